From an optimization exercise on the open Yosys and OpenROAD flow, aimed at small area, a short achievable clock period and few clock cycles; shortcuts taken in it are not production practice. The RTL was checked by simulation tests, not by an equivalence proof against the original design. Runs are listed by start time; runs that overlapped did not see each other's results, and the first one shown may already differ from the original design. Not every run is shown, and edits may drop behaviour that the tests do not exercise. Power and IR drop assume default switching activity.

==> flow/design.v <==
module echo_corr (
    input  wire               clk,
    input  wire               rst,         
    input  wire               start,       
    output wire [7:0]         tpl_addr,
    input  wire [31:0]        tpl_data,
    output wire [8:0]         cap_addr,
    input  wire [13:0]        cap_data,
    output reg                done,        
    output reg                clip,        
    output reg                unlock,      
    output reg                neg,         
    output reg signed [6:0]   lag,         
    output reg signed [38:0]  r_prev,      
    output reg signed [38:0]  r_peak,      
    output reg signed [38:0]  r_next,      
    output reg signed [38:0]  rq_peak,     
    output reg        [35:0]  xe           
);
    localparam [2:0] S_IDLE = 3'd0,
                     S_CORR = 3'd1,    
                     S_WAIT = 3'd2,    
                     S_PICK = 3'd3,    
                     S_EN   = 3'd4,    
                     S_EWT  = 3'd5;    
    reg [2:0] state;
    reg [7:0] tap;         
    reg [6:0] lcnt;        
    reg [6:0] sel_l;       
    assign tpl_addr = tap;
    assign cap_addr = (state == S_EN) ? ({2'b00, sel_l} + {1'b0, tap})
                                      : ({2'b00, lcnt}  + {1'b0, tap});
    reg       c_v, c_first, c_last;    
    reg [6:0] c_l;
    reg       e_v, e_first, e_last;    
    reg       t_v;
    reg [6:0] t_l;
    always @(posedge clk) begin
        if (rst) begin
            state <= S_IDLE;
            c_v   <= 1'b0;
            e_v   <= 1'b0;
        end else begin
            c_v <= 1'b0;
            e_v <= 1'b0;
            case (state)
                S_IDLE: if (start) begin
                    state <= S_CORR;
                    tap   <= 8'd0;
                    lcnt  <= 7'd0;
                end
                S_CORR: begin
                    c_v     <= 1'b1;
                    c_first <= (tap == 8'd0);
                    c_last  <= (tap == 8'd255);
                    c_l     <= lcnt;
                    tap     <= tap + 8'd1;
                    if (tap == 8'd255) begin
                        lcnt <= lcnt + 7'd1;
                        if (lcnt == 7'd64)
                            state <= S_WAIT;
                    end
                end
                S_WAIT: if (t_v && t_l == 7'd64)
                    state <= S_PICK;
                S_PICK: begin
                    state <= S_EN;
                    tap   <= 8'd0;
                end
                S_EN: begin
                    e_v     <= 1'b1;
                    e_first <= (tap == 8'd0);
                    e_last  <= (tap == 8'd255);
                    tap     <= tap + 8'd1;
                    if (tap == 8'd255)
                        state <= S_EWT;
                end
                S_EWT: if (e_v && e_last)
                    state <= S_IDLE;
                default: state <= S_IDLE;
            endcase
        end
    end
    wire signed [15:0] t_i  = tpl_data[15:0];
    wire signed [15:0] tq_i = tpl_data[31:16];
    wire signed [14:0] x_s  = $signed({1'b0, cap_data});
    wire signed [30:0] p_r  = t_i  * x_s;
    wire signed [30:0] p_q  = tq_i * x_s;
    reg  signed [38:0] acc_r, acc_q;
    wire signed [38:0] sum_r = (c_first ? 39'sd0 : acc_r) + p_r;
    wire signed [38:0] sum_q = (c_first ? 39'sd0 : acc_q) + p_q;
    reg signed [38:0]  t_r, t_q;
    reg clip_acc;
    always @(posedge clk) begin
        if (rst) begin
            t_v <= 1'b0;
        end else begin
            t_v <= c_v && c_last;
            if (c_v) begin
                acc_r <= sum_r;
                acc_q <= sum_q;
                if (c_last) begin
                    t_r <= sum_r;
                    t_q <= sum_q;
                    t_l <= c_l;
                end
            end
        end
    end
    always @(posedge clk) begin
        if (state == S_IDLE && start)
            clip_acc <= 1'b0;
        else if (c_v && (cap_data == 14'd0 || cap_data == 14'd16383))
            clip_acc <= 1'b1;
    end
    function [6:0] dist0;            
        input [6:0] l;
        dist0 = (l >= 7'd32) ? (l - 7'd32) : (7'd32 - l);
    endfunction
    reg signed [38:0] prev_r;        
    reg        [6:0]  mx_l, mn_l;
    reg signed [38:0] mx_r, mx_p, mx_n, mx_q;
    reg signed [38:0] mn_r, mn_p, mn_n, mn_q;
    wire mx_take = (t_l == 7'd0) || (t_r > mx_r) ||
                   (t_r == mx_r && dist0(t_l) < dist0(mx_l));
    wire mn_take = (t_l == 7'd0) || (t_r < mn_r) ||
                   (t_r == mn_r && dist0(t_l) < dist0(mn_l));
    always @(posedge clk) begin
        if (t_v) begin
            prev_r <= t_r;
            if (mx_take) begin
                mx_l <= t_l;
                mx_r <= t_r;
                mx_q <= t_q;
                mx_p <= (t_l == 7'd0) ? 39'sd0 : prev_r;
                mx_n <= 39'sd0;
            end else if (mx_l == t_l - 7'd1) begin
                mx_n <= t_r;
            end
            if (mn_take) begin
                mn_l <= t_l;
                mn_r <= t_r;
                mn_q <= t_q;
                mn_p <= (t_l == 7'd0) ? 39'sd0 : prev_r;
                mn_n <= 39'sd0;
            end else if (mn_l == t_l - 7'd1) begin
                mn_n <= t_r;
            end
        end
    end
    wire signed [39:0] mn_neg = -$signed({mn_r[38], mn_r});
    wire               pick_neg = mn_neg > $signed({mx_r[38], mx_r});
    reg                s_neg;
    reg signed [38:0]  s_p, s_r, s_n, s_q;
    always @(posedge clk) begin
        if (state == S_PICK) begin
            s_neg <= pick_neg;
            sel_l <= pick_neg ? mn_l : mx_l;
            s_p   <= pick_neg ? mn_p : mx_p;
            s_r   <= pick_neg ? mn_r : mx_r;
            s_n   <= pick_neg ? mn_n : mx_n;
            s_q   <= pick_neg ? mn_q : mx_q;
        end
    end
    reg  [35:0] acc_e;
    wire [27:0] x_sq  = cap_data * cap_data;
    wire [35:0] sum_e = (e_first ? 36'd0 : acc_e) + {8'd0, x_sq};
    always @(posedge clk) begin
        if (e_v)
            acc_e <= sum_e;
    end
    always @(posedge clk) begin
        if (rst) begin
            done <= 1'b0;
        end else begin
            done <= 1'b0;
            if (e_v && e_last) begin
                done    <= 1'b1;
                clip    <= clip_acc;
                neg     <= s_neg;
                lag     <= $signed(sel_l - 7'd32);
                unlock  <= (sel_l == 7'd0) || (sel_l == 7'd64);
                r_prev  <= s_p;
                r_peak  <= s_r;
                r_next  <= s_n;
                rq_peak <= s_q;
                xe      <= sum_e;
            end
        end
    end
endmodule
==> flow/run.sh <==
#!/bin/bash
# synth_recipe.tcl (not shown) runs the flow's synth.tcl, then flattens the netlist and writes it again
# the make line also repeats each setting of config.mk as NAME=value (left out here)
make -C /OpenROAD-flow-scripts/flow DESIGN_CONFIG=/design/flow/config.mk WORK_HOME=/design/flow/orfs CLKGATE_MAP_FILE= SYNTH_SCRIPT=/design/flow/synth_recipe.tcl finish
==> flow/config.mk <==
export PLATFORM = sky130hd
export DESIGN_NAME = echo_corr
export DESIGN_NICKNAME = echo_corr
export VERILOG_FILES = /design/flow/design.v
export SDC_FILE = /design/flow/constraint.sdc
export NUM_CORES = 4
export LEC_CHECK = 0
export CAP_MARGIN = 20
export CORE_MARGIN = 10
export CORE_UTILIZATION = 40
export SLEW_MARGIN = 20
==> flow/constraint.sdc <==
create_clock -name core_clock -period 10.0 [get_ports {clk}]
set_input_delay 2.0000 -clock core_clock [delete_from_list [all_inputs] [get_ports {clk}]]
set_output_delay 2.0000 -clock core_clock [all_outputs]
set_load 0.01 [all_outputs]
==> summary.md, run 1 <==
| Metric | Value |
|---|---|
| Status | complete, no violations |
| Number of flops mapped to enable cells by yosys | 956 |
| Critical R2R Launch | mn_r[10] |
| Rel. slew slack | 0.316 |
| Worst Path Buf+Inv | 5 |
| Pre-Repair DR Iteration Count | 5 |
| Routability cong. | 0.846 |
| Fmax | 115 MHz |
| CTS Buffer Depth | 3 |
| HPWL after detailed placement | 112000 microns |
| DIE AREA | 179000 sq um |
| Core region area | 161000 sq um |
| Setup TNS Final | 0 ns |
| Rows | 147 |
| Post-synthesis sequential area ratio | 0.444 |
| CTS sink count | 964 |
| Vias per inst | 4.88 |
| Die width | 423 microns |
| Worst Max-Slew Pin Slew | 1.03 ns |
| Via count | 37798 |
| Post-Synthesis Cells | 5205 |
| Fin. max-slew vios | 0 |
| Reg-to-Reg End | s_q[20] |
| Share of layout cells above drive strength 1 | 0.0747 |
| Post-synthesis register bit count | 964 |
| Hold EP | rq_peak[8] |
| Grt total ovfl | 0 |
| Commonest non-fill, non-tap cell in the layout | edfxtp_1 |
| Reg2reg path depth | 19 |
| CTS root buf | clkbuf_16 |
| Class of the worst hold path | reg -> reg |
| Endpoints failing setup | 0 |
| Final antenna-violating net count | 0 |
| RSZ-0062 raised after global routing | no |
| Number of buffer cells added on primary ports | 268 |
| Syn nets | 6370 |
| Hold Fails Final Rpt | 0 |
| Starting density of the core | 0.404 |
| Cell mode on critical path | fa_1 |
| Arrival @ worst endpoint | 9.12 ns |
| Crit share post-route | 0.866 |
| CTS buffer count | 106 |
| Slowest cell on crit path | clkdlybuf4s50_1 |
| Reg2reg setup slack | 2.50 ns |
| Worst setup path category | in -> reg |
| Worst Setup Start Kind | input pin |
| Largest net degree at the start of global routing | 119 |
| Most frequent cells in the layout | 956 x edfxtp_1, 930 x inv_1, 688 x fa_1, 428 x ha_1, 363 x nand2_1 |
| Worst-path clk slew | 0.06 ns |
| Crit path time final | 8.66 ns |
| Worst Clk Skew | 0.0414 ns |
| Routed met1 length | 64400 microns |
| FFs w/ async S/R, synth | 0 |
| Req. time, crit path | 10.46 ns |
| Top sig layer | met5 |
| Clk Latency, worst-skew pair | 0.74 ns |
| Primary FF master, synth | edfxtp_1 |
| Worst path max stage delay | 1.02 ns |
| Nets | 6658 |
| Mean post-synth cell area | 12.5 sq um |
| DR iter-0 viols | 1850 |
| Unique masters post-synth | 72 |
| Met2 WL post-DR | 75100 microns |
| Critical path cell sequence | clkdlybuf4s50_1, buf_4, nand2_1, fa_1, inv_1, fa_1, fa_1, fa_1, fa_1, inv_1, fa_1, inv_1, ha_1, a21o_1, a21o_1, a211oi_1, o32ai_1, o41ai_1, o311ai_0, nand2_1, xor2_1, nor2_1 |
| Ys Warns | 1 |
| Final WL | 148000 microns |
| Layout Area Growth over Synthesis | 13.8% |
| Met3 WL | 5340 microns |
| Hold-fix buffers, CTS | 0 |
| Max capacitance violation total | 0 |
| IO Count | 269 |
| DRC Markers | 0 |
| Setup crit end kind | flop |
| # Post-CTS Setup Buffers | 0 |
| Post-Syn Area | 65000 sq um |
| Initial antenna violation count | 4 |
| GRT Overall Usage | 0.165 |
| Die height | 423 microns |
| DR WL/cell | 19.2 microns |
| Hold Path Origin | s_q[8] |
| Hold path depth | 0 |
| TritonCTS clock tree | built |
| H-tree depth | 3 |
| CTS resizes | 0 |
| Vias in the first global route | 41055 |
| Cell family with most CP delay | adder cells |
| Crit path max fanout | 15 |
| First-pass GRT wire length | 234000 microns |
==> how the worst max path moves through the flow <==
stage | from | to | cells after the start
CTS | cap_data[5] | acc_e[34] | 22
finish | cap_data[5] | acc_e[34] | 22
floorplan | t_l[0] | mn_l[0] | 17
global placement | cap_data[5] | acc_e[34] | 23
global route | cap_data[5] | acc_e[34] | 23
detailed placement | cap_data[5] | acc_e[34] | 22
==> registers in the layout (all words and copies together), names as in the netlist, 39 cells and up <==
| name | count |
|---|---|
| r_prev | 39 |
| acc_q | 39 |
| mx_p | 39 |
| prev_r | 39 |
| r_peak | 39 |
| s_p | 39 |
| mn_p | 39 |
| mn_n | 39 |
| r_next | 39 |
| t_q | 39 |
| mx_q | 39 |
| s_q | 39 |
| t_r | 39 |
| s_r | 39 |
| mx_n | 39 |
| mn_r | 39 |
| rq_peak | 39 |
| mx_r | 39 |
| s_n | 39 |
| acc_r | 39 |
| mn_q | 39 |
==> per-stage QoR <==
stage	std cells	hold WS, ns	area (sq um)	worst slack (ns)	util
after floorplan	5205	0.400	65000	1.10	-
after global placement	7545	0.402	70400	0.642	0.437
after detailed placement	7545	0.405	70400	0.619	0.437
after CTS	7740	0.415	73900	1.40	0.459
after global routing	7741	0.423	73900	0.671	0.459
final	7741	0.414	73900	1.34	0.459
==> cells by family (layout without fill, tap and decap cells) <==
| family | count (synthesis) | after routing | synth area share |
|---|---|---|---|
| AND/OR/NAND/NOR | 1226 | 1226 | 0.0998 |
| adder cells (fa/ha/maj) | 1116 | 1116 | 0.294 |
| buffers and inverters | 1092 | 1467 | 0.0634 |
| flip-flops | 964 | 964 | 0.444 |
| AO/OA/AOI/OAI | 437 | 437 | 0.0424 |
| XOR/XNOR | 197 | 197 | 0.0266 |
| multiplexers | 173 | 173 | 0.0292 |
| other | 0 | 1 | 0 |
==> cell usage after synthesis (18+ instances only) <==
cell	n	area (sq um)
o21a_1	18	135
a21o_1	76	571
xnor2_1	142	1240
o21ai_0	81	405
edfxtp_1	956	28700
a31oi_1	18	113
nand2_1	363	1360
mux2_2	130	1460
nand4_1	46	288
ha_1	428	5360
a21oi_1	143	716
xor2_1	55	482
clkbuf_1	140	526
and2_1	363	2270
fa_1	688	13800
nand2b_1	48	300
inv_1	930	3490
nor2_1	121	454
nor3_1	33	165
o21bai_1	18	135
nand3_1	42	210
nor2b_1	137	857
mux2i_1	43	430
==> area by class of cell <==
type,instances,area [sq um]
Multi-Input combinational cell,3149,32100
Clock buffer,129,2770
Inverter,931,3490
Antenna cell,1,2.50
Clock inverter,66,767
Timing Repair Buffer,341,3230
Fill cell,14462,87000
Tap cell,2160,2700
Sequential cell,964,28900
==> per-layer routing <==
metal,global-route usage,vias to the layer above
met3,0.0247,211
li1,-,17680
met5,0,-
met2,0.294,702
met1,0.211,19199
met4,0.0403,6
Testbench counts, summed over its fixed seeds: cycles 811,248.
Power of run 1 is not shown: default switching activity piles up to over one toggle a cycle in this logic, so the estimate is an artifact.
==> run 2: changes to the inputs <==
==> flow/design.v (replaced) <==
module echo_corr (
    input  wire               clk,
    input  wire               rst,         
    input  wire               start,       
    output wire [7:0]         tpl_addr,
    input  wire [31:0]        tpl_data,
    output wire [8:0]         cap_addr,
    input  wire [13:0]        cap_data,
    output reg                done,        
    output wire               clip,        
    output reg                unlock,      
    output reg                neg,         
    output wire signed [6:0]  lag,         
    output wire signed [38:0] r_prev,      
    output wire signed [38:0] r_peak,      
    output wire signed [38:0] r_next,      
    output wire signed [38:0] rq_peak,     
    output wire        [35:0] xe           
);
    localparam integer N  = 13;                  
    localparam integer NB = (65 + N - 1) / N;    
    localparam integer CL = N + 255;             
    localparam integer AW = 38;                  
    localparam [2:0] S_IDLE = 3'd0,
                     S_STR  = 3'd1,    
                     S_TAIL = 3'd2,    
                     S_PICK = 3'd3,    
                     S_FIX  = 3'd4,    
                     S_FWT  = 3'd5;    
    reg [2:0] state;
    reg [3:0] blk;
    reg [8:0] c;           
    reg [8:0] ca;          
    reg [7:0] ta;          
    reg [3:0] fk;          
    reg       ph;          
    reg [1:0] wc;
    assign tpl_addr = ta;
    assign cap_addr = ca;
    wire i_tap    = (state == S_STR) && (c >= N - 1);
    wire i_first  = (state == S_STR) && (c == N - 1);
    wire i_last   = (state == S_STR) && (c == CL - 1);
    wire i_clip   = (state == S_STR) && (ca < 9'd320);
    wire i_cfirst = (state == S_STR) && (blk == 4'd0) && (c == 9'd0);
    wire i_ev     = (state == S_STR) && (c <= 9'd255);
    wire i_efirst = (state == S_STR) && (c == 9'd0);
    wire i_elast  = (state == S_STR) && (c == 9'd255);
    wire i_fix    = (state == S_FIX);
    reg d1_tap, d1_first, d1_last, d1_clip, d1_cfirst, d1_ev, d1_efirst, d1_elast, d1_fix, d1_fsub;
    reg d2_tap, d2_first, d2_last, d2_clip, d2_cfirst, d2_ev, d2_efirst, d2_elast, d2_fix, d2_fsub;
    reg d3_accum, d3_last, d3_ev, d3_efirst, d3_elast, d3_fix, d3_fsub;
    wire signed [6:0] sel_lag;
    wire        [3:0] sel_k;
    always @(posedge clk) begin
        if (rst) begin
            state <= S_IDLE;
            done  <= 1'b0;
            {d1_tap, d1_first, d1_last, d1_clip, d1_cfirst, d1_ev, d1_efirst, d1_elast, d1_fix, d1_fsub} <= 10'd0;
            {d2_tap, d2_first, d2_last, d2_clip, d2_cfirst, d2_ev, d2_efirst, d2_elast, d2_fix, d2_fsub} <= 10'd0;
            {d3_accum, d3_last, d3_ev, d3_efirst, d3_elast, d3_fix, d3_fsub} <= 7'd0;
        end else begin
            d1_tap <= i_tap;   d1_first <= i_first; d1_last <= i_last;
            d1_clip <= i_clip; d1_cfirst <= i_cfirst;
            d1_ev <= i_ev;     d1_efirst <= i_efirst; d1_elast <= i_elast;
            d1_fix <= i_fix;   d1_fsub <= ph;
            d2_tap <= d1_tap;     d2_first <= d1_first; d2_last <= d1_last;
            d2_clip <= d1_clip;   d2_cfirst <= d1_cfirst;
            d2_ev <= d1_ev;       d2_efirst <= d1_efirst; d2_elast <= d1_elast;
            d2_fix <= d1_fix;     d2_fsub <= d1_fsub;
            d3_accum <= d2_tap && !d2_first; d3_last <= d2_last;
            d3_ev <= d2_ev;       d3_efirst <= d2_efirst; d3_elast <= d2_elast;
            d3_fix <= d2_fix;     d3_fsub <= d2_fsub;
            done <= 1'b0;
            case (state)
                S_IDLE: if (start) begin
                    state <= S_STR;
                    blk   <= 4'd0;
                    c     <= 9'd0;
                    ca    <= 9'd0;
                    ta    <= 8'd0 - (N - 1);
                end
                S_STR: begin
                    c  <= c + 9'd1;
                    ca <= ca + 9'd1;
                    ta <= ta + 8'd1;
                    if (c == CL - 1) begin
                        c   <= 9'd0;
                        ca  <= ca - 9'd254;
                        ta  <= 8'd0 - (N - 1);
                        blk <= blk + 4'd1;
                        if (blk == NB - 1)
                            state <= S_TAIL;
                    end
                end
                S_TAIL: begin
                    c <= c + 9'd1;
                    if (c == N + 3)
                        state <= S_PICK;
                end
                S_PICK: begin
                    ca <= {{2{sel_lag[6]}}, sel_lag} + 9'd287;
                    fk <= sel_k;
                    ph <= 1'b0;
                    if (sel_k == 4'd0) begin
                        done  <= 1'b1;
                        state <= S_IDLE;
                    end else
                        state <= S_FIX;
                end
                S_FIX: begin
                    ph <= ~ph;
                    if (!ph)
                        ca <= ca - 9'd256;
                    else begin
                        ca <= ca + 9'd255;
                        fk <= fk - 4'd1;
                        if (fk == 4'd1) begin
                            state <= S_FWT;
                            wc    <= 2'd0;
                        end
                    end
                end
                S_FWT: begin
                    wc <= wc + 2'd1;
                    if (wc == 2'd2) begin
                        done  <= 1'b1;
                        state <= S_IDLE;
                    end
                end
                default: state <= S_IDLE;
            endcase
        end
    end
    reg [13:0] w [0:N-1];
    reg [31:0] treg;
    integer n;
    always @(posedge clk) begin
        for (n = 0; n < N - 1; n = n + 1)
            w[n] <= w[n + 1];
        w[N-1] <= cap_data;
        treg   <= d1_tap ? tpl_data : 32'd0;
    end
    wire   x_clip = (w[N-1] == 14'd0) || (w[N-1] == 14'd16383);
    reg    clip_acc;
    assign clip = clip_acc;
    always @(posedge clk) begin
        if (d2_clip) begin
            if (d2_cfirst)
                clip_acc <= x_clip;
            else if (x_clip)
                clip_acc <= 1'b1;
        end
    end
    wire signed [15:0] t_i  = treg[15:0];
    wire signed [15:0] tq_i = treg[31:16];
    wire signed [AW-1:0] acc_r [0:N];
    wire signed [AW-1:0] acc_q [0:N];
    assign acc_r[N] = {AW{1'b0}};
    assign acc_q[N] = {AW{1'b0}};
    genvar k;
    generate
        for (k = 0; k < N; k = k + 1) begin : u
            wire signed [14:0] xs = $signed({1'b0, w[k]});
            reg  signed [29:0] p_r, p_q;
            reg  signed [AW-1:0] a_r, a_q;
            always @(posedge clk) begin
                p_r <= t_i  * xs;
                p_q <= tq_i * xs;
                a_r <= (d3_accum ? a_r : acc_r[k+1]) + p_r;
                a_q <= (d3_accum ? a_q : acc_q[k+1]) + p_q;
            end
            assign acc_r[k] = a_r;
            assign acc_q[k] = a_q;
        end
    endgenerate
    reg [27:0] sq;
    reg [35:0] e_cur, e_blk;
    always @(posedge clk) begin
        sq <= w[N-1] * w[N-1];
    end
    wire [35:0] e_sum = (d3_efirst ? 36'd0 : e_cur) + {8'd0, sq};
    always @(posedge clk) begin
        if (d3_ev) begin
            e_cur <= e_sum;
            if (d3_elast)
                e_blk <= e_sum;
        end
    end
    reg        dr_act;
    reg  [3:0] dr_k;
    reg  [6:0] dl;         
    reg                t_v;
    reg  [3:0]         t_k;
    reg  signed [6:0]  t_lag;
    reg  signed [AW-1:0] t_r, t_q;
    always @(posedge clk) begin
        if (rst) begin
            dr_act <= 1'b0;
            t_v    <= 1'b0;
        end else begin
            if (state == S_IDLE && start)
                dl <= 7'd0;
            if (d3_last) begin
                dr_act <= 1'b1;
                dr_k   <= 4'd0;
            end else if (dr_act) begin
                dr_k <= dr_k + 4'd1;
                dl   <= dl + 7'd1;
                if (dr_k == N - 1)
                    dr_act <= 1'b0;
            end
            t_v   <= dr_act && (dl <= 7'd64);
            t_k   <= dr_k;
            t_lag <= $signed(dl - 7'd32);
            t_r   <= acc_r[0];
            t_q   <= acc_q[0];
        end
    end
    function [5:0] mag;              
        input [6:0] l;
        mag = l[6] ? (6'd0 - l[5:0]) : l[5:0];
    endfunction
    reg signed [AW-1:0] prev_r;      
    reg signed [6:0]  mx_lag, mn_lag;
    reg        [3:0]  mx_k,   mn_k;
    reg               mx_jt,  mn_jt;      
    reg signed [AW-1:0] mx_r, mx_p, mx_n, mx_q;
    reg signed [AW-1:0] mn_r, mn_p, mn_n, mn_q;
    reg        [35:0] mx_e, mn_e;
    wire t_first = (t_lag == -7'sd32);
    wire mx_take = t_first || (t_r > mx_r) ||
                   (t_r == mx_r && mag(t_lag) < mag(mx_lag));
    wire mn_take = t_first || (t_r < mn_r) ||
                   (t_r == mn_r && mag(t_lag) < mag(mn_lag));
    wire signed [AW:0] mn_neg   = -$signed({mn_r[AW-1], mn_r});
    wire               pick_neg = mn_neg > $signed({mx_r[AW-1], mx_r});
    assign sel_lag = pick_neg ? mn_lag : mx_lag;
    assign sel_k   = pick_neg ? mn_k   : mx_k;
    wire [35:0] e_fix = d3_fsub ? (mx_e - {8'd0, sq}) : (mx_e + {8'd0, sq});
    always @(posedge clk) begin
        if (t_v) begin
            prev_r <= t_r;
            if (mx_take) begin
                mx_lag <= t_lag;
                mx_k   <= t_k;
                mx_r   <= t_r;
                mx_q   <= t_q;
                mx_p   <= t_first ? {AW{1'b0}} : prev_r;
                mx_n   <= {AW{1'b0}};
                mx_e   <= e_blk;
                mx_jt  <= 1'b1;
            end else begin
                if (mx_jt)
                    mx_n <= t_r;
                mx_jt <= 1'b0;
            end
            if (mn_take) begin
                mn_lag <= t_lag;
                mn_k   <= t_k;
                mn_r   <= t_r;
                mn_q   <= t_q;
                mn_p   <= t_first ? {AW{1'b0}} : prev_r;
                mn_n   <= {AW{1'b0}};
                mn_e   <= e_blk;
                mn_jt  <= 1'b1;
            end else begin
                if (mn_jt)
                    mn_n <= t_r;
                mn_jt <= 1'b0;
            end
        end else if (state == S_PICK) begin
            neg    <= pick_neg;
            unlock <= (sel_lag == -7'sd32) || (sel_lag == 7'sd32);
            if (pick_neg) begin
                mx_lag <= mn_lag;
                mx_r   <= mn_r;
                mx_q   <= mn_q;
                mx_p   <= mn_p;
                mx_n   <= mn_n;
                mx_e   <= mn_e;
            end
        end else if (d3_fix) begin
            mx_e <= e_fix;
        end
    end
    assign lag     = mx_lag;
    assign r_peak  = {mx_r[AW-1], mx_r};
    assign r_prev  = {mx_p[AW-1], mx_p};
    assign r_next  = {mx_n[AW-1], mx_n};
    assign rq_peak = {mx_q[AW-1], mx_q};
    assign xe      = mx_e;
endmodule
==> run 2 against run 1 <==
Effect of this change:
- utilization shrank 2.8 points
- clock skew grew 0.085 ns
- area after synthesis grew to 5.4 times the previous value
- die area grew to 5.1 times the previous value
- sequential cell count grew 1725
- first-iteration DRC count grew to 8.6 times the previous value
- wire length grew to 6.4 times the previous value
- final area grew to 5.1 times the previous value
- highest routed layer unchanged
- hold slack lost 0.036 ns
==> summary.md, run 2 <==
| Metric | Value |
|---|---|
| Status | complete, no violations |
| Setup TNS Final | 0 ns (unchanged) |
| Slowest cell on crit path | dfxtp_4 |
| Top flop regs | u.a_q: 494 flops, u.a_r: 494 flops |
| Nets | 45112 (+580%) |
| Number of buffer cells added on primary ports | 268 (unchanged) |
| Hold-fix buffers, CTS | 0 (unchanged) |
| Yosys top cell area share | 0.327 (-0.115) |
| Placed insts | 47449 (+530%) |
| Starting density of the core | 0.401 (-0.00294) |
| Largest net degree at the start of global routing | 170 (+43%) |
| Core region area | 871000 sq um (+440%) |
| DR iter-0 viols | 15987 (+760%) |
| Most frequent cells in the layout | 6807 x inv_1, 5708 x fa_1, 3786 x nand2_1, 3134 x ha_1, 3122 x and2_1 |
| Initial antenna violation count | 87 (+83) |
| Top cells by area, synth | fa_1 33%, dfxtp_1 12%, ha_1 11% |
| Crit path time final | 7.87 ns (-0.789 ns) |
| Fin. max-slew vios | 0 (unchanged) |
| Peak supply drop | 0.267 mV |
| Commonest non-fill, non-tap cell in the layout | inv_1 |
| DR WL/cell | 19.9 microns (+3.7%) |
| Vias per inst | 5.14 (+5.2%) |
| Final antenna-violating net count | 0 (unchanged) |
| Hold path depth | 0 (unchanged) |
| Worst path max stage delay | 0.93 ns (-0.09 ns) |
| Setup crit end kind | flop |
| Crit share post-route | 0.787 (-0.0789) |
| Final WL | 956000 microns (+540%) |
| Share of layout cells above drive strength 1 | 0.0583 (-0.0165) |
| H-tree depth | 5 (+2) |
| Post-synth top cells | 6809 x inv_1, 5708 x fa_1, 3787 x nand2_1, 3134 x ha_1, 3122 x and2_1 |
| RSZ-0062 raised after global routing | no |
| Hold Fails Final Rpt | 0 (unchanged) |
| Layout Area Growth over Synthesis | 7.57% |
| Post-Synthesis Cells | 36756 (+610%) |
| Worst setup path category | reg -> reg |
| Worst-path clk slew | 0.06 ns (about the same) |
| Post-Syn Area | 349000 sq um (+440%) |
| Endpoints failing setup | 0 (unchanged) |
| Fmax | 127 MHz (+10%) |
| Rel. slew slack | 0.159 (-0.157) |
| Seq. cell area | 60600 sq um (+110%) |
| Reg2reg path depth | 22 (+3) |
| Routability cong. | 0.886 (+4.7%) |
| Vias in the first global route | 263630 (+540%) |
| Arrival @ worst endpoint | 8.76 ns (-0.36 ns) |
| First-pass GRT wire length | 1520000 microns (+550%) |
| Reg2reg setup slack | 2.13 ns (-0.37 ns) |
| CTS buffer count | 327 (+210%) |
| Primary FF master, synth | dfxtp_1 |
| Power, Total | 70500 uW |
| Ys Warns | 2 (+1) |
| Syn nets | 45647 (+620%) |
| Most frequent cell after synthesis | inv_1 |
| Rows | 343 (+130%) |
| Mean post-synth cell area | 9.50 sq um (-24%) |
| TritonCTS clock tree | built |
| Worst Setup Start Kind | flop |
| # Post-CTS Setup Buffers | 0 (unchanged) |
| Post-synthesis register bit count | 2689 (+180%) |
| Crit path max fanout | 48 (+33) |
| FFs w/ async S/R, synth | 0 (unchanged) |
| CTS Buffer Depth | 4 (+1) |
| Number of flops mapped to enable cells by yosys | 648 (-32%) |
| Die height | 954 microns (+130%) |
| HPWL after detailed placement | 751000 microns (+570%) |
| Grt total ovfl | 0 (unchanged) |
| Cell leakage power | 0.181 uW |
| Hold Path Origin | w[11][13] |
| Class of the worst hold path | reg -> reg |
| Worst Path Buf+Inv | 5 (unchanged) |
| Area leader, netlist | fa_1 |
| Critical path cell sequence | buf_12, buf_4, nand2_1, fa_1, fa_1, inv_1, fa_1, fa_1, fa_1, inv_1, fa_1, inv_1, ha_1, and3_1, nand3_1, o31ai_1, o41ai_1, o21ai_0, nand4_1, nand3b_1, a21oi_1, xnor2_1 |
| Worst Clk Skew | 0.127 ns (+0.0854 ns) |
| IO Count | 269 (unchanged) |
| Max capacitance violation total | 0 (unchanged) |
| Cell mode on critical path | fa_1 |
| Reg-to-Reg End | u[9].p_q[29] |
| Final instance area | 376000 sq um (+410%) |
| Critical R2R Launch | treg[25] |
| FILL cells | 83946 (+480%) |
| Unique masters post-synth | 96 (+33%) |
| Final std cells w/o fill | 48125 (+520%) |
| Cell family with most CP delay | adder cells |
| Post-synthesis sequential area ratio | 0.173 (-0.272) |
| CTS resizes | 0 (unchanged) |
| Worst Max-Slew Pin Slew | 1.26 ns (+0.235 ns) |
| Req. time, crit path | 10.89 ns (+0.43 ns) |
| Pre-Repair DR Iteration Count | 6 (+1) |
| CTS sink count | 2689 (+180%) |
| Pwr Density | 188 nW/um^2 |
| CTS root buf | clkbuf_16 |
| Dpl cell area | 364000 sq um (+420%) |
| DIE AREA | 911000 sq um (+410%) |
| DRC Markers | 0 (unchanged) |
| Area of the multi-input gates | 258000 sq um (+700%) |
| Hold EP | w[10][13] |
| Clk Latency, worst-skew pair | 1.05 ns (+0.31 ns) |
| Die width | 954 microns (+130%) |
| Via count | 247290 (+550%) |
| GRT Overall Usage | 0.209 (+0.0437) |
| Final hold slack | 0.378 ns (-0.0362 ns) |
==> run 2: cell count changes after synthesis, sizes merged, moves of 2033 or more <==
cell / before / now
inv: 930 / 6809
fa: 688 / 5708
nand2: 364 / 3787
and2: 363 / 3122
ha: 428 / 3134
dfxtp: 8 / 2041
==> run 2: area by class of cell <==
type / count / area share
clock buffers: 431 / 0.0244
flip-flops and latches: 2689 / 0.161
clock inverters: 169 / 0.00581
multi-input cells: 25796 / 0.687
well taps: 11557 / 0.0385
diodes: 76 / 0.000506
repair buffers: 598 / 0.0149
inverters: 6809 / 0.0681
==> run 2: report_power, final <==
group / total (uW) / internal (uW) / switching, uW / leakage (uW)
sequential: 19600 / 15300 / 4300 / 0.0231
clock: 12800 / 7380 / 5430 / 0.00552
combinational: 38100 / 17200 / 21000 / 0.153
==> run 2: metal layers <==
metal,vias up,global-route usage,wire length (microns)
met5,-,0,169
met4,24,0.0574,30400
met3,1305,0.0362,65600
met2,6903,0.335,430000
met1,124966,0.291,429000
li1,114092,-,-
==> run 2: metrics by stage <==
step                worst slack (ns)  utilization
CTS                             2.18        0.431
global placement                2.13        0.418
global route                    1.70        0.431
detailed placement              2.21        0.418
finish                          2.13        0.431
floorplan                      0.274            -
==> run 2: worst max path at each step <==
stage,from,endpoint,cells past startpoint
after global placement,treg[23],u[11].p_q[28],23
after detailed placement,treg[24],u[12].p_q[29],23
after global routing,treg[23],u[11].p_q[28],23
after CTS,treg[24],u[11].p_q[28],23
after floorplan,mn_lag[3],mn_e[0],12
final,treg[25],u[9].p_q[29],22
==> run 2: worst register-to-register path, cell delays in order, from the launching register on <==
cell,delay [ns]
dfxtp_4,0.93
buf_12,0.40
buf_4,0.37
nand2_1,0.16
fa_1,0.53
fa_1,0.54
inv_1,0.06
fa_1,0.56
fa_1,0.43
fa_1,0.50
inv_1,0.05
fa_1,0.48
inv_1,0.05
ha_1,0.33
and3_1,0.21
nand3_1,0.09
o31ai_1,0.59
o41ai_1,0.28
o21ai_0,0.65
nand4_1,0.19
nand3b_1,0.12
a21oi_1,0.08
xnor2_1,0.12
==> run 2: logic make-up (layout without fill, tap and decap cells) <==
logic type	after synthesis	count (layout)	share of synthesized area
flip-flops	2689	2689	0.173
adder cells (fa/ha/maj)	8842	8842	0.440
XOR/XNOR	1896	1896	0.0476
buffers and inverters	8271	8007	0.0890
AO/OA/AOI/OAI	4430	4430	0.0819
multiplexers	1039	1039	0.0333
other	0	76	0
AND/OR/NAND/NOR	9589	9589	0.136
Testbench counts for the RTL of run 2, summed over its fixed seeds: cycles 65,934.
==> run 3: changes to the inputs <==
==> flow/design.v (replaced) <==
module echo_corr (
    input  wire               clk,
    input  wire               rst,         
    input  wire               start,       
    output wire [7:0]         tpl_addr,
    input  wire [31:0]        tpl_data,
    output wire [8:0]         cap_addr,
    input  wire [13:0]        cap_data,
    output reg                done,        
    output wire               clip,        
    output wire               unlock,      
    output wire               neg,         
    output wire signed [6:0]  lag,         
    output wire signed [38:0] r_prev,      
    output wire signed [38:0] r_peak,      
    output wire signed [38:0] r_next,      
    output wire signed [38:0] rq_peak,     
    output wire        [35:0] xe           
);
    localparam integer N  = 13;                  
    localparam integer NB = (65 + N - 1) / N;    
    localparam integer CL = N + 255;             
    localparam integer AW = 38;                  
    localparam [AW-1:0] KC = 38'd91628765184;
    localparam [2:0] S_IDLE = 3'd0,
                     S_STR  = 3'd1,    
                     S_TAIL = 3'd2,    
                     S_PICK = 3'd3,    
                     S_FIX  = 3'd4,    
                     S_FWT  = 3'd5;    
    reg [2:0] state;
    reg [3:0] blk;
    reg [8:0] c;           
    reg [8:0] ca;          
    reg [7:0] ta;          
    reg [3:0] fk;          
    reg       ph;          
    reg [1:0] wc;
    assign tpl_addr = ta;
    assign cap_addr = ca;
    wire i_tap    = (state == S_STR) && (c >= N - 1);
    wire i_first  = (state == S_STR) && (c == N - 1);
    wire i_last   = (state == S_STR) && (c == CL - 1);
    wire i_clip   = (state == S_STR) && (ca < 9'd320);
    wire i_cfirst = (state == S_STR) && (blk == 4'd0) && (c == 9'd0);
    wire i_ev     = (state == S_STR) && (c <= 9'd255);
    wire i_efirst = (state == S_STR) && (c == 9'd0);
    wire i_elast  = (state == S_STR) && (c == 9'd255);
    wire i_fix    = (state == S_FIX);
    reg d1_tap, d1_first, d1_last, d1_clip, d1_cfirst, d1_ev, d1_efirst, d1_elast, d1_fix, d1_fsub;
    reg d2_tap, d2_first, d2_last, d2_clip, d2_cfirst, d2_ev, d2_efirst, d2_elast, d2_fix, d2_fsub;
    reg d3_ev, d3_efirst, d3_elast, d3_fix, d3_fsub;
    reg d4_ev, d4_efirst, d4_elast, d4_fix, d4_fsub;
    wire signed [6:0] cur_lag;
    wire        [3:0] cur_k;
    always @(posedge clk) begin
        if (rst) begin
            state <= S_IDLE;
            done  <= 1'b0;
            {d1_tap, d1_first, d1_last, d1_clip, d1_cfirst, d1_ev, d1_efirst, d1_elast, d1_fix, d1_fsub} <= 10'd0;
            {d2_tap, d2_first, d2_last, d2_clip, d2_cfirst, d2_ev, d2_efirst, d2_elast, d2_fix, d2_fsub} <= 10'd0;
            {d3_ev, d3_efirst, d3_elast, d3_fix, d3_fsub} <= 5'd0;
            {d4_ev, d4_efirst, d4_elast, d4_fix, d4_fsub} <= 5'd0;
        end else begin
            d1_tap <= i_tap;   d1_first <= i_first; d1_last <= i_last;
            d1_clip <= i_clip; d1_cfirst <= i_cfirst;
            d1_ev <= i_ev;     d1_efirst <= i_efirst; d1_elast <= i_elast;
            d1_fix <= i_fix;   d1_fsub <= ph;
            d2_tap <= d1_tap;     d2_first <= d1_first; d2_last <= d1_last;
            d2_clip <= d1_clip;   d2_cfirst <= d1_cfirst;
            d2_ev <= d1_ev;       d2_efirst <= d1_efirst; d2_elast <= d1_elast;
            d2_fix <= d1_fix;     d2_fsub <= d1_fsub;
            d3_ev <= d2_ev;       d3_efirst <= d2_efirst; d3_elast <= d2_elast;
            d3_fix <= d2_fix;     d3_fsub <= d2_fsub;
            d4_ev <= d3_ev;       d4_efirst <= d3_efirst; d4_elast <= d3_elast;
            d4_fix <= d3_fix;     d4_fsub <= d3_fsub;
            done <= 1'b0;
            case (state)
                S_IDLE: if (start) begin
                    state <= S_STR;
                    blk   <= 4'd0;
                    c     <= 9'd0;
                    ca    <= 9'd0;
                    ta    <= 8'd0 - (N - 1);
                end
                S_STR: begin
                    c  <= c + 9'd1;
                    ca <= ca + 9'd1;
                    ta <= ta + 8'd1;
                    if (c == CL - 1) begin
                        c   <= 9'd0;
                        ca  <= ca - 9'd254;
                        ta  <= 8'd0 - (N - 1);
                        blk <= blk + 4'd1;
                        if (blk == NB - 1)
                            state <= S_TAIL;
                    end
                end
                S_TAIL: begin
                    c <= c + 9'd1;
                    if (c == N + 3)
                        state <= S_PICK;
                end
                S_PICK: begin
                    ca <= {{2{cur_lag[6]}}, cur_lag} + 9'd287;
                    fk <= cur_k;
                    ph <= 1'b0;
                    if (cur_k == 4'd0) begin
                        done  <= 1'b1;
                        state <= S_IDLE;
                    end else
                        state <= S_FIX;
                end
                S_FIX: begin
                    ph <= ~ph;
                    if (!ph)
                        ca <= ca - 9'd256;
                    else begin
                        ca <= ca + 9'd255;
                        fk <= fk - 4'd1;
                        if (fk == 4'd1) begin
                            state <= S_FWT;
                            wc    <= 2'd0;
                        end
                    end
                end
                S_FWT: begin
                    wc <= wc + 2'd1;
                    if (wc == 2'd3) begin
                        done  <= 1'b1;
                        state <= S_IDLE;
                    end
                end
                default: state <= S_IDLE;
            endcase
        end
    end
    reg [13:0] w [0:N-1];
    reg [7:0]  one_r, two_r, neg_r, sgn_r;      
    reg [7:0]  one_q, two_q, neg_q, sgn_q;      
    wire [16:0] tr = {tpl_data[15:0], 1'b0};
    wire [16:0] tq = {tpl_data[31:16], 1'b0};
    integer n;
    always @(posedge clk) begin
        for (n = 0; n < N - 1; n = n + 1)
            w[n] <= w[n + 1];
        w[N-1] <= cap_data;
        for (n = 0; n < 8; n = n + 1) begin
            one_r[n] <= d1_tap & (tr[2*n+1] ^ tr[2*n]);
            two_r[n] <= d1_tap & ((tr[2*n+2] & ~tr[2*n+1] & ~tr[2*n]) | (~tr[2*n+2] & tr[2*n+1] & tr[2*n]));
            neg_r[n] <= d1_tap & tr[2*n+2] & ~(tr[2*n+1] & tr[2*n]);
            sgn_r[n] <= d1_tap & ~(tr[2*n+2] & ~(tr[2*n+1] & tr[2*n]));
            one_q[n] <= d1_tap & (tq[2*n+1] ^ tq[2*n]);
            two_q[n] <= d1_tap & ((tq[2*n+2] & ~tq[2*n+1] & ~tq[2*n]) | (~tq[2*n+2] & tq[2*n+1] & tq[2*n]));
            neg_q[n] <= d1_tap & tq[2*n+2] & ~(tq[2*n+1] & tq[2*n]);
            sgn_q[n] <= d1_tap & ~(tq[2*n+2] & ~(tq[2*n+1] & tq[2*n]));
        end
    end
    wire   x_clip = (w[N-1] == 14'd0) || (w[N-1] == 14'd16383);
    reg    clip_acc;
    assign clip = clip_acc;
    always @(posedge clk) begin
        if (d2_clip) begin
            if (d2_cfirst)
                clip_acc <= x_clip;
            else if (x_clip)
                clip_acc <= 1'b1;
        end
    end
    wire accum = d2_tap && !d2_first;
    wire [AW-1:0] as_r [0:N];
    wire [AW-1:0] ac_r [0:N];
    wire [AW-1:0] as_q [0:N];
    wire [AW-1:0] ac_q [0:N];
    assign as_r[N] = {AW{1'b0}};
    assign ac_r[N] = {AW{1'b0}};
    assign as_q[N] = {AW{1'b0}};
    assign ac_q[N] = {AW{1'b0}};
    genvar k;
    generate
        for (k = 0; k < N; k = k + 1) begin : u
            reg  [AW-1:0] sr, cr, sq, cq;
            wire [AW-1:0] nsr, ncr, nsq, ncq;
            ec_mac mr (.x(w[k]), .one(one_r), .two(two_r), .neg(neg_r), .sgn(sgn_r),
                       .as(accum ? sr : as_r[k+1]), .ac(accum ? cr : ac_r[k+1]),
                       .s(nsr), .c(ncr));
            ec_mac mq (.x(w[k]), .one(one_q), .two(two_q), .neg(neg_q), .sgn(sgn_q),
                       .as(accum ? sq : as_q[k+1]), .ac(accum ? cq : ac_q[k+1]),
                       .s(nsq), .c(ncq));
            always @(posedge clk) begin
                sr <= nsr;
                cr <= ncr;
                sq <= nsq;
                cq <= ncq;
            end
            assign as_r[k] = sr;
            assign ac_r[k] = cr;
            assign as_q[k] = sq;
            assign ac_q[k] = cq;
        end
    endgenerate
    wire [27:0] sqs_n, sqc_n;
    reg  [27:0] sqs, sqc, sqv;
    reg  [35:0] e_cur, e_blk;
    ec_sq msq (.x(w[N-1]), .s(sqs_n), .c(sqc_n));
    always @(posedge clk) begin
        sqs <= sqs_n;
        sqc <= sqc_n;
        sqv <= sqs + sqc;
    end
    wire [35:0] e_sum = (d4_efirst ? 36'd0 : e_cur) + {8'd0, sqv};
    always @(posedge clk) begin
        if (d4_ev) begin
            e_cur <= e_sum;
            if (d4_elast)
                e_blk <= e_sum;
        end
    end
    reg        dr_act;
    reg  [3:0] dr_k;
    reg  [6:0] dl;         
    reg                  t1_v, t2_v;
    reg  [3:0]           t1_k, t2_k;
    reg  signed [6:0]    t1_lag, t2_lag;
    reg  signed [AW-1:0] t1_r, t1_q, t2_r, t2_q;
    reg  [AW-2:0]        t2_abs;
    always @(posedge clk) begin
        if (rst) begin
            dr_act <= 1'b0;
            t1_v   <= 1'b0;
            t2_v   <= 1'b0;
        end else begin
            if (state == S_IDLE && start)
                dl <= 7'd0;
            if (d2_last) begin
                dr_act <= 1'b1;
                dr_k   <= 4'd0;
            end else if (dr_act) begin
                dr_k <= dr_k + 4'd1;
                dl   <= dl + 7'd1;
                if (dr_k == N - 1)
                    dr_act <= 1'b0;
            end
            t1_v   <= dr_act && (dl <= 7'd64);
            t1_k   <= dr_k;
            t1_lag <= $signed(dl - 7'd32);
            t1_r   <= as_r[0] + ac_r[0] + KC;
            t1_q   <= as_q[0] + ac_q[0] + KC;
            t2_v   <= t1_v;
            t2_k   <= t1_k;
            t2_lag <= t1_lag;
            t2_r   <= t1_r;
            t2_q   <= t1_q;
            t2_abs <= t1_r[AW-1] ? -t1_r[AW-2:0] : t1_r[AW-2:0];
        end
    end
    function [5:0] mag;              
        input [6:0] l;
        mag = l[6] ? (6'd0 - l[5:0]) : l[5:0];
    endfunction
    reg signed [AW-1:0] prev_r;      
    reg signed [6:0]    c_lag;
    reg        [3:0]    c_k;
    reg                 c_jt;        
    reg                 c_unl;
    reg signed [AW-1:0] c_r, c_p, c_n, c_q;
    reg        [AW-2:0] c_abs;
    reg        [35:0]   c_e;
    assign cur_lag = c_lag;
    assign cur_k   = c_k;
    wire [AW-1:0] key_t = {t2_abs, ~t2_r[AW-1]};
    wire [AW-1:0] key_c = {c_abs,  ~c_r[AW-1]};
    wire t_first = (t2_lag == -7'sd32);
    wire take    = t_first || (key_t > key_c) ||
                   (key_t == key_c && mag(t2_lag) < mag(c_lag));
    wire [35:0] e_fix = d4_fsub ? (c_e - {8'd0, sqv}) : (c_e + {8'd0, sqv});
    always @(posedge clk) begin
        if (t2_v) begin
            prev_r <= t2_r;
            if (take) begin
                c_lag <= t2_lag;
                c_k   <= t2_k;
                c_r   <= t2_r;
                c_abs <= t2_abs;
                c_q   <= t2_q;
                c_p   <= t_first ? {AW{1'b0}} : prev_r;
                c_n   <= {AW{1'b0}};
                c_e   <= e_blk;
                c_jt  <= 1'b1;
                c_unl <= (t2_lag == -7'sd32) || (t2_lag == 7'sd32);
            end else begin
                if (c_jt)
                    c_n <= t2_r;
                c_jt <= 1'b0;
            end
        end else if (d4_fix) begin
            c_e <= e_fix;
        end
    end
    assign lag     = c_lag;
    assign neg     = c_r[AW-1];
    assign unlock  = c_unl;
    assign r_peak  = {c_r[AW-1], c_r};
    assign r_prev  = {c_p[AW-1], c_p};
    assign r_next  = {c_n[AW-1], c_n};
    assign rq_peak = {c_q[AW-1], c_q};
    assign xe      = c_e;
endmodule
module ec_mac (
    input  wire [13:0]   x,
    input  wire [7:0]    one,
    input  wire [7:0]    two,
    input  wire [7:0]    neg,
    input  wire [7:0]    sgn,
    input  wire [37:0]   as,
    input  wire [37:0]   ac,
    output wire [37:0]   s,
    output wire [37:0]   c
);
    wire b0_0 = (one[0] & x[0]) ^ neg[0];
    wire b0_1 = ((one[0] & x[1]) | (two[0] & x[0])) ^ neg[0];
    wire b0_2 = ((one[0] & x[2]) | (two[0] & x[1])) ^ neg[0];
    wire b0_3 = ((one[0] & x[3]) | (two[0] & x[2])) ^ neg[0];
    wire b0_4 = ((one[0] & x[4]) | (two[0] & x[3])) ^ neg[0];
    wire b0_5 = ((one[0] & x[5]) | (two[0] & x[4])) ^ neg[0];
    wire b0_6 = ((one[0] & x[6]) | (two[0] & x[5])) ^ neg[0];
    wire b0_7 = ((one[0] & x[7]) | (two[0] & x[6])) ^ neg[0];
    wire b0_8 = ((one[0] & x[8]) | (two[0] & x[7])) ^ neg[0];
    wire b0_9 = ((one[0] & x[9]) | (two[0] & x[8])) ^ neg[0];
    wire b0_10 = ((one[0] & x[10]) | (two[0] & x[9])) ^ neg[0];
    wire b0_11 = ((one[0] & x[11]) | (two[0] & x[10])) ^ neg[0];
    wire b0_12 = ((one[0] & x[12]) | (two[0] & x[11])) ^ neg[0];
    wire b0_13 = ((one[0] & x[13]) | (two[0] & x[12])) ^ neg[0];
    wire b0_14 = (two[0] & x[13]) ^ neg[0];
    wire b0_15 = sgn[0];
    wire b1_0 = (one[1] & x[0]) ^ neg[1];
    wire b1_1 = ((one[1] & x[1]) | (two[1] & x[0])) ^ neg[1];
    wire b1_2 = ((one[1] & x[2]) | (two[1] & x[1])) ^ neg[1];
    wire b1_3 = ((one[1] & x[3]) | (two[1] & x[2])) ^ neg[1];
    wire b1_4 = ((one[1] & x[4]) | (two[1] & x[3])) ^ neg[1];
    wire b1_5 = ((one[1] & x[5]) | (two[1] & x[4])) ^ neg[1];
    wire b1_6 = ((one[1] & x[6]) | (two[1] & x[5])) ^ neg[1];
    wire b1_7 = ((one[1] & x[7]) | (two[1] & x[6])) ^ neg[1];
    wire b1_8 = ((one[1] & x[8]) | (two[1] & x[7])) ^ neg[1];
    wire b1_9 = ((one[1] & x[9]) | (two[1] & x[8])) ^ neg[1];
    wire b1_10 = ((one[1] & x[10]) | (two[1] & x[9])) ^ neg[1];
    wire b1_11 = ((one[1] & x[11]) | (two[1] & x[10])) ^ neg[1];
    wire b1_12 = ((one[1] & x[12]) | (two[1] & x[11])) ^ neg[1];
    wire b1_13 = ((one[1] & x[13]) | (two[1] & x[12])) ^ neg[1];
    wire b1_14 = (two[1] & x[13]) ^ neg[1];
    wire b1_15 = sgn[1];
    wire b2_0 = (one[2] & x[0]) ^ neg[2];
    wire b2_1 = ((one[2] & x[1]) | (two[2] & x[0])) ^ neg[2];
    wire b2_2 = ((one[2] & x[2]) | (two[2] & x[1])) ^ neg[2];
    wire b2_3 = ((one[2] & x[3]) | (two[2] & x[2])) ^ neg[2];
    wire b2_4 = ((one[2] & x[4]) | (two[2] & x[3])) ^ neg[2];
    wire b2_5 = ((one[2] & x[5]) | (two[2] & x[4])) ^ neg[2];
    wire b2_6 = ((one[2] & x[6]) | (two[2] & x[5])) ^ neg[2];
    wire b2_7 = ((one[2] & x[7]) | (two[2] & x[6])) ^ neg[2];
    wire b2_8 = ((one[2] & x[8]) | (two[2] & x[7])) ^ neg[2];
    wire b2_9 = ((one[2] & x[9]) | (two[2] & x[8])) ^ neg[2];
    wire b2_10 = ((one[2] & x[10]) | (two[2] & x[9])) ^ neg[2];
    wire b2_11 = ((one[2] & x[11]) | (two[2] & x[10])) ^ neg[2];
    wire b2_12 = ((one[2] & x[12]) | (two[2] & x[11])) ^ neg[2];
    wire b2_13 = ((one[2] & x[13]) | (two[2] & x[12])) ^ neg[2];
    wire b2_14 = (two[2] & x[13]) ^ neg[2];
    wire b2_15 = sgn[2];
    wire b3_0 = (one[3] & x[0]) ^ neg[3];
    wire b3_1 = ((one[3] & x[1]) | (two[3] & x[0])) ^ neg[3];
    wire b3_2 = ((one[3] & x[2]) | (two[3] & x[1])) ^ neg[3];
    wire b3_3 = ((one[3] & x[3]) | (two[3] & x[2])) ^ neg[3];
    wire b3_4 = ((one[3] & x[4]) | (two[3] & x[3])) ^ neg[3];
    wire b3_5 = ((one[3] & x[5]) | (two[3] & x[4])) ^ neg[3];
    wire b3_6 = ((one[3] & x[6]) | (two[3] & x[5])) ^ neg[3];
    wire b3_7 = ((one[3] & x[7]) | (two[3] & x[6])) ^ neg[3];
    wire b3_8 = ((one[3] & x[8]) | (two[3] & x[7])) ^ neg[3];
    wire b3_9 = ((one[3] & x[9]) | (two[3] & x[8])) ^ neg[3];
    wire b3_10 = ((one[3] & x[10]) | (two[3] & x[9])) ^ neg[3];
    wire b3_11 = ((one[3] & x[11]) | (two[3] & x[10])) ^ neg[3];
    wire b3_12 = ((one[3] & x[12]) | (two[3] & x[11])) ^ neg[3];
    wire b3_13 = ((one[3] & x[13]) | (two[3] & x[12])) ^ neg[3];
    wire b3_14 = (two[3] & x[13]) ^ neg[3];
    wire b3_15 = sgn[3];
    wire b4_0 = (one[4] & x[0]) ^ neg[4];
    wire b4_1 = ((one[4] & x[1]) | (two[4] & x[0])) ^ neg[4];
    wire b4_2 = ((one[4] & x[2]) | (two[4] & x[1])) ^ neg[4];
    wire b4_3 = ((one[4] & x[3]) | (two[4] & x[2])) ^ neg[4];
    wire b4_4 = ((one[4] & x[4]) | (two[4] & x[3])) ^ neg[4];
    wire b4_5 = ((one[4] & x[5]) | (two[4] & x[4])) ^ neg[4];
    wire b4_6 = ((one[4] & x[6]) | (two[4] & x[5])) ^ neg[4];
    wire b4_7 = ((one[4] & x[7]) | (two[4] & x[6])) ^ neg[4];
    wire b4_8 = ((one[4] & x[8]) | (two[4] & x[7])) ^ neg[4];
    wire b4_9 = ((one[4] & x[9]) | (two[4] & x[8])) ^ neg[4];
    wire b4_10 = ((one[4] & x[10]) | (two[4] & x[9])) ^ neg[4];
    wire b4_11 = ((one[4] & x[11]) | (two[4] & x[10])) ^ neg[4];
    wire b4_12 = ((one[4] & x[12]) | (two[4] & x[11])) ^ neg[4];
    wire b4_13 = ((one[4] & x[13]) | (two[4] & x[12])) ^ neg[4];
    wire b4_14 = (two[4] & x[13]) ^ neg[4];
    wire b4_15 = sgn[4];
    wire b5_0 = (one[5] & x[0]) ^ neg[5];
    wire b5_1 = ((one[5] & x[1]) | (two[5] & x[0])) ^ neg[5];
    wire b5_2 = ((one[5] & x[2]) | (two[5] & x[1])) ^ neg[5];
    wire b5_3 = ((one[5] & x[3]) | (two[5] & x[2])) ^ neg[5];
    wire b5_4 = ((one[5] & x[4]) | (two[5] & x[3])) ^ neg[5];
    wire b5_5 = ((one[5] & x[5]) | (two[5] & x[4])) ^ neg[5];
    wire b5_6 = ((one[5] & x[6]) | (two[5] & x[5])) ^ neg[5];
    wire b5_7 = ((one[5] & x[7]) | (two[5] & x[6])) ^ neg[5];
    wire b5_8 = ((one[5] & x[8]) | (two[5] & x[7])) ^ neg[5];
    wire b5_9 = ((one[5] & x[9]) | (two[5] & x[8])) ^ neg[5];
    wire b5_10 = ((one[5] & x[10]) | (two[5] & x[9])) ^ neg[5];
    wire b5_11 = ((one[5] & x[11]) | (two[5] & x[10])) ^ neg[5];
    wire b5_12 = ((one[5] & x[12]) | (two[5] & x[11])) ^ neg[5];
    wire b5_13 = ((one[5] & x[13]) | (two[5] & x[12])) ^ neg[5];
    wire b5_14 = (two[5] & x[13]) ^ neg[5];
    wire b5_15 = sgn[5];
    wire b6_0 = (one[6] & x[0]) ^ neg[6];
    wire b6_1 = ((one[6] & x[1]) | (two[6] & x[0])) ^ neg[6];
    wire b6_2 = ((one[6] & x[2]) | (two[6] & x[1])) ^ neg[6];
    wire b6_3 = ((one[6] & x[3]) | (two[6] & x[2])) ^ neg[6];
    wire b6_4 = ((one[6] & x[4]) | (two[6] & x[3])) ^ neg[6];
    wire b6_5 = ((one[6] & x[5]) | (two[6] & x[4])) ^ neg[6];
    wire b6_6 = ((one[6] & x[6]) | (two[6] & x[5])) ^ neg[6];
    wire b6_7 = ((one[6] & x[7]) | (two[6] & x[6])) ^ neg[6];
    wire b6_8 = ((one[6] & x[8]) | (two[6] & x[7])) ^ neg[6];
    wire b6_9 = ((one[6] & x[9]) | (two[6] & x[8])) ^ neg[6];
    wire b6_10 = ((one[6] & x[10]) | (two[6] & x[9])) ^ neg[6];
    wire b6_11 = ((one[6] & x[11]) | (two[6] & x[10])) ^ neg[6];
    wire b6_12 = ((one[6] & x[12]) | (two[6] & x[11])) ^ neg[6];
    wire b6_13 = ((one[6] & x[13]) | (two[6] & x[12])) ^ neg[6];
    wire b6_14 = (two[6] & x[13]) ^ neg[6];
    wire b6_15 = sgn[6];
    wire b7_0 = (one[7] & x[0]) ^ neg[7];
    wire b7_1 = ((one[7] & x[1]) | (two[7] & x[0])) ^ neg[7];
    wire b7_2 = ((one[7] & x[2]) | (two[7] & x[1])) ^ neg[7];
    wire b7_3 = ((one[7] & x[3]) | (two[7] & x[2])) ^ neg[7];
    wire b7_4 = ((one[7] & x[4]) | (two[7] & x[3])) ^ neg[7];
    wire b7_5 = ((one[7] & x[5]) | (two[7] & x[4])) ^ neg[7];
    wire b7_6 = ((one[7] & x[6]) | (two[7] & x[5])) ^ neg[7];
    wire b7_7 = ((one[7] & x[7]) | (two[7] & x[6])) ^ neg[7];
    wire b7_8 = ((one[7] & x[8]) | (two[7] & x[7])) ^ neg[7];
    wire b7_9 = ((one[7] & x[9]) | (two[7] & x[8])) ^ neg[7];
    wire b7_10 = ((one[7] & x[10]) | (two[7] & x[9])) ^ neg[7];
    wire b7_11 = ((one[7] & x[11]) | (two[7] & x[10])) ^ neg[7];
    wire b7_12 = ((one[7] & x[12]) | (two[7] & x[11])) ^ neg[7];
    wire b7_13 = ((one[7] & x[13]) | (two[7] & x[12])) ^ neg[7];
    wire b7_14 = (two[7] & x[13]) ^ neg[7];
    wire b7_15 = sgn[7];
    wire n1 = b0_12 ^ b1_10;
    wire n2 = b0_12 & b1_10;
    wire n3 = b0_13 ^ b1_11;
    wire n4 = b0_13 & b1_11;
    wire n5 = b0_14 ^ b1_12 ^ b2_10;
    wire n6 = (b0_14 & b1_12) | (b0_14 & b2_10) | (b1_12 & b2_10);
    wire n7 = b3_8 ^ b4_6;
    wire n8 = b3_8 & b4_6;
    wire n9 = b0_15 ^ b1_13 ^ b2_11;
    wire n10 = (b0_15 & b1_13) | (b0_15 & b2_11) | (b1_13 & b2_11);
    wire n11 = b3_9 ^ b4_7;
    wire n12 = b3_9 & b4_7;
    wire n13 = b1_14 ^ b2_12 ^ b3_10;
    wire n14 = (b1_14 & b2_12) | (b1_14 & b3_10) | (b2_12 & b3_10);
    wire n15 = b1_15 ^ b2_13;
    wire n16 = b1_15 & b2_13;
    wire n17 = b0_6 ^ b1_4;
    wire n18 = b0_6 & b1_4;
    wire n19 = b0_7 ^ b1_5;
    wire n20 = b0_7 & b1_5;
    wire n21 = b0_8 ^ b1_6 ^ b2_4;
    wire n22 = (b0_8 & b1_6) | (b0_8 & b2_4) | (b1_6 & b2_4);
    wire n23 = b3_2 ^ b4_0;
    wire n24 = b3_2 & b4_0;
    wire n25 = b0_9 ^ b1_7 ^ b2_5;
    wire n26 = (b0_9 & b1_7) | (b0_9 & b2_5) | (b1_7 & b2_5);
    wire n27 = b3_3 ^ b4_1;
    wire n28 = b3_3 & b4_1;
    wire n29 = b0_10 ^ b1_8 ^ b2_6;
    wire n30 = (b0_10 & b1_8) | (b0_10 & b2_6) | (b1_8 & b2_6);
    wire n31 = b3_4 ^ b4_2 ^ b5_0;
    wire n32 = (b3_4 & b4_2) | (b3_4 & b5_0) | (b4_2 & b5_0);
    wire n33 = neg[5] ^ as[10];
    wire n34 = neg[5] & as[10];
    wire n35 = b0_11 ^ b1_9 ^ b2_7;
    wire n36 = (b0_11 & b1_9) | (b0_11 & b2_7) | (b1_9 & b2_7);
    wire n37 = b3_5 ^ b4_3 ^ b5_1;
    wire n38 = (b3_5 & b4_3) | (b3_5 & b5_1) | (b4_3 & b5_1);
    wire n39 = as[11] ^ ac[11];
    wire n40 = as[11] & ac[11];
    wire n41 = n1 ^ b2_8 ^ b3_6;
    wire n42 = (n1 & b2_8) | (n1 & b3_6) | (b2_8 & b3_6);
    wire n43 = b4_4 ^ b5_2 ^ b6_0;
    wire n44 = (b4_4 & b5_2) | (b4_4 & b6_0) | (b5_2 & b6_0);
    wire n45 = neg[6] ^ as[12] ^ ac[12];
    wire n46 = (neg[6] & as[12]) | (neg[6] & ac[12]) | (as[12] & ac[12]);
    wire n47 = n3 ^ b2_9 ^ b3_7;
    wire n48 = (n3 & b2_9) | (n3 & b3_7) | (b2_9 & b3_7);
    wire n49 = b4_5 ^ b5_3 ^ b6_1;
    wire n50 = (b4_5 & b5_3) | (b4_5 & b6_1) | (b5_3 & b6_1);
    wire n51 = as[13] ^ ac[13] ^ n2;
    wire n52 = (as[13] & ac[13]) | (as[13] & n2) | (ac[13] & n2);
    wire n53 = n5 ^ n7 ^ b5_4;
    wire n54 = (n5 & n7) | (n5 & b5_4) | (n7 & b5_4);
    wire n55 = b6_2 ^ b7_0 ^ neg[7];
    wire n56 = (b6_2 & b7_0) | (b6_2 & neg[7]) | (b7_0 & neg[7]);
    wire n57 = as[14] ^ ac[14] ^ n4;
    wire n58 = (as[14] & ac[14]) | (as[14] & n4) | (ac[14] & n4);
    wire n59 = n9 ^ n11 ^ b5_5;
    wire n60 = (n9 & n11) | (n9 & b5_5) | (n11 & b5_5);
    wire n61 = b6_3 ^ b7_1 ^ as[15];
    wire n62 = (b6_3 & b7_1) | (b6_3 & as[15]) | (b7_1 & as[15]);
    wire n63 = ac[15] ^ n6 ^ n8;
    wire n64 = (ac[15] & n6) | (ac[15] & n8) | (n6 & n8);
    wire n65 = n13 ^ b4_8 ^ b5_6;
    wire n66 = (n13 & b4_8) | (n13 & b5_6) | (b4_8 & b5_6);
    wire n67 = b6_4 ^ b7_2 ^ as[16];
    wire n68 = (b6_4 & b7_2) | (b6_4 & as[16]) | (b7_2 & as[16]);
    wire n69 = ac[16] ^ n10 ^ n12;
    wire n70 = (ac[16] & n10) | (ac[16] & n12) | (n10 & n12);
    wire n71 = n15 ^ b3_11 ^ b4_9;
    wire n72 = (n15 & b3_11) | (n15 & b4_9) | (b3_11 & b4_9);
    wire n73 = b5_7 ^ b6_5 ^ b7_3;
    wire n74 = (b5_7 & b6_5) | (b5_7 & b7_3) | (b6_5 & b7_3);
    wire n75 = as[17] ^ ac[17] ^ n14;
    wire n76 = (as[17] & ac[17]) | (as[17] & n14) | (ac[17] & n14);
    wire n77 = b2_14 ^ b3_12 ^ b4_10;
    wire n78 = (b2_14 & b3_12) | (b2_14 & b4_10) | (b3_12 & b4_10);
    wire n79 = b5_8 ^ b6_6 ^ b7_4;
    wire n80 = (b5_8 & b6_6) | (b5_8 & b7_4) | (b6_6 & b7_4);
    wire n81 = as[18] ^ ac[18] ^ n16;
    wire n82 = (as[18] & ac[18]) | (as[18] & n16) | (ac[18] & n16);
    wire n83 = b2_15 ^ b3_13 ^ b4_11;
    wire n84 = (b2_15 & b3_13) | (b2_15 & b4_11) | (b3_13 & b4_11);
    wire n85 = b5_9 ^ b6_7 ^ b7_5;
    wire n86 = (b5_9 & b6_7) | (b5_9 & b7_5) | (b6_7 & b7_5);
    wire n87 = as[19] ^ ac[19];
    wire n88 = as[19] & ac[19];
    wire n89 = b3_14 ^ b4_12 ^ b5_10;
    wire n90 = (b3_14 & b4_12) | (b3_14 & b5_10) | (b4_12 & b5_10);
    wire n91 = b6_8 ^ b7_6 ^ as[20];
    wire n92 = (b6_8 & b7_6) | (b6_8 & as[20]) | (b7_6 & as[20]);
    wire n93 = b3_15 ^ b4_13 ^ b5_11;
    wire n94 = (b3_15 & b4_13) | (b3_15 & b5_11) | (b4_13 & b5_11);
    wire n95 = b6_9 ^ b7_7;
    wire n96 = b6_9 & b7_7;
    wire n97 = b4_14 ^ b5_12 ^ b6_10;
    wire n98 = (b4_14 & b5_12) | (b4_14 & b6_10) | (b5_12 & b6_10);
    wire n99 = b4_15 ^ b5_13;
    wire n100 = b4_15 & b5_13;
    wire n101 = b0_2 ^ b1_0;
    wire n102 = b0_2 & b1_0;
    wire n103 = b0_3 ^ b1_1;
    wire n104 = b0_3 & b1_1;
    wire n105 = b0_4 ^ b1_2 ^ b2_0;
    wire n106 = (b0_4 & b1_2) | (b0_4 & b2_0) | (b1_2 & b2_0);
    wire n107 = neg[2] ^ as[4];
    wire n108 = neg[2] & as[4];
    wire n109 = b0_5 ^ b1_3 ^ b2_1;
    wire n110 = (b0_5 & b1_3) | (b0_5 & b2_1) | (b1_3 & b2_1);
    wire n111 = as[5] ^ ac[5];
    wire n112 = as[5] & ac[5];
    wire n113 = n17 ^ b2_2 ^ b3_0;
    wire n114 = (n17 & b2_2) | (n17 & b3_0) | (b2_2 & b3_0);
    wire n115 = neg[3] ^ as[6] ^ ac[6];
    wire n116 = (neg[3] & as[6]) | (neg[3] & ac[6]) | (as[6] & ac[6]);
    wire n117 = n19 ^ b2_3 ^ b3_1;
    wire n118 = (n19 & b2_3) | (n19 & b3_1) | (b2_3 & b3_1);
    wire n119 = as[7] ^ ac[7] ^ n18;
    wire n120 = (as[7] & ac[7]) | (as[7] & n18) | (ac[7] & n18);
    wire n121 = n21 ^ n23 ^ neg[4];
    wire n122 = (n21 & n23) | (n21 & neg[4]) | (n23 & neg[4]);
    wire n123 = as[8] ^ ac[8] ^ n20;
    wire n124 = (as[8] & ac[8]) | (as[8] & n20) | (ac[8] & n20);
    wire n125 = n25 ^ n27 ^ as[9];
    wire n126 = (n25 & n27) | (n25 & as[9]) | (n27 & as[9]);
    wire n127 = ac[9] ^ n22 ^ n24;
    wire n128 = (ac[9] & n22) | (ac[9] & n24) | (n22 & n24);
    wire n129 = n29 ^ n31 ^ n33;
    wire n130 = (n29 & n31) | (n29 & n33) | (n31 & n33);
    wire n131 = ac[10] ^ n26 ^ n28;
    wire n132 = (ac[10] & n26) | (ac[10] & n28) | (n26 & n28);
    wire n133 = n35 ^ n37 ^ n39;
    wire n134 = (n35 & n37) | (n35 & n39) | (n37 & n39);
    wire n135 = n30 ^ n32 ^ n34;
    wire n136 = (n30 & n32) | (n30 & n34) | (n32 & n34);
    wire n137 = n41 ^ n43 ^ n45;
    wire n138 = (n41 & n43) | (n41 & n45) | (n43 & n45);
    wire n139 = n36 ^ n38 ^ n40;
    wire n140 = (n36 & n38) | (n36 & n40) | (n38 & n40);
    wire n141 = n47 ^ n49 ^ n51;
    wire n142 = (n47 & n49) | (n47 & n51) | (n49 & n51);
    wire n143 = n42 ^ n44 ^ n46;
    wire n144 = (n42 & n44) | (n42 & n46) | (n44 & n46);
    wire n145 = n53 ^ n55 ^ n57;
    wire n146 = (n53 & n55) | (n53 & n57) | (n55 & n57);
    wire n147 = n48 ^ n50 ^ n52;
    wire n148 = (n48 & n50) | (n48 & n52) | (n50 & n52);
    wire n149 = n59 ^ n61 ^ n63;
    wire n150 = (n59 & n61) | (n59 & n63) | (n61 & n63);
    wire n151 = n54 ^ n56 ^ n58;
    wire n152 = (n54 & n56) | (n54 & n58) | (n56 & n58);
    wire n153 = n65 ^ n67 ^ n69;
    wire n154 = (n65 & n67) | (n65 & n69) | (n67 & n69);
    wire n155 = n60 ^ n62 ^ n64;
    wire n156 = (n60 & n62) | (n60 & n64) | (n62 & n64);
    wire n157 = n71 ^ n73 ^ n75;
    wire n158 = (n71 & n73) | (n71 & n75) | (n73 & n75);
    wire n159 = n66 ^ n68 ^ n70;
    wire n160 = (n66 & n68) | (n66 & n70) | (n68 & n70);
    wire n161 = n77 ^ n79 ^ n81;
    wire n162 = (n77 & n79) | (n77 & n81) | (n79 & n81);
    wire n163 = n72 ^ n74 ^ n76;
    wire n164 = (n72 & n74) | (n72 & n76) | (n74 & n76);
    wire n165 = n83 ^ n85 ^ n87;
    wire n166 = (n83 & n85) | (n83 & n87) | (n85 & n87);
    wire n167 = n78 ^ n80 ^ n82;
    wire n168 = (n78 & n80) | (n78 & n82) | (n80 & n82);
    wire n169 = n89 ^ n91 ^ ac[20];
    wire n170 = (n89 & n91) | (n89 & ac[20]) | (n91 & ac[20]);
    wire n171 = n84 ^ n86 ^ n88;
    wire n172 = (n84 & n86) | (n84 & n88) | (n86 & n88);
    wire n173 = n93 ^ n95 ^ as[21];
    wire n174 = (n93 & n95) | (n93 & as[21]) | (n95 & as[21]);
    wire n175 = ac[21] ^ n90 ^ n92;
    wire n176 = (ac[21] & n90) | (ac[21] & n92) | (n90 & n92);
    wire n177 = n97 ^ b7_8 ^ as[22];
    wire n178 = (n97 & b7_8) | (n97 & as[22]) | (b7_8 & as[22]);
    wire n179 = ac[22] ^ n94 ^ n96;
    wire n180 = (ac[22] & n94) | (ac[22] & n96) | (n94 & n96);
    wire n181 = n99 ^ b6_11 ^ b7_9;
    wire n182 = (n99 & b6_11) | (n99 & b7_9) | (b6_11 & b7_9);
    wire n183 = as[23] ^ ac[23] ^ n98;
    wire n184 = (as[23] & ac[23]) | (as[23] & n98) | (ac[23] & n98);
    wire n185 = b5_14 ^ b6_12 ^ b7_10;
    wire n186 = (b5_14 & b6_12) | (b5_14 & b7_10) | (b6_12 & b7_10);
    wire n187 = as[24] ^ ac[24] ^ n100;
    wire n188 = (as[24] & ac[24]) | (as[24] & n100) | (ac[24] & n100);
    wire n189 = b5_15 ^ b6_13 ^ b7_11;
    wire n190 = (b5_15 & b6_13) | (b5_15 & b7_11) | (b6_13 & b7_11);
    wire n191 = as[25] ^ ac[25];
    wire n192 = as[25] & ac[25];
    wire n193 = b6_14 ^ b7_12 ^ as[26];
    wire n194 = (b6_14 & b7_12) | (b6_14 & as[26]) | (b7_12 & as[26]);
    wire n195 = b6_15 ^ b7_13;
    wire n196 = b6_15 & b7_13;
    wire n197 = b0_0 ^ neg[0];
    wire n198 = b0_0 & neg[0];
    wire n199 = b0_1 ^ as[1];
    wire n200 = b0_1 & as[1];
    wire n201 = n101 ^ neg[1] ^ as[2];
    wire n202 = (n101 & neg[1]) | (n101 & as[2]) | (neg[1] & as[2]);
    wire n203 = n103 ^ as[3] ^ ac[3];
    wire n204 = (n103 & as[3]) | (n103 & ac[3]) | (as[3] & ac[3]);
    wire n205 = n105 ^ n107 ^ ac[4];
    wire n206 = (n105 & n107) | (n105 & ac[4]) | (n107 & ac[4]);
    wire n207 = n109 ^ n111 ^ n106;
    wire n208 = (n109 & n111) | (n109 & n106) | (n111 & n106);
    wire n209 = n113 ^ n115 ^ n110;
    wire n210 = (n113 & n115) | (n113 & n110) | (n115 & n110);
    wire n211 = n117 ^ n119 ^ n114;
    wire n212 = (n117 & n119) | (n117 & n114) | (n119 & n114);
    wire n213 = n121 ^ n123 ^ n118;
    wire n214 = (n121 & n123) | (n121 & n118) | (n123 & n118);
    wire n215 = n125 ^ n127 ^ n122;
    wire n216 = (n125 & n127) | (n125 & n122) | (n127 & n122);
    wire n217 = n129 ^ n131 ^ n126;
    wire n218 = (n129 & n131) | (n129 & n126) | (n131 & n126);
    wire n219 = n133 ^ n135 ^ n130;
    wire n220 = (n133 & n135) | (n133 & n130) | (n135 & n130);
    wire n221 = n137 ^ n139 ^ n134;
    wire n222 = (n137 & n139) | (n137 & n134) | (n139 & n134);
    wire n223 = n141 ^ n143 ^ n138;
    wire n224 = (n141 & n143) | (n141 & n138) | (n143 & n138);
    wire n225 = n145 ^ n147 ^ n142;
    wire n226 = (n145 & n147) | (n145 & n142) | (n147 & n142);
    wire n227 = n149 ^ n151 ^ n146;
    wire n228 = (n149 & n151) | (n149 & n146) | (n151 & n146);
    wire n229 = n153 ^ n155 ^ n150;
    wire n230 = (n153 & n155) | (n153 & n150) | (n155 & n150);
    wire n231 = n157 ^ n159 ^ n154;
    wire n232 = (n157 & n159) | (n157 & n154) | (n159 & n154);
    wire n233 = n161 ^ n163 ^ n158;
    wire n234 = (n161 & n163) | (n161 & n158) | (n163 & n158);
    wire n235 = n165 ^ n167 ^ n162;
    wire n236 = (n165 & n167) | (n165 & n162) | (n167 & n162);
    wire n237 = n169 ^ n171 ^ n166;
    wire n238 = (n169 & n171) | (n169 & n166) | (n171 & n166);
    wire n239 = n173 ^ n175 ^ n170;
    wire n240 = (n173 & n175) | (n173 & n170) | (n175 & n170);
    wire n241 = n177 ^ n179 ^ n174;
    wire n242 = (n177 & n179) | (n177 & n174) | (n179 & n174);
    wire n243 = n181 ^ n183 ^ n178;
    wire n244 = (n181 & n183) | (n181 & n178) | (n183 & n178);
    wire n245 = n185 ^ n187 ^ n182;
    wire n246 = (n185 & n187) | (n185 & n182) | (n187 & n182);
    wire n247 = n189 ^ n191 ^ n186;
    wire n248 = (n189 & n191) | (n189 & n186) | (n191 & n186);
    wire n249 = n193 ^ ac[26] ^ n190;
    wire n250 = (n193 & ac[26]) | (n193 & n190) | (ac[26] & n190);
    wire n251 = n195 ^ as[27] ^ ac[27];
    wire n252 = (n195 & as[27]) | (n195 & ac[27]) | (as[27] & ac[27]);
    wire n253 = b7_14 ^ as[28] ^ ac[28];
    wire n254 = (b7_14 & as[28]) | (b7_14 & ac[28]) | (as[28] & ac[28]);
    wire n255 = b7_15 ^ as[29];
    wire n256 = b7_15 & as[29];
    wire n257 = n197 ^ as[0];
    wire n258 = n197 & as[0];
    wire n259 = n199 ^ ac[1] ^ n198;
    wire n260 = (n199 & ac[1]) | (n199 & n198) | (ac[1] & n198);
    wire n261 = n201 ^ ac[2] ^ n200;
    wire n262 = (n201 & ac[2]) | (n201 & n200) | (ac[2] & n200);
    wire n263 = n203 ^ n102 ^ n202;
    wire n264 = (n203 & n102) | (n203 & n202) | (n102 & n202);
    wire n265 = n205 ^ n104 ^ n204;
    wire n266 = (n205 & n104) | (n205 & n204) | (n104 & n204);
    wire n267 = n207 ^ n108 ^ n206;
    wire n268 = (n207 & n108) | (n207 & n206) | (n108 & n206);
    wire n269 = n209 ^ n112 ^ n208;
    wire n270 = (n209 & n112) | (n209 & n208) | (n112 & n208);
    wire n271 = n211 ^ n116 ^ n210;
    wire n272 = (n211 & n116) | (n211 & n210) | (n116 & n210);
    wire n273 = n213 ^ n120 ^ n212;
    wire n274 = (n213 & n120) | (n213 & n212) | (n120 & n212);
    wire n275 = n215 ^ n124 ^ n214;
    wire n276 = (n215 & n124) | (n215 & n214) | (n124 & n214);
    wire n277 = n217 ^ n128 ^ n216;
    wire n278 = (n217 & n128) | (n217 & n216) | (n128 & n216);
    wire n279 = n219 ^ n132 ^ n218;
    wire n280 = (n219 & n132) | (n219 & n218) | (n132 & n218);
    wire n281 = n221 ^ n136 ^ n220;
    wire n282 = (n221 & n136) | (n221 & n220) | (n136 & n220);
    wire n283 = n223 ^ n140 ^ n222;
    wire n284 = (n223 & n140) | (n223 & n222) | (n140 & n222);
    wire n285 = n225 ^ n144 ^ n224;
    wire n286 = (n225 & n144) | (n225 & n224) | (n144 & n224);
    wire n287 = n227 ^ n148 ^ n226;
    wire n288 = (n227 & n148) | (n227 & n226) | (n148 & n226);
    wire n289 = n229 ^ n152 ^ n228;
    wire n290 = (n229 & n152) | (n229 & n228) | (n152 & n228);
    wire n291 = n231 ^ n156 ^ n230;
    wire n292 = (n231 & n156) | (n231 & n230) | (n156 & n230);
    wire n293 = n233 ^ n160 ^ n232;
    wire n294 = (n233 & n160) | (n233 & n232) | (n160 & n232);
    wire n295 = n235 ^ n164 ^ n234;
    wire n296 = (n235 & n164) | (n235 & n234) | (n164 & n234);
    wire n297 = n237 ^ n168 ^ n236;
    wire n298 = (n237 & n168) | (n237 & n236) | (n168 & n236);
    wire n299 = n239 ^ n172 ^ n238;
    wire n300 = (n239 & n172) | (n239 & n238) | (n172 & n238);
    wire n301 = n241 ^ n176 ^ n240;
    wire n302 = (n241 & n176) | (n241 & n240) | (n176 & n240);
    wire n303 = n243 ^ n180 ^ n242;
    wire n304 = (n243 & n180) | (n243 & n242) | (n180 & n242);
    wire n305 = n245 ^ n184 ^ n244;
    wire n306 = (n245 & n184) | (n245 & n244) | (n184 & n244);
    wire n307 = n247 ^ n188 ^ n246;
    wire n308 = (n247 & n188) | (n247 & n246) | (n188 & n246);
    wire n309 = n249 ^ n192 ^ n248;
    wire n310 = (n249 & n192) | (n249 & n248) | (n192 & n248);
    wire n311 = n251 ^ n194 ^ n250;
    wire n312 = (n251 & n194) | (n251 & n250) | (n194 & n250);
    wire n313 = n253 ^ n196 ^ n252;
    wire n314 = (n253 & n196) | (n253 & n252) | (n196 & n252);
    wire n315 = n255 ^ ac[29] ^ n254;
    wire n316 = (n255 & ac[29]) | (n255 & n254) | (ac[29] & n254);
    wire n317 = as[30] ^ ac[30] ^ n256;
    wire n318 = (as[30] & ac[30]) | (as[30] & n256) | (ac[30] & n256);
    wire n319 = as[31] ^ ac[31];
    wire n320 = as[31] & ac[31];
    wire n321 = as[32] ^ ac[32];
    wire n322 = as[32] & ac[32];
    wire n323 = as[33] ^ ac[33];
    wire n324 = as[33] & ac[33];
    wire n325 = as[34] ^ ac[34];
    wire n326 = as[34] & ac[34];
    wire n327 = as[35] ^ ac[35];
    wire n328 = as[35] & ac[35];
    wire n329 = as[36] ^ ac[36];
    wire n330 = as[36] & ac[36];
    wire n331 = as[37] ^ ac[37];
    wire n332 = as[37] & ac[37];
    assign s[0] = n257;
    assign c[0] = ac[0];
    assign s[1] = n259;
    assign c[1] = n258;
    assign s[2] = n261;
    assign c[2] = n260;
    assign s[3] = n263;
    assign c[3] = n262;
    assign s[4] = n265;
    assign c[4] = n264;
    assign s[5] = n267;
    assign c[5] = n266;
    assign s[6] = n269;
    assign c[6] = n268;
    assign s[7] = n271;
    assign c[7] = n270;
    assign s[8] = n273;
    assign c[8] = n272;
    assign s[9] = n275;
    assign c[9] = n274;
    assign s[10] = n277;
    assign c[10] = n276;
    assign s[11] = n279;
    assign c[11] = n278;
    assign s[12] = n281;
    assign c[12] = n280;
    assign s[13] = n283;
    assign c[13] = n282;
    assign s[14] = n285;
    assign c[14] = n284;
    assign s[15] = n287;
    assign c[15] = n286;
    assign s[16] = n289;
    assign c[16] = n288;
    assign s[17] = n291;
    assign c[17] = n290;
    assign s[18] = n293;
    assign c[18] = n292;
    assign s[19] = n295;
    assign c[19] = n294;
    assign s[20] = n297;
    assign c[20] = n296;
    assign s[21] = n299;
    assign c[21] = n298;
    assign s[22] = n301;
    assign c[22] = n300;
    assign s[23] = n303;
    assign c[23] = n302;
    assign s[24] = n305;
    assign c[24] = n304;
    assign s[25] = n307;
    assign c[25] = n306;
    assign s[26] = n309;
    assign c[26] = n308;
    assign s[27] = n311;
    assign c[27] = n310;
    assign s[28] = n313;
    assign c[28] = n312;
    assign s[29] = n315;
    assign c[29] = n314;
    assign s[30] = n317;
    assign c[30] = n316;
    assign s[31] = n319;
    assign c[31] = n318;
    assign s[32] = n321;
    assign c[32] = n320;
    assign s[33] = n323;
    assign c[33] = n322;
    assign s[34] = n325;
    assign c[34] = n324;
    assign s[35] = n327;
    assign c[35] = n326;
    assign s[36] = n329;
    assign c[36] = n328;
    assign s[37] = n331;
    assign c[37] = n330;
endmodule
module ec_sq (
    input  wire [13:0] x,
    output wire [27:0] s,
    output wire [27:0] c
);
    wire p0_1 = x[0] & x[1];
    wire p0_2 = x[0] & x[2];
    wire p0_3 = x[0] & x[3];
    wire p0_4 = x[0] & x[4];
    wire p0_5 = x[0] & x[5];
    wire p0_6 = x[0] & x[6];
    wire p0_7 = x[0] & x[7];
    wire p0_8 = x[0] & x[8];
    wire p0_9 = x[0] & x[9];
    wire p0_10 = x[0] & x[10];
    wire p0_11 = x[0] & x[11];
    wire p0_12 = x[0] & x[12];
    wire p0_13 = x[0] & x[13];
    wire p1_2 = x[1] & x[2];
    wire p1_3 = x[1] & x[3];
    wire p1_4 = x[1] & x[4];
    wire p1_5 = x[1] & x[5];
    wire p1_6 = x[1] & x[6];
    wire p1_7 = x[1] & x[7];
    wire p1_8 = x[1] & x[8];
    wire p1_9 = x[1] & x[9];
    wire p1_10 = x[1] & x[10];
    wire p1_11 = x[1] & x[11];
    wire p1_12 = x[1] & x[12];
    wire p1_13 = x[1] & x[13];
    wire p2_3 = x[2] & x[3];
    wire p2_4 = x[2] & x[4];
    wire p2_5 = x[2] & x[5];
    wire p2_6 = x[2] & x[6];
    wire p2_7 = x[2] & x[7];
    wire p2_8 = x[2] & x[8];
    wire p2_9 = x[2] & x[9];
    wire p2_10 = x[2] & x[10];
    wire p2_11 = x[2] & x[11];
    wire p2_12 = x[2] & x[12];
    wire p2_13 = x[2] & x[13];
    wire p3_4 = x[3] & x[4];
    wire p3_5 = x[3] & x[5];
    wire p3_6 = x[3] & x[6];
    wire p3_7 = x[3] & x[7];
    wire p3_8 = x[3] & x[8];
    wire p3_9 = x[3] & x[9];
    wire p3_10 = x[3] & x[10];
    wire p3_11 = x[3] & x[11];
    wire p3_12 = x[3] & x[12];
    wire p3_13 = x[3] & x[13];
    wire p4_5 = x[4] & x[5];
    wire p4_6 = x[4] & x[6];
    wire p4_7 = x[4] & x[7];
    wire p4_8 = x[4] & x[8];
    wire p4_9 = x[4] & x[9];
    wire p4_10 = x[4] & x[10];
    wire p4_11 = x[4] & x[11];
    wire p4_12 = x[4] & x[12];
    wire p4_13 = x[4] & x[13];
    wire p5_6 = x[5] & x[6];
    wire p5_7 = x[5] & x[7];
    wire p5_8 = x[5] & x[8];
    wire p5_9 = x[5] & x[9];
    wire p5_10 = x[5] & x[10];
    wire p5_11 = x[5] & x[11];
    wire p5_12 = x[5] & x[12];
    wire p5_13 = x[5] & x[13];
    wire p6_7 = x[6] & x[7];
    wire p6_8 = x[6] & x[8];
    wire p6_9 = x[6] & x[9];
    wire p6_10 = x[6] & x[10];
    wire p6_11 = x[6] & x[11];
    wire p6_12 = x[6] & x[12];
    wire p6_13 = x[6] & x[13];
    wire p7_8 = x[7] & x[8];
    wire p7_9 = x[7] & x[9];
    wire p7_10 = x[7] & x[10];
    wire p7_11 = x[7] & x[11];
    wire p7_12 = x[7] & x[12];
    wire p7_13 = x[7] & x[13];
    wire p8_9 = x[8] & x[9];
    wire p8_10 = x[8] & x[10];
    wire p8_11 = x[8] & x[11];
    wire p8_12 = x[8] & x[12];
    wire p8_13 = x[8] & x[13];
    wire p9_10 = x[9] & x[10];
    wire p9_11 = x[9] & x[11];
    wire p9_12 = x[9] & x[12];
    wire p9_13 = x[9] & x[13];
    wire p10_11 = x[10] & x[11];
    wire p10_12 = x[10] & x[12];
    wire p10_13 = x[10] & x[13];
    wire p11_12 = x[11] & x[12];
    wire p11_13 = x[11] & x[13];
    wire p12_13 = x[12] & x[13];
    wire n1 = x[6] ^ p0_11;
    wire n2 = x[6] & p0_11;
    wire n3 = p0_12 ^ p1_11;
    wire n4 = p0_12 & p1_11;
    wire n5 = x[7] ^ p0_13 ^ p1_12;
    wire n6 = (x[7] & p0_13) | (x[7] & p1_12) | (p0_13 & p1_12);
    wire n7 = p2_11 ^ p3_10;
    wire n8 = p2_11 & p3_10;
    wire n9 = p1_13 ^ p2_12 ^ p3_11;
    wire n10 = (p1_13 & p2_12) | (p1_13 & p3_11) | (p2_12 & p3_11);
    wire n11 = x[8] ^ p2_13 ^ p3_12;
    wire n12 = (x[8] & p2_13) | (x[8] & p3_12) | (p2_13 & p3_12);
    wire n13 = x[4] ^ p0_7;
    wire n14 = x[4] & p0_7;
    wire n15 = p0_8 ^ p1_7;
    wire n16 = p0_8 & p1_7;
    wire n17 = x[5] ^ p0_9 ^ p1_8;
    wire n18 = (x[5] & p0_9) | (x[5] & p1_8) | (p0_9 & p1_8);
    wire n19 = p2_7 ^ p3_6;
    wire n20 = p2_7 & p3_6;
    wire n21 = p0_10 ^ p1_9 ^ p2_8;
    wire n22 = (p0_10 & p1_9) | (p0_10 & p2_8) | (p1_9 & p2_8);
    wire n23 = p3_7 ^ p4_6;
    wire n24 = p3_7 & p4_6;
    wire n25 = n1 ^ p1_10 ^ p2_9;
    wire n26 = (n1 & p1_10) | (n1 & p2_9) | (p1_10 & p2_9);
    wire n27 = p3_8 ^ p4_7 ^ p5_6;
    wire n28 = (p3_8 & p4_7) | (p3_8 & p5_6) | (p4_7 & p5_6);
    wire n29 = n3 ^ p2_10 ^ p3_9;
    wire n30 = (n3 & p2_10) | (n3 & p3_9) | (p2_10 & p3_9);
    wire n31 = p4_8 ^ p5_7 ^ n2;
    wire n32 = (p4_8 & p5_7) | (p4_8 & n2) | (p5_7 & n2);
    wire n33 = n5 ^ n7 ^ p4_9;
    wire n34 = (n5 & n7) | (n5 & p4_9) | (n7 & p4_9);
    wire n35 = p5_8 ^ p6_7 ^ n4;
    wire n36 = (p5_8 & p6_7) | (p5_8 & n4) | (p6_7 & n4);
    wire n37 = n9 ^ p4_10 ^ p5_9;
    wire n38 = (n9 & p4_10) | (n9 & p5_9) | (p4_10 & p5_9);
    wire n39 = p6_8 ^ n6 ^ n8;
    wire n40 = (p6_8 & n6) | (p6_8 & n8) | (n6 & n8);
    wire n41 = n11 ^ p4_11 ^ p5_10;
    wire n42 = (n11 & p4_11) | (n11 & p5_10) | (p4_11 & p5_10);
    wire n43 = p6_9 ^ p7_8 ^ n10;
    wire n44 = (p6_9 & p7_8) | (p6_9 & n10) | (p7_8 & n10);
    wire n45 = p3_13 ^ p4_12 ^ p5_11;
    wire n46 = (p3_13 & p4_12) | (p3_13 & p5_11) | (p4_12 & p5_11);
    wire n47 = p6_10 ^ p7_9 ^ n12;
    wire n48 = (p6_10 & p7_9) | (p6_10 & n12) | (p7_9 & n12);
    wire n49 = x[9] ^ p4_13 ^ p5_12;
    wire n50 = (x[9] & p4_13) | (x[9] & p5_12) | (p4_13 & p5_12);
    wire n51 = p6_11 ^ p7_10 ^ p8_9;
    wire n52 = (p6_11 & p7_10) | (p6_11 & p8_9) | (p7_10 & p8_9);
    wire n53 = p5_13 ^ p6_12 ^ p7_11;
    wire n54 = (p5_13 & p6_12) | (p5_13 & p7_11) | (p6_12 & p7_11);
    wire n55 = x[10] ^ p6_13 ^ p7_12;
    wire n56 = (x[10] & p6_13) | (x[10] & p7_12) | (p6_13 & p7_12);
    wire n57 = x[3] ^ p0_5;
    wire n58 = x[3] & p0_5;
    wire n59 = p0_6 ^ p1_5;
    wire n60 = p0_6 & p1_5;
    wire n61 = n13 ^ p1_6 ^ p2_5;
    wire n62 = (n13 & p1_6) | (n13 & p2_5) | (p1_6 & p2_5);
    wire n63 = n15 ^ p2_6 ^ p3_5;
    wire n64 = (n15 & p2_6) | (n15 & p3_5) | (p2_6 & p3_5);
    wire n65 = n17 ^ n19 ^ p4_5;
    wire n66 = (n17 & n19) | (n17 & p4_5) | (n19 & p4_5);
    wire n67 = n21 ^ n23 ^ n18;
    wire n68 = (n21 & n23) | (n21 & n18) | (n23 & n18);
    wire n69 = n25 ^ n27 ^ n22;
    wire n70 = (n25 & n27) | (n25 & n22) | (n27 & n22);
    wire n71 = n29 ^ n31 ^ n26;
    wire n72 = (n29 & n31) | (n29 & n26) | (n31 & n26);
    wire n73 = n33 ^ n35 ^ n30;
    wire n74 = (n33 & n35) | (n33 & n30) | (n35 & n30);
    wire n75 = n37 ^ n39 ^ n34;
    wire n76 = (n37 & n39) | (n37 & n34) | (n39 & n34);
    wire n77 = n41 ^ n43 ^ n38;
    wire n78 = (n41 & n43) | (n41 & n38) | (n43 & n38);
    wire n79 = n45 ^ n47 ^ n42;
    wire n80 = (n45 & n47) | (n45 & n42) | (n47 & n42);
    wire n81 = n49 ^ n51 ^ n46;
    wire n82 = (n49 & n51) | (n49 & n46) | (n51 & n46);
    wire n83 = n53 ^ p8_10 ^ n50;
    wire n84 = (n53 & p8_10) | (n53 & n50) | (p8_10 & n50);
    wire n85 = n55 ^ p8_11 ^ p9_10;
    wire n86 = (n55 & p8_11) | (n55 & p9_10) | (p8_11 & p9_10);
    wire n87 = p7_13 ^ p8_12 ^ p9_11;
    wire n88 = (p7_13 & p8_12) | (p7_13 & p9_11) | (p8_12 & p9_11);
    wire n89 = x[11] ^ p8_13 ^ p9_12;
    wire n90 = (x[11] & p8_13) | (x[11] & p9_12) | (p8_13 & p9_12);
    wire n91 = x[2] ^ p0_3;
    wire n92 = x[2] & p0_3;
    wire n93 = p0_4 ^ p1_3;
    wire n94 = p0_4 & p1_3;
    wire n95 = n57 ^ p1_4 ^ p2_3;
    wire n96 = (n57 & p1_4) | (n57 & p2_3) | (p1_4 & p2_3);
    wire n97 = n59 ^ p2_4 ^ n58;
    wire n98 = (n59 & p2_4) | (n59 & n58) | (p2_4 & n58);
    wire n99 = n61 ^ p3_4 ^ n60;
    wire n100 = (n61 & p3_4) | (n61 & n60) | (p3_4 & n60);
    wire n101 = n63 ^ n14 ^ n62;
    wire n102 = (n63 & n14) | (n63 & n62) | (n14 & n62);
    wire n103 = n65 ^ n16 ^ n64;
    wire n104 = (n65 & n16) | (n65 & n64) | (n16 & n64);
    wire n105 = n67 ^ n20 ^ n66;
    wire n106 = (n67 & n20) | (n67 & n66) | (n20 & n66);
    wire n107 = n69 ^ n24 ^ n68;
    wire n108 = (n69 & n24) | (n69 & n68) | (n24 & n68);
    wire n109 = n71 ^ n28 ^ n70;
    wire n110 = (n71 & n28) | (n71 & n70) | (n28 & n70);
    wire n111 = n73 ^ n32 ^ n72;
    wire n112 = (n73 & n32) | (n73 & n72) | (n32 & n72);
    wire n113 = n75 ^ n36 ^ n74;
    wire n114 = (n75 & n36) | (n75 & n74) | (n36 & n74);
    wire n115 = n77 ^ n40 ^ n76;
    wire n116 = (n77 & n40) | (n77 & n76) | (n40 & n76);
    wire n117 = n79 ^ n44 ^ n78;
    wire n118 = (n79 & n44) | (n79 & n78) | (n44 & n78);
    wire n119 = n81 ^ n48 ^ n80;
    wire n120 = (n81 & n48) | (n81 & n80) | (n48 & n80);
    wire n121 = n83 ^ n52 ^ n82;
    wire n122 = (n83 & n52) | (n83 & n82) | (n52 & n82);
    wire n123 = n85 ^ n54 ^ n84;
    wire n124 = (n85 & n54) | (n85 & n84) | (n54 & n84);
    wire n125 = n87 ^ n56 ^ n86;
    wire n126 = (n87 & n56) | (n87 & n86) | (n56 & n86);
    wire n127 = n89 ^ p10_11 ^ n88;
    wire n128 = (n89 & p10_11) | (n89 & n88) | (p10_11 & n88);
    wire n129 = p9_13 ^ p10_12 ^ n90;
    wire n130 = (p9_13 & p10_12) | (p9_13 & n90) | (p10_12 & n90);
    wire n131 = x[12] ^ p10_13 ^ p11_12;
    wire n132 = (x[12] & p10_13) | (x[12] & p11_12) | (p10_13 & p11_12);
    assign s[0] = x[0];
    assign c[0] = 1'b0;
    assign s[1] = 1'b0;
    assign c[1] = 1'b0;
    assign s[2] = x[1];
    assign c[2] = p0_1;
    assign s[3] = p0_2;
    assign c[3] = 1'b0;
    assign s[4] = n91;
    assign c[4] = p1_2;
    assign s[5] = n93;
    assign c[5] = n92;
    assign s[6] = n95;
    assign c[6] = n94;
    assign s[7] = n97;
    assign c[7] = n96;
    assign s[8] = n99;
    assign c[8] = n98;
    assign s[9] = n101;
    assign c[9] = n100;
    assign s[10] = n103;
    assign c[10] = n102;
    assign s[11] = n105;
    assign c[11] = n104;
    assign s[12] = n107;
    assign c[12] = n106;
    assign s[13] = n109;
    assign c[13] = n108;
    assign s[14] = n111;
    assign c[14] = n110;
    assign s[15] = n113;
    assign c[15] = n112;
    assign s[16] = n115;
    assign c[16] = n114;
    assign s[17] = n117;
    assign c[17] = n116;
    assign s[18] = n119;
    assign c[18] = n118;
    assign s[19] = n121;
    assign c[19] = n120;
    assign s[20] = n123;
    assign c[20] = n122;
    assign s[21] = n125;
    assign c[21] = n124;
    assign s[22] = n127;
    assign c[22] = n126;
    assign s[23] = n129;
    assign c[23] = n128;
    assign s[24] = n131;
    assign c[24] = n130;
    assign s[25] = p11_13;
    assign c[25] = n132;
    assign s[26] = x[13];
    assign c[26] = p12_13;
    assign s[27] = 1'b0;
    assign c[27] = 1'b0;
endmodule
==> run 3 against run 2 <==
Effect of this change:
- register-to-register slack improved by 2.8 ns
- highest routed layer unchanged
- critical path depth fell by 12
- hold slack lost 0.024 ns
- sequential power is 5% lower
- area after synthesis fell by 29%
- fmax is 56% higher
==> summary.md, run 3 <==
| Metric | Value |
|---|---|
| Max capacitance violation total | 0 (unchanged) |
| Die height | 810 microns (-15%) |
| Req. time, crit path | 10.90 ns (about the same) |
| Final antenna-violating net count | 0 (unchanged) |
| Layout Area Growth over Synthesis | 8.67% |
| Post-Synthesis Cells | 24922 (-32%) |
| Initial antenna violation count | 30 (-66%) |
| Most frequent cell after synthesis | nand2_1 |
| Post-synthesis simple-gate area fraction | 0.0767 (-0.0592) |
| CTS resizes | 0 (unchanged) |
| Top flop regs | u.sq: 494 flops, u.sr: 494 flops |
| Largest family of logic cells by synthesized area | adder cells |
| Top cells by area, synth | fa_1 28%, dfxtp_1 19%, xnor2_1 8.2% |
| Vias in the first global route | 195031 (-26%) |
| # Post-CTS Setup Buffers | 0 (unchanged) |
| Crit path max fanout | 50 (+4.2%) |
| Most frequent cells in the layout | 3769 x nand2_1, 3541 x fa_1, 3287 x inv_1, 2706 x a22oi_1, 2344 x xnor2_1 |
| Routed met1 length | 325000 microns (-24%) |
| Rows | 289 (-16%) |
| Seq. cell area | 64600 sq um (+6.6%) |
| CTS sink count | 2912 (+8.3%) |
| GRT Overall Usage | 0.250 (+0.0406) |
| Starting density of the core | 0.402 (+0.00104) |
| Adder-cell share of the synthesized area | 0.339 (-0.100) |
| Crit path time final | 5.04 ns (-2.83 ns) |
| Endpoints failing setup | 0 (unchanged) |
| Post-synthesis register bit count | 2912 (+8.3%) |
| Core region area | 621000 sq um (-29%) |
| Pwr Density | 209 nW/um^2 (+11%) |
| Status | complete, no violations |
| Worst-path clk slew | 0.06 ns (about the same) |
| DR iter-0 viols | 17515 (+9.6%) |
| Crit share post-route | 0.504 (-0.283) |
| FILL cells | 59079 (-30%) |
| FFs w/ async S/R, synth | 0 (unchanged) |
| Pre-Repair DR Iteration Count | 6 (unchanged) |
| Cell leakage power | 0.121 uW (-33%) |
| DIE AREA | 655000 sq um (-28%) |
| Peak supply drop | 0.146 mV (-45%) |
| Primary FF master, synth | dfxtp_1 |
| Post-synthesis sequential area ratio | 0.258 (+0.0854) |
| Post-synthesis compound-gate area fraction | 0.0979 (+0.0160) |
| Worst setup path category | reg -> reg |
| CTS root buf | clkbuf_16 |
| Via count | 180149 (-27%) |
| RSZ-0062 raised after global routing | no |
| DR WL/cell | 25.5 microns (+28%) |
| Post-synth top cells | 3770 x nand2_1, 3541 x fa_1, 3288 x inv_1, 2706 x a22oi_1, 2344 x xnor2_1 |
| Commonest non-fill, non-tap cell in the layout | nand2_1 |
| Clk Latency, worst-skew pair | 1.08 ns (+0.03 ns) |
| Rel. slew slack | 0.194 (+0.0351) |
| Worst Setup Start Kind | flop |
| Fin. max-slew vios | 0 (unchanged) |
| Final hold slack | 0.354 ns (-0.0238 ns) |
| Area of the multi-input gates | 165000 sq um (-36%) |
| Number of flops mapped to enable cells by yosys | 606 (-6.5%) |
| Nets | 28679 (-36%) |
| First-pass GRT wire length | 1260000 microns (-17%) |
| CTS buffer count | 342 (+4.6%) |
| Routability cong. | 0.878 (-0.94%) |
| Grt total ovfl | 0 (unchanged) |
| H-tree depth | 5 (unchanged) |
| CTS Buffer Depth | 4 (unchanged) |
| Setup crit end kind | flop |
| Largest net degree at the start of global routing | 167 (-1.8%) |
| Mean post-synth cell area | 10.0 sq um (+5.3%) |
| Worst Max-Slew Pin Slew | 1.21 ns (-0.0543 ns) |
| Slowest cell on crit path | buf_4 |
| Arrival @ worst endpoint | 5.95 ns (-2.81 ns) |
| Area share of xor/xnor cells in the synthesized design | 0.119 (+0.0713) |
| IO Count | 269 (unchanged) |
| Class of the worst hold path | reg -> reg |
| HPWL after detailed placement | 541000 microns (-28%) |
| Final WL | 829000 microns (-13%) |
| Met3 WL | 76700 microns (+17%) |
| Worst path max stage delay | 0.78 ns (-0.15 ns) |
| Die width | 810 microns (-15%) |
| Yosys top cell area share | 0.284 (-0.0430) |
| Unique masters post-synth | 81 (-16%) |
| Fmax | 198 MHz (+56%) |
| Area leader, netlist | fa_1 |
| Number of buffer cells added on primary ports | 268 (unchanged) |
| Critical path cell sequence | buf_4, buf_4, a22oi_1, xnor2_1, fa_1, fa_1, inv_1, fa_1, fa_1, fa_1 |
| Setup TNS Final | 0 ns (unchanged) |
| Hold Fails Final Rpt | 0 (unchanged) |
| Share of layout cells above drive strength 1 | 0.0473 (-0.0109) |
| Syn nets | 29607 (-35%) |
| Met2 WL post-DR | 375000 microns (-13%) |
| Vias per inst | 5.53 (+7.6%) |
| Worst Clk Skew | 0.102 ns (-0.0245 ns) |
| DRC Markers | 0 (unchanged) |
| Ys Warns | 3 (+1) |
| Top sig layer | met5 |
| Hold-fix buffers, CTS | 0 (unchanged) |
| Post-Syn Area | 249000 sq um (-29%) |
| Cell mode on critical path | fa_1 |
| TritonCTS clock tree | built |
| Multiplexer share of the synthesized area | 0.0298 (-0.00349) |
run 3: cell type report:
class / instances / area share
Tap cell: 8293 / 0.0383
Multi-Input combinational cell: 16752 / 0.610
Inverter: 3295 / 0.0458
Timing Repair Buffer: 691 / 0.0239
Sequential cell: 2912 / 0.238
Antenna cell: 20 / 0.000185
Clock buffer: 472 / 0.0363
Clock inverter: 152 / 0.00711
run 3: kinds of logic (layout without fill, tap and decap cells):
| logic type | after synthesis | count (layout) |
|---|---|---|
| xor gates and xnor gates | 3385 | 3385 |
| other | 0 | 20 |
| and+or+nand+nor | 4639 | 4639 |
| DFF | 2912 | 2912 |
| buffers and inverters | 5258 | 4610 |
| adders and majority gates | 4636 | 4636 |
| muxes | 738 | 738 |
| AOI/OAI and AO/OA | 3354 | 3354 |
run 3: final timing paths:
check | to | cells past startpoint | startpoint | slack (ns)
max reg2reg | u[2].sr[16] | 10 | one_r[1] | 4.96
min reg2reg | w[2][1] | 0 | w[3][1] | 0.35
max | u[2].sr[16] | 10 | one_r[1] | 4.96
min | w[2][1] | 0 | w[3][1] | 0.35
run 3: stage by stage:
stage | std cells | setup WS (ns) | power, uW | area (sq um) | utilization
global placement | 31942 | 4.96 | 42200 | 259000 | 0.418
CTS | 32567 | 4.92 | 56900 | 271000 | 0.437
global route | 32568 | 4.58 | 61800 | 271000 | 0.437
floorplan | 24922 | 0.132 | 35800 | 249000 | -
finish | 32587 | 4.96 | 56700 | 271000 | 0.437
detailed placement | 31943 | 4.91 | 43300 | 259000 | 0.418
run 3: power by group:
group          internal, uW  switching (uW)
logic                 10500           14200
clock network          7680            5720
registers             15800            2800
total                 33900           22800
run 3: worst max-delay path, delay by kind of cell, from the launching register on:
| family | cells | cell delay [ns] |
|---|---|---|
| adders and majority gates | 5 | 2.37 |
| buffers and inverters | 3 | 1.36 |
| AOI/OAI and AO/OA | 1 | 0.15 |
| DFF | 1 | 0.75 |
| xor gates and xnor gates | 1 | 0.19 |
run 3: per-layer routing:
metal  track usage  vias to the layer above
li1              -                    77450
met1         0.319                    91326
met2         0.396                     9226
met3        0.0521                     2133
met4         0.136                       14
met5             0                        -
Testbench counts for the RTL of run 3, summed over its fixed seeds: cycles 65,978.
==> run 4: changes to the inputs <==
--- a/flow/design.v
+++ b/flow/design.v
@@ -168,5 +168,11 @@
         end
     end
-    wire accum = d2_tap && !d2_first;
+    reg [N-1:0] sh1, sh2;
+    integer m;
+    always @(posedge clk) begin
+        for (m = 0; m < N; m = m + 1)
+            sh1[m] <= (state == S_STR || state == S_TAIL) && (c <= N - 1 - (m == 0 ? 0 : m));
+        sh2 <= sh1;
+    end
     wire [AW-1:0] as_r [0:N];
     wire [AW-1:0] ac_r [0:N];
@@ -183,8 +189,8 @@
             wire [AW-1:0] nsr, ncr, nsq, ncq;
             ec_mac mr (.x(w[k]), .one(one_r), .two(two_r), .neg(neg_r), .sgn(sgn_r),
-                       .as(accum ? sr : as_r[k+1]), .ac(accum ? cr : ac_r[k+1]),
+                       .as(sh2[k] ? as_r[k+1] : sr), .ac(sh2[k] ? ac_r[k+1] : cr),
                        .s(nsr), .c(ncr));
             ec_mac mq (.x(w[k]), .one(one_q), .two(two_q), .neg(neg_q), .sgn(sgn_q),
-                       .as(accum ? sq : as_q[k+1]), .ac(accum ? cq : ac_q[k+1]),
+                       .as(sh2[k] ? as_q[k+1] : sq), .ac(sh2[k] ? ac_q[k+1] : cq),
                        .s(nsq), .c(ncq));
             always @(posedge clk) begin
--- a/flow/config.mk
+++ b/flow/config.mk
@@ -8,4 +8,6 @@
 export CAP_MARGIN = 20
 export CORE_MARGIN = 10
-export CORE_UTILIZATION = 40
+export CORE_UTILIZATION = 55
+export PLACE_DENSITY = 0.65
+export SETUP_SLACK_MARGIN = 5
 export SLEW_MARGIN = 20
==> run 4 against run 3 <==
Effect of this change:
- still clean on timing, DRC and antenna
- fmax down 1.2%
- register-to-register slack got worse by 0.06 ns
- sequential share of layout area rose by 0.29 points
- combinational power increased by 14%
- non-clock buffer count is 27 lower
- die area down 26%
- first-iteration DRC count up 15%
- count of clock-buffer cells in the layout grew 22
- final cell count is 13% lower
- final area shrank 0.34%
- global-route usage grew 8.7 points
- highest routed layer unchanged
==> summary.md, run 4 <==
| Metric | Value |
|---|---|
| Status | complete, no violations |
| Rel. slew slack | 0.152 (-0.0416) |
| Arrival @ worst endpoint | 5.93 ns (-0.02 ns) |
| Most frequent cell after synthesis | fa_1 |
| Core region area | 453000 sq um (-27%) |
| Post-synthesis sequential area ratio | 0.259 (+0.00125) |
| Initial antenna violation count | 39 (+30%) |
| Post-synthesis register bit count | 2935 (+0.79%) |
| FILL cells | 37002 (-37%) |
| Most frequent cells in the layout | 3541 x fa_1, 3299 x inv_1, 2704 x a22oi_1, 2304 x xnor2_1, 2186 x dfxtp_1 |
| Post-Syn Area | 250000 sq um (+0.23%) |
| Number of buffer cells added on primary ports | 268 (unchanged) |
| Area of the multi-input gates | 166000 sq um (+0.31%) |
| Final hold slack | 0.299 ns (-0.0547 ns) |
| Via count | 172343 (-4.3%) |
| Hold-fix buffers, CTS | 0 (unchanged) |
| Core Util, Final | 0.596 (+0.160) |
| Largest net degree at the start of global routing | 142 (-15%) |
| HPWL after detailed placement | 521000 microns (-3.7%) |
| Place WS | 4.42 ns (-0.488 ns) |
| Yosys top cell area share | 0.284 (-0.000650) |
| Mean post-synth cell area | 11.0 sq um (+9.7%) |
| Share of layout cells above drive strength 1 | 0.102 (+0.0551) |
| DIE AREA | 482000 sq um (-26%) |
| Primary FF master, synth | dfxtp_1 |
| Syn nets | 27458 (-7.3%) |
| DRC Markers | 0 (unchanged) |
| Grt total ovfl | 0 (unchanged) |
| Final WL | 815000 microns (-1.7%) |
| FFs w/ async S/R, synth | 0 (unchanged) |
| Max capacitance violation total | 0 (unchanged) |
| Worst-path clk slew | 0.06 ns (about the same) |
| Cell leakage power | 0.113 uW (-6.6%) |
| Post-synth top cells | 3541 x fa_1, 3300 x inv_1, 2704 x a22oi_1, 2329 x dfxtp_1, 2304 x xnor2_1 |
| Fmax | 196 MHz (-1.2%) |
| H-tree depth | 5 (unchanged) |
| Pre-Repair DR Iteration Count | 7 (+1) |
| Slowest cell on crit path | dfxtp_4 |
| Unique masters post-synth | 89 (+9.9%) |
| CTS buffer count | 349 (+2.0%) |
| Worst Clk Skew | 0.0778 ns (-0.0244 ns) |
| CTS sink count | 2935 (+0.79%) |
| DR WL/cell | 28.8 microns (+13%) |
| Pwr Density | 230 nW/um^2 (+9.9%) |
| Fin. max-slew vios | 0 (unchanged) |
| Hold Fails Final Rpt | 0 (unchanged) |
| Endpoints failing setup | 0 (unchanged) |
| Top cells by area, synth | fa_1 28%, dfxtp_1 19%, a22oi_1 8.1% |
| Die height | 694 microns (-14%) |
| Routability cong. | 0.927 (+5.6%) |
| Die width | 694 microns (-14%) |
| CTS Buffer Depth | 4 (unchanged) |
| CTS root buf | clkbuf_16 |
| Nets | 26621 (-7.2%) |
| Ys Warns | 3 (unchanged) |
| First-pass GRT wire length | 1220000 microns (-3.0%) |
| Peak supply drop | 0.164 mV (+13%) |
| Top flop regs | u.sq: 494 flops, u.sr: 494 flops |
| Vias per inst | 6.09 (+10%) |
| Crit path time final | 5.10 ns (+0.0602 ns) |
| Area leader, netlist | fa_1 |
| Setup TNS Final | 0 ns (unchanged) |
| Vias in the first global route | 185149 (-5.1%) |
| IO Count | 269 (unchanged) |
| Number of flops mapped to enable cells by yosys | 606 (unchanged) |
| Rows | 247 (-15%) |
| Clk Latency, worst-skew pair | 1.01 ns (-0.07 ns) |
| Worst path max stage delay | 0.88 ns (+0.10 ns) |
| Worst setup path category | reg -> reg |
| Layout Area Growth over Synthesis | 8.05% |
| Post-Synthesis Cells | 22772 (-8.6%) |
| Seq. cell area | 65200 sq um (+0.86%) |
| Setup crit end kind | flop |
| Placed insts | 27542 (-14%) |
| Critical path cell sequence | buf_6, buf_6, a22oi_1, xnor2_1, fa_1, fa_1, inv_1, fa_1, fa_1, fa_1 |
| TritonCTS clock tree | built |
| Final std cells w/o fill | 28315 (-13%) |
| Commonest non-fill, non-tap cell in the layout | fa_1 |
| Crit path max fanout | 50 (unchanged) |
| Worst Setup Start Kind | flop |
| Crit share post-route | 0.510 (+0.00602) |
| Cell mode on critical path | fa_1 |
| DR iter-0 viols | 20080 (+15%) |
| Final antenna-violating net count | 0 (unchanged) |
| RSZ-0062 raised after global routing | yes |
| Starting density of the core | 0.552 (+0.150) |
| Class of the worst hold path | reg -> reg |
| Req. time, crit path | 10.83 ns (-0.07 ns) |
| Final worst slack | 4.90 ns (-0.0602 ns) |
| GRT Overall Usage | 0.337 (+0.0869) |
| Worst Max-Slew Pin Slew | 1.27 ns (+0.0641 ns) |
==> run 4: cell types whose count changed after synthesis, sizes merged, moves of 12 or more <==
cell and change:
mux2i -37, nand2b +29, and2 -106, and3 +17
xnor2 -40, nor2b +108, buf -36, inv +12
nor2 -41, clkbuf -75, mux2 +1087, nand2 -3161
dfxtp +23, xor2 +41
==> run 4: through the flow <==
step	power (uW)	instance area, sq um
final	62100	270000
after global routing	67300	270000
after CTS	61900	269000
after detailed placement	47500	257000
after global placement	46300	257000
after floorplan	38600	250000
==> run 4: cells by family after synthesis <==
| logic type | count (synthesis) | share of synthesized area |
|---|---|---|
| buffers and inverters | 5158 | 0.0776 |
| adders and majority gates | 4637 | 0.339 |
| xor gates and xnor gates | 3386 | 0.119 |
| AOI/OAI and AO/OA | 3385 | 0.0990 |
| DFF | 2935 | 0.259 |
| muxes | 1788 | 0.0772 |
| and+or+nand+nor | 1483 | 0.0296 |
==> run 4: timing repair <==
item	CTS	global route
setup endpoints to repair	215	238
setup buffers	1	15
cloned	0	2
gates resized for setup	21	27
pin swaps	0	8
==> run 4: path summary, 6_finish.rpt <==
| check | startpoint | end | slack, ns | cells past startpoint |
|---|---|---|---|---|
| min | sh1[6] | sh2[6] | 0.30 | 0 |
| max | two_q[1] | u[3].sq[16] | 4.90 | 10 |
| max reg2reg | two_q[1] | u[3].sq[16] | 4.90 | 10 |
| min reg2reg | sh1[6] | sh2[6] | 0.30 | 0 |
==> run 4: report_power, final <==
part / switching (uW) / internal [uW] / leakage [uW]
Combinational: 15800 / 12300 / 0.0820
Sequential: 3590 / 16400 / 0.0249
Clock: 5750 / 8270 / 0.00604
Total: 25100 / 36900 / 0.113
==> run 4: cell type report <==
cell class                      instances  area share
Antenna cell                          121     0.00112
Clock buffer                          494      0.0378
Clock inverter                        140     0.00822
Inverter                             3306      0.0461
Multi-Input combinational cell      14679       0.614
Sequential cell                      2935       0.241
Tap cell                             5976      0.0277
Timing Repair Buffer                  664      0.0238
==> run 4: critical path, delay by kind of cell (launching register included) <==
kind | cells | cell delay (ns)
buffers and inverters | 3 | 1.20
adders and majority gates | 5 | 2.38
xor gates and xnor gates | 1 | 0.19
DFF | 1 | 0.88
AOI/OAI and AO/OA | 1 | 0.23
==> run 4: per-layer routing <==
metal	vias to the layer above	GRT usage	wire length (microns)
met5	-	0.00196	584
li1	72512	-	-
met4	40	0.132	37500
met1	86151	0.456	318000
met3	1891	0.135	119000
met2	11749	0.482	341000
Testbench counts for the RTL of run 4, summed over its fixed seeds: cycles 65,978.
==> run 5: changes to the inputs <==
==> flow/flow/run.sh (new file) <==
#!/bin/bash
# Own layout flow: the standard synthesis, then flow/invopt.py removes the
# inverters that the adder extraction leaves between full adders (a full adder
# is self-dual, so it can compute the inverted sum and carry from inverted
# inputs; an XOR gate takes an inverted input by becoming an XNOR). The
# registers are not touched. Then the standard layout from that netlist.
set -euo pipefail
cd "$(dirname "$0")/.."
RES=orfs/results/${FLOW_PLATFORM}/echo_corr/base
bash standard.sh synth > synth.log 2>&1
cp "$RES/1_2_yosys.v" yosys_standard.v
python3 flow/invopt.py yosys_standard.v invopt.v > invopt.log 2>&1 || cp yosys_standard.v invopt.v
cp invopt.v "$RES/1_2_yosys.v"
touch "$RES/1_2_yosys.v"
bash standard.sh finish > layout.log 2>&1
==> flow/flow/invopt.py (new file) <==
#!/usr/bin/env python3
"""Remove inverters around full adders in a flat Yosys netlist of sky130hd cells.

A full adder is self-dual: FA(~a, ~b, ~c) = (~sum, ~cout). An XOR/XNOR gate
absorbs an inversion of any input by swapping XOR and XNOR. This script
chooses, for each full adder, whether it computes the true or the inverted
values, and for each XOR/XNOR gate which of the two it is, so that as few
inverters as possible are left; then rewrites the netlist.

usage: invopt.py in.v out.v
"""
import re, sys, collections

OUTS = {"X", "Y", "Q", "Q_N", "SUM", "COUT"}
PFX = "sky130_fd_sc_hd__"

def parse(txt):
    m = re.search(r"\n(  sky130_fd_sc_hd__\w+ )", txt)
    head = txt[:m.start() + 1]
    endm = txt.rindex("endmodule")
    body = txt[m.start() + 1:endm]
    cells = []
    for cm in re.finditer(r"  (sky130_fd_sc_hd__\w+) (\S+ ?) \((.*?)\);\n", body, re.S):
        typ, name, pins = cm.group(1), cm.group(2), cm.group(3)
        pl = [(p, n.strip()) for p, n in re.findall(r"\.(\w+)\(([^()]*?)\)", pins)]
        cells.append([typ, name, pl])
    # sanity: everything in body parsed
    n_inst = len(re.findall(r"\n  sky130_fd_sc_hd__\w+ ", "\n" + body))
    if n_inst != len(cells) or "assign " in body:
        raise SystemExit("unexpected netlist format: %d instances, %d parsed" % (n_inst, len(cells)))
    return head, cells, txt[endm:]

def main():
    txt = open(sys.argv[1]).read()
    head, cells, tail = parse(txt)
    ncell0 = len(cells)
    kind = lambda t: t[len(PFX):].rsplit("_", 1)[0]
    drv = {}
    for i, (t, n, pl) in enumerate(cells):
        for p, net in pl:
            if p in OUTS:
                drv[net] = (i, p)
    # collapse inverters: lit(net) = (base, pol)
    inv_in = {}
    for i, (t, n, pl) in enumerate(cells):
        if kind(t) in ("inv", "clkinv"):
            d = dict(pl)
            inv_in[d["Y"]] = d["A"]
    memo = {}
    def lit(net):
        if net in memo: return memo[net]
        b, p = net, 0
        seen = 0
        while b in inv_in:
            b = inv_in[b]; p ^= 1; seen += 1
            assert seen < 100
        memo[net] = (b, p)
        return b, p
    # which cells are flippable
    FA, XOR = set(), set()
    for i, (t, n, pl) in enumerate(cells):
        k = kind(t)
        if k == "fa": FA.add(i)
        elif k in ("xor2", "xnor2"): XOR.add(i)
    flip = collections.defaultdict(int)
    # loads: base net -> list of (cell, pin, pol)
    loads = collections.defaultdict(list)
    port_loads = []  # nets used as module outputs: handled by "keep" below
    for i, (t, n, pl) in enumerate(cells):
        if kind(t) in ("inv", "clkinv"): continue
        for p, net in pl:
            if p in OUTS or p == "CLK": 
                if p == "CLK":
                    b, q = lit(net); loads[b].append((i, p, q))
                continue
            b, q = lit(net)
            loads[b].append((i, p, q))
    outnets = set()
    for m in re.finditer(r"output (?:\[(\d+):(\d+)\] )?(\w+);", head):
        if m.group(1):
            for k in range(int(m.group(2)), int(m.group(1)) + 1):
                outnets.add("%s[%d]" % (m.group(3), k))
        else:
            outnets.add(m.group(3))
    # an output port net driven by an inverter chain: a fixed load wanting that literal
    for net in outnets:
        b, q = lit(net)
        if net != b:
            loads[b].append((-1, net, q))
    def drv_flip(b):
        d = drv.get(b)
        return flip[d[0]] if d else 0
    def want(l):
        i, p, q = l
        if i in FA: return q ^ flip[i]
        return q
    def cost(b):
        # XOR loads take any polarity; an XOR driver picks its own
        ws = set(want(l) for l in loads[b] if l[0] not in XOR)
        d = drv.get(b)
        if d and d[0] in XOR:
            return 1 if len(ws) == 2 else 0
        f = drv_flip(b)
        return 1 if any(w != f for w in ws) else 0
    def xor_best(b):
        ws = [want(l) for l in loads[b] if l[0] not in XOR]
        return 1 if ws and all(w == 1 for w in ws) else 0
    total0 = sum(cost(b) for b in loads)
    # nets each FA touches
    fa_nets = {}
    for i in FA:
        t, n, pl = cells[i]
        s = set()
        for p, net in pl:
            if p in OUTS: s.add(net)
            else: s.add(lit(net)[0])
        fa_nets[i] = s
    changed = True
    it = 0
    while changed and it < 50:
        changed = False; it += 1
        for i in sorted(FA):
            before = sum(cost(b) for b in fa_nets[i])
            flip[i] ^= 1
            after = sum(cost(b) for b in fa_nets[i])
            if after < before:
                changed = True
            else:
                flip[i] ^= 1
    for i in XOR:
        for p, net in cells[i][2]:
            if p in OUTS:
                flip[i] = xor_best(net)
    total1 = sum(cost(b) for b in loads)
    sys.stderr.write("inverters needed: %d -> %d (%d inverter cells before)\n" % (total0, total1, len(inv_in)))
    # rebuild
    out = []
    ninv = [0]
    invnet = {}
    def phys(b, q):
        """net carrying literal (b, q)"""
        if q == drv_flip(b) if (b in drv) else q == 0:
            return b
        if b not in invnet:
            ninv[0] += 1
            nn = "_invopt_%d_" % ninv[0]
            invnet[b] = nn
            out.append([PFX + "inv_1", "_invopt_c%d_" % ninv[0], [("A", b), ("Y", nn)]])
        return invnet[b]
    newcells = []
    for i, (t, n, pl) in enumerate(cells):
        k = kind(t)
        if k in ("inv", "clkinv"):
            continue
        npl = []
        if i in XOR:
            par = flip[i]
            for p, net in pl:
                if p in OUTS:
                    npl.append((p, net))
                else:
                    b, q = lit(net)
                    pb = drv_flip(b) if b in drv else 0
                    # physical net of b carries old(b) ^ pb; we need old(b) ^ q
                    par ^= (pb ^ q)
                    npl.append((p, b))
            # output must carry old_out ^ flip[i]; XOR of physical inputs gives
            # old_xor ^ (accumulated par ^ flip[i]) ... choose type
            is_xnor = (k == "xnor2")
            # out_phys = xor(phys) ^ is_xnor_new ; want old_out ^ flip = xor(old_in) ^ is_xnor ^ flip
            # xor(phys) = xor(old_in) ^ (par ^ flip[i])
            new_xnor = is_xnor ^ (par ^ flip[i]) ^ flip[i]
            t2 = t.replace("xnor2", "xor2") if not new_xnor else t.replace("xor2", "xnor2").replace("xnxnor2", "xnor2")
            if new_xnor and k == "xnor2": t2 = t
            if (not new_xnor) and k == "xor2": t2 = t
            if t2 != t:
                op = "Y" if "xnor2" in t2 else "X"
                npl = [(op if p in OUTS else p, net) for p, net in npl]
            newcells.append([t2, n, npl])
            continue
        for p, net in pl:
            if p in OUTS:
                npl.append((p, net))
            else:
                b, q = lit(net)
                if i in FA: q ^= flip[i]
                npl.append((p, phys(b, q)))
        newcells.append([t, n, npl])
    # output ports fed by inverter chains
    assigns = []
    for net in sorted(outnets):
        b, q = lit(net)
        if net != b:
            src = phys(b, q)
            # drive the port net with a buffer from src
            newcells.append([PFX + "buf_1", "_invopt_o%d_" % len(assigns), [("A", src), ("X", net)]])
            assigns.append(net)
    newcells += out
    # declare new wires
    decl = "".join("  wire %s;\n" % invnet[b] for b in invnet)
    body = []
    for t, n, pl in newcells:
        body.append("  %s %s (\n%s\n  );\n" % (t, n, ",\n".join("    .%s(%s)" % (p, net + (" " if net.startswith(chr(92)) else "")) for p, net in pl)))
    open(sys.argv[2], "w").write(head + decl + "".join(body) + tail)
    sys.stderr.write("cells %d -> %d\n" % (ncell0, len(newcells)))

main()
==> flow/standard.sh (new file) <==
#!/bin/bash
# synth_recipe.tcl (not shown) runs the flow's synth.tcl, then flattens the netlist and writes it again
# the make line also repeats each setting of config.mk as NAME=value (left out here)
make -C /OpenROAD-flow-scripts/flow DESIGN_CONFIG=/design/flow/config.mk WORK_HOME=/design/flow/orfs CLKGATE_MAP_FILE= SYNTH_SCRIPT=/design/flow/synth_recipe.tcl "${@:-finish}"
removed: flow/run.sh
==> run 5 against run 4 <==
Effect of this change:
- non-clock buffer count is 5 higher
- first-iteration DRC count is 3.2% higher
- wire length is 2.4% lower
- global-route usage is 0.43 points higher
- die area is 3.4% lower
- synthesized cell count is 10% lower
- area after synthesis is 3.5% lower
- final area is 3.7% lower
- sequential share of layout area is 0.93 points higher
- via count is 4.8% lower
- final cell count is 9.2% lower
- critical path type unchanged
==> summary.md, run 5 <==
| Metric | Value |
|---|---|
| Fin. max-slew vios | 0 (unchanged) |
| Vias in the first global route | 176601 (-4.6%) |
| Int Power | 36500 uW (-1.2%) |
| Share of layout cells above drive strength 1 | 0.114 (+0.0115) |
| Most frequent cells in the layout | 3541 x fa_1, 2704 x a22oi_1, 2608 x xnor2_1, 2174 x dfxtp_1, 1115 x mux2_2 |
| Crit share post-route | 0.508 (-0.00259) |
| Sw Share | 0.395 (-0.0101) |
| Routability cong. | 0.974 (+5.1%) |
| Nets | 24303 (-8.7%) |
| Critical path cell sequence | buf_6, buf_4, a22oi_1, xor2_1, fa_1, fa_1, inv_1, fa_1, fa_1 |
| TritonCTS clock tree | built |
| Setup TNS Final | 0 ns (unchanged) |
| Req. time, crit path | 10.86 ns (+0.03 ns) |
| Comb pwr share | 0.452 (about the same) |
| Final worst slack | 4.92 ns (+0.0259 ns) |
| GRT Overall Usage | 0.341 (+0.00434) |
| Die height | 682 microns (-1.7%) |
| DR iter-0 viols | 20728 (+3.2%) |
| Rows | 243 (-1.6%) |
| Mean post-synth cell area | 11.8 sq um (+7.5%) |
| Reg power frac | 0.327 (+0.005) |
| Vias per inst | 6.38 (+4.8%) |
| Max capacitance violation total | 0 (unchanged) |
| Final instance area | 260000 sq um (-3.7%) |
| Number of buffer cells added on primary ports | 268 (unchanged) |
| Crit path time final | 5.08 ns (-0.0259 ns) |
| CTS buffer count | 343 (-1.7%) |
| HPWL after detailed placement | 507000 microns (-2.7%) |
| Area of the multi-input gates | 166000 sq um (about the same) |
| Hold Fails Final Rpt | 0 (unchanged) |
| Largest net degree at the start of global routing | 137 (-3.5%) |
| Top flop regs | u.sq: 494 flops, u.sr: 494 flops |
| Commonest non-fill, non-tap cell in the layout | fa_1 |
| Post-Synthesis Cells | 20455 (-10%) |
| Place WS | 4.79 ns (+0.367 ns) |
| Clk Latency, worst-skew pair | 1.03 ns (+0.02 ns) |
| H-tree depth | 5 (unchanged) |
| Endpoints failing setup | 0 (unchanged) |
| NetSw | 23800 uW (-5.2%) |
| Starting density of the core | 0.551 (-0.000661) |
| Seq. cell area | 65200 sq um (about the same) |
| Power, Total | 60300 uW (-2.8%) |
| Worst setup path category | reg -> reg |
| Pre-Repair DR Iteration Count | 7 (unchanged) |
| Worst-path clk slew | 0.06 ns (about the same) |
| Class of the worst hold path | reg -> reg |
| Status | complete, no violations |
| Cell leakage power | 0.107 uW (-5.7%) |
| Crit path max fanout | 51 (+2.0%) |
| Final WL | 796000 microns (-2.4%) |
| Peak supply drop | 0.181 mV (+10%) |
| Ys Warns | 3 (unchanged) |
| Fmax | 197 MHz (+0.51%) |
| DRC Markers | 0 (unchanged) |
| DIE AREA | 465000 sq um (-3.4%) |
| Grt total ovfl | 0 (unchanged) |
| Hold-fix buffers, CTS | 0 (unchanged) |
| Worst Setup Start Kind | flop |
| Syn nets | 25141 (-8.4%) |
| Pwr Density | 232 nW/um^2 (+0.93%) |
| Dpl cell area | 248000 sq um (-3.5%) |
| CTS Buffer Depth | 4 (unchanged) |
| Rel. slew slack | 0.124 (-0.0280) |
| IO Count | 269 (unchanged) |
| Clock group share of total power | 0.221 (-0.005) |
| Setup crit end kind | flop |
| Worst Max-Slew Pin Slew | 1.31 ns (+0.0420 ns) |
| Slowest cell on crit path | dfxtp_4 |
| First-pass GRT wire length | 1190000 microns (-2.7%) |
| Worst Clk Skew | 0.0867 ns (+0.00888 ns) |
| Arrival @ worst endpoint | 5.94 ns (about the same) |
| Initial antenna violation count | 24 (-38%) |
| DR WL/cell | 30.9 microns (+7.5%) |
| CTS root buf | clkbuf_16 |
| Worst path max stage delay | 0.89 ns (about the same) |
| Via count | 164008 (-4.8%) |
| Die width | 682 microns (-1.7%) |
| RSZ-0062 raised after global routing | yes |
| FILL cells | 35129 (-5.1%) |
| Core region area | 438000 sq um (-3.4%) |
| Post-Syn Area | 241000 sq um (-3.5%) |
| Final antenna-violating net count | 0 (unchanged) |
| Cell mode on critical path | fa_1 |
| CTS sink count | 2935 (unchanged) |
| Layout Area Growth over Synthesis | 7.80% |
==> run 5: cell count changes in the layout (fill, tap and decap cells not counted), sizes merged, moves of 3 or more <==
cell / before / now
inv: 3315 / 1001
xnor2: 2304 / 2608
xor2: 1082 / 778
diode: 121 / 52
bufinv: 43 / 28
buf: 395 / 402
clkbuf: 496 / 499
clkinvlp: 16 / 13
==> run 5: power by group through the flow <==
stage / logic [uW] / registers (uW) / clock network (uW)
global route: 31300 / 19900 / 13900
CTS: 26900 / 19700 / 13500
floorplan: 20200 / 17700 / 0
global placement: 25400 / 19900 / 0
finish: 27300 / 19700 / 13300
detailed placement: 26600 / 19900 / 0
==> run 5: area by class of cell <==
class                      count  area share
sequential                  2935       0.251
inverter                     989      0.0144
timing repair buffer         669      0.0244
clock inverter               127     0.00614
multi-input combinational  14679       0.637
clock buffer                 499      0.0387
antenna                       52    0.000500
tap                         5757      0.0277
==> run 5: per-layer routing <==
| layer | vias up | part of all wire | GRT usage |
|---|---|---|---|
| met5 | - | 0.00036 | 0.00429 |
| li1 | 67840 | - | - |
| met3 | 2014 | 0.13 | 0.117 |
| met1 | 82295 | 0.38 | 0.461 |
| met4 | 14 | 0.054 | 0.150 |
| met2 | 11845 | 0.43 | 0.497 |
==> run 5: metrics by stage <==
| stage | std cells | hold slack (ns) | utilization |
|---|---|---|---|
| floorplan | 20455 | 0.310 | - |
| global placement | 25020 | 0.312 | 0.567 |
| detailed placement | 25020 | 0.316 | 0.567 |
| CTS | 25647 | 0.326 | 0.594 |
| global route | 25697 | 0.335 | 0.594 |
| finish | 25707 | 0.326 | 0.594 |
==> run 5: path summary, 6_finish.rpt <==
kind	from	end	slack (ns)	cells past startpoint
setup reg to reg	one_r[5]	u[1].sr[23]	4.92	9
setup / recovery	one_r[5]	u[1].sr[23]	4.92	9
hold reg to reg	sh1[12]	sh2[12]	0.33	0
hold / removal	sh1[12]	sh2[12]	0.33	0
==> run 5: worst max-delay path: cells and delay by family (launching register included) <==
family	cells	cell delay [ns]
adder cells (fa/ha/maj)	4	2.00
buffers and inverters	3	1.49
flip-flops	1	0.89
XOR/XNOR	1	0.22
AO/OA/AOI/OAI	1	0.21
==> run 5: timing repair <==
item / CTS / global route
setup endpoints to repair: 44 / 165
gates resized for setup: 5 / 16
cloned: 0 / 0
setup buffers: 1 / 7
pin swaps: 1 / 1
==> run 6: changes to the inputs <==
==> flow/design.v (replaced) <==
module echo_corr (
    input  wire               clk,
    input  wire               rst,         
    input  wire               start,       
    output wire [7:0]         tpl_addr,
    input  wire [31:0]        tpl_data,
    output wire [8:0]         cap_addr,
    input  wire [13:0]        cap_data,
    output reg                done,        
    output wire               clip,        
    output wire               unlock,      
    output wire               neg,         
    output wire signed [6:0]  lag,         
    output wire signed [38:0] r_prev,      
    output wire signed [38:0] r_peak,      
    output wire signed [38:0] r_next,      
    output wire signed [38:0] rq_peak,     
    output wire        [35:0] xe           
);
    localparam integer N  = 13;                  
    localparam integer NB = (65 + N - 1) / N;    
    localparam integer CL = N + 255;             
    localparam integer AW = 38;                  
    localparam [2:0] S_IDLE = 3'd0,
                     S_STR  = 3'd1,    
                     S_TAIL = 3'd2,    
                     S_PICK = 3'd3,    
                     S_FIX  = 3'd4,    
                     S_FWT  = 3'd5;    
    reg [2:0] state;
    reg [3:0] blk;
    reg [2:0] wc;
    reg [8:0] c;           
    reg [8:0] ca;          
    reg [7:0] ta;          
    reg [3:0] fk;          
    reg       ph;          
    assign tpl_addr = ta;
    assign cap_addr = ca;
    wire i_tap    = (state == S_STR) && (c >= N - 1);
    wire i_first  = (state == S_STR) && (c == N - 1);
    wire i_last   = (state == S_STR) && (c == CL - 1);
    wire i_clip   = (state == S_STR) && (ca < 9'd320);
    wire i_cfirst = (state == S_STR) && (blk == 4'd0) && (c == 9'd0);
    wire i_blk0   = (state == S_STR) && (blk == 4'd0);
    wire i_ev     = (state == S_STR) && (c <= 9'd255);
    wire i_efirst = (state == S_STR) && (c == 9'd0);
    wire i_elast  = (state == S_STR) && (c == 9'd255);
    wire i_fix    = (state == S_FIX);
    reg d1_blk0, d2_blk0;
    reg d1_tap, d1_first, d1_last, d1_clip, d1_cfirst, d1_ev, d1_efirst, d1_elast, d1_fix, d1_fsub;
    reg d2_tap, d2_first, d2_last, d2_clip, d2_cfirst, d2_ev, d2_efirst, d2_elast, d2_fix, d2_fsub;
    reg d3_last, d3_ev, d3_efirst, d3_elast, d3_fix, d3_fsub;
    reg d4_ev, d4_efirst, d4_elast, d4_fix, d4_fsub;
    reg d5_ev, d5_efirst, d5_elast, d5_fix;
    wire signed [6:0] cur_lag;
    wire        [3:0] cur_k;
    always @(posedge clk) begin
        if (rst) begin
            state <= S_IDLE;
            done  <= 1'b0;
            d1_blk0 <= 1'b0;
            d2_blk0 <= 1'b0;
            {d1_tap, d1_first, d1_last, d1_clip, d1_cfirst, d1_ev, d1_efirst, d1_elast, d1_fix, d1_fsub} <= 10'd0;
            {d2_tap, d2_first, d2_last, d2_clip, d2_cfirst, d2_ev, d2_efirst, d2_elast, d2_fix, d2_fsub} <= 10'd0;
            {d3_last, d3_ev, d3_efirst, d3_elast, d3_fix, d3_fsub} <= 6'd0;
            {d4_ev, d4_efirst, d4_elast, d4_fix, d4_fsub} <= 5'd0;
            {d5_ev, d5_efirst, d5_elast, d5_fix} <= 4'd0;
        end else begin
            d1_tap <= i_tap;   d1_first <= i_first; d1_last <= i_last;
            d1_blk0 <= i_blk0;
            d2_blk0 <= d1_blk0;
            d1_clip <= i_clip; d1_cfirst <= i_cfirst;
            d1_ev <= i_ev;     d1_efirst <= i_efirst; d1_elast <= i_elast;
            d1_fix <= i_fix;   d1_fsub <= i_fix & ph;
            d2_tap <= d1_tap;     d2_first <= d1_first; d2_last <= d1_last;
            d2_clip <= d1_clip;   d2_cfirst <= d1_cfirst;
            d2_ev <= d1_ev;       d2_efirst <= d1_efirst; d2_elast <= d1_elast;
            d2_fix <= d1_fix;     d2_fsub <= d1_fsub;
            d3_last <= d2_last;
            d3_ev <= d2_ev;       d3_efirst <= d2_efirst; d3_elast <= d2_elast;
            d3_fix <= d2_fix;     d3_fsub <= d2_fsub;
            d4_ev <= d3_ev;       d4_efirst <= d3_efirst; d4_elast <= d3_elast;
            d4_fix <= d3_fix;     d4_fsub <= d3_fsub;
            d5_ev <= d4_ev;       d5_efirst <= d4_efirst; d5_elast <= d4_elast;
            d5_fix <= d4_fix;
            done <= 1'b0;
            case (state)
                S_IDLE: if (start) begin
                    state <= S_STR;
                    blk   <= 4'd0;
                    c     <= 9'd0;
                    ca    <= 9'd0;
                    ta    <= 8'd0 - (N - 1);
                end
                S_STR: begin
                    c  <= c + 9'd1;
                    ca <= ca + 9'd1;
                    ta <= ta + 8'd1;
                    if (c == CL - 1) begin
                        c   <= 9'd0;
                        ca  <= ca - 9'd254;
                        ta  <= 8'd0 - (N - 1);
                        blk <= blk + 4'd1;
                        if (blk == NB - 1)
                            state <= S_TAIL;
                    end
                end
                S_TAIL: begin
                    c <= c + 9'd1;
                    if (c == N + 4)
                        state <= S_PICK;
                end
                S_PICK: begin
                    ca <= {{2{cur_lag[6]}}, cur_lag} + 9'd287;
                    fk <= cur_k;
                    ph <= 1'b0;
                    if (cur_k == 4'd0) begin
                        done  <= 1'b1;
                        state <= S_IDLE;
                    end else
                        state <= S_FIX;
                end
                S_FIX: begin
                    ph <= ~ph;
                    if (!ph)
                        ca <= ca - 9'd256;
                    else begin
                        ca <= ca + 9'd255;
                        fk <= fk - 4'd1;
                        if (fk == 4'd1) begin
                            state <= S_FWT;
                            wc    <= 3'd0;
                        end
                    end
                end
                S_FWT: begin
                    wc <= wc + 3'd1;
                    if (wc == 3'd4) begin
                        done  <= 1'b1;
                        state <= S_IDLE;
                    end
                end
                default: state <= S_IDLE;
            endcase
        end
    end
    reg [13:0] v [0:N];
    reg [31:0] treg;
    reg [6:0] p1_r, p2_r, m1_r, p1_q, p2_q, m1_q;
    reg       one7_r, two7_r, neg7_r, one7_q, two7_q, neg7_q;
    function [23:0] tcode;
        input [15:0] t;
        integer z;
        reg cy, hi, lo;
        reg [6:0] a1, a2, am;
        reg h, m, l;
        begin
            cy = 1'b0;
            for (z = 0; z < 7; z = z + 1) begin
                hi = t[2*z+1];
                lo = t[2*z];
                a1[z] = (~hi & lo & ~cy) | (~hi & ~lo & cy);
                a2[z] = (hi & ~lo & ~cy) | (~hi & lo & cy);
                am[z] = (hi & lo & ~cy) | (hi & ~lo & cy);
                cy    = hi & (lo | cy);
            end
            h = t[15];
            m = t[14];
            l = cy;
            tcode = {h & ~(m & l), (h & ~m & ~l) | (~h & m & l), m ^ l, am, a2, a1};
        end
    endfunction
    wire [23:0] tc_r = tcode(treg[15:0]);
    wire [23:0] tc_q = tcode(treg[31:16]);
    wire [7:0] nv_r = {tc_r[23], tc_r[20:14]};
    wire [7:0] nv_q = {tc_q[23], tc_q[20:14]};
    integer n;
    always @(posedge clk) begin
        for (n = 0; n < N; n = n + 1)
            v[n] <= v[n + 1];
        v[N] <= cap_data;
        treg <= d1_tap ? tpl_data : 32'd0;
        {neg7_r, two7_r, one7_r, m1_r, p2_r, p1_r} <= tc_r;
        {neg7_q, two7_q, one7_q, m1_q, p2_q, p1_q} <= tc_q;
    end
    function [15:0] spread;          
        input [7:0] b;
        integer z;
        begin
            spread = 16'd0;
            for (z = 0; z < 8; z = z + 1)
                spread[2*z] = b[z];
        end
    endfunction
    reg [22:0]   a_r, a_q;
    always @(posedge clk) begin
        if (d2_tap && d2_blk0) begin
            a_r <= (d2_first ? 23'd0 : a_r) + {7'd0, spread(nv_r)};
            a_q <= (d2_first ? 23'd0 : a_q) + {7'd0, spread(nv_q)};
        end
    end
    wire [AW-1:0] corr_r = {15'd0, a_r} - {a_r, 15'd0};
    wire [AW-1:0] corr_q = {15'd0, a_q} - {a_q, 15'd0};
    wire [13:0] xin = v[N];
    wire   x_clip = (xin == 14'd0) || (xin == 14'd16383);
    reg    clip_acc;
    assign clip = clip_acc;
    always @(posedge clk) begin
        if (d2_clip) begin
            if (d2_cfirst)
                clip_acc <= x_clip;
            else if (x_clip)
                clip_acc <= 1'b1;
        end
    end
    reg [N-1:0] sh1, sh2, sh3;
    integer m;
    always @(posedge clk) begin
        for (m = 0; m < N; m = m + 1)
            sh1[m] <= (state == S_STR || state == S_TAIL) && (c <= N - 1 - (m == 0 ? 0 : m));
        sh2 <= sh1;
        sh3 <= sh2;
    end
    wire [AW-1:0] as_r [0:N];
    wire [AW-1:0] ac_r [0:N];
    wire [AW-1:0] as_q [0:N];
    wire [AW-1:0] ac_q [0:N];
    assign as_r[N] = {AW{1'b0}};
    assign ac_r[N] = {AW{1'b0}};
    assign as_q[N] = {AW{1'b0}};
    assign ac_q[N] = {AW{1'b0}};
    genvar k;
    generate
        for (k = 0; k < N; k = k + 1) begin : u
            reg  [AW-1:0] sr, cr, sq, cq;
            wire [AW-1:0] nsr, ncr, nsq, ncq;
            ec_mac mr (.x(v[k]), .p1(p1_r), .p2(p2_r), .m1(m1_r),
                       .one7(one7_r), .two7(two7_r), .neg7(neg7_r),
                       .as(sh3[k] ? as_r[k+1] : sr), .ac(sh3[k] ? ac_r[k+1] : cr),
                       .s(nsr), .c(ncr));
            ec_mac mq (.x(v[k]), .p1(p1_q), .p2(p2_q), .m1(m1_q),
                       .one7(one7_q), .two7(two7_q), .neg7(neg7_q),
                       .as(sh3[k] ? as_q[k+1] : sq), .ac(sh3[k] ? ac_q[k+1] : cq),
                       .s(nsq), .c(ncq));
            always @(posedge clk) begin
                sr <= nsr;
                cr <= ncr;
                sq <= nsq;
                cq <= ncq;
            end
            assign as_r[k] = sr;
            assign ac_r[k] = cr;
            assign as_q[k] = sq;
            assign ac_q[k] = cq;
        end
    endgenerate
    wire [27:0] sqs_n, sqc_n;
    reg  [27:0] sqs, sqc, sqv;
    reg  [35:0] sqn;             
    reg  [35:0] e_cur, e_blk;
    ec_sq msq (.x(xin), .s(sqs_n), .c(sqc_n));
    always @(posedge clk) begin
        sqs <= sqs_n;
        sqc <= sqc_n;
        sqv <= sqs + sqc;
        sqn <= d4_fsub ? (36'd0 - {8'd0, sqv}) : {8'd0, sqv};
    end
    wire [35:0] e_sum = (d5_efirst ? 36'd0 : e_cur) + sqn;
    always @(posedge clk) begin
        if (d5_ev) begin
            e_cur <= e_sum;
            if (d5_elast)
                e_blk <= e_sum;
        end
    end
    reg        dr_act;
    reg  [3:0] dr_k;
    reg  [6:0] dl;         
    reg                  t1_v, t2_v;
    reg  [3:0]           t1_k, t2_k;
    reg  signed [6:0]    t1_lag, t2_lag;
    reg  signed [AW-1:0] t1_r, t1_q, t2_r, t2_q;
    reg  [AW-2:0]        t2_abs;
    always @(posedge clk) begin
        if (rst) begin
            dr_act <= 1'b0;
            t1_v   <= 1'b0;
            t2_v   <= 1'b0;
        end else begin
            if (state == S_IDLE && start)
                dl <= 7'd0;
            if (d3_last) begin
                dr_act <= 1'b1;
                dr_k   <= 4'd0;
            end else if (dr_act) begin
                dr_k <= dr_k + 4'd1;
                dl   <= dl + 7'd1;
                if (dr_k == N - 1)
                    dr_act <= 1'b0;
            end
            t1_v   <= dr_act && (dl <= 7'd64);
            t1_k   <= dr_k;
            t1_lag <= $signed(dl - 7'd32);
            t1_r   <= as_r[0] + ac_r[0] + corr_r;
            t1_q   <= as_q[0] + ac_q[0] + corr_q;
            t2_v   <= t1_v;
            t2_k   <= t1_k;
            t2_lag <= t1_lag;
            t2_r   <= t1_r;
            t2_q   <= t1_q;
            t2_abs <= t1_r[AW-1] ? -t1_r[AW-2:0] : t1_r[AW-2:0];
        end
    end
    function [5:0] mag;              
        input [6:0] l;
        mag = l[6] ? (6'd0 - l[5:0]) : l[5:0];
    endfunction
    reg signed [AW-1:0] prev_r;      
    reg signed [6:0]    c_lag;
    reg        [3:0]    c_k;
    reg                 c_jt;        
    reg                 c_unl;
    reg signed [AW-1:0] c_r, c_p, c_n, c_q;
    reg        [AW-2:0] c_abs;
    reg        [35:0]   c_e;
    assign cur_lag = c_lag;
    assign cur_k   = c_k;
    wire [AW-1:0] key_t = {t2_abs, ~t2_r[AW-1]};
    wire [AW-1:0] key_c = {c_abs,  ~c_r[AW-1]};
    wire t_first = (t2_lag == -7'sd32);
    wire take    = t_first || (key_t > key_c) ||
                   (key_t == key_c && mag(t2_lag) < mag(c_lag));
    wire [35:0] e_fix = c_e + sqn;
    always @(posedge clk) begin
        if (t2_v) begin
            prev_r <= t2_r;
            if (take) begin
                c_lag <= t2_lag;
                c_k   <= t2_k;
                c_r   <= t2_r;
                c_abs <= t2_abs;
                c_q   <= t2_q;
                c_p   <= t_first ? {AW{1'b0}} : prev_r;
                c_n   <= {AW{1'b0}};
                c_e   <= e_blk;
                c_jt  <= 1'b1;
                c_unl <= (t2_lag == -7'sd32) || (t2_lag == 7'sd32);
            end else begin
                if (c_jt)
                    c_n <= t2_r;
                c_jt <= 1'b0;
            end
        end else if (d5_fix) begin
            c_e <= e_fix;
        end
    end
    assign lag     = c_lag;
    assign neg     = c_r[AW-1];
    assign unlock  = c_unl;
    assign r_peak  = {c_r[AW-1], c_r};
    assign r_prev  = {c_p[AW-1], c_p};
    assign r_next  = {c_n[AW-1], c_n};
    assign rq_peak = {c_q[AW-1], c_q};
    assign xe      = c_e;
endmodule
module ec_mac (
    input  wire [13:0]   x,
    input  wire [6:0]    p1,
    input  wire [6:0]    p2,
    input  wire [6:0]    m1,
    input  wire          one7,
    input  wire          two7,
    input  wire          neg7,
    input  wire [37:0]   as,
    input  wire [37:0]   ac,
    output wire [37:0]   s,
    output wire [37:0]   c
);
    wire [13:0] nx = ~x;
    wire b0_0 = (p1[0] & x[0]) | (m1[0] & nx[0]);
    wire b0_1 = (p1[0] & x[1]) | (p2[0] & x[0]) | (m1[0] & nx[1]);
    wire b0_2 = (p1[0] & x[2]) | (p2[0] & x[1]) | (m1[0] & nx[2]);
    wire b0_3 = (p1[0] & x[3]) | (p2[0] & x[2]) | (m1[0] & nx[3]);
    wire b0_4 = (p1[0] & x[4]) | (p2[0] & x[3]) | (m1[0] & nx[4]);
    wire b0_5 = (p1[0] & x[5]) | (p2[0] & x[4]) | (m1[0] & nx[5]);
    wire b0_6 = (p1[0] & x[6]) | (p2[0] & x[5]) | (m1[0] & nx[6]);
    wire b0_7 = (p1[0] & x[7]) | (p2[0] & x[6]) | (m1[0] & nx[7]);
    wire b0_8 = (p1[0] & x[8]) | (p2[0] & x[7]) | (m1[0] & nx[8]);
    wire b0_9 = (p1[0] & x[9]) | (p2[0] & x[8]) | (m1[0] & nx[9]);
    wire b0_10 = (p1[0] & x[10]) | (p2[0] & x[9]) | (m1[0] & nx[10]);
    wire b0_11 = (p1[0] & x[11]) | (p2[0] & x[10]) | (m1[0] & nx[11]);
    wire b0_12 = (p1[0] & x[12]) | (p2[0] & x[11]) | (m1[0] & nx[12]);
    wire b0_13 = (p1[0] & x[13]) | (p2[0] & x[12]) | (m1[0] & nx[13]);
    wire b0_14 = (p2[0] & x[13]) | m1[0];
    wire b1_0 = (p1[1] & x[0]) | (m1[1] & nx[0]);
    wire b1_1 = (p1[1] & x[1]) | (p2[1] & x[0]) | (m1[1] & nx[1]);
    wire b1_2 = (p1[1] & x[2]) | (p2[1] & x[1]) | (m1[1] & nx[2]);
    wire b1_3 = (p1[1] & x[3]) | (p2[1] & x[2]) | (m1[1] & nx[3]);
    wire b1_4 = (p1[1] & x[4]) | (p2[1] & x[3]) | (m1[1] & nx[4]);
    wire b1_5 = (p1[1] & x[5]) | (p2[1] & x[4]) | (m1[1] & nx[5]);
    wire b1_6 = (p1[1] & x[6]) | (p2[1] & x[5]) | (m1[1] & nx[6]);
    wire b1_7 = (p1[1] & x[7]) | (p2[1] & x[6]) | (m1[1] & nx[7]);
    wire b1_8 = (p1[1] & x[8]) | (p2[1] & x[7]) | (m1[1] & nx[8]);
    wire b1_9 = (p1[1] & x[9]) | (p2[1] & x[8]) | (m1[1] & nx[9]);
    wire b1_10 = (p1[1] & x[10]) | (p2[1] & x[9]) | (m1[1] & nx[10]);
    wire b1_11 = (p1[1] & x[11]) | (p2[1] & x[10]) | (m1[1] & nx[11]);
    wire b1_12 = (p1[1] & x[12]) | (p2[1] & x[11]) | (m1[1] & nx[12]);
    wire b1_13 = (p1[1] & x[13]) | (p2[1] & x[12]) | (m1[1] & nx[13]);
    wire b1_14 = (p2[1] & x[13]) | m1[1];
    wire b2_0 = (p1[2] & x[0]) | (m1[2] & nx[0]);
    wire b2_1 = (p1[2] & x[1]) | (p2[2] & x[0]) | (m1[2] & nx[1]);
    wire b2_2 = (p1[2] & x[2]) | (p2[2] & x[1]) | (m1[2] & nx[2]);
    wire b2_3 = (p1[2] & x[3]) | (p2[2] & x[2]) | (m1[2] & nx[3]);
    wire b2_4 = (p1[2] & x[4]) | (p2[2] & x[3]) | (m1[2] & nx[4]);
    wire b2_5 = (p1[2] & x[5]) | (p2[2] & x[4]) | (m1[2] & nx[5]);
    wire b2_6 = (p1[2] & x[6]) | (p2[2] & x[5]) | (m1[2] & nx[6]);
    wire b2_7 = (p1[2] & x[7]) | (p2[2] & x[6]) | (m1[2] & nx[7]);
    wire b2_8 = (p1[2] & x[8]) | (p2[2] & x[7]) | (m1[2] & nx[8]);
    wire b2_9 = (p1[2] & x[9]) | (p2[2] & x[8]) | (m1[2] & nx[9]);
    wire b2_10 = (p1[2] & x[10]) | (p2[2] & x[9]) | (m1[2] & nx[10]);
    wire b2_11 = (p1[2] & x[11]) | (p2[2] & x[10]) | (m1[2] & nx[11]);
    wire b2_12 = (p1[2] & x[12]) | (p2[2] & x[11]) | (m1[2] & nx[12]);
    wire b2_13 = (p1[2] & x[13]) | (p2[2] & x[12]) | (m1[2] & nx[13]);
    wire b2_14 = (p2[2] & x[13]) | m1[2];
    wire b3_0 = (p1[3] & x[0]) | (m1[3] & nx[0]);
    wire b3_1 = (p1[3] & x[1]) | (p2[3] & x[0]) | (m1[3] & nx[1]);
    wire b3_2 = (p1[3] & x[2]) | (p2[3] & x[1]) | (m1[3] & nx[2]);
    wire b3_3 = (p1[3] & x[3]) | (p2[3] & x[2]) | (m1[3] & nx[3]);
    wire b3_4 = (p1[3] & x[4]) | (p2[3] & x[3]) | (m1[3] & nx[4]);
    wire b3_5 = (p1[3] & x[5]) | (p2[3] & x[4]) | (m1[3] & nx[5]);
    wire b3_6 = (p1[3] & x[6]) | (p2[3] & x[5]) | (m1[3] & nx[6]);
    wire b3_7 = (p1[3] & x[7]) | (p2[3] & x[6]) | (m1[3] & nx[7]);
    wire b3_8 = (p1[3] & x[8]) | (p2[3] & x[7]) | (m1[3] & nx[8]);
    wire b3_9 = (p1[3] & x[9]) | (p2[3] & x[8]) | (m1[3] & nx[9]);
    wire b3_10 = (p1[3] & x[10]) | (p2[3] & x[9]) | (m1[3] & nx[10]);
    wire b3_11 = (p1[3] & x[11]) | (p2[3] & x[10]) | (m1[3] & nx[11]);
    wire b3_12 = (p1[3] & x[12]) | (p2[3] & x[11]) | (m1[3] & nx[12]);
    wire b3_13 = (p1[3] & x[13]) | (p2[3] & x[12]) | (m1[3] & nx[13]);
    wire b3_14 = (p2[3] & x[13]) | m1[3];
    wire b4_0 = (p1[4] & x[0]) | (m1[4] & nx[0]);
    wire b4_1 = (p1[4] & x[1]) | (p2[4] & x[0]) | (m1[4] & nx[1]);
    wire b4_2 = (p1[4] & x[2]) | (p2[4] & x[1]) | (m1[4] & nx[2]);
    wire b4_3 = (p1[4] & x[3]) | (p2[4] & x[2]) | (m1[4] & nx[3]);
    wire b4_4 = (p1[4] & x[4]) | (p2[4] & x[3]) | (m1[4] & nx[4]);
    wire b4_5 = (p1[4] & x[5]) | (p2[4] & x[4]) | (m1[4] & nx[5]);
    wire b4_6 = (p1[4] & x[6]) | (p2[4] & x[5]) | (m1[4] & nx[6]);
    wire b4_7 = (p1[4] & x[7]) | (p2[4] & x[6]) | (m1[4] & nx[7]);
    wire b4_8 = (p1[4] & x[8]) | (p2[4] & x[7]) | (m1[4] & nx[8]);
    wire b4_9 = (p1[4] & x[9]) | (p2[4] & x[8]) | (m1[4] & nx[9]);
    wire b4_10 = (p1[4] & x[10]) | (p2[4] & x[9]) | (m1[4] & nx[10]);
    wire b4_11 = (p1[4] & x[11]) | (p2[4] & x[10]) | (m1[4] & nx[11]);
    wire b4_12 = (p1[4] & x[12]) | (p2[4] & x[11]) | (m1[4] & nx[12]);
    wire b4_13 = (p1[4] & x[13]) | (p2[4] & x[12]) | (m1[4] & nx[13]);
    wire b4_14 = (p2[4] & x[13]) | m1[4];
    wire b5_0 = (p1[5] & x[0]) | (m1[5] & nx[0]);
    wire b5_1 = (p1[5] & x[1]) | (p2[5] & x[0]) | (m1[5] & nx[1]);
    wire b5_2 = (p1[5] & x[2]) | (p2[5] & x[1]) | (m1[5] & nx[2]);
    wire b5_3 = (p1[5] & x[3]) | (p2[5] & x[2]) | (m1[5] & nx[3]);
    wire b5_4 = (p1[5] & x[4]) | (p2[5] & x[3]) | (m1[5] & nx[4]);
    wire b5_5 = (p1[5] & x[5]) | (p2[5] & x[4]) | (m1[5] & nx[5]);
    wire b5_6 = (p1[5] & x[6]) | (p2[5] & x[5]) | (m1[5] & nx[6]);
    wire b5_7 = (p1[5] & x[7]) | (p2[5] & x[6]) | (m1[5] & nx[7]);
    wire b5_8 = (p1[5] & x[8]) | (p2[5] & x[7]) | (m1[5] & nx[8]);
    wire b5_9 = (p1[5] & x[9]) | (p2[5] & x[8]) | (m1[5] & nx[9]);
    wire b5_10 = (p1[5] & x[10]) | (p2[5] & x[9]) | (m1[5] & nx[10]);
    wire b5_11 = (p1[5] & x[11]) | (p2[5] & x[10]) | (m1[5] & nx[11]);
    wire b5_12 = (p1[5] & x[12]) | (p2[5] & x[11]) | (m1[5] & nx[12]);
    wire b5_13 = (p1[5] & x[13]) | (p2[5] & x[12]) | (m1[5] & nx[13]);
    wire b5_14 = (p2[5] & x[13]) | m1[5];
    wire b6_0 = (p1[6] & x[0]) | (m1[6] & nx[0]);
    wire b6_1 = (p1[6] & x[1]) | (p2[6] & x[0]) | (m1[6] & nx[1]);
    wire b6_2 = (p1[6] & x[2]) | (p2[6] & x[1]) | (m1[6] & nx[2]);
    wire b6_3 = (p1[6] & x[3]) | (p2[6] & x[2]) | (m1[6] & nx[3]);
    wire b6_4 = (p1[6] & x[4]) | (p2[6] & x[3]) | (m1[6] & nx[4]);
    wire b6_5 = (p1[6] & x[5]) | (p2[6] & x[4]) | (m1[6] & nx[5]);
    wire b6_6 = (p1[6] & x[6]) | (p2[6] & x[5]) | (m1[6] & nx[6]);
    wire b6_7 = (p1[6] & x[7]) | (p2[6] & x[6]) | (m1[6] & nx[7]);
    wire b6_8 = (p1[6] & x[8]) | (p2[6] & x[7]) | (m1[6] & nx[8]);
    wire b6_9 = (p1[6] & x[9]) | (p2[6] & x[8]) | (m1[6] & nx[9]);
    wire b6_10 = (p1[6] & x[10]) | (p2[6] & x[9]) | (m1[6] & nx[10]);
    wire b6_11 = (p1[6] & x[11]) | (p2[6] & x[10]) | (m1[6] & nx[11]);
    wire b6_12 = (p1[6] & x[12]) | (p2[6] & x[11]) | (m1[6] & nx[12]);
    wire b6_13 = (p1[6] & x[13]) | (p2[6] & x[12]) | (m1[6] & nx[13]);
    wire b6_14 = (p2[6] & x[13]) | m1[6];
    wire b7_0 = (one7 & x[0]) ^ neg7;
    wire b7_1 = ((one7 & x[1]) | (two7 & x[0])) ^ neg7;
    wire b7_2 = ((one7 & x[2]) | (two7 & x[1])) ^ neg7;
    wire b7_3 = ((one7 & x[3]) | (two7 & x[2])) ^ neg7;
    wire b7_4 = ((one7 & x[4]) | (two7 & x[3])) ^ neg7;
    wire b7_5 = ((one7 & x[5]) | (two7 & x[4])) ^ neg7;
    wire b7_6 = ((one7 & x[6]) | (two7 & x[5])) ^ neg7;
    wire b7_7 = ((one7 & x[7]) | (two7 & x[6])) ^ neg7;
    wire b7_8 = ((one7 & x[8]) | (two7 & x[7])) ^ neg7;
    wire b7_9 = ((one7 & x[9]) | (two7 & x[8])) ^ neg7;
    wire b7_10 = ((one7 & x[10]) | (two7 & x[9])) ^ neg7;
    wire b7_11 = ((one7 & x[11]) | (two7 & x[10])) ^ neg7;
    wire b7_12 = ((one7 & x[12]) | (two7 & x[11])) ^ neg7;
    wire b7_13 = ((one7 & x[13]) | (two7 & x[12])) ^ neg7;
    wire b7_14 = (two7 & x[13]) ^ neg7;
    wire n1 = ac[14] ^ as[14];
    wire n2 = ac[14] & as[14];
    wire n3 = ac[15] ^ as[15];
    wire n4 = ac[15] & as[15];
    wire n5 = ac[16] ^ as[16];
    wire n6 = ac[16] & as[16];
    wire n7 = ac[8] ^ as[8];
    wire n8 = ac[8] & as[8];
    wire n9 = ac[9] ^ as[9] ^ b0_9;
    wire n10 = (ac[9] & as[9]) | (ac[9] & b0_9) | (as[9] & b0_9);
    wire n11 = ac[10] ^ as[10] ^ b0_10;
    wire n12 = (ac[10] & as[10]) | (ac[10] & b0_10) | (as[10] & b0_10);
    wire n13 = b1_8 ^ b2_6;
    wire n14 = b1_8 & b2_6;
    wire n15 = ac[11] ^ as[11] ^ b0_11;
    wire n16 = (ac[11] & as[11]) | (ac[11] & b0_11) | (as[11] & b0_11);
    wire n17 = b1_9 ^ b2_7 ^ b3_5;
    wire n18 = (b1_9 & b2_7) | (b1_9 & b3_5) | (b2_7 & b3_5);
    wire n19 = ac[12] ^ as[12] ^ b0_12;
    wire n20 = (ac[12] & as[12]) | (ac[12] & b0_12) | (as[12] & b0_12);
    wire n21 = b1_10 ^ b2_8 ^ b3_6;
    wire n22 = (b1_10 & b2_8) | (b1_10 & b3_6) | (b2_8 & b3_6);
    wire n23 = b4_4 ^ b5_2;
    wire n24 = b4_4 & b5_2;
    wire n25 = ac[13] ^ as[13] ^ b0_13;
    wire n26 = (ac[13] & as[13]) | (ac[13] & b0_13) | (as[13] & b0_13);
    wire n27 = b1_11 ^ b2_9 ^ b3_7;
    wire n28 = (b1_11 & b2_9) | (b1_11 & b3_7) | (b2_9 & b3_7);
    wire n29 = b4_5 ^ b5_3 ^ b6_1;
    wire n30 = (b4_5 & b5_3) | (b4_5 & b6_1) | (b5_3 & b6_1);
    wire n31 = b0_14 ^ b1_12 ^ b2_10;
    wire n32 = (b0_14 & b1_12) | (b0_14 & b2_10) | (b1_12 & b2_10);
    wire n33 = b3_8 ^ b4_6 ^ b5_4;
    wire n34 = (b3_8 & b4_6) | (b3_8 & b5_4) | (b4_6 & b5_4);
    wire n35 = b6_2 ^ n1 ^ b7_0;
    wire n36 = (b6_2 & n1) | (b6_2 & b7_0) | (n1 & b7_0);
    wire n37 = n2 ^ b1_13 ^ b2_11;
    wire n38 = (n2 & b1_13) | (n2 & b2_11) | (b1_13 & b2_11);
    wire n39 = b3_9 ^ b4_7 ^ b5_5;
    wire n40 = (b3_9 & b4_7) | (b3_9 & b5_5) | (b4_7 & b5_5);
    wire n41 = b6_3 ^ n3 ^ b7_1;
    wire n42 = (b6_3 & n3) | (b6_3 & b7_1) | (n3 & b7_1);
    wire n43 = n4 ^ b1_14 ^ b2_12;
    wire n44 = (n4 & b1_14) | (n4 & b2_12) | (b1_14 & b2_12);
    wire n45 = b3_10 ^ b4_8 ^ b5_6;
    wire n46 = (b3_10 & b4_8) | (b3_10 & b5_6) | (b4_8 & b5_6);
    wire n47 = b6_4 ^ n5 ^ b7_2;
    wire n48 = (b6_4 & n5) | (b6_4 & b7_2) | (n5 & b7_2);
    wire n49 = ac[17] ^ as[17] ^ n6;
    wire n50 = (ac[17] & as[17]) | (ac[17] & n6) | (as[17] & n6);
    wire n51 = b2_13 ^ b3_11 ^ b4_9;
    wire n52 = (b2_13 & b3_11) | (b2_13 & b4_9) | (b3_11 & b4_9);
    wire n53 = b5_7 ^ b6_5 ^ b7_3;
    wire n54 = (b5_7 & b6_5) | (b5_7 & b7_3) | (b6_5 & b7_3);
    wire n55 = ac[18] ^ as[18] ^ b2_14;
    wire n56 = (ac[18] & as[18]) | (ac[18] & b2_14) | (as[18] & b2_14);
    wire n57 = b3_12 ^ b4_10 ^ b5_8;
    wire n58 = (b3_12 & b4_10) | (b3_12 & b5_8) | (b4_10 & b5_8);
    wire n59 = b6_6 ^ b7_4;
    wire n60 = b6_6 & b7_4;
    wire n61 = ac[19] ^ as[19] ^ b3_13;
    wire n62 = (ac[19] & as[19]) | (ac[19] & b3_13) | (as[19] & b3_13);
    wire n63 = b4_11 ^ b5_9 ^ b6_7;
    wire n64 = (b4_11 & b5_9) | (b4_11 & b6_7) | (b5_9 & b6_7);
    wire n65 = ac[20] ^ as[20] ^ b3_14;
    wire n66 = (ac[20] & as[20]) | (ac[20] & b3_14) | (as[20] & b3_14);
    wire n67 = b4_12 ^ b5_10;
    wire n68 = b4_12 & b5_10;
    wire n69 = ac[21] ^ as[21] ^ b4_13;
    wire n70 = (ac[21] & as[21]) | (ac[21] & b4_13) | (as[21] & b4_13);
    wire n71 = ac[22] ^ as[22];
    wire n72 = ac[22] & as[22];
    wire n73 = ac[4] ^ as[4];
    wire n74 = ac[4] & as[4];
    wire n75 = ac[5] ^ as[5] ^ b0_5;
    wire n76 = (ac[5] & as[5]) | (ac[5] & b0_5) | (as[5] & b0_5);
    wire n77 = ac[6] ^ as[6] ^ b0_6;
    wire n78 = (ac[6] & as[6]) | (ac[6] & b0_6) | (as[6] & b0_6);
    wire n79 = b1_4 ^ b2_2;
    wire n80 = b1_4 & b2_2;
    wire n81 = ac[7] ^ as[7] ^ b0_7;
    wire n82 = (ac[7] & as[7]) | (ac[7] & b0_7) | (as[7] & b0_7);
    wire n83 = b1_5 ^ b2_3 ^ b3_1;
    wire n84 = (b1_5 & b2_3) | (b1_5 & b3_1) | (b2_3 & b3_1);
    wire n85 = b0_8 ^ b1_6 ^ b2_4;
    wire n86 = (b0_8 & b1_6) | (b0_8 & b2_4) | (b1_6 & b2_4);
    wire n87 = b3_2 ^ b4_0 ^ n7;
    wire n88 = (b3_2 & b4_0) | (b3_2 & n7) | (b4_0 & n7);
    wire n89 = n8 ^ b1_7 ^ b2_5;
    wire n90 = (n8 & b1_7) | (n8 & b2_5) | (b1_7 & b2_5);
    wire n91 = b3_3 ^ b4_1 ^ n9;
    wire n92 = (b3_3 & b4_1) | (b3_3 & n9) | (b4_1 & n9);
    wire n93 = b3_4 ^ b4_2 ^ b5_0;
    wire n94 = (b3_4 & b4_2) | (b3_4 & b5_0) | (b4_2 & b5_0);
    wire n95 = n13 ^ n10 ^ n11;
    wire n96 = (n13 & n10) | (n13 & n11) | (n10 & n11);
    wire n97 = b4_3 ^ b5_1 ^ n14;
    wire n98 = (b4_3 & b5_1) | (b4_3 & n14) | (b5_1 & n14);
    wire n99 = n12 ^ n15 ^ n17;
    wire n100 = (n12 & n15) | (n12 & n17) | (n15 & n17);
    wire n101 = b6_0 ^ n23 ^ n16;
    wire n102 = (b6_0 & n23) | (b6_0 & n16) | (n23 & n16);
    wire n103 = n18 ^ n19 ^ n21;
    wire n104 = (n18 & n19) | (n18 & n21) | (n19 & n21);
    wire n105 = n24 ^ n20 ^ n22;
    wire n106 = (n24 & n20) | (n24 & n22) | (n20 & n22);
    wire n107 = n25 ^ n27 ^ n29;
    wire n108 = (n25 & n27) | (n25 & n29) | (n27 & n29);
    wire n109 = n26 ^ n28 ^ n30;
    wire n110 = (n26 & n28) | (n26 & n30) | (n28 & n30);
    wire n111 = n31 ^ n33 ^ n35;
    wire n112 = (n31 & n33) | (n31 & n35) | (n33 & n35);
    wire n113 = n32 ^ n34 ^ n37;
    wire n114 = (n32 & n34) | (n32 & n37) | (n34 & n37);
    wire n115 = n39 ^ n36 ^ n41;
    wire n116 = (n39 & n36) | (n39 & n41) | (n36 & n41);
    wire n117 = n38 ^ n40 ^ n43;
    wire n118 = (n38 & n40) | (n38 & n43) | (n40 & n43);
    wire n119 = n45 ^ n42 ^ n47;
    wire n120 = (n45 & n42) | (n45 & n47) | (n42 & n47);
    wire n121 = n44 ^ n46 ^ n49;
    wire n122 = (n44 & n46) | (n44 & n49) | (n46 & n49);
    wire n123 = n51 ^ n48 ^ n53;
    wire n124 = (n51 & n48) | (n51 & n53) | (n48 & n53);
    wire n125 = n50 ^ n59 ^ n52;
    wire n126 = (n50 & n59) | (n50 & n52) | (n59 & n52);
    wire n127 = n55 ^ n57 ^ n54;
    wire n128 = (n55 & n57) | (n55 & n54) | (n57 & n54);
    wire n129 = b7_5 ^ n60 ^ n56;
    wire n130 = (b7_5 & n60) | (b7_5 & n56) | (n60 & n56);
    wire n131 = n58 ^ n61 ^ n63;
    wire n132 = (n58 & n61) | (n58 & n63) | (n61 & n63);
    wire n133 = b6_8 ^ b7_6 ^ n67;
    wire n134 = (b6_8 & b7_6) | (b6_8 & n67) | (b7_6 & n67);
    wire n135 = n62 ^ n64 ^ n65;
    wire n136 = (n62 & n64) | (n62 & n65) | (n64 & n65);
    wire n137 = b5_11 ^ b6_9 ^ b7_7;
    wire n138 = (b5_11 & b6_9) | (b5_11 & b7_7) | (b6_9 & b7_7);
    wire n139 = n68 ^ n66 ^ n69;
    wire n140 = (n68 & n66) | (n68 & n69) | (n66 & n69);
    wire n141 = b4_14 ^ b5_12 ^ b6_10;
    wire n142 = (b4_14 & b5_12) | (b4_14 & b6_10) | (b5_12 & b6_10);
    wire n143 = n71 ^ b7_8 ^ n70;
    wire n144 = (n71 & b7_8) | (n71 & n70) | (b7_8 & n70);
    wire n145 = ac[23] ^ as[23] ^ n72;
    wire n146 = (ac[23] & as[23]) | (ac[23] & n72) | (as[23] & n72);
    wire n147 = b5_13 ^ b6_11 ^ b7_9;
    wire n148 = (b5_13 & b6_11) | (b5_13 & b7_9) | (b6_11 & b7_9);
    wire n149 = ac[24] ^ as[24] ^ b5_14;
    wire n150 = (ac[24] & as[24]) | (ac[24] & b5_14) | (as[24] & b5_14);
    wire n151 = b6_12 ^ b7_10;
    wire n152 = b6_12 & b7_10;
    wire n153 = ac[25] ^ as[25] ^ b6_13;
    wire n154 = (ac[25] & as[25]) | (ac[25] & b6_13) | (as[25] & b6_13);
    wire n155 = ac[26] ^ as[26];
    wire n156 = ac[26] & as[26];
    wire n157 = ac[2] ^ as[2];
    wire n158 = ac[2] & as[2];
    wire n159 = ac[3] ^ as[3] ^ b0_3;
    wire n160 = (ac[3] & as[3]) | (ac[3] & b0_3) | (as[3] & b0_3);
    wire n161 = b0_4 ^ b1_2 ^ b2_0;
    wire n162 = (b0_4 & b1_2) | (b0_4 & b2_0) | (b1_2 & b2_0);
    wire n163 = n74 ^ b1_3 ^ b2_1;
    wire n164 = (n74 & b1_3) | (n74 & b2_1) | (b1_3 & b2_1);
    wire n165 = b3_0 ^ n79 ^ n76;
    wire n166 = (b3_0 & n79) | (b3_0 & n76) | (n79 & n76);
    wire n167 = n80 ^ n78 ^ n81;
    wire n168 = (n80 & n78) | (n80 & n81) | (n78 & n81);
    wire n169 = n82 ^ n84 ^ n85;
    wire n170 = (n82 & n84) | (n82 & n85) | (n84 & n85);
    wire n171 = n86 ^ n88 ^ n89;
    wire n172 = (n86 & n88) | (n86 & n89) | (n88 & n89);
    wire n173 = n90 ^ n93 ^ n92;
    wire n174 = (n90 & n93) | (n90 & n92) | (n93 & n92);
    wire n175 = n94 ^ n97 ^ n96;
    wire n176 = (n94 & n97) | (n94 & n96) | (n97 & n96);
    wire n177 = n98 ^ n100 ^ n101;
    wire n178 = (n98 & n100) | (n98 & n101) | (n100 & n101);
    wire n179 = n102 ^ n104 ^ n105;
    wire n180 = (n102 & n104) | (n102 & n105) | (n104 & n105);
    wire n181 = n106 ^ n108 ^ n109;
    wire n182 = (n106 & n108) | (n106 & n109) | (n108 & n109);
    wire n183 = n110 ^ n113 ^ n112;
    wire n184 = (n110 & n113) | (n110 & n112) | (n113 & n112);
    wire n185 = n114 ^ n117 ^ n116;
    wire n186 = (n114 & n117) | (n114 & n116) | (n117 & n116);
    wire n187 = n118 ^ n121 ^ n120;
    wire n188 = (n118 & n121) | (n118 & n120) | (n121 & n120);
    wire n189 = n122 ^ n125 ^ n124;
    wire n190 = (n122 & n125) | (n122 & n124) | (n125 & n124);
    wire n191 = n126 ^ n129 ^ n128;
    wire n192 = (n126 & n129) | (n126 & n128) | (n129 & n128);
    wire n193 = n133 ^ n130 ^ n132;
    wire n194 = (n133 & n130) | (n133 & n132) | (n130 & n132);
    wire n195 = n137 ^ n134 ^ n136;
    wire n196 = (n137 & n134) | (n137 & n136) | (n134 & n136);
    wire n197 = n141 ^ n138 ^ n140;
    wire n198 = (n141 & n138) | (n141 & n140) | (n138 & n140);
    wire n199 = n142 ^ n145 ^ n147;
    wire n200 = (n142 & n145) | (n142 & n147) | (n145 & n147);
    wire n201 = n146 ^ n151 ^ n149;
    wire n202 = (n146 & n151) | (n146 & n149) | (n151 & n149);
    wire n203 = b7_11 ^ n152 ^ n150;
    wire n204 = (b7_11 & n152) | (b7_11 & n150) | (n152 & n150);
    wire n205 = b6_14 ^ n155 ^ b7_12;
    wire n206 = (b6_14 & n155) | (b6_14 & b7_12) | (n155 & b7_12);
    wire n207 = ac[27] ^ as[27] ^ n156;
    wire n208 = (ac[27] & as[27]) | (ac[27] & n156) | (as[27] & n156);
    wire n209 = ac[28] ^ as[28];
    wire n210 = ac[28] & as[28];
    wire n211 = ac[0] ^ as[0];
    wire n212 = ac[0] & as[0];
    wire n213 = ac[1] ^ as[1] ^ b0_1;
    wire n214 = (ac[1] & as[1]) | (ac[1] & b0_1) | (as[1] & b0_1);
    wire n215 = b0_2 ^ b1_0 ^ n157;
    wire n216 = (b0_2 & b1_0) | (b0_2 & n157) | (b1_0 & n157);
    wire n217 = n158 ^ b1_1 ^ n159;
    wire n218 = (n158 & b1_1) | (n158 & n159) | (b1_1 & n159);
    wire n219 = n73 ^ n160 ^ n161;
    wire n220 = (n73 & n160) | (n73 & n161) | (n160 & n161);
    wire n221 = n162 ^ n163 ^ n75;
    wire n222 = (n162 & n163) | (n162 & n75) | (n163 & n75);
    wire n223 = n164 ^ n77 ^ n165;
    wire n224 = (n164 & n77) | (n164 & n165) | (n77 & n165);
    wire n225 = n83 ^ n166 ^ n167;
    wire n226 = (n83 & n166) | (n83 & n167) | (n166 & n167);
    wire n227 = n87 ^ n168 ^ n169;
    wire n228 = (n87 & n168) | (n87 & n169) | (n168 & n169);
    wire n229 = n170 ^ n171 ^ n91;
    wire n230 = (n170 & n171) | (n170 & n91) | (n171 & n91);
    wire n231 = n172 ^ n95 ^ n173;
    wire n232 = (n172 & n95) | (n172 & n173) | (n95 & n173);
    wire n233 = n99 ^ n174 ^ n175;
    wire n234 = (n99 & n174) | (n99 & n175) | (n174 & n175);
    wire n235 = n103 ^ n176 ^ n177;
    wire n236 = (n103 & n176) | (n103 & n177) | (n176 & n177);
    wire n237 = n107 ^ n178 ^ n179;
    wire n238 = (n107 & n178) | (n107 & n179) | (n178 & n179);
    wire n239 = n111 ^ n180 ^ n181;
    wire n240 = (n111 & n180) | (n111 & n181) | (n180 & n181);
    wire n241 = n115 ^ n182 ^ n183;
    wire n242 = (n115 & n182) | (n115 & n183) | (n182 & n183);
    wire n243 = n119 ^ n184 ^ n185;
    wire n244 = (n119 & n184) | (n119 & n185) | (n184 & n185);
    wire n245 = n123 ^ n186 ^ n187;
    wire n246 = (n123 & n186) | (n123 & n187) | (n186 & n187);
    wire n247 = n127 ^ n188 ^ n189;
    wire n248 = (n127 & n188) | (n127 & n189) | (n188 & n189);
    wire n249 = n131 ^ n190 ^ n191;
    wire n250 = (n131 & n190) | (n131 & n191) | (n190 & n191);
    wire n251 = n135 ^ n193 ^ n192;
    wire n252 = (n135 & n193) | (n135 & n192) | (n193 & n192);
    wire n253 = n139 ^ n194 ^ n195;
    wire n254 = (n139 & n194) | (n139 & n195) | (n194 & n195);
    wire n255 = n143 ^ n196 ^ n197;
    wire n256 = (n143 & n196) | (n143 & n197) | (n196 & n197);
    wire n257 = n144 ^ n199 ^ n198;
    wire n258 = (n144 & n199) | (n144 & n198) | (n199 & n198);
    wire n259 = n148 ^ n201 ^ n200;
    wire n260 = (n148 & n201) | (n148 & n200) | (n201 & n200);
    wire n261 = n153 ^ n202 ^ n203;
    wire n262 = (n153 & n202) | (n153 & n203) | (n202 & n203);
    wire n263 = n154 ^ n205 ^ n204;
    wire n264 = (n154 & n205) | (n154 & n204) | (n205 & n204);
    wire n265 = b7_13 ^ n207 ^ n206;
    wire n266 = (b7_13 & n207) | (b7_13 & n206) | (n207 & n206);
    wire n267 = n209 ^ b7_14 ^ n208;
    wire n268 = (n209 & b7_14) | (n209 & n208) | (b7_14 & n208);
    wire n269 = ac[29] ^ as[29] ^ n210;
    wire n270 = (ac[29] & as[29]) | (ac[29] & n210) | (as[29] & n210);
    wire n271 = ac[30] ^ as[30];
    wire n272 = ac[30] & as[30];
    wire n273 = ac[31] ^ as[31];
    wire n274 = ac[31] & as[31];
    wire n275 = ac[32] ^ as[32];
    wire n276 = ac[32] & as[32];
    wire n277 = ac[33] ^ as[33];
    wire n278 = ac[33] & as[33];
    wire n279 = ac[34] ^ as[34];
    wire n280 = ac[34] & as[34];
    wire n281 = ac[35] ^ as[35];
    wire n282 = ac[35] & as[35];
    wire n283 = ac[36] ^ as[36];
    wire n284 = ac[36] & as[36];
    wire n285 = ac[37] ^ as[37];
    wire n286 = ac[37] & as[37];
    assign s[0] = n211;
    assign c[0] = b0_0;
    assign s[1] = n213;
    assign c[1] = n212;
    assign s[2] = n215;
    assign c[2] = n214;
    assign s[3] = n217;
    assign c[3] = n216;
    assign s[4] = n219;
    assign c[4] = n218;
    assign s[5] = n221;
    assign c[5] = n220;
    assign s[6] = n223;
    assign c[6] = n222;
    assign s[7] = n225;
    assign c[7] = n224;
    assign s[8] = n227;
    assign c[8] = n226;
    assign s[9] = n229;
    assign c[9] = n228;
    assign s[10] = n231;
    assign c[10] = n230;
    assign s[11] = n233;
    assign c[11] = n232;
    assign s[12] = n235;
    assign c[12] = n234;
    assign s[13] = n237;
    assign c[13] = n236;
    assign s[14] = n239;
    assign c[14] = n238;
    assign s[15] = n241;
    assign c[15] = n240;
    assign s[16] = n243;
    assign c[16] = n242;
    assign s[17] = n245;
    assign c[17] = n244;
    assign s[18] = n247;
    assign c[18] = n246;
    assign s[19] = n249;
    assign c[19] = n248;
    assign s[20] = n251;
    assign c[20] = n250;
    assign s[21] = n253;
    assign c[21] = n252;
    assign s[22] = n255;
    assign c[22] = n254;
    assign s[23] = n257;
    assign c[23] = n256;
    assign s[24] = n259;
    assign c[24] = n258;
    assign s[25] = n261;
    assign c[25] = n260;
    assign s[26] = n263;
    assign c[26] = n262;
    assign s[27] = n265;
    assign c[27] = n264;
    assign s[28] = n267;
    assign c[28] = n266;
    assign s[29] = n269;
    assign c[29] = n268;
    assign s[30] = n271;
    assign c[30] = n270;
    assign s[31] = n273;
    assign c[31] = n272;
    assign s[32] = n275;
    assign c[32] = n274;
    assign s[33] = n277;
    assign c[33] = n276;
    assign s[34] = n279;
    assign c[34] = n278;
    assign s[35] = n281;
    assign c[35] = n280;
    assign s[36] = n283;
    assign c[36] = n282;
    assign s[37] = n285;
    assign c[37] = n284;
endmodule
module ec_sq (
    input  wire [13:0] x,
    output wire [27:0] s,
    output wire [27:0] c
);
    wire p0_1 = x[0] & x[1];
    wire p0_2 = x[0] & x[2];
    wire p0_3 = x[0] & x[3];
    wire p0_4 = x[0] & x[4];
    wire p0_5 = x[0] & x[5];
    wire p0_6 = x[0] & x[6];
    wire p0_7 = x[0] & x[7];
    wire p0_8 = x[0] & x[8];
    wire p0_9 = x[0] & x[9];
    wire p0_10 = x[0] & x[10];
    wire p0_11 = x[0] & x[11];
    wire p0_12 = x[0] & x[12];
    wire p0_13 = x[0] & x[13];
    wire p1_2 = x[1] & x[2];
    wire p1_3 = x[1] & x[3];
    wire p1_4 = x[1] & x[4];
    wire p1_5 = x[1] & x[5];
    wire p1_6 = x[1] & x[6];
    wire p1_7 = x[1] & x[7];
    wire p1_8 = x[1] & x[8];
    wire p1_9 = x[1] & x[9];
    wire p1_10 = x[1] & x[10];
    wire p1_11 = x[1] & x[11];
    wire p1_12 = x[1] & x[12];
    wire p1_13 = x[1] & x[13];
    wire p2_3 = x[2] & x[3];
    wire p2_4 = x[2] & x[4];
    wire p2_5 = x[2] & x[5];
    wire p2_6 = x[2] & x[6];
    wire p2_7 = x[2] & x[7];
    wire p2_8 = x[2] & x[8];
    wire p2_9 = x[2] & x[9];
    wire p2_10 = x[2] & x[10];
    wire p2_11 = x[2] & x[11];
    wire p2_12 = x[2] & x[12];
    wire p2_13 = x[2] & x[13];
    wire p3_4 = x[3] & x[4];
    wire p3_5 = x[3] & x[5];
    wire p3_6 = x[3] & x[6];
    wire p3_7 = x[3] & x[7];
    wire p3_8 = x[3] & x[8];
    wire p3_9 = x[3] & x[9];
    wire p3_10 = x[3] & x[10];
    wire p3_11 = x[3] & x[11];
    wire p3_12 = x[3] & x[12];
    wire p3_13 = x[3] & x[13];
    wire p4_5 = x[4] & x[5];
    wire p4_6 = x[4] & x[6];
    wire p4_7 = x[4] & x[7];
    wire p4_8 = x[4] & x[8];
    wire p4_9 = x[4] & x[9];
    wire p4_10 = x[4] & x[10];
    wire p4_11 = x[4] & x[11];
    wire p4_12 = x[4] & x[12];
    wire p4_13 = x[4] & x[13];
    wire p5_6 = x[5] & x[6];
    wire p5_7 = x[5] & x[7];
    wire p5_8 = x[5] & x[8];
    wire p5_9 = x[5] & x[9];
    wire p5_10 = x[5] & x[10];
    wire p5_11 = x[5] & x[11];
    wire p5_12 = x[5] & x[12];
    wire p5_13 = x[5] & x[13];
    wire p6_7 = x[6] & x[7];
    wire p6_8 = x[6] & x[8];
    wire p6_9 = x[6] & x[9];
    wire p6_10 = x[6] & x[10];
    wire p6_11 = x[6] & x[11];
    wire p6_12 = x[6] & x[12];
    wire p6_13 = x[6] & x[13];
    wire p7_8 = x[7] & x[8];
    wire p7_9 = x[7] & x[9];
    wire p7_10 = x[7] & x[10];
    wire p7_11 = x[7] & x[11];
    wire p7_12 = x[7] & x[12];
    wire p7_13 = x[7] & x[13];
    wire p8_9 = x[8] & x[9];
    wire p8_10 = x[8] & x[10];
    wire p8_11 = x[8] & x[11];
    wire p8_12 = x[8] & x[12];
    wire p8_13 = x[8] & x[13];
    wire p9_10 = x[9] & x[10];
    wire p9_11 = x[9] & x[11];
    wire p9_12 = x[9] & x[12];
    wire p9_13 = x[9] & x[13];
    wire p10_11 = x[10] & x[11];
    wire p10_12 = x[10] & x[12];
    wire p10_13 = x[10] & x[13];
    wire p11_12 = x[11] & x[12];
    wire p11_13 = x[11] & x[13];
    wire p12_13 = x[12] & x[13];
    wire n1 = x[6] ^ p0_11;
    wire n2 = x[6] & p0_11;
    wire n3 = p0_12 ^ p1_11;
    wire n4 = p0_12 & p1_11;
    wire n5 = x[7] ^ p0_13 ^ p1_12;
    wire n6 = (x[7] & p0_13) | (x[7] & p1_12) | (p0_13 & p1_12);
    wire n7 = p2_11 ^ p3_10;
    wire n8 = p2_11 & p3_10;
    wire n9 = p1_13 ^ p2_12 ^ p3_11;
    wire n10 = (p1_13 & p2_12) | (p1_13 & p3_11) | (p2_12 & p3_11);
    wire n11 = x[8] ^ p2_13 ^ p3_12;
    wire n12 = (x[8] & p2_13) | (x[8] & p3_12) | (p2_13 & p3_12);
    wire n13 = x[4] ^ p0_7;
    wire n14 = x[4] & p0_7;
    wire n15 = p0_8 ^ p1_7;
    wire n16 = p0_8 & p1_7;
    wire n17 = x[5] ^ p0_9 ^ p1_8;
    wire n18 = (x[5] & p0_9) | (x[5] & p1_8) | (p0_9 & p1_8);
    wire n19 = p2_7 ^ p3_6;
    wire n20 = p2_7 & p3_6;
    wire n21 = p0_10 ^ p1_9 ^ p2_8;
    wire n22 = (p0_10 & p1_9) | (p0_10 & p2_8) | (p1_9 & p2_8);
    wire n23 = p3_7 ^ p4_6;
    wire n24 = p3_7 & p4_6;
    wire n25 = p1_10 ^ p2_9 ^ p3_8;
    wire n26 = (p1_10 & p2_9) | (p1_10 & p3_8) | (p2_9 & p3_8);
    wire n27 = p4_7 ^ p5_6 ^ n1;
    wire n28 = (p4_7 & p5_6) | (p4_7 & n1) | (p5_6 & n1);
    wire n29 = p2_10 ^ p3_9 ^ p4_8;
    wire n30 = (p2_10 & p3_9) | (p2_10 & p4_8) | (p3_9 & p4_8);
    wire n31 = p5_7 ^ n2 ^ n3;
    wire n32 = (p5_7 & n2) | (p5_7 & n3) | (n2 & n3);
    wire n33 = p4_9 ^ p5_8 ^ p6_7;
    wire n34 = (p4_9 & p5_8) | (p4_9 & p6_7) | (p5_8 & p6_7);
    wire n35 = n4 ^ n7 ^ n5;
    wire n36 = (n4 & n7) | (n4 & n5) | (n7 & n5);
    wire n37 = p4_10 ^ p5_9 ^ p6_8;
    wire n38 = (p4_10 & p5_9) | (p4_10 & p6_8) | (p5_9 & p6_8);
    wire n39 = n8 ^ n6 ^ n9;
    wire n40 = (n8 & n6) | (n8 & n9) | (n6 & n9);
    wire n41 = p4_11 ^ p5_10 ^ p6_9;
    wire n42 = (p4_11 & p5_10) | (p4_11 & p6_9) | (p5_10 & p6_9);
    wire n43 = p7_8 ^ n10 ^ n11;
    wire n44 = (p7_8 & n10) | (p7_8 & n11) | (n10 & n11);
    wire n45 = p3_13 ^ p4_12 ^ p5_11;
    wire n46 = (p3_13 & p4_12) | (p3_13 & p5_11) | (p4_12 & p5_11);
    wire n47 = p6_10 ^ p7_9 ^ n12;
    wire n48 = (p6_10 & p7_9) | (p6_10 & n12) | (p7_9 & n12);
    wire n49 = x[9] ^ p4_13 ^ p5_12;
    wire n50 = (x[9] & p4_13) | (x[9] & p5_12) | (p4_13 & p5_12);
    wire n51 = p6_11 ^ p7_10 ^ p8_9;
    wire n52 = (p6_11 & p7_10) | (p6_11 & p8_9) | (p7_10 & p8_9);
    wire n53 = p5_13 ^ p6_12 ^ p7_11;
    wire n54 = (p5_13 & p6_12) | (p5_13 & p7_11) | (p6_12 & p7_11);
    wire n55 = x[10] ^ p6_13 ^ p7_12;
    wire n56 = (x[10] & p6_13) | (x[10] & p7_12) | (p6_13 & p7_12);
    wire n57 = x[3] ^ p0_5;
    wire n58 = x[3] & p0_5;
    wire n59 = p0_6 ^ p1_5;
    wire n60 = p0_6 & p1_5;
    wire n61 = p1_6 ^ p2_5 ^ p3_4;
    wire n62 = (p1_6 & p2_5) | (p1_6 & p3_4) | (p2_5 & p3_4);
    wire n63 = p2_6 ^ p3_5 ^ n14;
    wire n64 = (p2_6 & p3_5) | (p2_6 & n14) | (p3_5 & n14);
    wire n65 = p4_5 ^ n16 ^ n19;
    wire n66 = (p4_5 & n16) | (p4_5 & n19) | (n16 & n19);
    wire n67 = n20 ^ n23 ^ n18;
    wire n68 = (n20 & n23) | (n20 & n18) | (n23 & n18);
    wire n69 = n24 ^ n22 ^ n25;
    wire n70 = (n24 & n22) | (n24 & n25) | (n22 & n25);
    wire n71 = n26 ^ n29 ^ n28;
    wire n72 = (n26 & n29) | (n26 & n28) | (n29 & n28);
    wire n73 = n30 ^ n33 ^ n32;
    wire n74 = (n30 & n33) | (n30 & n32) | (n33 & n32);
    wire n75 = n34 ^ n37 ^ n36;
    wire n76 = (n34 & n37) | (n34 & n36) | (n37 & n36);
    wire n77 = n38 ^ n41 ^ n40;
    wire n78 = (n38 & n41) | (n38 & n40) | (n41 & n40);
    wire n79 = n42 ^ n45 ^ n44;
    wire n80 = (n42 & n45) | (n42 & n44) | (n45 & n44);
    wire n81 = n46 ^ n49 ^ n51;
    wire n82 = (n46 & n49) | (n46 & n51) | (n49 & n51);
    wire n83 = p8_10 ^ n50 ^ n52;
    wire n84 = (p8_10 & n50) | (p8_10 & n52) | (n50 & n52);
    wire n85 = p8_11 ^ p9_10 ^ n54;
    wire n86 = (p8_11 & p9_10) | (p8_11 & n54) | (p9_10 & n54);
    wire n87 = p7_13 ^ p8_12 ^ p9_11;
    wire n88 = (p7_13 & p8_12) | (p7_13 & p9_11) | (p8_12 & p9_11);
    wire n89 = x[11] ^ p10_11 ^ p8_13;
    wire n90 = (x[11] & p10_11) | (x[11] & p8_13) | (p10_11 & p8_13);
    wire n91 = x[2] ^ p0_3;
    wire n92 = x[2] & p0_3;
    wire n93 = p0_4 ^ p1_3;
    wire n94 = p0_4 & p1_3;
    wire n95 = p1_4 ^ p2_3 ^ n57;
    wire n96 = (p1_4 & p2_3) | (p1_4 & n57) | (p2_3 & n57);
    wire n97 = p2_4 ^ n58 ^ n59;
    wire n98 = (p2_4 & n58) | (p2_4 & n59) | (n58 & n59);
    wire n99 = n60 ^ n13 ^ n61;
    wire n100 = (n60 & n13) | (n60 & n61) | (n13 & n61);
    wire n101 = n15 ^ n62 ^ n63;
    wire n102 = (n15 & n62) | (n15 & n63) | (n62 & n63);
    wire n103 = n17 ^ n64 ^ n65;
    wire n104 = (n17 & n64) | (n17 & n65) | (n64 & n65);
    wire n105 = n21 ^ n66 ^ n67;
    wire n106 = (n21 & n66) | (n21 & n67) | (n66 & n67);
    wire n107 = n27 ^ n68 ^ n69;
    wire n108 = (n27 & n68) | (n27 & n69) | (n68 & n69);
    wire n109 = n31 ^ n70 ^ n71;
    wire n110 = (n31 & n70) | (n31 & n71) | (n70 & n71);
    wire n111 = n35 ^ n72 ^ n73;
    wire n112 = (n35 & n72) | (n35 & n73) | (n72 & n73);
    wire n113 = n39 ^ n74 ^ n75;
    wire n114 = (n39 & n74) | (n39 & n75) | (n74 & n75);
    wire n115 = n43 ^ n76 ^ n77;
    wire n116 = (n43 & n76) | (n43 & n77) | (n76 & n77);
    wire n117 = n47 ^ n78 ^ n79;
    wire n118 = (n47 & n78) | (n47 & n79) | (n78 & n79);
    wire n119 = n48 ^ n81 ^ n80;
    wire n120 = (n48 & n81) | (n48 & n80) | (n81 & n80);
    wire n121 = n53 ^ n82 ^ n83;
    wire n122 = (n53 & n82) | (n53 & n83) | (n82 & n83);
    wire n123 = n55 ^ n84 ^ n85;
    wire n124 = (n55 & n84) | (n55 & n85) | (n84 & n85);
    wire n125 = n56 ^ n87 ^ n86;
    wire n126 = (n56 & n87) | (n56 & n86) | (n87 & n86);
    wire n127 = p9_12 ^ n88 ^ n89;
    wire n128 = (p9_12 & n88) | (p9_12 & n89) | (n88 & n89);
    wire n129 = p10_12 ^ p9_13 ^ n90;
    wire n130 = (p10_12 & p9_13) | (p10_12 & n90) | (p9_13 & n90);
    wire n131 = x[12] ^ p10_13 ^ p11_12;
    wire n132 = (x[12] & p10_13) | (x[12] & p11_12) | (p10_13 & p11_12);
    assign s[0] = x[0];
    assign c[0] = 1'b0;
    assign s[1] = 1'b0;
    assign c[1] = 1'b0;
    assign s[2] = x[1];
    assign c[2] = p0_1;
    assign s[3] = p0_2;
    assign c[3] = 1'b0;
    assign s[4] = n91;
    assign c[4] = p1_2;
    assign s[5] = n93;
    assign c[5] = n92;
    assign s[6] = n95;
    assign c[6] = n94;
    assign s[7] = n97;
    assign c[7] = n96;
    assign s[8] = n99;
    assign c[8] = n98;
    assign s[9] = n101;
    assign c[9] = n100;
    assign s[10] = n103;
    assign c[10] = n102;
    assign s[11] = n105;
    assign c[11] = n104;
    assign s[12] = n107;
    assign c[12] = n106;
    assign s[13] = n109;
    assign c[13] = n108;
    assign s[14] = n111;
    assign c[14] = n110;
    assign s[15] = n113;
    assign c[15] = n112;
    assign s[16] = n115;
    assign c[16] = n114;
    assign s[17] = n117;
    assign c[17] = n116;
    assign s[18] = n119;
    assign c[18] = n118;
    assign s[19] = n121;
    assign c[19] = n120;
    assign s[20] = n123;
    assign c[20] = n122;
    assign s[21] = n125;
    assign c[21] = n124;
    assign s[22] = n127;
    assign c[22] = n126;
    assign s[23] = n129;
    assign c[23] = n128;
    assign s[24] = n131;
    assign c[24] = n130;
    assign s[25] = p11_13;
    assign c[25] = n132;
    assign s[26] = x[13];
    assign c[26] = p12_13;
    assign s[27] = 1'b0;
    assign c[27] = 1'b0;
endmodule
==> flow/flow/run.sh (replaced) <==
#!/bin/bash
set -euo pipefail
cd "$(dirname "$0")/.."
RES=orfs/results/${FLOW_PLATFORM}/echo_corr/base
MARGIN=6.5
bash standard.sh synth > synth.log 2>&1
cp "$RES/1_2_yosys.v" yosys_standard.v
python3 flow/invopt.py yosys_standard.v invopt.v > invopt.log 2>&1 || cp yosys_standard.v invopt.v
cp invopt.v "$RES/1_2_yosys.v"
touch "$RES/1_2_yosys.v"
bash standard.sh SETUP_SLACK_MARGIN=$MARGIN finish > layout.log 2>&1
--- a/flow/config.mk
+++ b/flow/config.mk
@@ -8,6 +8,4 @@
 export CAP_MARGIN = 20
 export CORE_MARGIN = 10
-export CORE_UTILIZATION = 55
-export PLACE_DENSITY = 0.65
-export SETUP_SLACK_MARGIN = 5
+export CORE_UTILIZATION = 40
 export SLEW_MARGIN = 20
==> run 6 against run 5 <==
Effect of this change:
- die area increased by 34%
- sequential power increased by 9.6%
- critical endpoint is now t1_r[36]
- combinational power increased by 34%
- power increased by 21%
- highest routed layer unchanged
- first-iteration DRC count increased by 34%
==> summary.md, run 6 <==
| Metric | Value |
|---|---|
| Status | complete, no violations |
| CTS buffer count | 372 (+8.5%) |
| Reg2reg path depth | 19 (+10) |
| NetSw | 30800 uW (+29%) |
| Starting density of the core | 0.401 (-0.151) |
| Slowest cell on crit path | fa_2 |
| Worst Setup Start Kind | flop |
| Cell leakage power | 0.120 uW (+13%) |
| Crit path max fanout | 3 (-94%) |
| Mean post-synth cell area | 10.8 sq um (-8.7%) |
| Post-Syn Area | 238000 sq um (-1.5%) |
| Vias per inst | 6.22 (-2.5%) |
| Comb pwr share | 0.503 (+0.051) |
| Reg power frac | 0.297 (-0.030) |
| Final WL | 1020000 microns (+28%) |
| HPWL after detailed placement | 521000 microns (+2.8%) |
| Max capacitance violation total | 0 (unchanged) |
| Clk Latency, worst-skew pair | 1.08 ns (+0.05 ns) |
| First-pass GRT wire length | 1390000 microns (+17%) |
| Ys Warns | 3 (unchanged) |
| DRC Markers | 0 (unchanged) |
| Hold-fix buffers, CTS | 0 (unchanged) |
| Worst Max-Slew Pin Slew | 1.28 ns (-0.0341 ns) |
| Number of buffer cells added on primary ports | 268 (unchanged) |
| Vias in the first global route | 186038 (+5.3%) |
| Share of layout cells above drive strength 1 | 0.216 (+0.102) |
| GRT Overall Usage | 0.304 (-0.0366) |
| Syn nets | 26297 (+4.6%) |
| Worst-path clk slew | 0.06 ns (about the same) |
| Peak supply drop | 0.197 mV (+8.9%) |
| Fmax | 257 MHz (+30%) |
| Rel. slew slack | 0.144 (+0.0202) |
| Sw Share | 0.423 (+0.0280) |
| CTS sink count | 3089 (+5.2%) |
| Die width | 791 microns (+16%) |
| Commonest non-fill, non-tap cell in the layout | fa_1 |
| Endpoints failing setup | 0 (unchanged) |
| Clock group share of total power | 0.200 (-0.021) |
| Most frequent cells in the layout | 2669 x fa_1, 2246 x dfxtp_1, 2046 x inv_1, 1344 x nand2_1, 1330 x nor2b_1 |
| Crit path time final | 3.89 ns (-1.19 ns) |
| Hold Fails Final Rpt | 0 (unchanged) |
| Core Util, Final | 0.481 (-0.113) |
| Int Power | 42000 uW (+15%) |
| RSZ-0062 raised after global routing | yes |
| Pwr Density | 255 nW/um^2 (+9.9%) |
| Final antenna-violating net count | 0 (unchanged) |
| Hold path depth | 0 (unchanged) |
| Req. time, crit path | 10.77 ns (-0.09 ns) |
| Rows | 283 (+16%) |
| Core region area | 593000 sq um (+36%) |
| Fin. max-slew vios | 0 (unchanged) |
| DIE AREA | 625000 sq um (+34%) |
| Setup TNS Final | 0 ns (unchanged) |
| Routability cong. | 0.874 (-10%) |
| DR iter-0 viols | 27701 (+34%) |
| Arrival @ worst endpoint | 4.66 ns (-1.28 ns) |
| Largest net degree at the start of global routing | 169 (+23%) |
| Worst Clk Skew | 0.0972 ns (+0.0105 ns) |
| Setup crit end kind | flop |
| Critical path cell sequence | inv_4, buf_12, ha_4, inv_2, fa_2, buf_6, buf_6, ha_4, a211oi_2, nor2_2, nor4_4, o21ai_2, o221ai_2, a21boi_2, o31ai_4, a21o_1, buf_4, o21ai_2, xor2_1 |
| Crit share post-route | 0.389 (-0.119) |
| TritonCTS clock tree | built |
| Worst path max stage delay | 0.58 ns (-0.31 ns) |
| Place WS | 5.22 ns (+0.431 ns) |
| CTS Buffer Depth | 4 (unchanged) |
| Nets | 26319 (+8.3%) |
| Pre-Repair DR Iteration Count | 17 (+10) |
| Grt total ovfl | 0 (unchanged) |
| CTS root buf | clkbuf_16 |
| Post-Synthesis Cells | 22087 (+8.0%) |
| Final worst slack | 6.11 ns (+1.19 ns) |
| Via count | 188718 (+15%) |
| Initial antenna violation count | 111 (+360%) |
| Layout Area Growth over Synthesis | 20.1% |
| Worst setup path category | reg -> reg |
| IO Count | 269 (unchanged) |
| Die height | 791 microns (+16%) |
| H-tree depth | 5 (unchanged) |
| DR WL/cell | 33.7 microns (+8.7%) |
| Class of the worst hold path | reg -> reg |
-- run 6: path summary, 6_finish.rpt --
path / from / end / slack (ns)
worst max-delay path: a_r[1] / t1_r[36] / 6.11
worst min-delay path: sh2[8] / sh3[8] / 0.31
worst max register to register: a_r[1] / t1_r[36] / 6.11
worst min register to register: sh2[8] / sh3[8] / 0.31
-- run 6: area by class of cell --
type                       instances  area [sq um]
fill                           51980        308000
multi-input combinational      14645        159000
sequential                      3089         68800
timing repair buffer            1816         26500
clock buffer                     531         11000
tap                             7837          9810
inverter                        2167          8310
clock inverter                   147          1790
antenna                          103           258
timing repair inverter            18           234
-- run 6: critical path, delay by kind of cell (launching register included) --
| kind | cells | cell delay [ns] |
|---|---|---|
| compound gates | 7 | 1.23 |
| xor+xnor | 1 | 0.14 |
| simple gates | 2 | 0.31 |
| fa+ha+maj | 3 | 0.90 |
| flops | 1 | 0.44 |
| buf+inv | 6 | 0.57 |
-- run 6: metrics by stage --
step | hold WS [ns] | instance area (sq um) | total power (uW) | cells
2_1_floorplan | 0.310 | 238000 | 42700 | 22087
3_3_place_gp | 0.312 | 246000 | 51400 | 28408
3_5_place_dp | 0.312 | 246000 | 52800 | 28408
4_1_cts | 0.309 | 276000 | 70000 | 29868
5_1_grt | 0.317 | 285000 | 77600 | 30283
6_report | 0.314 | 285000 | 72700 | 30353
-- run 6: layer usage --
metal,track usage,share of wire,up-vias
li1,-,-,75499
met1,0.381,0.36,93353
met2,0.423,0.39,15330
met3,0.133,0.16,4440
met4,0.201,0.088,96
met5,0.00212,0.0017,-
-- run 6: power by group through the flow --
| stage | Sequential, uW | Clock [uW] | Combinational [uW] |
|---|---|---|---|
| after floorplan | 18700 | 0 | 23900 |
| after global placement | 21800 | 0 | 29600 |
| after detailed placement | 21800 | 0 | 31000 |
| after CTS | 21300 | 14600 | 34000 |
| after global routing | 21600 | 15100 | 40900 |
| final | 21600 | 14500 | 36600 |
-- run 6: timing repair --
| item | CTS | global route |
|---|---|---|
| setup buffers | 538 | 302 |
| cloned | 244 | 79 |
| gates resized for setup | 2171 | 1299 |
| pin swaps | 517 | 876 |
| endpoints found under the setup margin | 1685 | 1203 |
Testbench counts for the RTL of run 6, summed over its fixed seeds: cycles 66,070.
==> run 7: changes to the inputs <==
--- a/flow/flow/run.sh
+++ b/flow/flow/run.sh
@@ -3,5 +3,5 @@
 cd "$(dirname "$0")/.."
 RES=orfs/results/${FLOW_PLATFORM}/echo_corr/base
-MARGIN=6.5
+MARGIN=6.1
 bash standard.sh synth > synth.log 2>&1
 cp "$RES/1_2_yosys.v" yosys_standard.v
--- a/flow/config.mk
+++ b/flow/config.mk
@@ -8,4 +8,4 @@
 export CAP_MARGIN = 20
 export CORE_MARGIN = 10
-export CORE_UTILIZATION = 40
+export CORE_UTILIZATION = 35
 export SLEW_MARGIN = 20
==> run 7 against run 6 <==
Effect of this change:
- still clean
- combinational power fell by about 10%
- clock skew fell by 0.023 ns
- final area fell by 6.5%
- count of clock-buffer cells in the layout rose by 4
- largest power group unchanged
==> summary.md, run 7 <==
| Metric | Value |
|---|---|
| First-pass GRT wire length | 1260000 microns (-9.4%) |
| FILL cells | 64503 (+24%) |
| Critical path cell sequence | inv_2, buf_12, fa_1, fa_1, ha_4, nand4_1, nor2_1, a211oi_2, o21ai_2, o2bb2ai_1, a211o_1, a31oi_4, o211ai_1, a21oi_2, xnor2_4 |
| Crit path max fanout | 6 (+3) |
| Starting density of the core | 0.351 (-0.0495) |
| Worst Clk Skew | 0.0741 ns (-0.0231 ns) |
| Endpoints failing setup | 0 (unchanged) |
| Hold-fix buffers, CTS | 0 (unchanged) |
| DIE AREA | 712000 sq um (+14%) |
| Rel. slew slack | 0.223 (+0.0786) |
| Crit share post-route | 0.393 (+0.00379) |
| DRC Markers | 0 (unchanged) |
| Initial antenna violation count | 46 (-59%) |
| Final instance area | 267000 sq um (-6.5%) |
| Cell leakage power | 0.113 uW (-5.8%) |
| Vias per inst | 5.76 (-7.4%) |
| Pwr Density | 257 nW/um^2 (+0.69%) |
| Class of the worst hold path | reg -> reg |
| Mean post-synth cell area | 10.8 sq um (unchanged) |
| Worst path max stage delay | 0.55 ns (-0.03 ns) |
| TritonCTS clock tree | built |
| Clk Latency, worst-skew pair | 1.07 ns (about the same) |
| Setup crit end kind | flop |
| Die width | 844 microns (+6.7%) |
| CTS Buffer Depth | 4 (unchanged) |
| RSZ-0062 raised after global routing | yes |
| Share of layout cells above drive strength 1 | 0.120 (-0.0955) |
| Largest net degree at the start of global routing | 108 (-36%) |
| Pre-Repair DR Iteration Count | 7 (-10) |
| Worst setup path category | reg -> reg |
| H-tree depth | 5 (unchanged) |
| Worst Max-Slew Pin Slew | 1.16 ns (-0.118 ns) |
| Worst-path clk slew | 0.06 ns (about the same) |
| HPWL after detailed placement | 521000 microns (about the same) |
| Slowest cell on crit path | fa_1 |
| Final antenna-violating net count | 0 (unchanged) |
| Req. time, crit path | 10.72 ns (-0.05 ns) |
| Setup TNS Final | 0 ns (unchanged) |
| Post-Synthesis Cells | 22087 (unchanged) |
| DR iter-0 viols | 21364 (-23%) |
| Final worst slack | 6.07 ns (-0.0379 ns) |
| Fmax | 254 MHz (-0.97%) |
| Peak supply drop | 0.169 mV (-14%) |
| Routability cong. | 0.886 (+1.4%) |
| Fin. max-slew vios | 0 (unchanged) |
| Final WL | 873000 microns (-14%) |
| Place WS | 4.25 ns (-0.974 ns) |
| Power, Total | 68500 uW (-5.9%) |
| Placed insts | 29537 (+4.0%) |
| Syn nets | 26297 (unchanged) |
| Cell mode on critical path | fa_1 |
| Crit path time final | 3.93 ns (+0.0379 ns) |
| Dpl cell area | 247000 sq um (+0.54%) |
| GRT Overall Usage | 0.234 (-0.0701) |
| Max capacitance violation total | 0 (unchanged) |
| Rows | 302 (+6.7%) |
| Arrival @ worst endpoint | 4.65 ns (about the same) |
| Status | complete, no violations |
| Worst Setup Start Kind | flop |
| Ys Warns | 3 (unchanged) |
| CTS root buf | clkbuf_16 |
| Layout Area Growth over Synthesis | 12.2% |
| Number of buffer cells added on primary ports | 268 (unchanged) |
| Most frequent cells in the layout | 3234 x fa_1, 2271 x dfxtp_1, 2138 x inv_1, 1371 x nor2b_1, 1346 x nand2_1 |
| Hold Fails Final Rpt | 0 (unchanged) |
| Reg2reg setup slack | 6.07 ns (-0.04 ns) |
| Vias in the first global route | 180345 (-3.1%) |
| Grt total ovfl | 0 (unchanged) |
| Nets | 25487 (-3.2%) |
| CTS sink count | 3089 (unchanged) |
| Via count | 175944 (-6.8%) |
| Final std cells w/o fill | 30568 (+0.71%) |
| CTS buffer count | 366 (-1.6%) |
| DR WL/cell | 28.6 microns (-15%) |
| IO Count | 269 (unchanged) |
| Die height | 844 microns (+6.7%) |
| Commonest non-fill, non-tap cell in the layout | fa_1 |
| Post-Syn Area | 238000 sq um (unchanged) |
| Core region area | 677000 sq um (+14%) |
[run 7: worst paths after layout]
kind / start / cells after the start / endpoint
max: a_q[1] / 15 / t1_q[37]
min: sh1[1] / 0 / sh2[1]
max reg2reg: a_q[1] / 15 / t1_q[37]
min reg2reg: sh1[1] / 0 / sh2[1]
[run 7: layer usage]
layer / part of all wire / global-route usage / vias up
met5: 0.00030 / 0.000999 / -
met2: 0.42 / 0.342 / 11727
met3: 0.13 / 0.0709 / 2367
met1: 0.39 / 0.313 / 88140
met4: 0.060 / 0.118 / 26
li1: - / - / 73684
[run 7: power by group]
part	internal (uW)	switching [uW]	leakage [uW]
logic	14300	18600	0.0811
clock network	8080	5990	0.00607
registers	17300	4200	0.0262
[run 7: layout make-up]
cell class              count  area, sq um  share of cell area
multi-input cells       14645       154000               0.576
flip-flops and latches   3089        68700               0.258
repair buffers           1001        12400              0.0466
well taps                8968        11200              0.0421
clock buffers             535        10700              0.0402
inverters                2167         8280              0.0310
clock inverters           134         1620             0.00608
repair inverters            7         57.6            0.000216
diodes                     22         55.1            0.000206
[run 7: repair_timing]
action	4_1_cts	5_1_grt
pin swaps	16	57
setup endpoints to repair	1399	622
resized for setup	584	143
gates cloned	53	24
setup buffers	135	127
[run 7: worst max-delay path: cells and delay by family, from the launching register on]
| family | cells | cell delay [ns] |
|---|---|---|
| AOI/OAI and AO/OA | 7 | 1.48 |
| xor gates and xnor gates | 1 | 0.13 |
| adders and majority gates | 3 | 1.27 |
| buffers and inverters | 2 | 0.20 |
| DFF | 1 | 0.37 |
| and+or+nand+nor | 2 | 0.18 |
[run 7: stage by stage]
stage | util | hold WS (ns)
final | 0.394 | 0.303
after global routing | 0.394 | 0.310
after CTS | 0.391 | 0.309
after detailed placement | 0.366 | 0.313
after global placement | 0.366 | 0.314
after floorplan | - | 0.310
==> run 8: changes to the inputs <==
--- a/flow/flow/run.sh
+++ b/flow/flow/run.sh
@@ -3,5 +3,5 @@
 cd "$(dirname "$0")/.."
 RES=orfs/results/${FLOW_PLATFORM}/echo_corr/base
-MARGIN=6.1
+MARGIN=5.8
 bash standard.sh synth > synth.log 2>&1
 cp "$RES/1_2_yosys.v" yosys_standard.v
==> run 8 against run 7 <==
Effect of this change:
- highest routed layer unchanged
- still clean on timing, DRC and antenna
- clock skew increased by 0.031 ns
- sequential share of layout area rose by 0.36 points
- final area decreased by 1.4%
- final cell count fell by 0.76%
- count of clock-buffer cells in the layout fell by 8
- first-iteration DRC count fell by 6.7%
- largest cell class unchanged
- critical endpoint is now u[10].sq[14]
- largest power group unchanged
==> summary.md, run 8 <==
| Metric | Value |
|---|---|
| Share of layout cells above drive strength 1 | 0.107 (-0.0132) |
| Met2 Usage GRT | 0.332 (-0.0101) |
| Number of buffer cells added on primary ports | 268 (unchanged) |
| Crit path max fanout | 110 (+104) |
| Worst path max stage delay | 0.69 ns (+0.14 ns) |
| Core region area | 677000 sq um (unchanged) |
| Vias in the first global route | 179442 (-0.50%) |
| HPWL after detailed placement | 523000 microns (+0.33%) |
| GRT Overall Usage | 0.223 (-0.0112) |
| Class of the worst hold path | reg -> reg |
| Final hold slack | 0.324 ns (+0.0207 ns) |
| Setup crit end kind | flop |
| Largest net degree at the start of global routing | 155 (+44%) |
| Initial antenna violation count | 33 (-28%) |
| First-pass GRT wire length | 1220000 microns (-3.5%) |
| Worst Max-Slew Pin Slew | 1.17 ns (+0.00446 ns) |
| Final WL | 827000 microns (-5.3%) |
| Final antenna-violating net count | 0 (unchanged) |
| H-tree depth | 5 (unchanged) |
| Starting density of the core | 0.351 (unchanged) |
| CTS root buf | clkbuf_16 |
| Req. time, crit path | 10.89 ns (+0.17 ns) |
| Most frequent cells in the layout | 3238 x fa_1, 2272 x dfxtp_1, 2153 x inv_1, 1376 x nor2b_1, 1346 x nand2_1 |
| Hold Fails Final Rpt | 0 (unchanged) |
| Met3 GRT Util | 0.0599 (-0.0110) |
| Worst Path Buf+Inv | 2 (unchanged) |
| Setup TNS Final | 0 ns (unchanged) |
| DRC Markers | 0 (unchanged) |
| Cell family with most CP delay | adder cells |
| Worst path depth | 8 (-7) |
| Worst Clk Skew | 0.105 ns (+0.0306 ns) |
| Endpoints failing setup | 0 (unchanged) |
| Syn nets | 26297 (unchanged) |
| Post-Synthesis Cells | 22087 (unchanged) |
| Cell leakage power | 0.111 uW (-1.9%) |
| CTS sink count | 3089 (unchanged) |
| CTS buffer count | 370 (+1.1%) |
| Ys Warns | 3 (unchanged) |
| Critical path cell sequence | buf_16, a22oi_1, o21a_1, fa_1, fa_1, fa_1, inv_1, fa_1 |
| Pwr Density | 258 nW/um^2 (+0.61%) |
| Reg2reg path depth | 8 (-7) |
| Fmax | 236 MHz (-7.3%) |
| Grt total ovfl | 0 (unchanged) |
| Commonest non-fill, non-tap cell in the layout | fa_1 |
| Cell mode on critical path | fa_1 |
| Die width | 844 microns (unchanged) |
| Hold-fix buffers, CTS | 0 (unchanged) |
| Clk Latency, worst-skew pair | 1.08 ns (about the same) |
| Pre-Repair DR Iteration Count | 10 (+3) |
| DR WL/cell | 27.3 microns (-4.5%) |
| Worst Setup Start Kind | flop |
| Arrival @ worst endpoint | 5.13 ns (+0.48 ns) |
| Max capacitance violation total | 0 (unchanged) |
| Nets | 25247 (-0.94%) |
| TritonCTS clock tree | built |
| Layout Area Growth over Synthesis | 10.7% |
| Status | complete, no violations |
| Final std cells w/o fill | 30337 (-0.76%) |
| CTS Buffer Depth | 4 (unchanged) |
| Placed insts | 29534 (-0.010%) |
| Gr busiest metal | met2 |
| Fin. max-slew vios | 0 (unchanged) |
| Worst setup path category | reg -> reg |
| Final worst slack | 5.76 ns (-0.309 ns) |
| Met1 usage | 0.303 (-0.0104) |
| Crit share post-route | 0.424 (+0.0309) |
| Core Util, Final | 0.389 (-0.00544) |
| Worst-path clk slew | 0.07 ns (about the same) |
| Crit path time final | 4.24 ns (+0.309 ns) |
| Hold path depth | 0 (unchanged) |
| RSZ-0062 raised after global routing | yes |
| Vias per inst | 5.68 (-1.3%) |
| DR iter-0 viols | 19943 (-6.7%) |
| DIE AREA | 712000 sq um (unchanged) |
| Via count | 172272 (-2.1%) |
| Slowest cell on crit path | dfxtp_4 |
| Routability cong. | 0.893 (+0.77%) |
| Rows | 302 (unchanged) |
| Die height | 844 microns (unchanged) |
| Peak supply drop | 0.178 mV (+5.4%) |
| Mean post-synth cell area | 10.8 sq um (unchanged) |
| Post-Syn Area | 238000 sq um (unchanged) |
| IO Count | 269 (unchanged) |
| Place WS | 5.13 ns (+0.886 ns) |
| Rel. slew slack | 0.223 (about the same) |
==> run 8: cell count changes in the layout (fill, tap and decap cells not counted), moves of 12 or more <==
cell | previous run | this run
inv_1 | 2138 | 2153
inv_2 | 20 | 6
dlygate4sd2_1 | 194 | 7
clkbuf_1 | 89 | 77
buf_12 | 87 | 52
ha_1 | 909 | 921
buf_4 | 437 | 312
clkdlybuf4s50_1 | 47 | 260
bufbuf_16 | 43 | 10
buf_16 | 81 | 47
==> run 8: metal layers <==
metal	routed length, microns	vias to the layer above
met4	43300	34
met2	352000	10578
met3	97700	2031
met1	334000	86515
li1	-	73114
met5	228	-
==> run 8: cell type report <==
cell class / instances / area, sq um
antenna: 20 / 50.0
clock buffer: 527 / 10800
clock inverter: 157 / 2090
fill: 64821 / 414000
inverter: 2167 / 8220
multi-input combinational: 14644 / 153000
sequential: 3089 / 68700
tap: 8968 / 11200
timing repair buffer: 765 / 8820
==> run 8: where the power goes <==
part | internal (uW) | total, uW | switching [uW]
registers | 17300 | 21600 | 4320
clock network | 8460 | 14500 | 6040
logic | 13800 | 31800 | 18000
total | 39600 | 67900 | 28300
==> run 8: metrics by stage <==
step	cell area [sq um]	total power [uW]
after global routing	263000	73400
after detailed placement	247000	52700
after global placement	247000	51500
after CTS	262000	67700
final	263000	67900
after floorplan	238000	42600
==> run 8: worst paths after layout <==
path | to | slack (ns) | start
worst max register to register | u[10].sq[14] | 5.76 | p2_q[6]
worst max-delay path | u[10].sq[14] | 5.76 | p2_q[6]
worst min register to register | sh2[10] | 0.32 | sh1[10]
worst min-delay path | sh2[10] | 0.32 | sh1[10]
==> run 8: repair_timing <==
action | in CTS | in global routing
gates resized for setup | 118 | 108
pin swaps | 4 | 11
gates cloned | 11 | 13
setup buffers | 35 | 39
setup endpoints to repair | 735 | 434

-- afterwards: timing with drivers on the ports --
How much do the figures lean on ideal ports? The routed layouts below were timed once more, with nothing changed but the port constraints.
Step 1: set_driving_cell puts a clkbuf_16 on clk and a buf_2 on each other input, an assumption about the parent block.
Step 2 times the ports against the registers' clock, not the clock port: input delays grow and output delays shrink by t, the midpoint of the rising clock arrivals with the driver on.
a / b / c = ideal / step 1 / step 2; a / b = the first two.
run	t (ns)	slack for setup (ns)	worst setup path after step 2	latest minus earliest clock arrival (ns)
run 1	0.807	1.342 / 1.359 / 0.552	input to register	0.044 / 0.044
run 2	1.151	2.131 / 2.131 / 2.131	register to register	0.143 / 0.143
run 3	1.169	4.957 / 4.957 / 4.908	input to register	0.111 / 0.112
run 4	1.106	4.897 / 4.897 / 4.897	register to register	0.079 / 0.078
run 5	1.102	4.922 / 4.922 / 4.922	register to register	0.091 / 0.091
run 6	1.155	6.108 / 6.108 / 5.554	input to register	0.097 / 0.098
run 7	1.140	6.070 / 6.070 / 5.298	input to register	0.091 / 0.091
run 8	1.151	5.760 / 5.760 / 5.471	input to register	0.112 / 0.111
After both steps every run listed still meets setup and hold. For run 1, which loses most, drivers alone change the setup slack by +0.017 ns; drivers and shift together by -0.790 ns.
